This is an optimization exercise on Yosys and OpenROAD, whose aim is small area, a short achievable clock period and few clock cycles per item, not a production implementation.
RTL that was checked went through simulation tests only; none was proved equivalent to the original.
Order is by start time. A run may have started before the one above it ended, and the first run may already hold edits.
Some runs may be left out. An edit can pass the tests and still lose a function that they never use.
No functional check of the RTL was part of runs 1, 2 and 5.
Power and IR drop assume default switching activity.

$ cat config.mk
export PLATFORM = sky130hd
export DESIGN_NAME = fe_divsqrt
export DESIGN_NICKNAME = fe_divsqrt
export VERILOG_FILES = /design/flow/design.v
export SDC_FILE = /design/flow/constraint.sdc
export NUM_CORES = 4
export LEC_CHECK = 0
export CAP_MARGIN = 20
export CORE_MARGIN = 2
export CORE_UTILIZATION = 40
export PLACE_DENSITY = 0.6
export SLEW_MARGIN = 20
$ cat constraint.sdc
create_clock -name core_clock -period 10.5 [get_ports {clk}]
set_input_delay 2.1000 -clock core_clock [delete_from_list [all_inputs] [get_ports {clk}]]
set_output_delay 2.1000 -clock core_clock [all_outputs]
set_load 0.01 [all_outputs]
$ cat design.v
module fe_divsqrt (
    input  wire        clk,
    input  wire        rst,       
    input  wire        start,
    input  wire        op,        
    input  wire [47:0] a,
    input  wire [47:0] b,
    input  wire [4:0]  ra,
    input  wire [4:0]  rb,
    output wire        ready,
    output reg         done,
    output reg  [47:0] y,
    output reg  [4:0]  ry,
    output reg         divz,
    output reg         sqneg,
    output reg         sat,
    output reg         rerr
);
    localparam [47:0] MAX48 = 48'h7FFF_FFFF_FFFF;
    localparam [47:0] MIN48 = 48'h8000_0000_0000;
    function [4:0] mod31_fold;
        input [9:0] s;
        reg   [5:0] t;
        begin
            t = s[4:0] + s[9:5];             
            t = t[4:0] + t[5];               
            if (t >= 6'd31)
                t = t - 6'd31;
            mod31_fold = t[4:0];
        end
    endfunction
    function [4:0] res48;
        input [47:0] x;
        reg   [9:0]  s;
        reg   [5:0]  r;
        integer      i;
        begin
            s = {7'd0, x[47:45]};
            for (i = 0; i < 9; i = i + 1)
                s = s + x[5*i +: 5];
            r = {1'b0, mod31_fold(s)};
            if (x[47])
                r = r + 6'd23;
            if (r >= 6'd31)
                r = r - 6'd31;
            res48 = r[4:0];
        end
    endfunction
    reg        busy;
    reg  [6:0] cnt;           
    reg        op_r;
    reg        a_neg;         
    reg        q_neg;         
    reg        b_zero;
    reg        rerr_r;
    reg  [71:0] num;          
    reg  [49:0] rem;          
    reg  [47:0] den;          
    reg  [35:0] root;         
    assign ready = !busy;
    wire        accept = start && ready;
    wire [47:0] a_mag = a[47] ? (~a + 48'd1) : a;
    wire [47:0] b_mag = b[47] ? (~b + 48'd1) : b;
    wire [50:0] div_trial = {rem, num[71]} - {3'd0, den};
    wire        div_ok    = !div_trial[50];
    wire [51:0] sq_rem_sh = {rem, num[71:70]};
    wire [51:0] sq_trial  = sq_rem_sh - {14'd0, root, 2'b01};
    wire        sq_ok     = !sq_trial[51];
    reg  [47:0] y_n;
    reg         sat_n;
    always @(*) begin
        y_n   = 48'd0;
        sat_n = 1'b0;
        if (op_r) begin
            if (!a_neg)
                y_n = {12'd0, root};
        end else if (b_zero) begin
            y_n = a_neg ? MIN48 : MAX48;
        end else if (!q_neg) begin
            if (num > {24'd0, MAX48}) begin
                y_n   = MAX48;
                sat_n = 1'b1;
            end else begin
                y_n = num[47:0];
            end
        end else begin
            if (num > {24'd0, MIN48}) begin
                y_n   = MIN48;
                sat_n = 1'b1;
            end else begin
                y_n = ~num[47:0] + 48'd1;
            end
        end
    end
    always @(posedge clk) begin
        if (rst) begin
            busy  <= 1'b0;
            done  <= 1'b0;
            cnt   <= 7'd0;
        end else begin
            done <= 1'b0;
            if (accept) begin
                busy   <= 1'b1;
                op_r   <= op;
                a_neg  <= a[47];
                q_neg  <= a[47] ^ b[47];
                b_zero <= (b == 48'd0);
                rerr_r <= (ra != res48(a)) || (!op && (rb != res48(b)));
                rem    <= 50'd0;
                root   <= 36'd0;
                den    <= b_mag;
                if (op) begin
                    num <= {a, 24'd0};
                    cnt <= 7'd36;
                end else begin
                    num <= {a_mag, 24'd0};
                    cnt <= 7'd72;
                end
            end else if (busy) begin
                if (cnt != 7'd0) begin
                    cnt <= cnt - 7'd1;
                    if (op_r) begin
                        num  <= {num[69:0], 2'b00};
                        root <= {root[34:0], sq_ok};
                        rem  <= sq_ok ? sq_trial[49:0] : sq_rem_sh[49:0];
                    end else begin
                        num  <= {num[70:0], div_ok};
                        rem  <= div_ok ? div_trial[49:0] : {rem[48:0], num[71]};
                    end
                end else begin
                    busy  <= 1'b0;
                    done  <= 1'b1;
                    y     <= y_n;
                    ry    <= res48(y_n);
                    sat   <= sat_n;
                    divz  <= !op_r && b_zero;
                    sqneg <= op_r && a_neg;
                    rerr  <= rerr_r;
                end
            end
        end
    end
endmodule
$ cat run.sh
#!/bin/bash
# synth_recipe.tcl (not shown) runs the flow's synth.tcl, then flattens the netlist and writes it again
# the make line also repeats each setting of config.mk as NAME=value (left out here)
make -C /OpenROAD-flow-scripts/flow DESIGN_CONFIG=/design/flow/config.mk WORK_HOME=/design/flow/orfs CLKGATE_MAP_FILE= SYNTH_SCRIPT=/design/flow/synth_recipe.tcl finish
==> results of run 1 <==
Yosys cell counts, types with 7 or more instances:
cell,number
a211o_1,8
a211oi_1,66
a21o_1,61
a21oi_1,192
a31oi_1,36
and2_1,7
and3_1,21
and4_1,9
buf_1,22
clkbuf_1,116
dfxtp_1,9
edfxtp_1,268
fa_1,109
ha_1,149
inv_1,267
mux2i_1,104
nand2_1,209
nand2b_1,26
nand3_1,36
nand4_1,30
nor2_1,256
nor2b_1,28
nor3_1,74
nor4_1,30
o211ai_1,18
o21a_1,18
o21ai_0,190
o21bai_1,23
o22a_1,9
o22ai_1,29
o31ai_1,38
o41ai_1,15
or2_2,15
or3_1,38
or4_1,23
xnor2_1,187
xor2_1,79
path summary, 6_finish.rpt:
path / to / slack, ns / cells after the start
worst max-delay path: ry[1] / 0.36 / 46
worst min-delay path: rerr / 0.43 / 0
worst max register to register: ry[1] / 0.36 / 46
worst min register to register: rerr / 0.43 / 0
sequential cells by signal, summed over array words and instances (netlist names):
register,flops
num,72
rem,50
den,48
y,48
root,36
cnt,7
ry,5
a_neg,1
b_zero,1
busy,1
divz,1
done,1
op_r,1
q_neg,1
rerr,1
rerr_r,1
sat,1
sqneg,1
cells by family after synthesis:
| group | Yosys count | share of synthesized area, % |
|---|---|---|
| simple gates | 834 | 15.4 |
| flops | 277 | 31.2 |
| compound gates | 772 | 18.7 |
| fa+ha+maj | 261 | 15.5 |
| mux | 106 | 4.03 |
| buf+inv | 415 | 5.95 |
| xor+xnor | 271 | 9.22 |
critical path, delay by kind of cell, from the launching register on:
| family | cells | cell delay, ns |
|---|---|---|
| AO/OA/AOI/OAI | 13 | 1.89 |
| multiplexers | 2 | 0.45 |
| adder cells (fa/ha/maj) | 10 | 3.33 |
| flip-flops | 1 | 0.39 |
| XOR/XNOR | 1 | 0.17 |
| AND/OR/NAND/NOR | 17 | 3.40 |
| buffers and inverters | 3 | 0.25 |
area by class of cell:
type	instances	area share (%)
tap	864	3.32
clock inverter	14	0.496
inverter	269	3.10
multi-input combinational	2244	52.7
clock buffer	47	2.83
timing repair buffer	468	12.2
sequential	277	25.3
through the flow:
stage | hold slack [ns] | setup TNS (ns) | util [%] | worst slack (ns) | instances
2_1_floorplan | 0.400 | -0.0240 | - | -0.0240 | 2936
3_3_place_gp | 0.405 | -0.315 | 47.0 | -0.312 | 4098
3_5_place_dp | 0.416 | -0.649 | 47.0 | -0.461 | 4098
4_1_cts | 0.429 | 0 | 48.7 | 0.0461 | 4164
5_1_grt | 0.435 | -0.149 | 49.6 | -0.0943 | 4183
6_report | 0.429 | 0 | 49.6 | 0.357 | 4183
metal layers:
metal | vias up | wire [um]
met4 | 0 | 1540
met1 | 10939 | 34100
met5 | - | 0
met3 | 99 | 3290
met2 | 588 | 36900
li1 | 11265 | -
timing repair:
item / 4_1_cts / 5_1_grt
endpoints found under the setup margin: 2 / 6
gates resized for setup: 16 / 112
setup buffers: 5 / 19
hold endpoints to repair: 0 / 0
pin swaps: 5 / 80
cloned: 0 / 0
==> run summary, run 1 <==
The flow ran to the end and the layout has no timing, DRC or antenna violations. The worst clock skew came out at 0.0221 ns. The origin of the critical flop-to-flop path is num[16]. The global placer's final weighted congestion is 0.937.

The max-cap check violation count came out at 0. The worst hold path startpoint is rerr_r. The library cell appearing most often on the critical path is a21oi_2. The slowest stage of the critical path is the or4_4 cell. The placed instance area is 30800 sq um. The via count of the first global-routing pass is 22408. After the last flow step, the layout net total stands at 3662. The final number of max-transition violations came out at 0.

The first global-routing pass estimated 120 mm of wire. The most critical setup path has its startpoint at num[16]. The layer flagged by global routing as most heavily used is met2.

The cell area after synthesis came out at 26400 sq um. Clock tree synthesis inserted a total of 34 buffers. The number of antenna violations at the first check in global routing came out at 0. The sequential cell area fraction in the yosys report came out at 31.2%. The average wire per cell in the routed design is 18.1 um. STA classifies the critical path startpoint as a register. The final-report hold violation count came to 0. The layout overhead on the synthesized area came out at 23.3%. Pin placement for this block handled 169 I/O pins. The first routing iteration left 1780 violations. Once detailed placement completed, the half-perimeter wirelength came to 60.1 mm. The synthesized design spends more area on one cell type than any other, namely edfxtp_1. The met3 usage is 2.01%.

The area used by sequential logic in the layout is 8230 sq um. The largest single stage delay on the critical path is 0.55 ns. The transition time of the tightest slew-check pin came out at 1.10 ns. The library cells used most frequently in the layout, excluding fill and tap cells, are 296 x buf_4, 268 x edfxtp_1, 264 x inv_1, 243 x nor2_1, 207 x nand2_1. After routing the design area is 32500 sq um.

The number of placement rows came out at 94. The synthesized design contains 268 enable-type register cells. The die is 261 um wide. The share of synthesized flip-flops with an asynchronous set or reset came out at 0%. The critical path is of the register to register type.

Global routing consumed, on the met1 layer, 29.7% of the routing resources. By area the synthesized netlist is led by edfxtp_1 31%, fa_1 8.3%, ha_1 7.1%. In this run the number of H-tree levels came out at 2. The sink count of the clock tree came out at 277. The total DRC errors in the routed layout is 0. The quantity of hold-fixing buffers added after cts came out at 0. The type of the tightest min-delay check is register to register. The cell sitting at the root of the clock tree is a clkbuf_16. The remaining number of nets flagged by the antenna check after routing is 0. The count of yosys warnings during synthesis is 1. The repair_antennas step left the layout with diodes totalling 0. The most common cell after layout, fill and taps aside is buf_4. The clock latency on the worst-skew pair is 0.55 ns. The synthesized instance count is 2936. The aggregate global routing overflow is 0.

STA classifies the critical path endpoint as a register. The maximum net fanout on the critical path is 4. The total nets after synthesis is 3304.

The share of the clock period used by the worst path after layout is 96.6%. The top achievable clock speed is 98.6 MHz. The area taken by multi-input logic gates is 17100 sq um. The count of filler cells inserted in the layout came out at 6065. The largest net degree at the start of global routing is 102.

The number of vias after detailed routing is 22891. In this run the tightest slew margin relative to its limit is 26.9%. The leading register cell type out of synthesis is edfxtp_1. The die covers 68000 sq um. The post-layout minimum cycle time is 10.14 ns. The floorplan die height is 261 um. The met2 global-route usage came out at 37.6%. The deepest clock path buffer count is 3. The number of I/O port buffers is 168. The via-per-instance ratio came out at 5.47. The worst endpoint required time came out at 10.80 ns. The number of different library cells in the post-synthesis netlist is 89. The share of the synthesized area in the top cell type is 30.5%. The post-synthesis register bit count came out at 277. The clock tree from TritonCTS is built. The placeable core region came out at 65500 sq um. The data arrival time of the critical path is 10.45 ns.

The initial core utilization is 40.2%. The post-route netlist has 14.8% of its cells at a drive strength greater than 1. The first detailed-routing pass ran for 6 iterations. The final setup violation count is 0. The CTS clock-pin slew for the worst setup and hold paths is 0.06 ns. The global routing usage summed across all routing layers is 21.9%.

The per-instance average area after synthesis came out at 8.98 sq um. The detailed-route wire length is 75.8 mm.
Power of run 1 is not shown: default switching activity piles up to over one toggle a cycle in this logic, so the estimate is an artifact.
==> run 2, diff against run 1 <==
==> design.v (replaced) <==
module fe_divsqrt (
    input  wire        clk,
    input  wire        rst,       
    input  wire        start,
    input  wire        op,        
    input  wire [47:0] a,
    input  wire [47:0] b,
    input  wire [4:0]  ra,
    input  wire [4:0]  rb,
    output wire        ready,
    output reg         done,
    output wire [47:0] y,
    output wire [4:0]  ry,
    output wire        divz,
    output wire        sqneg,
    output wire        sat,
    output reg         rerr
);
    function [4:0] mod31_fold;
        input [9:0] s;
        reg   [5:0] t;
        begin
            t = s[4:0] + s[9:5];
            t = t[4:0] + t[5];
            if (t >= 6'd31)
                t = t - 6'd31;
            mod31_fold = t[4:0];
        end
    endfunction
    function [4:0] res48;
        input [47:0] x;
        reg   [9:0]  s;
        reg   [5:0]  r;
        integer      i;
        begin
            s = {7'd0, x[47:45]};
            for (i = 0; i < 9; i = i + 1)
                s = s + x[5*i +: 5];
            r = {1'b0, mod31_fold(s)};
            if (x[47])
                r = r + 6'd23;
            if (r >= 6'd31)
                r = r - 6'd31;
            res48 = r[4:0];
        end
    endfunction
    localparam [1:0] S_IDLE = 2'd0, S_PREP = 2'd1, S_RUN = 2'd2, S_FIX = 2'd3;
    reg  [1:0]  st;
    reg         op_r;
    reg         a_neg;
    reg         q_neg;
    reg         b_zero;
    reg         cin;
    reg  [4:0]  ra_r, rb_r;
    reg  [6:0]  cnt;           
    reg         lead;          
    reg         ovf;           
    reg         f47;           
    reg         nzlow;         
    reg  [4:0]  acc;           
    reg  [47:0] R, Q, D;
    assign ready = (st == S_IDLE);
    wire accept = start && ready;
    wire [47:0] C = {R[0], Q[47:1]};
    wire        neg_en = (st == S_FIX) || (!op_r && a_neg);
    reg  [47:0] below;         
    integer k;
    always @(*) begin
        below[0] = 1'b0;
        for (k = 1; k < 48; k = k + 1)
            below[k] = below[k-1] | C[k-1];
    end
    wire [47:0] negC = C ^ (below & {48{neg_en}});
    wire [47:0] X  = {R[46:0], Q[47]};
    wire [48:0] Zs = {1'b0, X} + {1'b0, D} + {48'd0, cin};
    wire        ok = Zs[48];             
    wire [47:0] W  = ok ? Zs[47:0] : X;
    wire [47:0] V = ~D;                  
    reg  [48:0] G;                       
    integer j;
    always @(*) begin
        G[48] = 1'b0;
        for (j = 47; j >= 0; j = j - 1)
            G[j] = G[j+1] | V[j];
    end
    wire [55:0] Xs = {R, Q[47:40]};
    wire        div_skip = ~|(Xs & ~{8'd0, G[48:1]});
    wire        sq_skip  = lead && !R[0] && (Q[47:41] == 7'd0);
    wire        skip     = (cnt >= 7'd9) && (op_r ? sq_skip : div_skip);
    wire [6:0]  pos      = cnt - 7'd1;   
    wire        last     = op_r ? (cnt == 7'd2) : (cnt == 7'd1);
    wire [4:0]  acc2     = {acc[3:0], acc[4]};
    wire [4:0]  acc_n    = (ok && acc2 == 5'd30) ? 5'd0 : acc2 + {4'd0, ok};
    wire sat_n   = q_neg ? (f47 && nzlow) : f47;
    wire use_c   = !op_r && (ovf || b_zero || sat_n);
    wire res_neg = !op_r && q_neg;
    wire [47:0] cval = q_neg ? 48'h8000_0000_0000 : 48'h7FFF_FFFF_FFFF;
    assign y = use_c ? cval : (op_r ? {12'd0, ~D[37:2]} : C);
    wire [4:0] accn = (acc == 5'd0) ? 5'd0 : ~acc;
    assign ry = use_c ? (q_neg ? 5'd27 : 5'd3) : (res_neg ? accn : acc);
    assign divz  = !op_r && b_zero;
    assign sqneg = op_r && a_neg;
    assign sat   = !op_r && !b_zero && (ovf || sat_n);
    always @(posedge clk) begin
        if (rst) begin
            st   <= S_IDLE;
            done <= 1'b0;
        end else begin
            done <= 1'b0;
            case (st)
            S_IDLE: if (start) begin
                st     <= S_PREP;
                op_r   <= op;
                a_neg  <= a[47];
                q_neg  <= a[47] ^ b[47];
                b_zero <= (b == 48'd0);
                cin    <= op | ~b[47];
                ra_r   <= ra;
                rb_r   <= rb;
            end
            S_PREP: begin
                rerr  <= (ra_r != res48(C)) ||
                         (!op_r && (cin ? ({1'b0, res48(D)} + {1'b0, rb_r} != 6'd30)
                                        : (res48(D) != rb_r)));
                cnt   <= op_r ? 7'd72 : 7'd71;
                lead  <= 1'b1;
                ovf   <= 1'b0;
                f47   <= 1'b0;
                nzlow <= 1'b0;
                acc   <= 5'd0;
                if ((op_r && a_neg) || (!op_r && b_zero)) begin
                    st   <= S_IDLE;
                    done <= 1'b1;
                end else
                    st   <= S_RUN;
            end
            S_RUN: begin
                if (skip) begin
                    cnt <= cnt - 7'd8;
                    acc <= {acc[1:0], acc[4:2]};    
                end else begin
                    cnt <= cnt - (op_r ? 7'd2 : 7'd1);
                    acc <= acc_n;
                    if (ok) lead <= 1'b0;
                    if (!op_r && ok) begin
                        if (pos >= 7'd48) ovf <= 1'b1;
                        if (pos == 7'd47) f47 <= 1'b1;
                        if (pos <  7'd47) nzlow <= 1'b1;
                    end
                    if ((!op_r && ok && (pos >= 7'd48 || (pos == 7'd47 && !q_neg)))) begin
                        st   <= S_IDLE;
                        done <= 1'b1;
                    end else if (last) begin
                        if (!op_r && q_neg) begin
                            st <= S_FIX;
                        end else begin
                            st   <= S_IDLE;
                            done <= 1'b1;
                        end
                    end
                end
            end
            S_FIX: begin
                st   <= S_IDLE;
                done <= 1'b1;
            end
            endcase
        end
    end
    always @(posedge clk) begin
        if (st == S_IDLE) begin
            R <= {47'd0, a[47]};
            Q <= {a[46:0], 1'b0};
            D <= op ? 48'hFFFF_FFFF_FFFE : (b ^ {48{~b[47]}});
        end else if (st == S_PREP || st == S_FIX) begin
            R <= {47'd0, negC[47]};
            Q <= {negC[46:0], 1'b0};
        end else if (skip) begin
            R <= Xs[47:0];
            Q <= {Q[39:0], 8'd0};
        end else if (op_r || last) begin
            R <= {W[46:0], Q[46]};
            Q <= {Q[45:0], ok & !op_r, 1'b0};
            if (op_r)
                D <= {D[46:2], ~ok, 2'b10};
        end else begin
            R <= W;
            Q <= {Q[46:0], ok};
        end
    end
endmodule
==> run summary, run 2 <==
By area the synthesized netlist is led by edfxtp_1 13%, dfxtp_1 11%, fa_1 8.3%. The total nets after synthesis came out at 2596. The sequential cell area fraction in the yosys report came out at 23.8%. The synthesized instance count is 2301. The share of the synthesized area in the top cell type came out at 13.2%. The number of antenna violations at the first check in global routing came out at 1. After detailed routing, the average wire length per cell comes to 23.4 um. The sink count of the clock tree is 179.

The remaining number of nets flagged by the antenna check after routing came out at 0. In this run, synthesis produced a sequential element count of 179. The post-layout instance count excluding filler cells came out at 2993. The placeable core region is 45400 sq um. The number of buffers created by CTS came out at 17. The layout overhead on the synthesized area is 16.1%. STA classifies the critical path startpoint as a register. The initial core utilization is 40.6%.

The number of buffer and inverter instances along the worst setup path came out at 0. The largest individual stage delay along the critical path comes from the cell fa_1. The count of filler cells inserted in the layout is 4421. STA classifies the critical path endpoint as a register. The largest net degree at the start of global routing came out at 89. The number of different library cells in the post-synthesis netlist came out at 87. The smallest setup slack after layout is 0.487 ns. The detailed router placed 18510 vias in this run. The CTS clock-pin slew for the worst setup and hold paths is 0.08 ns. The aggregate global routing overflow came out at 0. The flow ran to the end and the layout has no timing, DRC or antenna violations. The classification of the worst setup path is register to register.

The transition time of the tightest slew-check pin came out at 1.15 ns. The number of cells in the design after placement is 2951. The final number of max-transition violations is 0.

Summing all multi-input logic gate instances after layout gives 13200 sq um. edfxtp_1 takes more of the synthesized area than any other cell. The maximum net fanout on the critical path is 5. The number of nets at the end of the flow is 2675.

The relative slew slack came out at 23.1%. The horizontal die dimension is 219 um. The global routing usage summed across all routing layers came out at 28.9%. The total DRC errors in the routed layout came out at 0.

The synthesized netlist occupies a cell area of 18400 sq um. Among all flip-flop cells after synthesis, the most frequent one is dfxtp_1. The share of synthesized flip-flops with an asynchronous set or reset came out at 0%. The number of placement rows came out at 78. In the layout the commonest cells are 283 x a21oi_1, 264 x nand2_1, 172 x o21ai_0, 167 x clkdlybuf4s50_1, 139 x nor2_1. The global placer's final weighted congestion came out at 0.965. The number of antenna diodes is 0. The delay contributed by the slowest stage of the critical path is 0.56 ns. TritonCTS built the clock tree. The total die area is 47800 sq um. The clock latency on the worst-skew pair is 0.48 ns. The first-pass GRT wire length is 105 mm. Among cell families on the critical path, the largest total delay comes from adder cells. For this run, the number of Yosys warnings is 1. The worst clock skew came out at 0.0155 ns. The top achievable clock speed is 99.9 MHz.

The first-iteration detailed-routing DRC count is 2212. The share of the clock period used by the worst path after layout is 95.4%. The final setup violation count came out at 0. The final-report hold violation count came out at 0.

In the final layout, the registers with the most flip-flops are D x48, Q x48, R x48. The max-cap check violation count is 0. The half-perimeter wire length after placement is 52.4 mm. Among the stages of the critical path, the cell type that occurs most often is ha_1.

Of the cells placed in the final design, the portion with a size suffix greater than 1 is 5.31%. The number of I/O port buffers came out at 168. The post-layout minimum cycle time is 10.01 ns.

The per-instance average area after synthesis is 8.01 sq um. The worst endpoint required time is 10.72 ns. The clock passes through at most 2 buffers. The first TritonRoute pass finished after 6 iterations. The area used by sequential logic in the layout came out at 4390 sq um.

The data arrival time of the critical path is 10.23 ns. In the post-synthesis netlist, the cell with the most instances is a21oi_1. The via count of the first global-routing pass is 17722. The pre-CTS setup slack came out at 0.219 ns.

The path class of the tightest hold or removal check is register to register. The most common cell after layout, fill and taps aside is a21oi_1. The number of levels the H-tree was split into is 4. The floorplan die height came out at 219 um. The via-per-instance ratio is 6.18.

The commonest cells after synthesis are 287 x a21oi_1, 265 x nand2_1, 172 x o21ai_0, 141 x nor2_1, 119 x clkbuf_1. The number of flops mapped to enable cells by yosys came out at 81. The tree is rooted in a clkbuf_16. Adding up every negative setup slack in the final design gives 0 ns. The detailed-route wire length is 69.9 mm. The top-level port count is 169.
run 2: cell types whose count changed after synthesis, sizes merged, moves of 70 or more:
cell,before,now
inv,268,104
xnor2,189,88
nor2,257,141
edfxtp,268,81
mux2i,104,34
dfxtp,9,98
a21oi,192,290
run 2: stage by stage:
| step | util, % | area [sq um] | hold slack, ns |
|---|---|---|---|
| after detailed placement | 45.4 | 20600 | 0.519 |
| after floorplan | - | 18400 | 0.451 |
| after global routing | 47.1 | 21400 | 0.564 |
| after global placement | 45.3 | 20600 | 0.505 |
| after CTS | 46.8 | 21200 | 0.532 |
| final | 47.1 | 21400 | 0.533 |
run 2: kinds of logic after synthesis:
family	share of synthesized area, %
DFF	23.8
and+or+nand+nor	16.5
muxes	2.03
adders and majority gates	15.7
buffers and inverters	5.47
AOI/OAI and AO/OA	27.2
xor gates and xnor gates	9.30
run 2: path summary, 6_finish.rpt:
| path | cells past startpoint | endpoint | slack (ns) | start |
|---|---|---|---|---|
| worst max-delay path | 42 | rerr | 0.49 | D[7] |
| worst min-delay path | 2 | R[22] | 0.53 | R[14] |
| worst max register to register | 42 | rerr | 0.49 | D[7] |
| worst min register to register | 2 | R[22] | 0.53 | R[14] |
run 2: worst min-delay path, cell delays in order (launching register included):
cell and delay, ns:
dfxtp_1 0.36, nand3_1 0.08, nand2_1 0.05
run 2: repair_timing:
action,CTS,global route
gates resized for setup,0,11
hold buffers,0,0
setup buffers,0,7
endpoints found under the setup margin,0,1
run 2: metal layers:
metal / up-vias / global-route usage (%) / part of all wire, %
met1: 8967 / 39.1 / 43
met4: 2 / 9.61 / 3.1
met2: 949 / 45.6 / 45
li1: 8447 / - / -
met3: 145 / 6.30 / 9.3
met5: - / 0 / 0.016
run 2: final cells by class:
cell class	instances	area share, %
multi-input cells	1863	61.5
flip-flops and latches	179	20.5
repair buffers	214	9.57
well taps	600	3.51
clock buffers	18	2.05
inverters	105	1.84
clock inverters	14	0.977
Power of run 2 is left out for the same reason.
==> run 3, diff against run 2 <==
==> design.v (replaced) <==
module fe_csa31 (
    input  wire [4:0] x,
    input  wire [4:0] y,
    input  wire [4:0] z,
    output wire [4:0] s,
    output wire [4:0] c
);
    wire [4:0] m = (x & y) | (x & z) | (y & z);
    assign s = x ^ y ^ z;
    assign c = {m[3:0], m[4]};
endmodule
module fe_res31z (
    input  wire [47:0] x,
    input  wire [4:0]  k,
    output wire        z
);
    wire [4:0] o9 = {2'b00, ~x[47], x[46], x[45]};
    wire [4:0] s1, c1, s2, c2, s3, c3, s4, c4, s5, c5;
    wire [4:0] s6, c6, s7, c7, s8, c8, s9, c9;
    fe_csa31 u1 (x[4:0],   x[9:5],   x[14:10], s1, c1);
    fe_csa31 u2 (x[19:15], x[24:20], x[29:25], s2, c2);
    fe_csa31 u3 (x[34:30], x[39:35], x[44:40], s3, c3);
    fe_csa31 u4 (o9,       k,        s1,       s4, c4);
    fe_csa31 u5 (c1,       s2,       c2,       s5, c5);
    fe_csa31 u6 (s3,       c3,       s4,       s6, c6);
    fe_csa31 u7 (c4,       s5,       c5,       s7, c7);
    fe_csa31 u8 (s6,       c6,       s7,       s8, c8);
    fe_csa31 u9 (c7,       s8,       c8,       s9, c9);
    wire s0 = (s9 == 5'd0) || (s9 == 5'd31);
    wire c0 = (c9 == 5'd0) || (c9 == 5'd31);
    assign z = (c9 == ~s9) || (s0 && c0);
endmodule
module fe_divsqrt (
    input  wire        clk,
    input  wire        rst,       
    input  wire        start,
    input  wire        op,        
    input  wire [47:0] a,
    input  wire [47:0] b,
    input  wire [4:0]  ra,
    input  wire [4:0]  rb,
    output wire        ready,
    output reg         done,
    output wire [47:0] y,
    output wire [4:0]  ry,
    output wire        divz,
    output wire        sqneg,
    output wire        sat,
    output reg         rerr
);
    function [4:0] k_sub;
        input [4:0] r;
        begin
            k_sub = (r <= 5'd27) ? (5'd27 - r) : (5'd27 + 5'd31 - r);
        end
    endfunction
    function [4:0] k_add;
        input [4:0] r;
        begin
            k_add = (r <= 5'd2) ? (r + 5'd28) : (r - 5'd3);
        end
    endfunction
    localparam [1:0] S_IDLE = 2'd0, S_PREP = 2'd1, S_RUN = 2'd2, S_FIX = 2'd3;
    reg  [1:0]  st;
    reg  [1:0]  ph;            
    reg         op_r;
    reg         a_neg;
    reg         q_neg;
    reg         b_zero;
    reg         cin;
    reg  [4:0]  ka, kb;        
    reg  [6:0]  cnt;           
    reg         lead;          
    reg         ovf;           
    reg         f47;           
    reg         nzlow;         
    reg         use_c;         
    reg  [4:0]  acc;           
    reg  [47:0] R, Q, D;
    assign ready = (st == S_IDLE);
    wire [47:0] C = {R[0], Q[47:1]};
    wire        neg_en = (st != S_RUN);
    reg  [47:0] below;         
    integer k;
    always @(*) begin
        below[0] = 1'b0;
        for (k = 1; k < 48; k = k + 1)
            below[k] = below[k-1] | C[k-1];
    end
    wire [47:0] negC = C ^ (below & {48{neg_en}});
    wire [47:0] X  = {R[46:0], Q[47]};
    wire [48:0] Zs = {1'b0, X} + {1'b0, D} + {48'd0, cin};
    wire        ok = Zs[48];             
    wire [47:0] W  = ok ? Zs[47:0] : X;
    wire [47:0] V = ~D;                  
    reg  [48:0] G;                       
    integer j;
    always @(*) begin
        G[48] = 1'b0;
        for (j = 47; j >= 0; j = j - 1)
            G[j] = G[j+1] | V[j];
    end
    wire [55:0] Xs = {R, Q[47:40]};
    wire        div_skip = ~|(Xs & ~{8'd0, G[48:1]});
    wire        sq_skip  = lead && !R[0] && (Q[47:41] == 7'd0);
    wire        skip     = (cnt >= 7'd9) && (op_r ? sq_skip : div_skip);
    wire [6:0]  pos      = cnt - 7'd1;   
    wire        last     = op_r ? (cnt == 7'd2) : (cnt == 7'd1);
    wire        hi_ok    = !op_r && ok && (pos >= 7'd48);
    wire        p47_ok   = !op_r && ok && (pos == 7'd47);
    wire        rz;
    fe_res31z u_res (.x(ph == 2'd0 ? C : D), .k(ph == 2'd0 ? ka : kb), .z(rz));
    wire [4:0]  acc2     = {acc[3:0], acc[4]};
    wire [4:0]  acc_n    = (ok && acc2 == 5'd30) ? 5'd0 : acc2 + {4'd0, ok};
    wire [47:0] cval = q_neg ? 48'h8000_0000_0000 : 48'h7FFF_FFFF_FFFF;
    assign y = use_c ? cval : (op_r ? {12'd0, ~D[37:2]} : C);
    wire [4:0] accn = (acc == 5'd0) ? 5'd0 : ~acc;
    assign ry = use_c ? (q_neg ? 5'd27 : 5'd3) : ((!op_r && q_neg) ? accn : acc);
    assign divz  = !op_r && b_zero;
    assign sqneg = op_r && a_neg;
    assign sat   = use_c && !b_zero;
    wire        end_ovf  = ovf || hi_ok || (p47_ok && !q_neg);
    always @(posedge clk) begin
        if (rst) begin
            st   <= S_IDLE;
            done <= 1'b0;
        end else begin
            done <= 1'b0;
            case (st)
            S_IDLE: begin
                op_r   <= op;
                a_neg  <= a[47];
                q_neg  <= a[47] ^ b[47];
                b_zero <= (b == 48'd0);
                cin    <= op | ~b[47];
                ka     <= k_sub(ra);
                kb     <= b[47] ? k_sub(rb) : k_add(rb);
                rerr   <= (ra == 5'd31) || (!op && rb == 5'd31);
                cnt    <= op ? 7'd72 : 7'd71;
                ph     <= 2'd0;
                lead   <= 1'b1;
                ovf    <= !op && (b == 48'd0);
                f47    <= 1'b0;
                nzlow  <= 1'b0;
                use_c  <= 1'b0;
                acc    <= 5'd0;
                if (start)
                    st <= (!op && a[47]) ? S_PREP : S_RUN;
            end
            S_PREP: begin
                ph <= 2'd1;
                if (!rz) rerr <= 1'b1;
                st <= S_RUN;
            end
            S_RUN: begin
                if (ph != 2'd2) ph <= ph + 2'd1;
                if (ph == 2'd0 && !rz) rerr <= 1'b1;
                if (ph == 2'd1 && !op_r && !rz) rerr <= 1'b1;
                if (op_r && a_neg) begin
                    st   <= S_IDLE;
                    done <= 1'b1;
                end else if (end_ovf && (op_r || ph != 2'd0)) begin
                    st    <= S_IDLE;
                    done  <= 1'b1;
                    use_c <= 1'b1;
                end else if (skip && !ovf) begin
                    cnt <= cnt - 7'd8;
                    acc <= {acc[1:0], acc[4:2]};    
                end else begin
                    cnt <= cnt - (op_r ? 7'd2 : 7'd1);
                    acc <= acc_n;
                    if (ok) lead <= 1'b0;
                    if (hi_ok) ovf <= 1'b1;
                    if (p47_ok) f47 <= 1'b1;
                    if (!op_r && ok && pos < 7'd47) nzlow <= 1'b1;
                    if (last) begin
                        if (!op_r && q_neg) begin
                            st <= S_FIX;
                        end else begin
                            st   <= S_IDLE;
                            done <= 1'b1;
                        end
                    end
                end
            end
            S_FIX: begin
                st    <= S_IDLE;
                done  <= 1'b1;
                use_c <= f47 && nzlow;
            end
            endcase
        end
    end
    always @(posedge clk) begin
        if (st == S_IDLE) begin
            R <= {47'd0, a[47]};
            Q <= {a[46:0], 1'b0};
            D <= op ? 48'hFFFF_FFFF_FFFE : (b ^ {48{~b[47]}});
        end else if (st != S_RUN) begin
            R <= {47'd0, negC[47]};
            Q <= {negC[46:0], 1'b0};
        end else if (skip) begin
            R <= Xs[47:0];
            Q <= {Q[39:0], 8'd0};
        end else if (op_r || last) begin
            R <= {W[46:0], Q[46]};
            Q <= {Q[45:0], ok & !op_r, 1'b0};
            if (op_r && !a_neg)
                D <= {D[46:2], ~ok, 2'b10};
        end else begin
            R <= W;
            Q <= {Q[46:0], ok};
        end
    end
endmodule
--- a/config.mk
+++ b/config.mk
@@ -5,6 +5,7 @@
 export SDC_FILE = /design/flow/constraint.sdc
 export NUM_CORES = 4
 export LEC_CHECK = 0
+export ABC_CLOCK_PERIOD_IN_PS = 4000
 export CAP_MARGIN = 20
 export CORE_MARGIN = 2
 export CORE_UTILIZATION = 40
==> run summary, run 3 <==
The flow ran to the end and the layout has no timing, DRC or antenna violations. The maximum net fanout on the critical path came out at 60. The number of vias after detailed routing came out at 17924. The floorplan die height is 215 um.

The horizontal die dimension came out at 215 um. Sequential elements use 25.2% of the synthesized area. The total die area came out at 46200 sq um.

The via-per-instance ratio is 6.26. The global routing usage summed across all routing layers came out at 29.4%. The classification of the worst setup path is register to register.

STA classifies the critical path endpoint as a register. The endpoint of the worst hold path is st[0]. Setup violations remaining at the end of the flow were counted as 0.

The final number of max-transition violations is 0. For this design the top-level I/O count stands at 169. The count of yosys warnings during synthesis is 1.

The origin of the critical flop-to-flop path is ph[0]. The number of stages on the worst hold path is 2. In the synthesized netlist the async set-or-reset flop fraction comes to 0%. The met1 usage in global routing came out at 42.1%. The number of different library cells in the post-synthesis netlist is 93. The clock net in this run drives a total of 182 sinks. The final-report hold violation count came out at 0. For met2 alone, demand over resource in global routing was 42.8%. The share of the clock period used by the worst path after layout is 52.7%. The global placer's final weighted congestion came out at 0.927. The worst-case IR drop observed on VDD is 0.000488 V. Synthesis inferred 182 register bits. The detailed-route wire length came out at 69.9 mm. In this run the most used layer during global routing was met2. The data arrival time of the critical path came out at 5.67 ns. The synthesized instance count came out at 2220.

At the placement stage, the worst setup path has a slack of 4.99 ns. The clock arrives with 0.0145 ns of skew. Leaving out fill and tap cells, the most frequent cells in the layout are 211 x nand2_1, 210 x nor2_1, 193 x a21oi_1, 167 x clkdlybuf4s50_1, 108 x nand3_1. The reg-to-reg setup timing slack came out at 4.97 ns. The number of buffers created by CTS came out at 17. The max-cap check violation count came out at 0. In this run the core area contains 77 standard-cell rows. The worst endpoint required time is 10.64 ns.

The post-cts repair resize count came out at 0. The HPWL after detailed placement is 52.0 mm. The first global-routing pass estimated 104 mm of wire.

The root cell of the clock tree is clkbuf_16. The via count of the first global-routing pass came to 16623. The commonest cells after synthesis are 212 x nand2_1, 212 x nor2_1, 194 x a21oi_1, 137 x clkbuf_1, 108 x nand3_1. The per-instance average area after synthesis is 8.02 sq um.

By area the synthesized netlist is led by edfxtp_1 14%, dfxtp_1 11%, ha_1 5.6%. The cell type with the highest aggregate area in the netlist is edfxtp_1. TritonCTS built the clock tree. The area growth from synthesis to layout is 14.5%. The worst register-to-register path ends at rerr.

The remaining number of nets flagged by the antenna check after routing is 0. For this design the ratio of total power to cell area is 352 nW/um^2. Buffers inserted to repair hold after CTS numbered 0. The first-iteration detailed-routing DRC count is 2041. For this run, the leading register cell type out of synthesis is dfxtp_1. The initial core utilization is 40.4%. The min-delay analysis places its worst path in the category register to register.

The met3 usage is 7.13%. After floorplanning, the core was sized to cover 44000 sq um. The post-layout minimum cycle time is 5.53 ns.

Buffers added to address setup during post-CTS repair amount to 0. The number of antenna violations at the first check in global routing came out at 1. The worst pin sits at a relative slew slack of 24.4%. The count of filler cells inserted in the layout is 4377. The CTS clock-pin slew for the worst setup and hold paths is 0.07 ns. The average wire per cell in the routed design came out at 24.4 um. The fraction of layout instances using a drive strength above 1 is 7.59%.

The number of I/O port buffers is 168. The detailed-routing iteration count for the pre-antenna-repair pass came out at 8. The top achievable clock speed came out at 181 MHz. The transition time of the tightest slew-check pin came out at 1.13 ns. The number of cells on the worst reg-to-reg path is 17. Setup repair after global routing left no endpoint under its margin. The smallest setup slack after layout is 4.97 ns. The number of levels the H-tree was split into came out at 4. STA classifies the critical path startpoint as a register. For the worst-skew pair, the clock arrives at the later sink with an insertion delay of 0.47 ns.

Summed over all cells, the static leakage comes to 0.00795 uW. In this run the deepest clock path goes through 2 buffers. The overall power of the completed layout is 7180 uW.

In the final design database the tool counted 2490 nets. The setup TNS came out at 0 ns. The number of flops mapped to enable cells by yosys came out at 84.

After synthesis, the largest area contributor takes up 14.2% of total cell area. Summing every instance area after synthesis gives 17800 sq um. In the routed design, unresolved DRC markers number 0. The number of nets in the synthesized netlist is 2455.

The final-layout worst hold slack is 0.544 ns. The most common cell after layout, fill and taps aside is nand2_1. The aggregate global routing overflow came out at 0. In the final layout, the registers with the most flip-flops are D x48, Q x48, R x48. The largest net degree at the start of global routing is 88.

The worst hold path startpoint is st[0].
run 3: cell count changes after synthesis, sizes merged, moves of 53 or more:
cell | previous run | this run
o21ai | 180 | 81
a21oi | 290 | 194
nor2 | 141 | 214
nand3 | 48 | 110
mux2 | 3 | 56
nand2 | 265 | 212
run 3: critical path: stages (launching register included):
cell and delay (ns):
edfxtp_1 0.40, inv_1 0.12, ha_2 0.18, buf_4 0.62, mux2_2 0.44, fa_1 0.53
inv_1 0.06, fa_1 0.49, inv_1 0.05, fa_1 0.49, inv_1 0.05, fa_1 0.46
fa_1 0.59, nor4_1 0.08, nand4_1 0.10, o41ai_1 0.07, o22a_1 0.18, nor4_1 0.24
run 3: where the power goes:
part           total, uW  internal (uW)  switching (uW)
clock network        677            372             306
logic               5020           2140            2880
registers           1490            973             513
run 3: final cells by class:
cell class	count	area (sq um)	area share (%)
inverter	87	327	1.60
tap	592	741	3.63
timing repair buffer	197	1910	9.39
multi-input combinational	1770	12300	60.4
clock buffer	23	553	2.71
clock inverter	8	52.6	0.258
sequential	182	4480	22.0
antenna	2	5.00	0.0245
run 3: metrics by stage:
step	cell area, sq um	std cells	util [%]
2_1_floorplan	17800	2220	-
3_3_place_gp	19800	2827	44.9
3_5_place_dp	19800	2828	44.9
4_1_cts	20400	2859	46.3
5_1_grt	20400	2859	46.3
6_report	20400	2861	46.3
run 3: logic make-up after synthesis:
| group | synth area share [%] |
|---|---|
| AND/OR/NAND/NOR | 20.2 |
| AO/OA/AOI/OAI | 25.1 |
| buffers and inverters | 5.96 |
| flip-flops | 25.2 |
| adder cells (fa/ha/maj) | 10.7 |
| XOR/XNOR | 5.85 |
| multiplexers | 7.00 |
run 3: metal layers:
metal | wire length [um] | up-vias
met5 | 0 | -
met4 | 2330 | 0
met3 | 7290 | 123
met2 | 29400 | 960
met1 | 30800 | 8661
li1 | - | 8180
run 3: how the worst max path moves through the flow:
stage | cells past startpoint | slack [ns] | from | endpoint
after detailed placement | 17 | 4.99 | ph[0] | rerr
after CTS | 17 | 4.97 | ph[0] | rerr
after global routing | 17 | 4.73 | ph[0] | rerr
after global placement | 16 | 5.14 | ph[0] | rerr
final | 17 | 4.97 | ph[0] | rerr
after floorplan | 8 | 4.30 | D[39] | D[0]
Testbench counts for the RTL of run 3, summed over its fixed seeds: cycles 95,014, items 3,200.
==> run 4, diff against run 3 <==
--- a/config.mk
+++ b/config.mk
@@ -10,4 +10,5 @@
 export CORE_MARGIN = 2
 export CORE_UTILIZATION = 40
 export PLACE_DENSITY = 0.6
+export SETUP_SLACK_MARGIN = 5
 export SLEW_MARGIN = 20
==> run summary, run 4 <==
The flow ran to the end and the layout has no timing, DRC or antenna violations. Counting tap cells, the placed design contains a total of 2827 instances. Fill cells in the final layout number 4353. Counting flops with a built-in enable in the synthesized netlist gives 84. The final-report hold violation count was 0.

The number of I/O port buffers came out at 168. Across all hold checks on the routed design, the worst slack comes to 0.540 ns. The number of antenna violations at the first check in global routing was 1.

The first detailed-routing pass took 6 iterations. The fraction of layout instances using a drive strength above 1 came out at 7.54%. The total DRC errors in the routed layout came out at 0. The detailed-route wire length is 69.4 mm. STA puts the critical path data arrival time at 5.37 ns. 169 I/O pins were placed.

The final number of max-transition violations is 0. The capturing element type of the critical path is a register. The remaining number of nets flagged by the antenna check after routing is 0. Entering global routing, the biggest net connects 85 pins. The first-iteration detailed-routing DRC count is 2091. The synthesized instance count is 2220. The global routing usage summed across all routing layers came out at 29.2%. The setup TNS is 0 ns. The net count of the finished layout is 2489. The cell area after synthesis is 17800 sq um.

For the worst setup path, the data required time is 10.62 ns. The count of yosys warnings during synthesis came out at 1. After routing the design area is 20400 sq um. Dividing the detail-routed wire length by the instance count gives 24.3 um. In the final layout, the registers with the most flip-flops are D x48, Q x48, R x48. The number of buffers created by CTS is 17. The share of synthesized flip-flops with an asynchronous set or reset is 0%. The half-perimeter wire length after placement is 51.6 mm. The number of levels the H-tree was split into came out at 4. The pre-CTS setup slack came out at 5.05 ns.

The total nets after synthesis came out at 2455. Setup repair after global routing left no endpoint under its margin. The horizontal die dimension is 215 um. The total power per unit cell area is 353 nW/um^2. The sink count of the clock tree is 182. The transition time of the tightest slew-check pin came out at 1.10 ns.

Once layout is complete, the cells apart from fillers number 2860. The initial core utilization came out at 40.4%. The worst path meets setup with 5.25 ns of slack. By startpoint and endpoint, the worst setup path is classified as register to register. The number of placement rows is 77. The placed instance area came out at 19800 sq um.

The maximum net fanout on the critical path is 60. The analysis attributes to cell leakage a power of 0.00795 uW. Compared with the post-synthesis result, the final layout area differs by 14.5%.

Synthesis instantiated 93 different standard cells from the library. Summed over its instances, the top area cell type makes up 14.2% of the synthesized netlist area. The root cell of the clock tree is clkbuf_16. The largest total area in the synthesized netlist belongs to edfxtp_1. The total die area came out at 46200 sq um. From bottom edge to top edge, the die measures 215 um.

The post-layout minimum cycle time is 5.25 ns. The max-cap check violation count is 0. Ranked by total cell area, the synthesized netlist is headed by edfxtp_1 14%, dfxtp_1 11%, ha_1 5.6%.

The via count of the first global-routing pass is 16641. The number of vias after detailed routing is 17866. The type of the tightest min-delay check is register to register. The worst IR drop on VDD came out at 0.000440 V. TritonCTS built the clock tree. The relative slew slack came out at 25.8%.

The placeable core region came out at 44000 sq um. After clock tree synthesis, the setup repair step added 0 buffers. Clock-pin slew was measured on the worst setup and hold paths at 0.07 ns. The per-instance average area after synthesis is 8.02 sq um. STA classifies the critical path startpoint as a register.

The global placer's final weighted congestion is 0.934. The top cell types in the final layout, fill and taps aside, are 211 x nand2_1, 210 x nor2_1, 193 x a21oi_1, 167 x clkdlybuf4s50_1, 108 x nand3_1. No sink is reached through more buffers than the 2 on the longest clock path.

The final setup violation count is 0. The post-synthesis register bit count came out at 182. The library cell used most frequently in the layout, excluding fill and tap cells, is nand2_1. The first-pass GRT wire length is 104 mm. The aggregate global routing overflow is 0. Using the TritonRoute via totals, the vias-per-cell ratio works out to 6.25. The top achievable clock speed is 190 MHz. In the synthesized netlist the dominant register cell turns out to be dfxtp_1. Ranked by instance count, the synthesized netlist is headed by 212 x nand2_1, 212 x nor2_1, 194 x a21oi_1, 137 x clkbuf_1, 108 x nand3_1. The clock latency on the worst-skew pair came out at 0.46 ns.

The sequential cell area fraction in the yosys report is 25.2%. Between clock sinks in the finished design, the worst skew comes to 0.0210 ns. The share of the clock period used by the worst path after layout is 50.0%.
run 4: cell counts after synthesis:
Identical to the previous run, type by type.
run 4: worst paths after layout:
path | startpoint | slack (ns) | cells past startpoint | endpoint
setup / recovery | ph[0] | 5.25 | 17 | rerr
hold / removal | R[19] | 0.54 | 2 | R[27]
setup reg to reg | ph[0] | 5.25 | 17 | rerr
hold reg to reg | R[19] | 0.54 | 2 | R[27]
run 4: cell type report:
type                            instances  area [sq um]  area share [%]
Inverter                               87           327            1.60
Multi-Input combinational cell       1770         12300            60.4
Tap cell                              592           741            3.63
Antenna cell                            1          2.50          0.0123
Sequential cell                       182          4480            22.0
Timing Repair Buffer                  196          1910            9.39
Clock buffer                           21           526            2.58
Clock inverter                         11          81.3           0.399
run 4: per-stage QoR:
step	utilization (%)	total power (uW)
after global placement	44.8	6360
after floorplan	-	4960
final	46.3	7200
after CTS	46.3	7100
after detailed placement	44.9	6400
after global routing	46.3	7720
run 4: routing by layer:
metal	up-vias	part of all wire [%]	global-route usage [%]
li1	8179	-	-
met1	8594	45	42.1
met2	983	43	43.1
met3	110	9.8	6.68
met4	0	3.0	9.40
met5	-	0	0
run 4: cell families after synthesis:
family,synth area share (%)
buf+inv,5.96
flops,25.2
mux,7.00
compound gates,25.1
xor+xnor,5.85
simple gates,20.2
fa+ha+maj,10.7
run 4: timing repair:
item | in CTS | in global routing
setup endpoints to repair | 0 | 1
hold buffers | 0 | 0
gates resized for setup | 0 | 3
run 4: critical path, stage by stage, from the launching register on:
cell	delay [ns]
edfxtp_1	0.40
inv_1	0.12
ha_2	0.20
buf_8	0.39
mux2_2	0.41
fa_1	0.53
inv_1	0.05
fa_1	0.49
inv_1	0.05
fa_1	0.50
inv_1	0.05
fa_1	0.46
fa_1	0.59
nor4_1	0.08
nand4_1	0.09
o41ai_1	0.07
o22a_1	0.18
nor4_1	0.25
run 4: where the power goes:
group / switching (uW) / internal [uW]
sequential: 503 / 973
combinational: 2910 / 2150
clock: 309 / 363
total: 3720 / 3480
==> run 5, diff against run 4 <==
==> design.v (replaced) <==
module fe_csa31 (
    input  wire [4:0] x,
    input  wire [4:0] y,
    input  wire [4:0] z,
    output wire [4:0] s,
    output wire [4:0] c
);
    wire [4:0] m = (x & y) | (x & z) | (y & z);
    assign s = x ^ y ^ z;
    assign c = {m[3:0], m[4]};
endmodule
module fe_res31 (
    input  wire [47:0] x,
    input  wire [4:0]  k,
    output wire [4:0]  s,
    output wire [4:0]  c
);
    wire [4:0] o9 = {2'b00, ~x[47], x[46], x[45]};
    wire [4:0] s1, c1, s2, c2, s3, c3, s4, c4, s5, c5;
    wire [4:0] s6, c6, s7, c7, s8, c8, s9, c9;
    fe_csa31 u1 (x[4:0],   x[9:5],   x[14:10], s1, c1);
    fe_csa31 u2 (x[19:15], x[24:20], x[29:25], s2, c2);
    fe_csa31 u3 (x[34:30], x[39:35], x[44:40], s3, c3);
    fe_csa31 u4 (o9,       k,        s1,       s4, c4);
    fe_csa31 u5 (c1,       s2,       c2,       s5, c5);
    fe_csa31 u6 (s3,       c3,       s4,       s6, c6);
    fe_csa31 u7 (c4,       s5,       c5,       s7, c7);
    fe_csa31 u8 (s6,       c6,       s7,       s8, c8);
    fe_csa31 u9 (c7,       s8,       c8,       s9, c9);
    assign s = s9;
    assign c = c9;
endmodule
module fe_divsqrt (
    input  wire        clk,
    input  wire        rst,       
    input  wire        start,
    input  wire        op,        
    input  wire [47:0] a,
    input  wire [47:0] b,
    input  wire [4:0]  ra,
    input  wire [4:0]  rb,
    output wire        ready,
    output reg         done,
    output wire [47:0] y,
    output wire [4:0]  ry,
    output reg         divz,
    output reg         sqneg,
    output reg         sat,
    output reg         rerr
);
    function [4:0] k_sub;
        input [4:0] r;
        begin
            k_sub = (r <= 5'd27) ? (5'd27 - r) : (5'd27 + 5'd31 - r);
        end
    endfunction
    function [4:0] k_add;
        input [4:0] r;
        begin
            k_add = (r <= 5'd2) ? (r + 5'd28) : (r - 5'd3);
        end
    endfunction
    localparam [1:0] S_IDLE = 2'd0, S_PREP = 2'd1, S_RUN = 2'd2, S_FIX = 2'd3;
    reg  [1:0]  st;
    reg  [1:0]  ph;            
    reg         op_r;
    reg         a_neg;
    reg         q_neg;
    reg         cin;
    reg  [4:0]  ka, kb;        
    reg  [4:0]  rs, rc;        
    reg  [6:0]  cnt;           
    reg         lead;          
    reg         ovf;           
    reg         f47;           
    reg         nzlow;         
    reg  [4:0]  acc;           
    reg         ysel_q;        
    reg         ysel_d;        
    reg         ycv;           
    reg         ycv47;         
    reg  [47:0] R, Q, D;
    assign ready = (st == S_IDLE);
    wire   idle  = (st == S_IDLE);
    wire   run   = (st == S_RUN);
    wire [47:0] C = {R[0], Q[47:1]};
    reg  [47:0] below;         
    integer k;
    always @(*) begin
        below[0] = 1'b0;
        for (k = 1; k < 48; k = k + 1)
            below[k] = below[k-1] | C[k-1];
    end
    wire [47:0] negC = C ^ below;
    wire [47:0] X  = {R[46:0], Q[47]};
    wire [48:0] Zs = {1'b0, X} + {1'b0, D} + {48'd0, cin};
    wire        ok = Zs[48];             
    wire [47:0] Z  = Zs[47:0];
    wire [47:0] V = ~D;                  
    reg  [48:0] G;                       
    integer j;
    always @(*) begin
        G[48] = 1'b0;
        for (j = 47; j >= 0; j = j - 1)
            G[j] = G[j+1] | V[j];
    end
    wire [55:0] Xs = {R, Q[47:40]};
    wire        div_skip = ~|(Xs & ~{8'd0, G[48:1]});
    wire        sq_skip  = lead && !R[0] && (Q[47:41] == 7'd0);
    wire        skip     = (cnt >= 7'd9) && !ovf && (op_r ? sq_skip : div_skip);
    wire [6:0]  pos      = cnt - 7'd1;   
    wire        last     = op_r ? (cnt == 7'd2) : (cnt == 7'd1);
    wire        sqf      = op_r || last;    
    wire        hi_ok    = !op_r && ok && (pos >= 7'd48);
    wire        p47_ok   = !op_r && ok && (pos == 7'd47);
    wire [4:0]  ts, tc;
    fe_res31 u_res (.x(ph == 2'd0 ? C : D), .k(ph == 2'd0 ? ka : kb), .s(ts), .c(tc));
    wire        rs0 = (rs == 5'd0) || (rs == 5'd31);
    wire        rc0 = (rc == 5'd0) || (rc == 5'd31);
    wire        rz  = (rc == ~rs) || (rs0 && rc0);
    wire [4:0]  acc2     = {acc[3:0], acc[4]};
    wire [4:0]  acc_n    = (ok && acc2 == 5'd30) ? 5'd0 : acc2 + {4'd0, ok};
    assign y[47]    = ycv47 | (ysel_q & C[47]);
    assign y[46:36] = {11{ycv}} | ({11{ysel_q}} & C[46:36]);
    assign y[35:0]  = {36{ycv}} | ({36{ysel_q}} & C[35:0]) | ({36{ysel_d}} & ~D[37:2]);
    assign ry = acc;
    wire        hold     = op_r && a_neg;   
    wire        end_ovf  = ovf || hi_ok || (p47_ok && !q_neg);
    always @(posedge clk) begin
        rs <= ts;
        rc <= tc;
        if (rst) begin
            st   <= S_IDLE;
            done <= 1'b0;
        end else begin
            done <= 1'b0;
            case (st)
            S_IDLE: begin
                op_r   <= op;
                a_neg  <= a[47];
                q_neg  <= a[47] ^ b[47];
                cin    <= op | ~b[47];
                ka     <= k_sub(ra);
                kb     <= b[47] ? k_sub(rb) : k_add(rb);
                rerr   <= (ra == 5'd31) || (!op && rb == 5'd31);
                divz   <= !op && (b == 48'd0);
                sqneg  <= op && a[47];
                sat    <= 1'b0;
                cnt    <= op ? 7'd72 : 7'd71;
                ph     <= 2'd0;
                lead   <= 1'b1;
                ovf    <= !op && (b == 48'd0);
                f47    <= 1'b0;
                nzlow  <= 1'b0;
                acc    <= 5'd0;
                ysel_q <= !op;
                ysel_d <= op;
                ycv    <= 1'b0;
                ycv47  <= 1'b0;
                if (start)
                    st <= (!op && a[47]) ? S_PREP : S_RUN;
            end
            S_PREP: begin
                ph <= 2'd1;
                st <= S_RUN;
            end
            S_RUN: begin
                if (ph != 2'd3) ph <= ph + 2'd1;
                if (ph == 2'd1 && !rz) rerr <= 1'b1;
                if (ph == 2'd2 && !op_r && !rz) rerr <= 1'b1;
                if (hold) begin
                    if (ph == 2'd1) begin
                        st   <= S_IDLE;
                        done <= 1'b1;
                    end
                end else if (end_ovf && !op_r && ph[1]) begin
                    st     <= S_IDLE;
                    done   <= 1'b1;
                    sat    <= !divz;
                    acc    <= q_neg ? 5'd27 : 5'd3;
                    ysel_q <= 1'b0;
                    ycv    <= !q_neg;
                    ycv47  <= q_neg;
                end else if (skip) begin
                    cnt <= cnt - 7'd8;
                    acc <= {acc[1:0], acc[4:2]};    
                end else begin
                    cnt <= cnt - (op_r ? 7'd2 : 7'd1);
                    acc <= acc_n;
                    if (ok) lead <= 1'b0;
                    if (hi_ok) ovf <= 1'b1;
                    if (p47_ok) f47 <= 1'b1;
                    if (!op_r && ok && pos < 7'd47) nzlow <= 1'b1;
                    if (last) begin
                        if (!op_r && q_neg) begin
                            st <= S_FIX;
                        end else begin
                            st   <= S_IDLE;
                            done <= 1'b1;
                        end
                    end
                end
            end
            S_FIX: begin
                st    <= S_IDLE;
                done  <= 1'b1;
                if (f47 && nzlow) begin
                    sat    <= 1'b1;
                    acc    <= 5'd27;
                    ysel_q <= 1'b0;
                    ycv47  <= 1'b1;
                end else begin
                    acc    <= (acc == 5'd0) ? 5'd0 : ~acc;
                end
            end
            endcase
        end
    end
    wire        take_z = run && ok && !skip;
    wire [47:0] r_z    = sqf ? {Z[46:0], Q[46]} : Z;
    wire [47:0] r_x    = idle ? {47'd0, a[47]} :
                         !run ? {47'd0, negC[47]} :
                         skip ? Xs[47:0] :
                         sqf  ? {X[46:0], Q[46]} : X;
    always @(posedge clk) begin
        R <= take_z ? r_z : r_x;
        if (idle)
            Q <= {a[46:0], 1'b0};
        else if (!run)
            Q <= {negC[46:0], 1'b0};
        else if (skip)
            Q <= {Q[39:0], 8'd0};
        else if (sqf)
            Q <= {Q[45:0], ok & !op_r, 1'b0};
        else
            Q <= {Q[46:0], ok};
        if (idle)
            D <= op ? 48'hFFFF_FFFF_FFFE : (b ^ {48{~b[47]}});
        else if (run && op_r && !a_neg && !skip)
            D <= {D[46:2], ~ok, 2'b10};
    end
endmodule
--- a/config.mk
+++ b/config.mk
@@ -5,7 +5,6 @@
 export SDC_FILE = /design/flow/constraint.sdc
 export NUM_CORES = 4
 export LEC_CHECK = 0
-export ABC_CLOCK_PERIOD_IN_PS = 4000
 export CAP_MARGIN = 20
 export CORE_MARGIN = 2
 export CORE_UTILIZATION = 40
==> run summary, run 5 <==
The slowest library cell on the worst path is edfxtp_1. The mapped netlist covers 17300 sq um. The run finished with no timing, DRC or antenna violations.

On the worst path, the slowest cell contributes a delay of 0.39 ns. The global placer's final weighted congestion came out at 0.949. Hold is met by 0.581 ns. The number of buffer and inverter instances along the worst setup path came out at 1. The worst clock skew came out at 0.0110 ns. The utilization after layout is 47.9%. Among all cell types in the netlist, the one instantiated most often is nand2_1.

Max-cap violations in this run came to 0. The worst pin sits at a relative slew slack of 21.8%. In this run the remaining antenna-violating nets after routing total 0. The aggregate global routing overflow is 0.

The share of synthesized flip-flops with an asynchronous set or reset came out at 0%. The longest clock path from root to sink contains 2 buffers. For this run, the register share of the synthesized area comes to 27.7%. The half-perimeter wire length after placement came out at 46.9 mm.

For this run, the number of Yosys warnings is 1. The via-per-instance ratio is 5.91. The worst endpoint required time is 10.84 ns. The startpoint kind of the worst setup timing path is a register. The via count of the first global-routing pass is 15867. The detailed-route wire length is 61.8 mm. The final-report hold violation count is 0. The clock latency on the worst-skew pair came out at 0.47 ns.

The number of flops mapped to enable cells by yosys came out at 88. The first routing iteration left 1749 violations. The total die area came out at 45000 sq um. The post-layout minimum cycle time is 8.26 ns. The top achievable clock speed is 121 MHz. In this run the clock root is driven by a clkbuf_16. By count the netlist is led by 277 x nand2_1, 222 x a21oi_1, 177 x inv_1, 165 x o21ai_0, 126 x ha_1. Sorting the synthesized cells by area gives the leading types as edfxtp_1 15%, dfxtp_1 12%, ha_1 9.1%.

Among all flip-flop cells after synthesis, the most frequent one is dfxtp_1. The number of antenna diodes in the final layout is 0. Synthesis produced a netlist whose cell count is 2117.

Among cell families on the critical path, the largest total delay comes from adder cells. The most common cell after layout, fill and taps aside is nand2_1. For this design, the sink count on the clock tree is 196. The initial core utilization is 40.4%.

The floorplan die height came out at 212 um. The number of different library cells in the post-synthesis netlist is 77. The number of I/O port buffers came out at 168. The capturing element type of the critical path is a register. The H-tree was split into 4 levels. The number of nets at the end of the flow is 2472. The detailed-routing iteration count for the pre-antenna-repair pass came out at 9. The horizontal die dimension came out at 212 um. Summed over all failing endpoints, the final setup total negative slack is 0 ns. Across every metal layer, demand over resource in global routing totals 27.5%.

The number of vias after detailed routing came out at 16473. The top-level port count is 169. Clock-pin slew was measured on the worst setup and hold paths at 0.07 ns.

The number of buffers created by CTS is 17. The floorplan has 76 rows. Entering global routing, the biggest net connects 194 pins.

The first global-routing pass estimated 94.5 mm of wire. The min-delay analysis places its worst path in the category register to register. The final number of max-transition violations came out at 0. The share of the clock period used by the worst path after layout is 78.7%. The classification of the worst setup path is register to register. The layout overhead on the synthesized area is 18.5%.

The top cell types in the final layout, fill and taps aside, are 276 x nand2_1, 221 x a21oi_1, 176 x inv_1, 167 x clkdlybuf4s50_1, 147 x o21ai_0. For the pin with the worst max-slew slack, the measured transition is 1.17 ns. The average wire per cell in the routed design is 22.2 um. The total nets after synthesis is 2399. The post-synthesis register bit count came out at 196.

The most numerous cell type found on the critical path is ha_4. In the routed design, unresolved DRC markers number 0. The number of antenna violations at the first check in global routing is 0. Summed over its instances, the top area cell type makes up 15.2% of the synthesized netlist area. The fraction of layout instances using a drive strength above 1 came out at 6.35%. Setup repair after global routing could not meet its margin everywhere.

Summed over all instances, the cell type with the most area after synthesis is edfxtp_1. The maximum net fanout on the critical path is 2. The placeable core region came out at 42900 sq um.

A synthesized cell averages 8.19 sq um. The quantity of hold-fixing buffers added after cts is 0. TritonCTS built the clock tree.

The data arrival time of the critical path is 8.60 ns. The final setup violation count is 0. The largest registers in the layout are D x48, Q x48, R x48.
## run 5: cell types whose count changed after synthesis, sizes merged, moves of 47 or more
cell    before  now
inv         84  180
clkbuf     137   76
o21ai       81  168
nor2       214  108
ha          79  126
nand2      212  277
o211ai      63   15
mux2i       45  108
nand3      110   33
## run 5: repair_timing
item                       4_1_cts  5_1_grt
setup buffers                    2        0
setup endpoints to repair       18       54
gates resized for setup          3        0
## run 5: logic make-up after synthesis
group / after synthesis / share of synthesized area, %
flops: 196 / 27.7
fa+ha+maj: 172 / 14.4
simple gates: 549 / 14.2
buf+inv: 310 / 7.20
mux: 123 / 7.21
xor+xnor: 106 / 5.35
compound gates: 661 / 23.9
## run 5: cell type report
| type | count | area (sq um) |
|---|---|---|
| multi-input cells | 1611 | 11900 |
| inverters | 180 | 676 |
| clock inverters | 13 | 118 |
| clock buffers | 19 | 454 |
| repair buffers | 184 | 1830 |
| fillers | 4158 | 22300 |
| well taps | 585 | 732 |
| flip-flops and latches | 196 | 4810 |
## run 5: worst min-delay path, cell delays in order, from the launching register on
cell and delay (ns):
dfxtp_1 0.38, nand2_1 0.09, mux2i_1 0.07
## run 5: metal layers
metal	part of all wire (%)	global-route usage, %	vias to the layer above
li1	-	-	7699
met1	43	37.1	7923
met2	46	44.3	732
met3	6.6	3.19	119
met4	4.3	12.4	0
met5	0	0	-
## run 5: worst paths after layout
path	startpoint	end	slack, ns	cells after the start
setup / recovery	Q[1]	R[0]	2.24	52
hold / removal	st[1]	st[1]	0.58	2
setup reg to reg	Q[1]	R[0]	2.24	52
hold reg to reg	st[1]	st[1]	0.58	2
## run 5: metrics by stage
step	std cells	instance area (sq um)	worst slack [ns]
after detailed placement	2754	19900	2.18
final	2788	20500	2.24
after global routing	2788	20500	1.99
after CTS	2788	20500	2.26
after global placement	2753	19900	2.24
after floorplan	2117	17900	2.55
Power of run 5 is not shown: the default activity estimate is doubtful for this run.
==> run 6, diff against run 5 <==
--- a/design.v
+++ b/design.v
@@ -69,6 +69,7 @@
     reg         cin;
     reg  [4:0]  ka, kb;        
     reg  [4:0]  rs, rc;        
+    reg         tsel;          
     reg  [6:0]  cnt;           
     reg         lead;          
     reg         ovf;           
@@ -84,14 +85,16 @@
     wire   idle  = (st == S_IDLE);
     wire   run   = (st == S_RUN);
     wire [47:0] C = {R[0], Q[47:1]};
-    reg  [47:0] below;         
-    integer k;
+    reg  [47:0] pre;
+    integer k, l;
     always @(*) begin
-        below[0] = 1'b0;
-        for (k = 1; k < 48; k = k + 1)
-            below[k] = below[k-1] | C[k-1];
-    end
-    wire [47:0] negC = C ^ below;
+        pre = C;
+        for (l = 0; l < 6; l = l + 1)
+            for (k = 0; k < 48; k = k + 1)
+                if ((k >> l) & 1)
+                    pre[k] = pre[k] | pre[((k >> l) << l) - 1];
+    end
+    wire [47:0] negC = C ^ {pre[46:0], 1'b0};
     wire [47:0] X  = {R[46:0], Q[47]};
     wire [48:0] Zs = {1'b0, X} + {1'b0, D} + {48'd0, cin};
     wire        ok = Zs[48];             
@@ -114,7 +117,7 @@
     wire        hi_ok    = !op_r && ok && (pos >= 7'd48);
     wire        p47_ok   = !op_r && ok && (pos == 7'd47);
     wire [4:0]  ts, tc;
-    fe_res31 u_res (.x(ph == 2'd0 ? C : D), .k(ph == 2'd0 ? ka : kb), .s(ts), .c(tc));
+    fe_res31 u_res (.x(tsel ? C : D), .k(tsel ? ka : kb), .s(ts), .c(tc));
     wire        rs0 = (rs == 5'd0) || (rs == 5'd31);
     wire        rc0 = (rc == 5'd0) || (rc == 5'd31);
     wire        rz  = (rc == ~rs) || (rs0 && rc0);
@@ -127,8 +130,9 @@
     wire        hold     = op_r && a_neg;   
     wire        end_ovf  = ovf || hi_ok || (p47_ok && !q_neg);
     always @(posedge clk) begin
-        rs <= ts;
-        rc <= tc;
+        rs   <= ts;
+        rc   <= tc;
+        tsel <= idle;
         if (rst) begin
             st   <= S_IDLE;
             done <= 1'b0;
==> run summary, run 6 <==
After detailed routing, the average wire length per cell comes to 22.6 um. The startpoint kind of the worst setup timing path is a register. The number of antenna violations at the first check in global routing is 0. The number of placement rows came out at 76. The relative slew slack came out at 24.7%. The share of the synthesized area in the top cell type came out at 15.1%. Traced cell by cell, the critical path runs through inv_1 -> fa_1 -> inv_1 -> fa_1 -> a211oi_1 -> o21ai_0 -> a21o_1 -> a41o_1 -> a211oi_1 -> a2111oi_2 -> nor2_2 -> inv_1 -> ha_1 -> ha_1 -> nand3_1 -> nand2_1 -> a21oi_1 -> o22ai_1 -> and3_1 -> o21ai_0. The number of nets at the end of the flow came out at 2449. In the post-synthesis netlist, the cell with the most instances is nand2_1. The maximum net fanout on the critical path is 9. Of the cells placed in the final design, the portion with a size suffix greater than 1 is 5.94%. The number of different library cells in the post-synthesis netlist came out at 84. After the first detailed-routing iteration, the DRC count stood at 1783. The number of hold buffers added after CTS was 0. The half-perimeter wire length after placement is 46.4 mm. The number of cells in the design after placement is 2774.

The post-synthesis register bit count came out at 197. The delay contributed by the slowest stage of the critical path is 0.72 ns. Sorting the synthesized cells by how often they occur yields 279 x nand2_1, 274 x a21oi_1, 134 x inv_1, 123 x nor2_1, 119 x clkbuf_1.

The post-layout minimum cycle time came out at 5.26 ns. The share of synthesized flip-flops with an asynchronous set or reset is 0%. The number of flops mapped to enable cells by yosys came out at 88. The final setup violation count is 0.

The cell that appears most often on the critical path is inv_1. The top-level port count came out at 169. The worst hold path startpoint is divz.

The number of buffers created by CTS is 17. The total die area came out at 45500 sq um. Data arrives at the worst endpoint at 5.49 ns.

The number of stages on the worst hold path came out at 1. The final-report hold violation count came to 0. The first-pass GRT wire length came out at 95.0 mm. In this run the remaining antenna-violating nets after routing total 0. For this run, the number of Yosys warnings is 1. The sink count of the clock tree is 197. The flow ran to the end and the layout has no timing, DRC or antenna violations. The number of cells on the worst reg-to-reg path is 20. The endpoint identified for the worst register-to-register timing path is acc[4]. On the critical path, the stage with the largest delay is an instance of a2111oi_2.

The reg-to-reg setup timing slack came out at 5.24 ns. The max-cap check violation count came out at 0. The synthesized instance count is 2168. The deepest clock path buffer count is 2. The average instance in the mapped netlist occupies 8.08 sq um. The total nets after synthesis came out at 2409. The number of antenna diodes is 0. The CTS clock-pin slew for the worst setup and hold paths is 0.08 ns.

For this configuration, the core starts out at a cell density of 40.6%. The via count of the first global-routing pass came out at 15627. In the layout the commonest cells are 277 x nand2_1, 272 x a21oi_1, 167 x clkdlybuf4s50_1, 133 x inv_1, 121 x nor2_1. The placeable core region is 43200 sq um. The clock latency on the worst-skew pair is 0.48 ns.

edfxtp_1 takes more of the synthesized area than any other cell. Clock skew on the completed layout was measured at 0.0169 ns. The most used flip-flop cell after synthesis is dfxtp_1. The total overflow left after global routing is 0. Setup repair after global routing left no endpoint under its margin. The top achievable clock speed is 190 MHz.

The critical path is of the register to register type. The sequential cell area fraction in the yosys report came out at 27.5%. The origin of the critical flop-to-flop path is Q[47]. The post-CTS setup buffer count is 0.

The largest net degree at the start of global routing came out at 93. The global routing usage summed across all routing layers came out at 27.6%. In this run the number of H-tree levels came out at 4. The layout overhead on the synthesized area is 14.4%. In this run the vertical extent of the chip is 213 um. The cell sitting at the root of the clock tree is a clkbuf_16. The final number of max-transition violations came out at 0. The global placer's final weighted congestion is 0.962. The kind of cell with the highest combined delay on the critical path is compound AO/OA/AOI/OAI gates.

The detailed-route wire length came out at 63.4 mm. The total DRC errors in the routed layout came out at 0. For the worst setup path, the data required time is 10.73 ns. The clock tree from TritonCTS is built. The post-layout instance count excluding filler cells is 2806.

The final-layout worst hold slack came out at 0.600 ns. In the final layout, the registers with the most flip-flops are D x48, Q x48, R x48. Ranked by total cell area, the synthesized netlist is headed by edfxtp_1 15%, dfxtp_1 12%, a21oi_1 7.8%. The endpoint of the worst hold path is sat.

The horizontal die dimension is 213 um. The detailed-routing iteration count for the pre-antenna-repair pass is 6. The setup TNS is 0 ns. The type of the tightest min-delay check is register to register. The most common cell after layout, fill and taps aside is nand2_1. The worst path uses 50.1% of the clock period. Input and output buffers added on the ports amount to 168.

The transition time of the tightest slew-check pin came out at 1.13 ns. The worst setup path is captured at a register. The cell area after synthesis is 17500 sq um.

The number of buffer and inverter instances along the worst setup path came out at 3. The count of filler cells inserted in the layout came out at 4298. The number of vias after detailed routing came out at 16753.

Using the TritonRoute via totals, the vias-per-cell ratio works out to 5.97.
## run 6: cell count changes in the layout (fill, tap and decap cells not counted), moves of 22 or more
cell	previous run	this run
a21oi_1	221	272
nor3_1	14	36
inv_1	176	133
ha_4	48	0
o21ai_0	147	101
mux2i_1	108	70
## run 6: area by class of cell
class,instances,area [sq um],area share (%)
inverter,135,508,2.53
timing repair buffer,192,1860,9.26
sequential,197,4830,24.1
clock buffer,18,429,2.14
multi-input combinational,1665,11600,57.7
tap,585,732,3.65
clock inverter,14,133,0.662
## run 6: repair_timing
action                                 CTS  global route
cloned                                   0             0
resized for setup                        2             1
setup endpoints to repair               44             2
endpoints found under the hold margin    0             0
pin swaps                                0             0
## run 6: how the worst max path moves through the flow
stage	start	to	cells past startpoint
after floorplan	D[34]	D[0]	9
after global placement	Q[47]	R[17]	14
after detailed placement	Q[47]	R[32]	14
after CTS	Q[47]	acc[4]	20
after global routing	Q[47]	acc[4]	20
final	Q[47]	acc[4]	20
## run 6: metal layers
layer  vias to the layer above  GRT usage (%)  share of wire (%)  wire [um]
met1                      8068           38.4                 44      27600
li1                       7853              -                  -          -
met4                         0           9.58                2.8       1800
met3                        96           3.75                7.2       4570
met2                       736           43.9                 46      29400
met5                         -              0                  0          0
## run 6: cell families after synthesis
family	Yosys count	share of synthesized area, %
adder cells (fa/ha/maj)	131	11.3
multiplexers	106	6.35
AO/OA/AOI/OAI	684	24.7
XOR/XNOR	138	6.90
buffers and inverters	306	6.90
AND/OR/NAND/NOR	606	16.3
flip-flops	197	27.5
## run 6: metrics by stage
stage               utilization, %  worst slack, ns  instance area (sq um)
floorplan                        -             6.13                  17500
global placement              45.1             4.94                  19500
detailed placement            45.1             4.96                  19500
CTS                           46.4             5.17                  20000
global route                  46.4             5.12                  20000
finish                        46.4             5.24                  20000
## run 6: worst register-to-register path, delay by kind of cell (launching register included)
kind,cells,cell delay (ns)
compound gates,9,2.16
fa+ha+maj,4,1.13
simple gates,4,0.64
buf+inv,3,0.55
flops,1,0.52
Testbench counts for the RTL of run 6, summed over its fixed seeds: cycles 95,016, items 3,200.
Power of run 6 is not shown: the default activity estimate is doubtful for this run.
==> run 7, diff against run 6 <==
==> flow/run.sh (new file) <==
#!/bin/bash
set -euo pipefail
bash standard.sh SETUP_SLACK_MARGIN=7 finish > flow_make.log 2>&1
==> standard.sh (new file) <==
#!/bin/bash
# synth_recipe.tcl (not shown) runs the flow's synth.tcl, then flattens the netlist and writes it again
# the make line also repeats each setting of config.mk as NAME=value (left out here)
make -C /OpenROAD-flow-scripts/flow DESIGN_CONFIG=/design/flow/config.mk WORK_HOME=/design/flow/orfs CLKGATE_MAP_FILE= SYNTH_SCRIPT=/design/flow/synth_recipe.tcl "${@:-finish}"
removed: run.sh
==> run summary, run 7 <==
The largest registers in the layout are D x48, Q x48, R x48. The flow ran to the end and the layout has no timing, DRC or antenna violations. Measured against its own limit, the worst slew margin works out to 23.7%. The sequential cell area fraction in the yosys report came out at 27.5%. The final layout contains 2566 nets. After layout, the worst path uses 38.0% of the clock period. Setup repair after global routing could not meet its margin everywhere.

The final number of max-transition violations came to 0. The global routing usage summed across all routing layers came out at 31.8%. At the worst endpoint, the arrival time is 1.89 ns. The number of vias after detailed routing came out at 18285. The total DRC errors in the routed layout is 0. The total die area came out at 45500 sq um. The number of placement rows came out at 76. For the final routed database, the setup TNS stands at 0 ns.

The area growth from synthesis to layout is 31.1%. In this run the worst path has a maximum fanout of 6. The post-synthesis register bit count came out at 197. The quantity of hold-fixing buffers added after cts is 0. The area taken by multi-input logic gates is 12900 sq um.

Sorting the synthesized cells by how often they occur yields 279 x nand2_1, 274 x a21oi_1, 134 x inv_1, 123 x nor2_1, 119 x clkbuf_1. TritonCTS built the clock tree. The horizontal die dimension came out at 213 um. The CTS clock-pin slew for the worst setup and hold paths is 0.08 ns. The total nets after synthesis is 2409. The via-per-instance ratio is 6.25. The number of I/O port buffers is 168.

TritonCTS created 17 clock buffers. The final setup violation count is 0. The startpoint kind of the worst setup timing path is a register. The per-instance average area after synthesis came out at 8.08 sq um. The deepest clock path buffer count came out at 2. Registers take 4870 sq um. The leading cell type by number of instances after synthesis is nand2_1. The synthesized instance count came out at 2168.

The sink count of the clock tree is 197. The initial core utilization came out at 40.6%. The half-perimeter wire length after placement is 50.4 mm. The type of the tightest min-delay check is register to register.

The top cell types in the final layout, fill and taps aside, are 270 x nand2_1, 266 x a21oi_1, 117 x inv_1, 113 x nor2_1, 101 x clkdlybuf4s50_1. The post-layout minimum cycle time came out at 3.99 ns. The floorplan die height came out at 213 um. The max-cap check violation count is 0.

The detailed-routing iteration count for the pre-antenna-repair pass came out at 5. Synthesis instantiated 84 different standard cells from the library. Of all flip-flops after synthesis, the portion carrying an async set or reset was 0%. The worst endpoint required time came out at 8.40 ns. The capturing element type of the critical path is an output pin. Leaving out fill and tap cells, the most frequent cell in the layout is nand2_1. The number of levels the H-tree was split into came out at 4. The top achievable clock speed is 250 MHz. After synthesis the cells add up to 17500 sq um.

The placeable core region came out at 43200 sq um. The fraction of layout instances using a drive strength above 1 is 21.0%. The aggregate global routing overflow came out at 0. Yosys mapped a number of flops with a built-in enable equal to 88. The count of filler cells inserted in the layout came out at 3988. The remaining number of nets flagged by the antenna check after routing came out at 0.

The largest net degree at the start of global routing is 97. The top-level port count came out at 169. The cell sitting at the root of the clock tree is a clkbuf_16. The via count of the first global-routing pass was 17119. The setup path with the least slack is of type register to output pin. The routed design has 75.7 mm of wire. The average wire per cell in the routed design came out at 25.9 um.

The final-report hold violation count is 0. The first-pass GRT wire length came out at 108 mm. Summed over all instances, the cell type with the most area after synthesis is edfxtp_1.

For the pin with the worst max-slew slack, the measured transition is 1.13 ns. In the synthesized netlist the dominant register cell turns out to be dfxtp_1. Yosys attributes the largest share of cell area to edfxtp_1 15%, dfxtp_1 12%, a21oi_1 7.8%.

The first-iteration detailed-routing DRC count is 2304. The clock latency on the worst-skew pair is 0.49 ns. The count of yosys warnings during synthesis is 1. The number of antenna violations at the first check in global routing is 1. The reg-to-reg setup timing slack is 6.64 ns. At the end of routability-driven placement, the weighted congestion stood at 0.977. On the final layout, the worst clock skew is 0.0189 ns. The share of the synthesized area in the top cell type came out at 15.1%.
==> run 7: cell types whose count changed in the layout (fill, tap and decap cells not counted), moves of 29 or more <==
| cell | delta |
|---|---|
| dfxtp_1 | -29 |
| dlymetal6s2s_1 | +30 |
| clkdlybuf4s50_1 | -66 |
| o22ai_2 | +37 |
| o21ai_0 | -32 |
| o22ai_1 | -38 |
| buf_4 | +46 |
==> run 7: logic make-up after synthesis <==
logic type	share of synthesized area, %
AO/OA/AOI/OAI	24.7
AND/OR/NAND/NOR	16.3
buffers and inverters	6.90
flip-flops	27.5
XOR/XNOR	6.90
adder cells (fa/ha/maj)	11.3
multiplexers	6.35
==> run 7: per-layer routing <==
metal	GRT usage, %	part of all wire, %	vias to the layer above
li1	-	-	8118
met1	43.0	39	8795
met2	49.5	45	1160
met3	5.21	11	212
met4	15.1	5.4	0
met5	0	0	-
==> run 7: final cells by class <==
cell class / count / share of cell area [%]
diodes: 1 / 0.0109
clock buffers: 20 / 2.08
clock inverters: 12 / 0.495
inverters: 135 / 2.24
multi-input cells: 1674 / 56.2
flip-flops and latches: 197 / 21.2
well taps: 585 / 3.19
repair buffers: 300 / 14.6
==> run 7: stage by stage <==
stage                     setup slack, ns  area [sq um]  hold slack (ns)  cells  util, %
after floorplan                      6.89         17600            0.541   2168        -
after global placement               5.64         19500            0.580   2771     45.2
after detailed placement             5.62         19500            0.609   2772     45.2
after CTS                            6.40         21500            0.554   2857     49.8
after global routing                 6.49         23000            0.579   2923     53.2
final                                6.51         23000            0.554   2924     53.2
==> run 7: worst paths after layout <==
check / start / to / cells after the start
max reg2reg: D[0] / acc[4] / 21
min: st[0] / st[0] / 2
min reg2reg: st[0] / st[0] / 2
max: ysel_q / y[35] / 4
==> run 7: critical path: stages, from the launching register on <==
cell       delay [ns]
edfxtp_1         0.46
buf_6            0.19
clkbuf_16        0.17
a221o_1          0.41
buf_2            0.19
==> run 7: timing repair <==
item	in CTS	in global routing
setup buffers	36	52
hold endpoints to repair	0	0
gates resized for setup	275	220
setup endpoints to repair	282	240
pin swaps	52	107
cloned	17	13
Power of run 7 is not shown: the default activity estimate is doubtful for this run.
==> run 8, diff against run 7 <==
==> flow/run.sh (replaced) <==
#!/bin/bash
set -euo pipefail
bash standard.sh SETUP_SLACK_MARGIN=8 finish > flow_make.log 2>&1
==> run summary, run 8 <==
In this run the most critical hold path is launched from st[0]. The capturing element type of the critical path is an output pin. The placeable core region came out at 43200 sq um. Leaving out fill and tap cells, the most frequent cell in the layout is nand2_1.

The floorplan step defined a die boundary enclosing 45500 sq um. The top-level port count came out at 169. The critical path is of the register to output pin type. The sink count of the clock tree is 197. The first-iteration detailed-routing DRC count came out at 2339. Counting every net in the synthesized netlist gives 2409. The remaining number of nets flagged by the antenna check after routing came out at 0.

Counting distinct cell types in the post-synthesis netlist gives 84. For this run, the number of Yosys warnings is 1. The clock latency on the worst-skew pair came out at 0.48 ns. Ranked by instance count, the synthesized netlist is headed by 279 x nand2_1, 274 x a21oi_1, 134 x inv_1, 123 x nor2_1, 119 x clkbuf_1. The final-report hold violation count is 0. The post-synthesis register bit count came out at 197. The average wire per cell in the routed design is 26.7 um. The number of I/O port buffers came out at 168. The tree is rooted in a clkbuf_16. The number of antenna diodes is 0. STA classifies the critical path startpoint as a register. The endpoint identified for the worst register-to-register timing path is acc[4]. The number of levels the H-tree was split into is 4. The layout overhead on the synthesized area came out at 45.7%. The per-instance average area after synthesis came out at 8.08 sq um.

The leading cell type by number of instances after synthesis is nand2_1. The floorplan die height is 213 um. The post-route standard cell area excluding fillers came out at 25500 sq um. The worst register-to-register path has a setup slack of 6.60 ns.

The relative slew slack came out at -16.6%. The sequential cell area fraction in the yosys report is 27.5%. After detailed routing, the total wire length is 81.2 mm.

The CTS clock-pin slew for the worst setup and hold paths came out at 0.08 ns. The run finished, with violations left. The final critical path takes up 37.6% of the cycle. The final setup violation count came out at 0. The congestion estimate from routability-driven global placement came to 0.970. In the post-synthesis netlist, the biggest area contributors are edfxtp_1 15%, dfxtp_1 12%, a21oi_1 7.8%.

Summed over all failing endpoints, the final setup total negative slack is 0 ns. For this design, the CTS-stage hold fixing added 0 buffers. The pre-CTS setup slack is 5.63 ns. The fraction of layout instances using a drive strength above 1 is 34.1%. The number of stages on the worst hold path is 3. The number of buffers created by CTS came out at 17. The clock passes through at most 2 buffers.

In the final layout, the registers with the most flip-flops are D x48, Q x48, R x48. In the layout the commonest cells are 259 x nand2_1, 211 x a21oi_1, 122 x buf_4, 106 x inv_1, 106 x nor2_1. The cell type with the highest aggregate area in the netlist is edfxtp_1. The global routing usage summed across all routing layers came out at 34.1%. At the pin with the least slew margin, the transition time is 1.75 ns. The data arrival time of the critical path is 1.85 ns. The initial core utilization came out at 40.6%. The count of filler cells inserted in the layout came out at 3603. The placed instance area came out at 20100 sq um. The tightest min-delay check is of the register to register type. Setup slack on the critical path of the routed design comes to 6.55 ns.

The number of flops mapped to enable cells by yosys came out at 88. The number of antenna violations at the first check in global routing was 0. After technology mapping, the gate count stands at 2168. Timing would allow up to 253 MHz. The maximum net fanout on the critical path came out at 6. The number of nets at the end of the flow is 2682. The max-cap check violation count came out at 1. The worst register-to-register path begins at cin. The number of placement rows is 76. The via count of the first global-routing pass came to 18442. Across the routed clock network, the largest skew measured is 0.0107 ns. The total DRC errors in the routed layout came out at 0.

The worst endpoint required time came out at 8.40 ns. The first global-routing pass estimated 115 mm of wire. The clock period could shrink to 3.95 ns. For this run, the detailed router's first-pass iteration total came to 8. The utilization after layout is 59.1%. The horizontal die dimension is 213 um.

The reasons given for failing layout checks are max-capacitance violations, max-slew violations. The largest net degree at the start of global routing is 91. The via-per-instance ratio came out at 6.38. TritonCTS built the clock tree. The share of synthesized area in the top cell type comes to 15.1%. For hold timing, the worst endpoint is st[0]. The leading register cell type out of synthesis is dfxtp_1.

The number of vias after detailed routing came out at 19379. The share of synthesized flip-flops with an asynchronous set or reset came out at 0%. The aggregate global routing overflow came out at 0. The number of cells on the worst reg-to-reg path is 22. In this run the cell area of the synthesized design comes to 17500 sq um.

Setup repair after global routing could not meet its margin everywhere. The final number of max-transition violations came to 14. The half-perimeter wire length after placement came out at 47.7 mm.
run 8: cells by family after synthesis:
kind of cell / Yosys count / synth area share [%]
AO/OA/AOI/OAI: 684 / 24.7
AND/OR/NAND/NOR: 606 / 16.3
buffers and inverters: 306 / 6.90
flip-flops: 197 / 27.5
XOR/XNOR: 138 / 6.90
adder cells (fa/ha/maj): 131 / 11.3
multiplexers: 106 / 6.35
run 8: how the worst max path moves through the flow:
| stage | from | to | slack, ns |
|---|---|---|---|
| 2_1_floorplan | cin | acc[2] | 6.89 |
| 3_3_place_gp | op | st[0] | 5.72 |
| 3_5_place_dp | op | st[0] | 5.63 |
| 4_1_cts | ysel_q | y[29] | 6.57 |
| 5_1_grt | cin | acc[4] | 6.51 |
| 6_report | ysel_q | y[29] | 6.55 |
run 8: what timing repair did:
item                       in CTS  in global routing
setup buffers                 143                 40
resized for setup             840                187
setup endpoints to repair     332                306
gates cloned                   40                 16
pin swaps                     172                125
run 8: layer usage:
metal / track usage [%] / wire length, um / vias up
met2: 53.8 / 36400 / 1374
met5: 0 / 0 / -
li1: - / - / 8344
met1: 43.0 / 29700 / 9319
met4: 20.9 / 6270 / 0
met3: 6.99 / 8800 / 342
run 8: cell type report:
type,instances,area [sq um],area share (%)
Clock buffer,21,460,1.80
Clock inverter,11,149,0.583
Inverter,135,567,2.22
Multi-Input combinational cell,1676,14000,55.0
Sequential cell,197,4850,19.0
Tap cell,585,732,2.87
Timing Repair Buffer,414,4740,18.6
run 8: critical path, cell delays in order (launching register included):
cell and delay, ns:
edfxtp_1 0.45, buf_8 0.20, buf_16 0.14, a221o_1 0.40, buf_2 0.18
run 8: stage by stage:
stage	cells	hold WS, ns
after global routing	3039	0.658
after CTS	2983	0.631
after detailed placement	2768	0.592
after floorplan	2168	0.526
final	3039	0.650
after global placement	2768	0.569
Power of run 8 is not shown: the default activity estimate is doubtful for this run.
==> run 9, diff against run 8 <==
--- a/design.v
+++ b/design.v
@@ -80,7 +80,8 @@
     reg         ysel_d;        
     reg         ycv;           
     reg         ycv47;         
-    reg  [47:0] R, Q, D;
+    reg  [46:0] R;             
+    reg  [47:0] Q, D;
     assign ready = (st == S_IDLE);
     wire   idle  = (st == S_IDLE);
     wire   run   = (st == S_RUN);
@@ -107,7 +108,7 @@
         for (j = 47; j >= 0; j = j - 1)
             G[j] = G[j+1] | V[j];
     end
-    wire [55:0] Xs = {R, Q[47:40]};
+    wire [55:0] Xs = {1'b0, R, Q[47:40]};
     wire        div_skip = ~|(Xs & ~{8'd0, G[48:1]});
     wire        sq_skip  = lead && !R[0] && (Q[47:41] == 7'd0);
     wire        skip     = (cnt >= 7'd9) && !ovf && (op_r ? sq_skip : div_skip);
@@ -122,7 +123,8 @@
     wire        rc0 = (rc == 5'd0) || (rc == 5'd31);
     wire        rz  = (rc == ~rs) || (rs0 && rc0);
     wire [4:0]  acc2     = {acc[3:0], acc[4]};
-    wire [4:0]  acc_n    = (ok && acc2 == 5'd30) ? 5'd0 : acc2 + {4'd0, ok};
+    wire [4:0]  acc2p    = (acc2 == 5'd30) ? 5'd0 : acc2 + 5'd1;
+    wire [4:0]  acc_n    = ok ? acc2p : acc2;
     assign y[47]    = ycv47 | (ysel_q & C[47]);
     assign y[46:36] = {11{ycv}} | ({11{ysel_q}} & C[46:36]);
     assign y[35:0]  = {36{ycv}} | ({36{ysel_q}} & C[35:0]) | ({36{ysel_d}} & ~D[37:2]);
@@ -221,11 +223,11 @@
         end
     end
     wire        take_z = run && ok && !skip;
-    wire [47:0] r_z    = sqf ? {Z[46:0], Q[46]} : Z;
-    wire [47:0] r_x    = idle ? {47'd0, a[47]} :
-                         !run ? {47'd0, negC[47]} :
-                         skip ? Xs[47:0] :
-                         sqf  ? {X[46:0], Q[46]} : X;
+    wire [46:0] r_z    = sqf ? {Z[45:0], Q[46]} : Z[46:0];
+    wire [46:0] r_x    = idle ? {46'd0, a[47]} :
+                         !run ? {46'd0, negC[47]} :
+                         skip ? Xs[46:0] :
+                         sqf  ? {X[45:0], Q[46]} : X[46:0];
     always @(posedge clk) begin
         R <= take_z ? r_z : r_x;
         if (idle)
==> flow/run.sh (replaced) <==
#!/bin/bash
set -euo pipefail
bash standard.sh SETUP_SLACK_MARGIN=7.5 finish > flow_make.log 2>&1
==> run summary, run 9 <==
The flow ran to the end and the layout has no timing, DRC or antenna violations. The share of the synthesized area in compound gates (AO/OA/AOI/OAI) is 24.3%. The xor-xnor portion of the synthesized cell area is 6.70%. The post-layout minimum cycle time is 4.00 ns.

The final number of max-transition violations is 0. The layout overhead on the synthesized area came out at 49.0%. The number of vias after detailed routing is 19302. The core region is 42100 sq um. The detailed-routing iteration count for the pre-antenna-repair pass is 6. After detailed routing, the number of remaining DRC violations is 0. Of all nets on the critical path, the largest fanout is 10. Setup repair after global routing could not meet its margin everywhere. The share of the synthesized area in the top cell type came out at 15.4%. The aggregate global routing overflow is 0. The slowest library cell on the worst path is edfxtp_1. The leading register cell type out of synthesis is dfxtp_1. The floorplan has 75 rows. After Yosys synthesis, full adders, half adders and majority gates account for 11.6% of the synthesized area. The floorplan die height is 211 um. Ranked by total cell area, the synthesized netlist is headed by edfxtp_1 15%, dfxtp_1 13%, ha_1 6.2%. The synthesized design contains 196 register bits. The via count of the first global-routing pass came out at 18235.

The setup path with the least slack is of type register to output pin. The final-report hold violation count came out at 0. The max-cap check violation count is 0. Summed over all failing endpoints, the final setup total negative slack is 0 ns. The type of the tightest min-delay check is register to register. The number of antenna violations at the first check in global routing came out at 1. The length of routed wiring on met1 is 31.0 mm. The largest family of logic cells by synthesized area is compound AO/OA/AOI/OAI gates. Port buffering added 168 buffers. The delay contributed by the slowest stage of the critical path came out at 0.41 ns. The number of flops mapped to enable cells by yosys is 88.

The global placer's final weighted congestion came out at 0.996. The transition time of the tightest slew-check pin came out at 1.03 ns. The quantity of hold-fixing buffers added after cts came out at 0. The worst clock skew is 0.0272 ns. The library cell used most frequently in the layout, excluding fill and tap cells, is nand2_1. TritonCTS built the clock tree.

The first-iteration detailed-routing DRC count came out at 2717. The deepest clock path buffer count is 2. The half-perimeter wire length after placement is 48.9 mm.

In the layout the commonest cells are 232 x nand2_1, 139 x buf_4, 107 x nor2_1, 102 x inv_1, 92 x a21oi_1. The synthesized instance count is 2078. Sequential elements use 28.1% of the synthesized area. In this run, distinct cell masters in the synthesized netlist total 89. The average wire per cell in the routed design is 28.6 um. The count of yosys warnings during synthesis is 1.

Summed over all nets, wire length on met3 after detailed routing comes to 11.4 mm. The startpoint kind of the worst setup timing path is a register. The relative slew slack is 31.3%. The clock latency on the worst-skew pair came out at 0.49 ns. Clock-pin slew was measured on the worst setup and hold paths at 0.08 ns.

The data arrival time of the critical path is 1.90 ns. Setup violations remaining at the end of the flow were counted as 0. The total nets after synthesis is 2319. The per-instance average area after synthesis came out at 8.24 sq um.

The detailed-route wire length is 84.6 mm. The die covers 44500 sq um. The initial utilization of the core area, before any placement, comes to 40.6%.

In the final design database the tool counted 2649 nets. In the final layout, the share of cells above drive strength 1 is 34.0%. The top achievable clock speed is 250 MHz. Summing the areas of all and, or, nand and nor instances in the mapped netlist gives 16.4% of the synthesized area. In the global route stage, overall resource usage came out at 35.8%.

Among all cell types in the netlist, the one instantiated most often is nand2_1. The largest registers in the layout are D x48, Q x48, R x47. The synthesized design spends more area on one cell type than any other, namely edfxtp_1. Traced cell by cell, the critical path runs through buf_6 -> buf_12 -> buf_16 -> a221o_1 -> buf_2. The first global-routing pass estimated 118 mm of wire. The horizontal die dimension came out at 211 um. The number of levels the H-tree was split into is 4. The repair_antennas step left the layout with diodes totalling 0. The remaining number of nets flagged by the antenna check after routing came out at 0. Fill cells in the final layout number 3408. The share of synthesized flip-flops with an asynchronous set or reset is 0%.

The share of the clock period used by the worst path after layout is 38.1%. The highest metal layer with signal wires is met5. The routed length on met2 came out at 35.5 mm.

Sorting the synthesized cells by how often they occur yields 251 x nand2_1, 155 x o21ai_0, 131 x clkbuf_1, 130 x inv_1, 124 x nor2_1. The root cell of the clock tree is clkbuf_16. STA classifies the critical path endpoint as an output pin. STA puts the critical path data required time at 8.40 ns. The top-level port count is 169. The sink count of the clock tree came out at 196. The largest net degree at the start of global routing is 85.

Using the TritonRoute via totals, the vias-per-cell ratio works out to 6.52. After synthesis, the share of cell area in mux cells is 6.27%. The cell area after synthesis came out at 17100 sq um. The number of clock buffers added by TritonCTS is 17.
-- run 9: worst paths after layout --
check                           slack [ns]    from  cells past startpoint    end
worst max register to register        6.65    D[0]                     18  R[35]
worst min register to register        0.65   st[1]                      3  st[1]
worst max-delay path                  6.50  ysel_q                      5  y[21]
worst min-delay path                  0.65   st[1]                      3  st[1]
-- run 9: cells by family after synthesis --
group                    count (synthesis)
AO/OA/AOI/OAI                          613
XOR/XNOR                               131
adder cells (fa/ha/maj)                131
buffers and inverters                  295
flip-flops                             196
multiplexers                           101
AND/OR/NAND/NOR                        611
-- run 9: cell type report --
type	instances	area, sq um	share of cell area, %
flip-flops and latches	196	4850	19.0
multi-input cells	1595	13500	52.8
clock inverters	7	53.8	0.211
repair buffers	467	5350	21.0
clock buffers	25	561	2.20
well taps	539	674	2.64
inverters	131	543	2.13
-- run 9: per-stage QoR --
step                      std cells  utilization (%)  hold WS, ns  area, sq um  setup slack, ns
after global routing           2960             60.5        0.664        25500             6.49
after global placement         2642             46.2        0.532        19500             6.12
after CTS                      2864             56.2        0.616        23700             6.43
after detailed placement       2642             46.2        0.548        19500             6.05
after floorplan                2078                -        0.509        17800             6.95
final                          2960             60.5        0.651        25500             6.50
-- run 9: worst max-delay path, delay by kind of cell, from the launching register on --
kind / cells / cell delay [ns]
AOI/OAI and AO/OA: 1 / 0.39
buffers and inverters: 4 / 0.62
DFF: 1 / 0.41
-- run 9: what timing repair did --
item	in CTS	in global routing
resized for setup	676	302
gates cloned	48	8
pin swaps	99	106
endpoints found under the setup margin	325	249
setup buffers	142	88
-- run 9: metal layers --
| layer | track usage [%] | vias to the layer above |
|---|---|---|
| met5 | 0 | - |
| met4 | 22.8 | 2 |
| met3 | 8.91 | 364 |
| met2 | 53.2 | 1471 |
| met1 | 46.5 | 9229 |
| li1 | - | 8236 |
Testbench counts for the RTL of run 9, summed over its fixed seeds: cycles 95,016, items 3,200.
Power of run 9 is not shown: the default activity estimate is doubtful for this run.
==> run 10, diff against run 9 <==
==> flow/run.sh (replaced) <==
#!/bin/bash
set -euo pipefail
bash standard.sh SETUP_SLACK_MARGIN=6.5 finish > flow_make.log 2>&1
==> run summary, run 10 <==
The flow ran to the end and the layout has no timing, DRC or antenna violations. The data arrival time of the critical path is 2.03 ns. The floorplan die height is 211 um.

The worst hold path startpoint is st[0]. After detailed routing, the average wire length per cell comes to 24.0 um. The number of buffer and inverter instances along the worst setup path is 2.

The relative slew slack is 26.0%. Traced cell by cell, the critical path runs through buf_12 -> a221o_1 -> clkdlybuf4s50_1. The top achievable clock speed is 242 MHz. Entering global routing, the biggest net connects 91 pins.

For this run, the number of Yosys warnings is 1. The via-per-instance ratio came out at 6.22. After synthesis, the cell types taking the most area are edfxtp_1 15%, dfxtp_1 13%, ha_1 6.2%. The origin of the critical flop-to-flop path is cin. The number of different library cells in the post-synthesis netlist came out at 89. Dividing the final minimum period by the clock period gives 39.3%. The clock latency on the worst-skew pair came out at 0.47 ns. The initialized floorplan defines 75 standard-cell rows.

The biggest area contributor in the post-synthesis netlist is edfxtp_1. The kind of cell with the highest combined delay on the critical path is buffers and inverters. The die covers 44500 sq um. The detailed-route wire length is 64.7 mm. The max-cap check violation count came out at 0. The number of antenna violations at the first check in global routing was 0. The number of vias after detailed routing came out at 16798. The number of nets at the end of the flow came out at 2388. The delay contributed by the slowest stage of the critical path is 0.51 ns. The capturing element type of the critical path is an output pin. The total nets after synthesis is 2319. Setup repair after global routing could not meet its margin everywhere.

The transition time of the tightest slew-check pin came out at 1.11 ns. The tree is rooted in a clkbuf_16. The number of levels the H-tree was split into is 4. The number of flops mapped to enable cells by yosys is 88.

The aggregate global routing overflow came out at 0. The fraction of layout instances using a drive strength above 1 came out at 9.58%. Counting I/O delays and the setup requirement, the final critical path takes 4.13 ns. The share of the synthesized area in the top cell type came out at 15.4%. Along the worst path, the maximum fanout reaches 24.

For this run, asynchronously set or reset flops after synthesis account for 0%. The critical path is of the register to output pin type. The tightest min-delay check is of the register to register type. The critical path starts at ysel_q. The number of buffers created by CTS is 17. The setup TNS is 0 ns. The sequential cell area fraction in the yosys report is 28.1%.

The number of I/O port buffers is 168. The worst endpoint required time is 8.40 ns. STA classifies the critical path startpoint as a register. The top-level port count came out at 169. The via count of the first global-routing pass came to 15743.

The cell area after synthesis came out at 17100 sq um. The sink count of the clock tree is 196. For the final database, setup skew stands at 0.0117 ns.

The first-pass GRT wire length is 95.8 mm. The commonest cells after synthesis are 251 x nand2_1, 155 x o21ai_0, 131 x clkbuf_1, 130 x inv_1, 124 x nor2_1. The leading register cell type out of synthesis is dfxtp_1. The slowest library cell on the worst path is clkdlybuf4s50_1. The number of antenna diodes is 0. TritonCTS built the clock tree. The global placer's final weighted congestion came out at 0.959. The post-synthesis register bit count is 196. Once detailed placement completed, the half-perimeter wirelength came to 45.9 mm. Once detail routing completed, the nets flagged for antenna violations numbered 0. The final-report hold violation count is 0. Leaving out fill and tap cells, the most frequent cell in the layout is nand2_1.

The first detailed-routing pass took 6 iterations. The initial core utilization came out at 40.6%. The layout overhead on the synthesized area is 18.7%. In the synthesized netlist, the number of instances is 2078. Yosys instantiated no cell more often than nand2_1.

In the layout the commonest cells are 249 x nand2_1, 153 x o21ai_0, 130 x clkdlybuf4s50_1, 125 x inv_1, 118 x nor2_1. The per-instance average area after synthesis is 8.24 sq um. The placeable core region came out at 42100 sq um.

The final number of max-transition violations was 0. Clock-pin slew was measured on the worst setup and hold paths at 0.08 ns. The largest registers in the layout are D x48, Q x48, R x47. The first-iteration detailed-routing DRC count is 1762. The total DRC errors in the routed layout is 0. Global routing consumed, over all layers together, 28.1% of the routing resources. The deepest clock path buffer count is 2. The horizontal die dimension came out at 211 um.

The final setup violation count is 0.
[run 10: cells by family (layout without fill, tap and decap cells)]
group,count (synthesis),count (layout),share of synthesized area (%)
compound gates,613,613,24.3
xor+xnor,131,131,6.70
fa+ha+maj,131,131,11.6
buf+inv,295,376,6.67
flops,196,196,28.1
mux,101,101,6.27
simple gates,611,612,16.4
[run 10: final timing paths]
path	end	slack, ns	cells after the start
setup reg to reg	cnt[2]	6.59	16
hold reg to reg	st[0]	0.56	2
setup / recovery	y[31]	6.37	3
hold / removal	st[0]	0.56	2
[run 10: worst register-to-register path: stages (launching register included)]
cell,delay (ns)
edfxtp_1,0.38
inv_2,0.08
fa_2,0.22
inv_1,0.07
fa_2,0.39
a211oi_2,0.30
o21ai_2,0.14
a31oi_4,0.25
o32ai_4,0.16
nor4_4,0.42
buf_4,0.20
o41ai_4,0.11
o211ai_1,0.19
buf_4,0.18
nand3_1,0.10
a21o_4,0.31
nor2_4,0.14
[run 10: repair_timing]
action	CTS	global route
gates cloned	1	4
setup buffers	7	13
hold endpoints to repair	0	0
hold buffers	0	0
pin swaps	11	12
endpoints found under the setup margin	218	187
gates resized for setup	49	67
[run 10: layer usage]
layer	global-route usage, %	vias to the layer above	wire (um)
met1	39.6	8177	27400
met5	0	-	0
li1	-	7664	-
met3	3.70	112	5270
met4	11.0	0	2600
met2	43.9	845	29400
[run 10: final cells by class]
| class | instances | area [sq um] |
|---|---|---|
| clock buffer | 18 | 439 |
| clock inverter | 14 | 174 |
| fill | 4063 | 21800 |
| inverter | 131 | 495 |
| multi-input combinational | 1588 | 11500 |
| sequential | 196 | 4810 |
| tap | 539 | 674 |
| timing repair buffer | 213 | 2240 |
[run 10: stage by stage]
step	hold WS, ns	std cells	util [%]	instance area (sq um)	setup WS [ns]
floorplan	0.509	2078	-	17100	6.52
global placement	0.565	2642	45.2	19000	5.80
detailed placement	0.540	2642	45.2	19000	5.60
CTS	0.554	2682	47.1	19900	6.34
global route	0.611	2699	48.2	20300	6.36
finish	0.560	2699	48.2	20300	6.37
Power of run 10 is not shown: the default activity estimate is doubtful for this run.
==> run 11, diff against run 10 <==
==> flow/run.sh (replaced) <==
#!/bin/bash
set -euo pipefail
bash standard.sh SETUP_SLACK_MARGIN=7 finish > flow_make.log 2>&1
==> run summary, run 11 <==
The kind of cell with the highest combined delay along the critical path is buffers and inverters. The aggregate global routing overflow is 0. The utilization after layout came out at 53.6%. By area the synthesized netlist is led by edfxtp_1 15%, dfxtp_1 13%, ha_1 6.2%.

The final setup violation count is 0. Final hold analysis gives a worst-case slack of 0.597 ns. The largest net degree at the start of global routing is 100. The biggest area contributor in the post-synthesis netlist is edfxtp_1. The first-pass GRT wire length is 107 mm.

The setup TNS is 0 ns. The final number of max-transition violations came to 0. The top achievable clock speed is 258 MHz. In the layout the commonest cells are 241 x nand2_1, 124 x o21ai_0, 117 x nor2_1, 112 x inv_1, 101 x clkdlybuf4s50_1. The worst endpoint required time came out at 8.40 ns. The share of the synthesized area in the top cell type came out at 15.4%.

The worst path in the final design needs a cycle of 3.88 ns, including I/O delays and setup. The reg-to-reg setup timing slack came out at 6.70 ns. The synthesized design contains 196 register bits.

After detailed routing, the number of remaining DRC violations is 0. The filler cells instantiated in the layout total 3830. The detailed-route wire length is 75.6 mm. Row generation in the floorplan step produced 75 rows. In this run the cell area of the synthesized design comes to 17100 sq um. The sequential cell area fraction in the yosys report came out at 28.1%. At the end of routability-driven placement, the weighted congestion stood at 0.983.

Setup repair after global routing could not meet its margin everywhere. The final-report hold violation count came to 0. The number of nets at the end of the flow came out at 2488.

The half-perimeter wire length after placement is 48.9 mm. In the synthesized netlist, the cells that appear most often are 251 x nand2_1, 155 x o21ai_0, 131 x clkbuf_1, 130 x inv_1, 124 x nor2_1. The per-instance average area after synthesis came out at 8.24 sq um. The number of levels the H-tree was split into came out at 4.

The number of nets handed over by synthesis was 2319. The floorplan die height came out at 211 um. The number of buffer and inverter instances along the worst setup path came out at 3. The delay contributed by the slowest stage of the critical path came out at 0.40 ns. The later pin in the worst-skew pair is clocked with a latency of 0.46 ns. The critical path goes through buf_8 -> buf_12 -> a221o_1 -> buf_2.

The sink count of the clock tree is 196. The first-iteration detailed-routing DRC count came out at 2243. The fraction of layout instances using a drive strength above 1 came out at 22.5%. Along the worst path, the maximum fanout reaches 13. The transition time of the tightest slew-check pin is 1.00 ns. Including well taps, the total number of placed cells is 2639. The die is 211 um wide. The synthesized instance count is 2078. Counting the buffers created by CTS gives 17. The via count of the first global-routing pass is 16812. The layout overhead on the synthesized area came out at 32.0%. 169 I/O pins were placed. The max-cap check violation count came out at 0.

The number of antenna violations at the first check in global routing came out at 0. The deepest clock path buffer count is 2. Registers take 4840 sq um.

The detailed-routing iteration count for the pre-antenna-repair pass is 6. The total die area came out at 44500 sq um. The number of flops mapped to enable cells by yosys came out at 88.

The share of synthesized flip-flops with an asynchronous set or reset came out at 0%. STA classifies the critical path startpoint as a register. The global routing usage summed across all routing layers came out at 32.1%. TritonCTS built the clock tree.

In the synthesized netlist the dominant register cell turns out to be dfxtp_1. The quantity of hold-fixing buffers added after cts came out at 0. The worst clock skew came out at 0.0122 ns.

After the flow finishes, the layout carries non-filler instances totaling 2799. The count of nets left with antenna violations once routing finished came out at 0. The data arrival time of the critical path came out at 1.78 ns.

The area taken by multi-input logic gates is 12500 sq um. The number of I/O port buffers came out at 168. The worst pin sits at a relative slew slack of 33.0%. The CTS clock-pin slew for the worst setup and hold paths came out at 0.07 ns. The classification of the worst setup path is register to output pin.

The number of antenna diodes is 0. For this run, the number of Yosys warnings is 1. The root cell of the clock tree is clkbuf_16.

The initial core utilization is 40.6%. In this run the worst hold path is classified as register to register. The core region is 42100 sq um. Dividing the detail-routed wire length by the instance count gives 27.0 um. In the finished design, the share of the clock period the worst path needs comes to 37.0%. The number of different library cells in the post-synthesis netlist came out at 89. The run finished with no timing, DRC or antenna violations. The via-per-instance ratio came out at 6.36. The routed layout has 17791 vias. The leading cell type by number of instances after synthesis is nand2_1. The worst setup path is captured at an output pin. The largest registers in the layout are D x48, Q x48, R x47. Leaving out fill and tap cells, the most frequent cell in the layout is nand2_1. For this design, the slowest cell found on the critical path is edfxtp_1.
run 11: changes by cell type in the layout (fill, tap and decap cells not counted), sizes merged:
cell           previous run  this run
buf                      42       174
bufbuf                    0         2
clkbuf                   22        42
clkdlybuf4s15             0         1
clkdlybuf4s50           130       101
clkinvlp                  1         2
dlygate4sd2              12         6
dlymetal6s2s             25         7
inv                     134       129
nand3                    92        93
nor2                    125       126
run 11: routing by layer:
layer	GRT usage, %	routed length, um
met1	43.7	30300
met2	49.2	32400
met3	6.24	8410
met4	15.0	4510
met5	0	0
run 11: cell type report:
type / count / share of cell area, %
Tap cell: 539 / 2.98
Clock buffer: 22 / 2.01
Clock inverter: 10 / 0.587
Inverter: 131 / 2.23
Sequential cell: 196 / 21.4
Multi-Input combinational cell: 1590 / 55.2
Timing Repair Buffer: 311 / 15.6
run 11: kinds of logic after synthesis:
group           count (synthesis)  share of synthesized area [%]
fa+ha+maj                     131                           11.6
xor+xnor                      131                           6.70
compound gates                613                           24.3
flops                         196                           28.1
simple gates                  611                           16.4
buf+inv                       295                           6.67
mux                           101                           6.27
run 11: worst paths after layout:
path | start | endpoint | cells after the start
worst max-delay path | ysel_d | y[31] | 4
worst min-delay path | divz | sat | 1
worst max register to register | Q[47] | ycv | 16
worst min register to register | divz | sat | 1
run 11: worst register-to-register path, stage by stage (launching register included):
cell and delay [ns]:
dfxtp_4 0.36, inv_4 0.04, fa_2 0.40, inv_2 0.07, fa_2 0.24, a211oi_4 0.08
o21ai_2 0.22, a31oi_4 0.16, o32ai_4 0.44, nor4_4 0.07, buf_6 0.16, buf_6 0.11
o41ai_4 0.43, o211ai_1 0.16, buf_4 0.21, or2_4 0.25, a21oi_2 0.12
run 11: metrics by stage:
step	setup WS (ns)	instance area [sq um]
5_1_grt	6.57	22600
6_report	6.62	22600
3_3_place_gp	5.78	19100
3_5_place_dp	5.84	19100
4_1_cts	6.64	21300
2_1_floorplan	6.95	17200
run 11: timing repair:
item	CTS	global route
gates resized for setup	437	144
pin swaps	95	104
setup endpoints to repair	263	218
cloned	22	18
setup buffers	57	31
hold endpoints to repair	0	0
Power of run 11 is not shown: the default activity estimate is doubtful for this run.
==> run 12, diff against run 11 <==
--- a/design.v
+++ b/design.v
@@ -130,7 +130,7 @@
     assign y[35:0]  = {36{ycv}} | ({36{ysel_q}} & C[35:0]) | ({36{ysel_d}} & ~D[37:2]);
     assign ry = acc;
     wire        hold     = op_r && a_neg;   
-    wire        end_ovf  = ovf || hi_ok || (p47_ok && !q_neg);
+    wire        end_ovf  = ovf || (f47 && !q_neg);    
     always @(posedge clk) begin
         rs   <= ts;
         rc   <= tc;
==> flow/run.sh (replaced) <==
#!/bin/bash
set -euo pipefail
bash standard.sh SETUP_SLACK_MARGIN=6.5 finish > flow_make.log 2>&1
--- a/config.mk
+++ b/config.mk
@@ -5,6 +5,7 @@
 export SDC_FILE = /design/flow/constraint.sdc
 export NUM_CORES = 4
 export LEC_CHECK = 0
+export ABC_AREA = 1
 export CAP_MARGIN = 20
 export CORE_MARGIN = 2
 export CORE_UTILIZATION = 40
==> run summary, run 12 <==
The first-pass GRT wire length came out at 106 mm. The number of flops mapped to enable cells by yosys is 88. The first detailed-routing pass took 6 iterations. The worst setup path is launched from a register. The most common cell in the synthesized netlist is nand2_1. The post-route netlist has 10.1% of its cells at a drive strength greater than 1.

The horizontal die dimension came out at 215 um. In the layout the commonest cells are 609 x nand2_1, 350 x inv_1, 321 x o21ai_0, 193 x nor2_1, 134 x nand3_1. The detailed router put a total of 30.0 mm of wire on met1. The tree built by TritonCTS fans out to 196 sinks. The number of nets at the end of the flow is 3032. Wire segments on met3 add up to 5.64 mm in the final route. TritonCTS built the clock tree. Buffers placed on the I/O ports in this run total 168.

The commonest cells after synthesis are 615 x nand2_1, 358 x inv_1, 325 x o21ai_0, 199 x nor2_1, 135 x nand3_1. The number of cells in the design after placement is 3295. The smallest setup slack after layout is 6.41 ns.

The share of the synthesized area in the top cell type came out at 14.8%. The number of vias after detailed routing came out at 19440. On the final layout, the worst clock skew is 0.0129 ns. The utilization after layout is 49.6%. For this block, the initial DRC count from the detailed router was 2399.

The min-delay analysis places its worst path in the category register to register. The global placer's final weighted congestion is 0.942. The final-report hold violation count is 0.

The maximum net fanout on the critical path is 7. For this run, the number of Yosys warnings is 1. The H-tree generated during clock tree synthesis spans 4 levels. Counting flops with an async set or reset pin after synthesis yields a share of 0%. The endpoint identified for the worst register-to-register timing path is D[40]. The global routing usage summed across all routing layers is 29.8%.

Derived from the worst setup path, the maximum achievable clock frequency is 245 MHz. The library cell used most frequently in the layout, excluding fill and tap cells, is nand2_1. Sequential elements use 26.9% of the synthesized area. The reg-to-reg setup timing slack is 6.41 ns. Of the available clock period, the critical path in the final layout requires 38.9%. The pre-CTS setup slack came out at 5.16 ns.

In the post-synthesis netlist, the biggest area contributors are edfxtp_1 15%, nand2_1 13%, dfxtp_1 12%. The total DRC errors in the routed layout is 0. The max-cap check violation count came out at 0. For hold timing, the worst endpoint is Q[15]. In this run the count of I/O pins placed on the die edge is 169. The data arrival time of the critical path came out at 4.29 ns.

The flow ran to the end and the layout has no timing, DRC or antenna violations. The relative slew slack came out at 20.4%. The initial core utilization is 40.5%.

After clock tree synthesis, the clock-pin slew on the worst setup and hold paths is 0.09 ns. The highest metal layer carrying signal wires in the routed design is met4. Setup repair after global routing could not meet its margin everywhere.

Measured in cells, the most critical reg-to-reg path has a length of 24. The floorplan step defined a die boundary enclosing 46400 sq um. The setup TNS came out at 0 ns. The half-perimeter wire length after placement is 51.2 mm. The remaining number of nets flagged by the antenna check after routing came out at 0. The via count of the first global-routing pass came out at 18001. The final setup violation count came out at 0. The aggregate global routing overflow is 0.

A synthesized cell averages 6.75 sq um. STA puts the critical path data required time at 10.70 ns. The routed length on met2 came out at 33.8 mm. The deepest clock path buffer count came out at 2. The cell area after synthesis is 17900 sq um. In this run the critical register-to-register path is launched from D[47].

The placeable core region is 44100 sq um. The average wire per cell in the routed design is 21.5 um. The clock latency on the worst-skew pair came out at 0.48 ns. The number of antenna diodes came out at 0. The final number of max-transition violations came out at 0. The largest registers in the layout are D x48, Q x48, R x47. The number of placement rows came out at 77. The setup path with the least slack is of type register to register. For this run, the leading register cell type out of synthesis is dfxtp_1. The number of stages on the worst hold path came out at 3.

The post-layout instance count excluding filler cells is 3395. The clock period could shrink to 4.09 ns. The synthesized instance count came out at 2647. The capturing element type of the critical path is a register. Buffers inserted to repair hold after CTS numbered 0. The synthesized design contains 196 register bits. Entering global routing, the biggest net connects 102 pins. In this run the most critical hold path is launched from Q[15]. In this run, distinct cell masters in the synthesized netlist total 59. In the routed layout, each cell is associated on average with a via count of 5.73. The detailed-route wire length came out at 72.9 mm. The transition time of the tightest slew-check pin came out at 1.19 ns. The number of antenna violations at the first check in global routing is 0.

CTS placed an instance of clkbuf_16 at the clock tree root. Measured along the y axis, the die boundary spans 215 um. The cell type with the highest aggregate area in the netlist is edfxtp_1. Buffers inserted during clock tree synthesis total 17. Synthesis produced a netlist with a net count of 2889. Compared with the post-synthesis result, the final layout area differs by 22.6%.
[run 12: routing by layer]
layer | up-vias | track usage [%]
li1 | 9117 | -
met1 | 9217 | 39.0
met2 | 942 | 48.7
met3 | 164 | 3.91
met4 | 0 | 14.5
met5 | - | 0
[run 12: how the worst max path moves through the flow]
stage,cells past startpoint,start,to
floorplan,24,D[47],D[0]
global placement,24,Q[47],R[40]
detailed placement,24,Q[47],R[38]
CTS,24,Q[47],R[5]
global route,24,D[47],D[16]
finish,24,D[47],D[40]
[run 12: area by class of cell]
type | instances | area, sq um
clock buffers | 17 | 425
well taps | 592 | 741
flip-flops and latches | 196 | 4810
clock inverters | 15 | 178
inverters | 367 | 1410
fillers | 4503 | 22200
multi-input cells | 1955 | 11700
repair buffers | 253 | 2660
[run 12: logic make-up after synthesis]
kind of cell,Yosys count,share of synthesized area [%]
AND/OR/NAND/NOR,1079,26.0
AO/OA/AOI/OAI,657,20.8
buffers and inverters,498,10.9
flip-flops,196,26.9
adder cells (fa/ha/maj),132,11.2
XOR/XNOR,79,3.87
multiplexers,6,0.371
[run 12: timing repair]
action / CTS / global route
hold endpoints to repair: 0 / 0
gates resized for setup: 102 / 116
pin swaps: 3 / 28
setup buffers: 13 / 37
gates cloned: 5 / 12
endpoints found under the setup margin: 185 / 189
[run 12: critical path, stage by stage (launching register included)]
cell       delay [ns]
edfxtp_1         0.45
nand2_2          0.12
nor2_4           0.14
nand4_4          0.12
nor2_4           0.16
nand4_4          0.11
nor2_4           0.18
nand4_4          0.12
nor2_4           0.18
nand4_4          0.10
nor2_4           0.20
nand4_4          0.12
nor2_4           0.18
nand4_4          0.12
nor2_4           0.16
nand3_2          0.07
nand2_1          0.10
nor2_2           0.05
nand2_4          0.13
nand2_8          0.08
nand2_8          0.12
nand2_8          0.06
o31ai_4          0.30
buf_6            0.22
clkbuf_16        0.19
[run 12: per-stage QoR]
stage	instance area [sq um]	hold WS, ns
after CTS	21000	0.580
after global placement	19900	0.546
after global routing	21900	0.607
after detailed placement	19900	0.560
after floorplan	17900	0.510
final	21900	0.584
Testbench counts for the RTL of run 12, summed over its fixed seeds: cycles 95,212, items 3,200.
Power of run 12 is not shown: the default activity estimate is doubtful for this run.
==> run 13, diff against run 12 <==
--- a/config.mk
+++ b/config.mk
@@ -5,7 +5,6 @@
 export SDC_FILE = /design/flow/constraint.sdc
 export NUM_CORES = 4
 export LEC_CHECK = 0
-export ABC_AREA = 1
 export CAP_MARGIN = 20
 export CORE_MARGIN = 2
 export CORE_UTILIZATION = 40
==> run summary, run 13 <==
The flow ran to the end and the layout has no timing, DRC or antenna violations. The classification of the worst setup path is register to output pin. The share of the synthesized area in the top cell type came out at 15.4%. For this run, the number of Yosys warnings is 1. Setup violations remaining at the end of the flow were counted as 0.

Along the worst path, the maximum fanout reaches 48. Walking the worst path, the cells encountered are buf_12 -> a21o_1 -> clkdlybuf4s50_1. The number of antenna diodes in the final layout is 0.

The CTS clock-pin slew for the worst setup and hold paths is 0.09 ns. The post-layout minimum cycle time came out at 4.05 ns. After detailed routing, the total wire length is 64.1 mm. Using the TritonRoute via totals, the vias-per-cell ratio works out to 6.21. The startpoint kind of the worst setup timing path is a register. The worst clock skew is 0.0164 ns.

The floorplan die height came out at 211 um. The layout has 4137 filler cells. The relative slew slack is 28.3%. For this run, the slowest stage of the critical path takes 0.57 ns. The largest total area in the synthesized netlist belongs to edfxtp_1. The via count of the first global-routing pass is 16065. The total DRC errors in the routed layout came out at 0. The most common cell after layout, fill and taps aside is nand2_1.

The final-layout worst hold slack is 0.582 ns. The horizontal die dimension came out at 211 um. The layout overhead on the synthesized area is 17.1%. The congestion estimate from routability-driven global placement came to 0.984. The number of different library cells in the post-synthesis netlist is 81.

The top-level port count came out at 169. The half-perimeter wire length after placement came out at 46.6 mm. The deepest clock path buffer count came out at 2. The number of levels the H-tree was split into is 4. CTS placed an instance of clkbuf_16 at the clock tree root. After detailed routing, the average wire length per cell comes to 23.5 um. For this run, the register share of the synthesized area comes to 28.1%. The number of flops mapped to enable cells by yosys came out at 88. Synthesis produced 2119 cells. In the final design database the tool counted 2418 nets. The top achievable clock speed is 247 MHz. The first-iteration detailed-routing DRC count is 1741.

The clock tree from TritonCTS is built. The final-report hold violation count came to 0. The capturing element type of the critical path is an output pin. At the pin with the least slew margin, the transition time is 1.07 ns. The commonest cells after synthesis are 259 x nand2_1, 144 x clkbuf_1, 141 x o21ai_0, 139 x inv_1, 132 x nor2_1. Counting the buffers created by CTS gives 17.

Setup repair after global routing could not meet its margin everywhere. The per-instance average area after synthesis is 8.08 sq um. The detailed-routing iteration count for the pre-antenna-repair pass is 6. The data arrival time of the critical path is 1.95 ns. The die covers 44500 sq um. The fraction of layout instances using a drive strength above 1 is 6.90%. Data on the critical path is required at its endpoint by 8.40 ns. The clock latency on the worst-skew pair is 0.47 ns. Among all cell types in the netlist, the one instantiated most often is nand2_1. The sink count of the clock tree came out at 196.

The type of the tightest min-delay check is register to register. The number of I/O port buffers is 168. The first global-routing pass estimated 96.1 mm of wire. Global routing used 28.2% of the available tracks across all layers.

When the netlist entered floorplanning its net count stood at 2361. The placeable core region is 42000 sq um. Max-cap violations in this run came to 0. The final number of max-transition violations is 0. Ranked by total cell area, the synthesized netlist is headed by edfxtp_1 15%, dfxtp_1 13%, ha_1 6.3%. In the final layout, the registers with the most flip-flops are D x48, Q x48, R x47.

The number of antenna violations at the first check in global routing is 0. Entering global routing, the biggest net connects 90 pins. The worst path uses 38.6% of the clock period. The cell area after synthesis came out at 17100 sq um.

The slowest stage of the critical path belongs to the cell clkdlybuf4s50_1. In the final timing run, aggregate negative setup slack is 0 ns. The remaining number of nets flagged by the antenna check after routing came out at 0.

The aggregate global routing overflow came out at 0. The share of synthesized flip-flops with an asynchronous set or reset is 0%. The number of placement rows came out at 75. The library cells used most frequently in the layout, excluding fill and tap cells, are 257 x nand2_1, 139 x o21ai_0, 136 x inv_1, 131 x clkdlybuf4s50_1, 128 x nor2_1. The most used flip-flop cell after synthesis is dfxtp_1. Once the floorplan was initialized, standard cells occupied 40.7% of the core. Detailed routing inserted a total of 16950 vias. The post-synthesis register bit count came out at 196.
-- run 13: cell count changes in the layout (fill, tap and decap cells not counted), moves of 31 or more --
cell      previous run  this run
nor2_1             193       128
mux2i_1              1        54
nand3_1            134        82
a221o_1              0        37
a21o_1               3        45
nand2_1            609       257
o21ai_1             40         2
o211ai_1            10        60
inv_1              350       136
o21ai_0            321       139
xor2_1              52        83
-- run 13: worst paths after layout --
path           from  endpoint  slack [ns]  cells past startpoint
max          ysel_q     y[46]        6.45                      3
min           st[0]     st[0]        0.58                      2
max reg2reg   Q[44]     Q[28]        6.58                     13
min reg2reg   st[0]     st[0]        0.58                      2
-- run 13: timing repair --
action,CTS,global route
gates cloned,0,1
endpoints found under the setup margin,213,164
setup buffers,8,11
hold buffers,0,0
pin swaps,8,4
resized for setup,65,30
-- run 13: worst max-delay path, delay by kind of cell (launching register included) --
| family | cells | cell delay, ns |
|---|---|---|
| buffers and inverters | 2 | 0.82 |
| flip-flops | 1 | 0.41 |
| AO/OA/AOI/OAI | 1 | 0.23 |
-- run 13: cells by family after synthesis --
family / synth area share, %
AOI/OAI and AO/OA: 25.1
buffers and inverters: 6.96
muxes: 4.32
DFF: 28.1
and+or+nand+nor: 17.0
adders and majority gates: 11.7
xor gates and xnor gates: 6.80
-- run 13: layout make-up --
cell class                      instances  area (sq um)  share of cell area (%)
Tap cell                              539           674                    3.36
Sequential cell                       196          4810                    24.0
Clock inverter                         15           213                    1.06
Timing Repair Buffer                  211          2120                    10.6
Clock buffer                           17           425                    2.12
Inverter                              139           523                    2.61
Multi-Input combinational cell       1611         11300                    56.3
-- run 13: layer usage --
| layer | GRT usage, % | routed length, um |
|---|---|---|
| met5 | 0 | 0 |
| met4 | 10.8 | 2210 |
| met3 | 4.37 | 5510 |
| met2 | 44.8 | 29300 |
| met1 | 38.7 | 27100 |
-- run 13: metrics by stage --
step | cells | worst slack [ns] | instance area [sq um] | util, %
floorplan | 2119 | 6.57 | 17100 | -
global placement | 2675 | 5.00 | 19000 | 45.2
detailed placement | 2676 | 5.34 | 19000 | 45.3
CTS | 2716 | 6.34 | 19800 | 47.2
global route | 2728 | 6.43 | 20000 | 47.7
finish | 2728 | 6.45 | 20000 | 47.7
Power of run 13 is not shown: the default activity estimate is doubtful for this run.
==> run 14, diff against run 13 <==
==> flow/run.sh (replaced) <==
#!/bin/bash
set -euo pipefail
bash standard.sh SETUP_SLACK_MARGIN=6 finish > flow_make.log 2>&1
==> run summary, run 14 <==
The flow ran to the end and the layout has no timing, DRC or antenna violations. The core region is 42000 sq um. Summing every instance area after synthesis gives 17100 sq um. The worst hold path belongs to the class register to register.

In this run the clock root is driven by a clkbuf_16. The largest net degree at the start of global routing came out at 93. The number of levels the H-tree was split into came out at 4. The smallest setup slack after layout came out at 6.11 ns. The share of the clock period used by the worst path after layout came out at 41.8%. STA classifies the critical path startpoint as a register. The largest registers in the layout are D x48, Q x48, R x47. The detailed-route wire length came out at 64.7 mm.

The global placer's final weighted congestion came out at 0.955. The utilization after layout is 47.0%. Across every metal layer, demand over resource in global routing totals 28.5%.

The final-report hold violation count was 0. The count of yosys warnings during synthesis came out at 1. The final number of max-transition violations is 0. After synthesis the netlist holds a flip-flop and latch count of 196. The layout overhead on the synthesized area came out at 15.5%.

The average wire per cell in the routed design came out at 23.8 um. The sink count of the clock tree came out at 196. The synthesized design devotes to its leading area cell type 15.4% of total area. The area taken by multi-input logic gates came out at 11200 sq um. The synthesized instance count came out at 2119. The library cells used most frequently in the layout, excluding fill and tap cells, are 258 x nand2_1, 167 x clkdlybuf4s50_1, 140 x o21ai_0, 137 x inv_1, 129 x nor2_1. STA classifies the critical path endpoint as an output pin. The count of filler cells inserted in the layout is 4161. The total die area is 44500 sq um.

After synthesis, the most frequently instantiated cells are 259 x nand2_1, 144 x clkbuf_1, 141 x o21ai_0, 139 x inv_1, 132 x nor2_1. The deepest clock path buffer count is 2. TritonCTS built the clock tree. For this run, the top clock speed supported by timing is 228 MHz.

The first detailed-routing pass took 7 iterations. The sequential cell area fraction in the yosys report is 28.1%. By instance count, the leading cell after synthesis is nand2_1. Counting distinct cell types in the post-synthesis netlist gives 81.

The transition time of the tightest slew-check pin is 1.09 ns. By area the synthesized netlist is led by edfxtp_1 15%, dfxtp_1 13%, ha_1 6.3%. The sequential cells in the finished layout cover a total of 4810 sq um.

The fraction of layout instances using a drive strength above 1 came out at 5.38%. The number of buffers created by CTS is 17. The classification of the worst setup path is register to output pin. When the netlist entered floorplanning its net count stood at 2361. The largest total area in the synthesized netlist belongs to edfxtp_1. Leaving out fill and tap cells, the most frequent cell in the layout is nand2_1.

The initial core utilization came out at 40.7%. The maximum net fanout on the critical path came out at 49. The worst clock skew is 0.0148 ns. The max-cap check violation count came out at 0. The number of placement rows is 75. After the first detailed-routing iteration, the DRC count stood at 1805. The horizontal die dimension is 211 um.

The number of flops mapped to enable cells by yosys came out at 88. The half-perimeter wire length after placement is 46.7 mm. The clock latency on the worst-skew pair came out at 0.48 ns.

The post-layout minimum cycle time is 4.39 ns. The relative slew slack is 27.4%. The number of I/O port buffers is 168.

The share of synthesized flip-flops with an asynchronous set or reset is 0%. The floorplan die height is 211 um. The aggregate global routing overflow is 0. The data arrival time of the critical path came out at 2.29 ns. The per-instance average area after synthesis came out at 8.08 sq um. Once detail routing completed, the nets flagged for antenna violations numbered 0. The leading register cell type out of synthesis is dfxtp_1. STA puts the critical path data required time at 8.40 ns.

The via-per-instance ratio is 6.21. The number of antenna diodes is 0. The top-level port count came out at 169.

The quantity of hold-fixing buffers added after cts is 0. Setup repair after global routing left no endpoint under its margin. The routed layout has 16854 vias. The pre-CTS setup slack came out at 5.27 ns. The final setup violation count is 0. The CTS clock-pin slew for the worst setup and hold paths is 0.09 ns. The first-pass GRT wire length is 96.1 mm. For this run, design rule violations remaining after detail routing come to 0. The setup TNS is 0 ns. After the last flow step, the layout net total stands at 2403.

The number of antenna violations at the first check in global routing came out at 1. The via count of the first global-routing pass is 15847.
## run 14: changes by cell type in the layout (fill, tap and decap cells not counted), sizes merged, moves of 2 or more
| cell | change |
|---|---|
| clkdlybuf4s50 | +36 |
| buf | -15 |
| dlymetal6s2s | -11 |
| dlygate4sd2 | -25 |
| inv | +2 |
## run 14: timing repair
item | CTS | global route
setup buffers | 2 | 2
setup endpoints to repair | 100 | 148
gates resized for setup | 8 | 9
gates cloned | 1 | 0
pin swaps | 1 | 1
## run 14: routing by layer
layer  vias up  global-route usage, %  part of all wire, %
met3       131                   4.98                  8.4
met1      8115                   39.0                   43
met5         -                      0                    0
met4         0                   13.5                  4.4
met2       846                   43.7                   44
li1       7762                      -                    -
## run 14: worst max-delay path, cell delays in order (launching register included)
cell and delay [ns]:
edfxtp_1 0.33, buf_4 0.51, a221o_1 0.37, clkdlybuf4s50_1 0.58
## run 14: per-stage QoR
stage | area, sq um | hold slack (ns) | cells
global placement | 19000 | 0.557 | 2674
global route | 19800 | 0.622 | 2713
detailed placement | 19000 | 0.564 | 2675
floorplan | 17100 | 0.524 | 2119
finish | 19800 | 0.586 | 2713
CTS | 19700 | 0.579 | 2710
## run 14: layout make-up
type / count / share of cell area [%]
Multi-Input combinational cell: 1612 / 56.7
Sequential cell: 196 / 24.3
Timing Repair Buffer: 195 / 9.80
Tap cell: 539 / 3.41
Inverter: 139 / 2.65
Clock buffer: 17 / 2.15
Clock inverter: 15 / 0.949
## run 14: kinds of logic (layout without fill, tap and decap cells)
| group | Yosys count | count (layout) | share of synthesized area, % |
|---|---|---|---|
| compound gates | 647 | 647 | 25.1 |
| fa+ha+maj | 132 | 132 | 11.7 |
| buf+inv | 312 | 366 | 6.96 |
| flops | 196 | 196 | 28.1 |
| xor+xnor | 132 | 132 | 6.80 |
| simple gates | 628 | 629 | 17.0 |
| mux | 72 | 72 | 4.32 |
## run 14: path summary, 6_finish.rpt
kind / start / slack (ns) / cells past startpoint / to
worst min-delay path: st[0] / 0.59 / 2 / st[0]
worst max register to register: tsel / 6.16 / 9 / rs[0]
worst max-delay path: ysel_d / 6.11 / 3 / y[31]
worst min register to register: st[0] / 0.59 / 2 / st[0]
Power of run 14 is not shown: the default activity estimate is doubtful for this run.
==> run 15, diff against run 14 <==
==> flow/run.sh (replaced) <==
#!/bin/bash
set -euo pipefail
bash standard.sh SETUP_SLACK_MARGIN=6.5 finish > flow_make.log 2>&1
--- a/config.mk
+++ b/config.mk
@@ -8,6 +8,7 @@
 export CAP_MARGIN = 20
 export CORE_MARGIN = 2
 export CORE_UTILIZATION = 40
+export GPL_TIMING_DRIVEN = 1
 export PLACE_DENSITY = 0.6
 export SETUP_SLACK_MARGIN = 5
 export SLEW_MARGIN = 20
==> run summary, run 15 <==
The run finished with no timing, DRC or antenna violations. The global routing usage summed across all routing layers came out at 28.2%. The number of cells on the worst reg-to-reg path is 13.

The detailed-route wire length is 64.1 mm. The top achievable clock speed came out at 247 MHz. The first-iteration detailed-routing DRC count came out at 1741. Across the run, the number of max-cap violations was 0.

The xor-xnor portion of the synthesized cell area is 6.80%. The mux share of post-synthesis cell area came out at 4.32%. The number of antenna violations at the first check in global routing came out at 0. The number of antenna diodes in the final layout is 0. The relative slew slack is 28.3%. The cell area after synthesis came out at 17100 sq um.

Buffers placed on the I/O ports in this run total 168. The root cell of the clock tree is clkbuf_16. The largest family of logic cells by synthesized area is compound AO/OA/AOI/OAI gates.

Each instance of the synthesized netlist takes up on average 8.08 sq um. In this run, synthesis produced a sequential element count of 196. The placeable core region came out at 42000 sq um. The setup TNS is 0 ns. In this run, distinct cell masters in the synthesized netlist total 81.

Data on the critical path arrives at its endpoint at 1.95 ns. The H-tree was split into 4 levels. The maximum net fanout on the critical path is 48. The horizontal die dimension came out at 211 um. Using the TritonRoute via totals, the vias-per-cell ratio works out to 6.21.

The total overflow left after global routing is 0. The number of placement rows is 75. The worst endpoint required time is 8.40 ns. The number of vias after detailed routing came out at 16950. In the post-synthesis netlist, the biggest area contributors are edfxtp_1 15%, dfxtp_1 13%, ha_1 6.3%. The remaining number of nets flagged by the antenna check after routing came out at 0. In the layout the commonest cells are 257 x nand2_1, 139 x o21ai_0, 136 x inv_1, 131 x clkdlybuf4s50_1, 128 x nor2_1. Counting I/O delays and the setup requirement, the final critical path takes 4.05 ns. The via count of the first global-routing pass came to 16065. The classification of the worst setup path is register to output pin.

The share of the synthesized area in the top cell type is 15.4%. At the pin with the least slew margin, the transition time is 1.07 ns. The global placer's final weighted congestion came out at 0.984. The first-pass GRT wire length is 96.1 mm. For this design, the sink count on the clock tree is 196. The final-report hold violation count came out at 0. The total nets after synthesis is 2361.

The count of yosys warnings during synthesis came out at 1. Of the total synthesized cell area, the portion taken by AND, OR, NAND and NOR gates is 17.0%. The number of flops mapped to enable cells by yosys came out at 88.

Relative to the synthesized area, the layout overhead comes to 17.1%. The cell type with the highest aggregate area in the netlist is edfxtp_1. The floorplan die height came out at 211 um. The share of the clock period used by the worst path after layout came out at 38.6%. After detailed routing, the average wire length per cell comes to 23.5 um. The commonest cells after synthesis are 259 x nand2_1, 144 x clkbuf_1, 141 x o21ai_0, 139 x inv_1, 132 x nor2_1. The number of nets at the end of the flow is 2418. The largest net degree at the start of global routing is 90. Once the floorplan was initialized, standard cells occupied 40.7% of the core. The worst clock skew is 0.0164 ns.

The total die area came out at 44500 sq um. Setup repair after global routing could not meet its margin everywhere. In the final layout, the registers with the most flip-flops are D x48, Q x48, R x47.

Synthesis handed over a netlist of 2119 instances. The clock tree from TritonCTS is built. Measured on the finished design, the core utilization comes to 47.7%. The final-layout worst hold slack came out at 0.582 ns. In this run the worst hold path is classified as register to register. The CTS clock-pin slew for the worst setup and hold paths came out at 0.09 ns.

STA classifies the critical path endpoint as an output pin. The worst hold path was traced through 2 stages. For this run, asynchronously set or reset flops after synthesis account for 0%. The number of buffers created by CTS is 17. In the synthesized netlist the dominant register cell turns out to be dfxtp_1. By instance count, the leading cell after synthesis is nand2_1. The synthesized netlist devotes 25.1% of its cell area to compound gates. The sequential cell area fraction in the yosys report came out at 28.1%. Setup violations remaining at the end of the flow were counted as 0.

The fraction of layout instances using a drive strength above 1 came out at 6.90%. The top-level port count came out at 169. The final number of max-transition violations was 0. The clock latency on the worst-skew pair is 0.47 ns. The half-perimeter wire length after placement is 46.6 mm.

In the routed design, unresolved DRC markers number 0. The most common cell after layout, fill and taps aside is nand2_1. The deepest clock path buffer count came out at 2. The first detailed-routing pass ran for 6 iterations. After Yosys synthesis, full adders, half adders and majority gates account for 11.7% of the synthesized area. STA classifies the critical path startpoint as a register.
## run 15: cell counts after synthesis
No cell type changed its count.
## run 15: through the flow
stage / worst slack, ns / instances / area, sq um
CTS: 6.34 / 2716 / 19800
global placement: 5.00 / 2675 / 19000
global route: 6.43 / 2728 / 20000
finish: 6.45 / 2728 / 20000
floorplan: 6.57 / 2119 / 17100
detailed placement: 5.34 / 2676 / 19000
## run 15: cell families after synthesis
logic type | Yosys count
simple gates | 628
buf+inv | 312
xor+xnor | 132
mux | 72
compound gates | 647
fa+ha+maj | 132
flops | 196
## run 15: final cells by class
cell class,instances,area [sq um]
fill,4137,22000
multi-input combinational,1611,11300
sequential,196,4810
timing repair buffer,211,2120
tap,539,674
inverter,139,523
clock buffer,17,425
clock inverter,15,213
## run 15: timing repair
action	4_1_cts	5_1_grt
hold buffers	0	0
setup buffers	8	11
endpoints found under the setup margin	213	164
cloned	0	1
gates resized for setup	65	30
pin swaps	8	4
## run 15: final timing paths
check / from / end / slack, ns
max: ysel_q / y[46] / 6.45
max reg2reg: Q[44] / Q[28] / 6.58
min: st[0] / st[0] / 0.58
min reg2reg: st[0] / st[0] / 0.58
## run 15: critical path, stage by stage, from the launching register on
cell and delay, ns:
edfxtp_1 0.41, buf_12 0.25, a21o_1 0.23, clkdlybuf4s50_1 0.57
## run 15: metal layers
layer  track usage, %  vias up  share of wire, %
met5                0        -                 0
met4             10.8        0               3.4
met3             4.37      128               8.6
met2             44.8      869                46
met1             38.7     8172                42
li1                 -     7781                 -
Power of run 15 is not shown: the default activity estimate is doubtful for this run.
==> run 16, diff against run 15 <==
==> flow/run.sh (replaced) <==
#!/bin/bash
set -euo pipefail
bash standard.sh SETUP_SLACK_MARGIN=6.75 finish > flow_make.log 2>&1
--- a/config.mk
+++ b/config.mk
@@ -8,7 +8,6 @@
 export CAP_MARGIN = 20
 export CORE_MARGIN = 2
 export CORE_UTILIZATION = 40
-export GPL_TIMING_DRIVEN = 1
 export PLACE_DENSITY = 0.6
 export SETUP_SLACK_MARGIN = 5
 export SLEW_MARGIN = 20
==> run summary, run 16 <==
Counting instances in the post-synthesis netlist gives the leading cell types as 259 x nand2_1, 144 x clkbuf_1, 141 x o21ai_0, 139 x inv_1, 132 x nor2_1. The critical path goes through buf_6 -> buf_16 -> a221o_1 -> buf_2. The classification of the worst setup path is register to output pin. Together, buffers and inverters on the worst path number 3. The top achievable clock speed came out at 250 MHz. For this design the top-level I/O count stands at 169.

The xor-xnor portion of the synthesized cell area came out at 6.80%. The data arrival time of the critical path is 1.89 ns. The type of the tightest min-delay check is register to register.

The delay contributed by the slowest stage of the critical path is 0.49 ns. At the end of routability-driven placement, the weighted congestion stood at 0.929. The final number of max-transition violations is 0. The final setup violation count is 0. Counting every net in the synthesized netlist gives 2361.

The first global-routing pass estimated 101 mm of wire. The slowest library cell on the worst path is edfxtp_1. The placed instances occupy a cell area of 19000 sq um.

Summing the areas of all and, or, nand and nor instances in the mapped netlist gives 17.0% of the synthesized area. The remaining number of nets flagged by the antenna check after routing came out at 0. The per-instance average area after synthesis came out at 8.08 sq um.

Once the floorplan was initialized, standard cells occupied 40.7% of the core. Setup repair after global routing could not meet its margin everywhere. The horizontal die dimension is 211 um. The via count of the first global-routing pass was 16630. The capturing element type of the critical path is an output pin. The number of antenna violations at the first check in global routing came to 1.

Of all nets on the critical path, the largest fanout is 6. The share of the clock period used by the worst path after layout came out at 38.0%. TritonCTS built the clock tree.

The number of cells in the design after placement came out at 2675. For this run, design rule violations remaining after detail routing come to 0. The tree is rooted in a clkbuf_16. The floorplan step set the die height to 211 um. The number of I/O port buffers came out at 168.

The number of nets at the end of the flow is 2477. The kind of cell with the highest combined delay along the critical path is buffers and inverters. By area, the combinational part of the netlist is dominated by compound AO/OA/AOI/OAI gates. The count of yosys warnings during synthesis came out at 1. Global routing finished with a remaining overflow of 0. The post-layout instance count excluding filler cells is 2788. Dividing the detail-routed via count by the number of cells gives 6.32. The leading cell type by number of instances after synthesis is nand2_1. The post-route netlist has 13.5% of its cells at a drive strength greater than 1. The largest net degree at the start of global routing is 99. The share of the synthesized area in the top cell type came out at 15.4%. The leading register cell type out of synthesis is dfxtp_1. The total die area came out at 44500 sq um. The mux share of post-synthesis cell area is 4.32%. The final-report hold violation count came to 0. The max-cap check violation count is 0. The number of vias after detailed routing came out at 17631. The quantity of hold-fixing buffers added after cts is 0. For the pin with the worst max-slew slack, the measured transition is 0.964 ns. Counting I/O delays and the setup requirement, the final critical path takes 3.99 ns. The detailed-route wire length came out at 68.1 mm. For this run, the total global-route usage over all layers was measured as 29.7%.

The synthesized instance count came out at 2119. The largest registers in the layout are D x48, Q x48, R x47. The first-iteration detailed-routing DRC count is 1991. The cell area after synthesis came out at 17100 sq um.

Summing the areas of all fa, ha and maj instances in the mapped netlist gives 11.7% of the synthesized area. For the worst setup path, the data required time is 8.40 ns. The number of different library cells in the post-synthesis netlist is 81. The longest clock path from root to sink contains 2 buffers. The placeable core region came out at 42000 sq um. The wire-length estimate of the detail-placed layout is 46.2 mm.

The synthesized netlist devotes 25.1% of its cell area to compound gates. The sink count of the clock tree came out at 196. The post-route standard cell area excluding fillers is 20900 sq um. In the layout the commonest cells are 257 x nand2_1, 129 x inv_1, 127 x nor2_1, 124 x o21ai_0, 117 x clkdlybuf4s50_1. The sequential cell area fraction in the yosys report came out at 28.1%. The most common cell after layout, fill and taps aside is nand2_1. The number of flops mapped to enable cells by yosys came out at 88.

The layout overhead on the synthesized area is 22.3%. The CTS clock-pin slew for the worst setup and hold paths came out at 0.09 ns. The clock latency on the worst-skew pair came out at 0.49 ns. The cell type with the highest aggregate area in the netlist is edfxtp_1. The relative slew slack is 35.7%. Counting flops with an async set or reset pin after synthesis yields a share of 0%. The average wire per cell in the routed design came out at 24.4 um. The post-synthesis register bit count is 196.

The setup TNS came out at 0 ns. Hold timing on the final database bottoms out at a slack of 0.612 ns. The number of placement rows is 75. Clock tree synthesis inserted a total of 17 buffers. The detailed-routing iteration count for the pre-antenna-repair pass came out at 6. The run finished with no timing, DRC or antenna violations. The number of levels the H-tree was split into came out at 4. The worst clock skew came out at 0.0182 ns. The startpoint kind of the worst setup timing path is a register.

In the post-synthesis netlist, the biggest area contributors are edfxtp_1 15%, dfxtp_1 13%, ha_1 6.3%.
[run 16: cell types whose count changed in the layout (fill, tap and decap cells not counted), sizes merged, moves of 2 or more]
| cell | previous run | this run |
|---|---|---|
| dlymetal6s2s | 11 | 1 |
| clkdlybuf4s50 | 131 | 117 |
| clkbuf | 18 | 32 |
| bufbuf | 0 | 2 |
| clkinv | 5 | 2 |
| inv | 145 | 147 |
| nand3 | 83 | 85 |
| buf | 43 | 131 |
| clkinvlp | 1 | 3 |
| dlygate4sd2 | 25 | 1 |
[run 16: kinds of logic after synthesis]
family	Yosys count
xor gates and xnor gates	132
buffers and inverters	312
AOI/OAI and AO/OA	647
muxes	72
adders and majority gates	132
DFF	196
and+or+nand+nor	628
[run 16: layer usage]
metal	part of all wire (%)	track usage (%)
met5	0	0
met4	4.6	13.9
met3	9.8	6.32
met2	45	45.6
met1	41	40.1
[run 16: cell type report]
class                   instances  area [sq um]
fillers                      4044         21100
clock inverters                15           203
clock buffers                  17           425
repair buffers                267          2700
inverters                     139           532
diodes                          1          2.50
well taps                     539           674
flip-flops and latches        196          4830
multi-input cells            1614         11600
[run 16: worst paths after layout]
path           end  slack (ns)  startpoint  cells after the start
min reg2reg  st[0]        0.61       st[0]                      2
max          y[25]        6.51      ysel_q                      4
min          st[0]        0.61       st[0]                      2
max reg2reg  D[17]        6.75       Q[46]                     13
[run 16: through the flow]
stage / worst slack [ns] / util [%]
finish: 6.51 / 49.8
global route: 6.52 / 49.8
CTS: 6.49 / 48.2
detailed placement: 5.07 / 45.3
global placement: 5.20 / 45.3
floorplan: 6.72 / -
[run 16: what timing repair did]
action,4_1_cts,5_1_grt
setup buffers,31,28
gates resized for setup,237,109
endpoints found under the setup margin,223,202
pin swaps,34,64
cloned,12,8
[run 16: worst register-to-register path, stage by stage, from the launching register on]
cell       delay [ns]
dfxtp_1          0.62
inv_1            0.14
a211o_1          0.29
nand2_1          0.06
a41oi_1          0.17
o211ai_1         0.29
a311oi_2         0.14
buf_6            0.18
nor2_4           0.12
buf_12           0.24
buf_16           0.30
nand2_4          0.17
o31ai_4          0.41
clkbuf_16        0.30
Power of run 16 is not shown: the default activity estimate is doubtful for this run.
==> run 17, diff against run 16 <==
==> flow/run.sh (replaced) <==
#!/bin/bash
set -euo pipefail
bash standard.sh SETUP_SLACK_MARGIN=6.5 finish > flow_make.log 2>&1
--- a/config.mk
+++ b/config.mk
@@ -7,7 +7,7 @@
 export LEC_CHECK = 0
 export CAP_MARGIN = 20
 export CORE_MARGIN = 2
-export CORE_UTILIZATION = 40
-export PLACE_DENSITY = 0.6
+export CORE_UTILIZATION = 30
+export PLACE_DENSITY = 0.5
 export SETUP_SLACK_MARGIN = 5
 export SLEW_MARGIN = 20
==> run summary, run 17 <==
The flow ran to the end and the layout has no timing, DRC or antenna violations. The commonest cells after synthesis are 259 x nand2_1, 144 x clkbuf_1, 141 x o21ai_0, 139 x inv_1, 132 x nor2_1. The clock latency on the worst-skew pair came out at 0.48 ns.

The setup TNS came out at 0 ns. The number of buffer and inverter instances along the worst setup path is 3. The pre-CTS setup slack is 5.30 ns. Global routing finished with a remaining overflow of 0. The maximum net fanout on the critical path is 21. The total nets after synthesis is 2361. The top achievable clock speed is 245 MHz.

In the final layout, the registers with the most flip-flops are D x48, Q x48, R x47. The number of different library cells in the post-synthesis netlist is 81. The layout overhead on the synthesized area came out at 18.9%. The top-level port count came out at 169. TritonCTS built the clock tree. The library cells used most frequently in the layout, excluding fill and tap cells, are 257 x nand2_1, 138 x o21ai_0, 133 x inv_1, 130 x clkdlybuf4s50_1, 129 x nor2_1.

For this design, the sink count on the clock tree is 196. Among all flip-flop cells after synthesis, the most frequent one is dfxtp_1. The number of I/O port buffers is 168. The half-perimeter wire length after placement is 50.6 mm. CTS placed an instance of clkbuf_16 at the clock tree root.

The worst hold path belongs to the class register to register. Clock skew on the completed layout was measured at 0.0146 ns. The share of the synthesized area in the top cell type is 15.4%.

The global placer's final weighted congestion came out at 0.917. The end of the worst register-to-register path is R[46]. The number of cells on the worst reg-to-reg path is 12. STA classifies the critical path startpoint as a register. The number of flops mapped to enable cells by yosys is 88. The relative slew slack came out at 36.5%. The max-cap check violation count is 0. The clock period could shrink to 4.08 ns. The total die area came out at 59000 sq um. Setup repair after global routing could not meet its margin everywhere. The worst endpoint required time is 8.40 ns. The floorplan step set the die height to 243 um. The placeable core region is 56400 sq um. A synthesized cell averages 8.08 sq um. The number of antenna violations at the first check in global routing is 0. The synthesized instance count is 2119. The most critical setup path has its endpoint at y[22]. The deepest clock path buffer count is 2.

The via count of the first global-routing pass is 16346. The post-route netlist has 7.66% of its cells at a drive strength greater than 1. The placed instance area is 19400 sq um. The capturing element type of the critical path is an output pin. The routed design has 70.1 mm of wire.

The delay contributed by the slowest stage of the critical path is 0.45 ns. The horizontal die dimension came out at 243 um. The total number of cells along the worst setup path is 4. The most common cell after layout, fill and taps aside is nand2_1. In the global route stage, overall resource usage came out at 23.0%. After routing the design area is 20300 sq um. Among cell families on the critical path, the largest total delay comes from buffers and inverters. The cell area after synthesis came out at 17100 sq um.

The number of levels the H-tree was split into came out at 4. Sorting the synthesized cells by area gives the leading types as edfxtp_1 15%, dfxtp_1 13%, ha_1 6.3%. Among all stages on the critical path, the largest delay is contributed by edfxtp_1. The first-iteration detailed-routing DRC count came out at 1767.

The share of synthesized flip-flops with an asynchronous set or reset came out at 0%. The first-pass GRT wire length came out at 104 mm. The final number of max-transition violations is 0. The CTS clock-pin slew for the worst setup and hold paths is 0.08 ns. In this run the worst setup path begins at ysel_d. The post-synthesis register bit count is 196.

Setup violations remaining at the end of the flow were counted as 0. The final-layout worst hold slack is 0.573 ns. For this run, the number of Yosys warnings is 1. The initial utilization of the core area, before any placement, comes to 30.3%.

The transition time of the tightest slew-check pin came out at 0.946 ns. In the post-synthesis netlist, the cell with the most instances is nand2_1. The signal on the critical path passes through buf_4 -> bufbuf_16 -> a221o_1 -> clkbuf_2.

The via-per-instance ratio came out at 5.73. The cell type with the highest aggregate area in the netlist is edfxtp_1. The number of placement rows is 87. The detailed-routing iteration count for the pre-antenna-repair pass came out at 6. The number of antenna diodes came out at 0. The number of buffers created by CTS came out at 17. The number of vias after detailed routing is 16893. The count of nets left with antenna violations once routing finished came out at 0. The data arrival time of the critical path came out at 1.98 ns. The final-report hold violation count came to 0.

The smallest setup slack after layout came out at 6.42 ns. The classification of the worst setup path is register to output pin. The reg-to-reg setup timing slack came out at 6.56 ns. In this run the critical register-to-register path is launched from D[27]. Of the available clock period, the critical path in the final layout requires 38.9%. The total DRC errors in the routed layout is 0. The largest net degree at the start of global routing came out at 84. The number of nets at the end of the flow is 2423.

The average wire per cell in the routed design is 23.8 um. The sequential cell area fraction in the yosys report came out at 28.1%.
==> run 17: cell count changes in the layout (fill, tap and decap cells not counted), moves of 9 or more <==
cell             previous run  this run
o21ai_0                   124       138
dfxtp_1                    94       103
dlymetal6s2s_1              1        18
o21ai_1                    12         3
clkdlybuf4s50_1           117       130
buf_2                      38         1
buf_6                      16         4
buf_4                      60        34
==> run 17: kinds of logic (layout without fill, tap and decap cells) <==
| group | after synthesis | count (layout) | share of synthesized area [%] |
|---|---|---|---|
| XOR/XNOR | 132 | 132 | 6.80 |
| adder cells (fa/ha/maj) | 132 | 132 | 11.7 |
| buffers and inverters | 312 | 386 | 6.96 |
| multiplexers | 72 | 72 | 4.32 |
| AO/OA/AOI/OAI | 647 | 647 | 25.1 |
| AND/OR/NAND/NOR | 628 | 629 | 17.0 |
| flip-flops | 196 | 196 | 28.1 |
==> run 17: routing by layer <==
| layer | wire length [um] | track usage [%] |
|---|---|---|
| met5 | 0 | 0 |
| met4 | 2870 | 10.3 |
| met3 | 4950 | 3.55 |
| met2 | 31800 | 36.0 |
| met1 | 30500 | 31.3 |
==> run 17: worst min path at each step <==
stage / startpoint / endpoint / slack [ns] / depth (start not counted)
2_1_floorplan: st[0] / st[0] / 0.52 / 2
3_3_place_gp: st[0] / st[0] / 0.56 / 2
3_5_place_dp: st[0] / st[0] / 0.56 / 2
4_1_cts: st[0] / st[0] / 0.57 / 2
5_1_grt: st[0] / st[0] / 0.60 / 2
6_report: st[0] / st[0] / 0.57 / 2
==> run 17: worst reg2reg max path, stage by stage (launching register included) <==
cell and delay [ns]:
edfxtp_1 0.51, ha_1 0.45, nand2_1 0.13, o21ai_0 0.32, a211oi_1 0.14, a211o_1 0.36
a2111oi_2 0.53, a2111oi_2 0.17, nor2_2 0.31, nand3_4 0.27, buf_16 0.28, o32a_1 0.34
o31ai_1 0.06
==> run 17: area by class of cell <==
type	count	area, sq um
inverters	139	524
flip-flops and latches	196	4810
well taps	756	946
multi-input cells	1612	11300
repair buffers	215	2170
clock inverters	14	143
fillers	5991	36000
clock buffers	18	429
==> run 17: what timing repair did <==
item | CTS | global route
hold buffers | 0 | 0
gates resized for setup | 61 | 62
setup buffers | 11 | 6
endpoints found under the setup margin | 177 | 173
hold endpoints to repair | 0 | 0
pin swaps | 5 | 15
cloned | 2 | 1
==> run 17: through the flow <==
stage | instances | util (%)
after global routing | 2950 | 36.1
after floorplan | 2119 | -
after global placement | 2897 | 34.3
after detailed placement | 2898 | 34.3
after CTS | 2943 | 35.8
final | 2950 | 36.1
Power of run 17 is not shown: the default activity estimate is doubtful for this run.
==> run 18, diff against run 17 <==
--- a/config.mk
+++ b/config.mk
@@ -7,7 +7,7 @@
 export LEC_CHECK = 0
 export CAP_MARGIN = 20
 export CORE_MARGIN = 2
-export CORE_UTILIZATION = 30
-export PLACE_DENSITY = 0.5
+export CORE_UTILIZATION = 50
+export PLACE_DENSITY = 0.65
 export SETUP_SLACK_MARGIN = 5
 export SLEW_MARGIN = 20
==> run summary, run 18 <==
The run finished with no timing, DRC or antenna violations. The half-perimeter wire length after placement came out at 46.1 mm. The post-synthesis register bit count came out at 196. The worst path in the final design needs a cycle of 4.14 ns, including I/O delays and setup.

The number of flops mapped to enable cells by yosys is 88. TritonCTS built the clock tree. The transition time of the tightest slew-check pin is 1.10 ns.

The met2 global-route usage is 55.7%. Setup violations remaining at the end of the flow were counted as 0. The repair_antennas step left the layout with diodes totalling 0. The reg-to-reg setup timing slack is 6.62 ns. Tracing the worst setup path back leads to its startpoint at ysel_d.

The number of nets at the end of the flow came out at 2414. Between clock sinks in the finished design, the worst skew comes to 0.0203 ns. The total number of cells along the worst setup path came out at 4.

The initial utilization of the core area, before any placement, comes to 50.9%. The first-pass GRT wire length came out at 95.8 mm. Across every metal layer, demand over resource in global routing totals 35.2%. Entering global routing, the biggest net connects 110 pins. The count of nets left with antenna violations once routing finished came out at 0.

The number of different library cells in the post-synthesis netlist came out at 81. The number of antenna violations at the first check in global routing is 0. The origin of the critical flop-to-flop path is tsel. In this run the standard cell core region covers 33600 sq um. The clock passes through at most 2 buffers. The slowest stage of the critical path belongs to the cell edfxtp_1.

The later pin in the worst-skew pair is clocked with a latency of 0.48 ns. The startpoint kind of the worst setup timing path is a register. The number of buffers created by CTS is 17. The detailed-route wire length is 64.5 mm. Counting every net in the synthesized netlist gives 2361. In this run the most critical hold path is launched from st[1].

The worst endpoint required time came out at 8.40 ns. The top-level port count is 169. The average wire per cell in the routed design is 24.5 um.

The most used flip-flop cell after synthesis is dfxtp_1. The library cells used most frequently in the layout, excluding fill and tap cells, are 258 x nand2_1, 140 x o21ai_0, 135 x inv_1, 130 x clkdlybuf4s50_1, 128 x nor2_1. In the global route stage, met1 resource usage came out at 48.3%.

Setup repair after global routing could not meet its margin everywhere. Buffers placed on the I/O ports in this run total 168. The final-report hold violation count came out at 0.

The cell area after synthesis is 17100 sq um. Clock tree synthesis selected as its root buffer the cell clkbuf_16. The number of buffer and inverter instances along the worst setup path came out at 3.

The via count of the first global-routing pass came out at 15956. The maximum net fanout on the critical path came out at 24. The largest registers in the layout are D x48, Q x48, R x47. The most used routing layer is met2. The total die area is 35700 sq um. The top achievable clock speed came out at 242 MHz.

The relative slew slack came out at 26.3%. The share of synthesized area in the top cell type comes to 15.4%. The end of the worst register-to-register path is rs[0]. Summing the sequential cell areas from Yosys gives 28.1% of the chip area. The aggregate global routing overflow came out at 0. The H-tree was split into 4 levels. In the final timing run, aggregate negative setup slack is 0 ns. The global placer's final weighted congestion is 0.979. Once placement completed, the tool counted placed cells totaling 2585. From synthesis to final layout, the design area changed by 16.2%. The library cell used most frequently in the layout, excluding fill and tap cells, is nand2_1.

The sink count of the clock tree came out at 196. nand2_1 is the most common cell in the netlist. Dividing the final minimum period by the clock period gives 39.4%. The first-iteration detailed-routing DRC count came out at 1916. Of all cell types, the one taking the most synthesized area is edfxtp_1. The capturing element type of the critical path is an output pin. Following the worst setup path forward leads to its endpoint at y[30]. The per-instance average area after synthesis came out at 8.08 sq um. The classification of the worst setup path is register to output pin. Counting cells, the worst reg-to-reg path comes to 10. The post-layout instance count excluding filler cells is 2633. The commonest cells after synthesis are 259 x nand2_1, 144 x clkbuf_1, 141 x o21ai_0, 139 x inv_1, 132 x nor2_1. The number of placement rows came out at 67.

The fraction of layout instances using a drive strength above 1 is 6.27%. The met3 usage came out at 5.95%. From left edge to right edge, the die measures 189 um. The final number of max-transition violations came out at 0.

The min-delay analysis places its worst path in the category register to register. The count of filler cells inserted in the layout is 3043. The number of vias after detailed routing is 17090. The via-per-instance ratio came out at 6.49. Synthesis handed over a netlist of 2119 instances. The critical path goes through buf_4 -> clkbuf_16 -> a221o_1 -> dlygate4sd2_1. Measured along the y axis, the die boundary spans 189 um.

The detailed-routing iteration count for the pre-antenna-repair pass is 6. The count of yosys warnings during synthesis is 1. Grouping stages by cell kind, the critical path spends the most delay in buffers and inverters. The CTS clock-pin slew for the worst setup and hold paths came out at 0.08 ns. The delay contributed by the slowest stage of the critical path is 0.46 ns. The max-cap check violation count came out at 0.

The data arrival time of the critical path is 2.04 ns. By area the synthesized netlist is led by edfxtp_1 15%, dfxtp_1 13%, ha_1 6.3%. The total DRC errors in the routed layout came out at 0. The share of synthesized flip-flops with an asynchronous set or reset is 0%.
run 18: cell counts after synthesis:
No cell type changed its count.
run 18: worst reg2reg max path, cell delays in order (launching register included):
cell	delay [ns]
dfxtp_2	0.51
buf_12	0.25
nand2_1	0.09
o21ai_0	0.17
fa_1	0.57
fa_1	0.54
fa_1	0.55
inv_1	0.05
fa_1	0.50
inv_1	0.08
fa_1	0.47
run 18: worst min-delay path by stage:
stage,end,slack (ns),cells past startpoint
final,st[1],0.59,2
after detailed placement,st[0],0.57,2
after global placement,st[0],0.55,2
after CTS,st[0],0.59,2
after global routing,st[1],0.62,2
after floorplan,st[0],0.52,2
run 18: what timing repair did:
item / in CTS / in global routing
gates cloned: 1 / 2
setup endpoints to repair: 215 / 119
pin swaps: 3 / 3
resized for setup: 57 / 38
setup buffers: 5 / 8
hold buffers: 0 / 0
run 18: metrics by stage:
step	area, sq um	hold slack (ns)	setup WS [ns]	util, %
2_1_floorplan	17100	0.524	6.57	-
3_5_place_dp	18900	0.568	5.56	56.3
5_1_grt	19900	0.618	6.34	59.1
4_1_cts	19600	0.587	6.35	58.4
3_3_place_gp	18900	0.549	5.70	56.3
6_report	19900	0.586	6.36	59.1
run 18: cell families (layout without fill, tap and decap cells):
logic type,after synthesis,count (layout),synth area share [%]
compound gates,647,647,25.1
simple gates,628,628,17.0
buf+inv,312,378,6.96
flops,196,196,28.1
fa+ha+maj,132,132,11.7
xor+xnor,132,132,6.80
mux,72,72,4.32
run 18: cell type report:
class,count,area [sq um],area share (%)
clock buffer,20,437,2.20
clock inverter,12,113,0.566
inverter,139,523,2.63
multi-input combinational,1611,11300,56.8
sequential,196,4810,24.2
tap,448,561,2.82
timing repair buffer,207,2150,10.8
run 18: layer usage:
layer / share of wire, % / vias up
met3: 9.3 / 134
met5: 0 / -
met1: 41 / 8196
li1: - / 7777
met2: 46 / 983
met4: 3.7 / 0
Power of run 18 is not shown: the default activity estimate is doubtful for this run.
==> run 19, diff against run 18 <==
--- a/config.mk
+++ b/config.mk
@@ -7,7 +7,9 @@
 export LEC_CHECK = 0
 export CAP_MARGIN = 20
 export CORE_MARGIN = 2
-export CORE_UTILIZATION = 50
-export PLACE_DENSITY = 0.65
+export CORE_UTILIZATION = 40
+export CTS_CLUSTER_DIAMETER = 150
+export CTS_CLUSTER_SIZE = 40
+export PLACE_DENSITY = 0.6
 export SETUP_SLACK_MARGIN = 5
 export SLEW_MARGIN = 20
==> run summary, run 19 <==
The number of nets handed over by synthesis was 2361. Based on the critical path, the design can be clocked at up to 247 MHz. The commonest cells after synthesis are 259 x nand2_1, 144 x clkbuf_1, 141 x o21ai_0, 139 x inv_1, 132 x nor2_1. Dividing the detail-routed wire length by the instance count gives 23.5 um. The number of nets at the end of the flow came out at 2418. Setup violations remaining at the end of the flow were counted as 0. Summed over all failing endpoints, the final setup total negative slack is 0 ns.

The CTS clock-pin slew for the worst setup and hold paths came out at 0.09 ns. The number of I/O port buffers came out at 168. By startpoint and endpoint, the worst setup path is classified as register to output pin.

The die covers 44500 sq um. The cell area after synthesis came out at 17100 sq um. On the critical path the largest part of the delay comes from buffers and inverters. The largest net degree at the start of global routing is 90. Walking the worst path, the cells encountered are buf_12 -> a21o_1 -> clkdlybuf4s50_1. The number of flops mapped to enable cells by yosys is 88. The root cell of the clock tree is clkbuf_16.

The finished layout holds 2728 standard cells, fillers aside. The longest clock path from root to sink contains 2 buffers. Data on the critical path arrives at its endpoint at 1.95 ns. The most common cell after layout, fill and taps aside is nand2_1. STA classifies the critical path startpoint as a register. The number of levels the H-tree was split into came out at 4. Summed over all layers, the global routing overflow is 0. The first-pass GRT wire length came out at 96.1 mm.

The top-level port count is 169. The met1 usage in global routing is 38.7%. The detailed-route wire length came out at 64.1 mm. The flow ran to the end and the layout has no timing, DRC or antenna violations. The detail route stage leaves a number of antenna-violating nets equal to 0. TritonCTS built the clock tree. The half-perimeter wire length after placement is 46.6 mm.

Counting flops and latches in the post-synthesis netlist gives 196. Measured along the x axis, the die boundary spans 211 um. The largest total area in the synthesized netlist belongs to edfxtp_1. Global routing used 4.37% of the available met3 tracks.

The layout overhead on the synthesized area came out at 17.1%. The cell count after synthesis came out at 2119. After synthesis, the cell types taking the most area are edfxtp_1 15%, dfxtp_1 13%, ha_1 6.3%. Clock latency on the worst-skew pair, taken at its later pin, is 0.47 ns.

The maximum net fanout on the critical path came out at 48. The detailed router finished its first iteration with 1741 violations. For this run, the number of Yosys warnings is 1. Fill cells in the final layout number 4137. Subtracting the final worst setup slack from the clock period gives 4.05 ns. The global routing usage summed across all routing layers came out at 28.2%. The slowest library cell on the worst path is clkdlybuf4s50_1. The met2 global-route usage is 44.8%. The via count of the first global-routing pass is 16065. The largest registers in the layout are D x48, Q x48, R x47.

The floorplan die height came out at 211 um. The layer flagged by global routing as most heavily used is met2. The delay contributed by the slowest stage of the critical path is 0.57 ns. Clock tree synthesis inserted a total of 17 buffers. The number of placement rows is 75.

The repair_antennas step left the layout with diodes totalling 0. After synthesis, the largest area contributor takes up 15.4% of total cell area. In this run the tightest slew margin relative to its limit is 28.3%. Setup repair after global routing could not meet its margin everywhere. The final route contains 16950 vias.

The per-instance average area after synthesis is 8.08 sq um. The sink count of the clock tree is 196. The placeable core region came out at 42000 sq um. The library cells used most frequently in the layout, excluding fill and tap cells, are 257 x nand2_1, 139 x o21ai_0, 136 x inv_1, 131 x clkdlybuf4s50_1, 128 x nor2_1. The share of synthesized flip-flops with an asynchronous set or reset came out at 0%. The via-per-instance ratio is 6.21. The number of cells in the design after placement came out at 2676. For the worst setup path, the data required time is 8.40 ns.

The final-report hold violation count is 0. The sequential cell area fraction in the yosys report came out at 28.1%. The max-cap check violation count is 0.

The transition time of the tightest slew-check pin is 1.07 ns. By instance count, the leading cell after synthesis is nand2_1. The netlist uses 81 different library cells. The worst clock skew came out at 0.0164 ns. The total DRC errors in the routed layout came out at 0. The path class of the tightest hold or removal check is register to register. The worst setup path is captured at an output pin. The global placer's final weighted congestion is 0.984.

The final number of max-transition violations is 0. The fraction of layout instances using a drive strength above 1 came out at 6.90%. The number of antenna violations at the first check in global routing came out at 0. The leading register cell type out of synthesis is dfxtp_1. For this run, the detailed router's first-pass iteration total came to 6. The final-layout worst hold slack is 0.582 ns.

The initial core utilization is 40.7%. The share of the clock period used by the worst path after layout came out at 38.6%. The number of buffer and inverter instances along the worst setup path is 2.
## run 19: metal layers
metal | part of all wire [%] | up-vias
met1 | 42 | 8172
met4 | 3.4 | 0
met2 | 46 | 869
met5 | 0 | -
li1 | - | 7781
met3 | 8.6 | 128
## run 19: cell type report
type	count	area, sq um	area share (%)
Inverter	139	523	2.61
Clock buffer	17	425	2.12
Tap cell	539	674	3.36
Clock inverter	15	213	1.06
Multi-Input combinational cell	1611	11300	56.3
Timing Repair Buffer	211	2120	10.6
Sequential cell	196	4810	24.0
## run 19: cells by family (layout without fill, tap and decap cells)
group / Yosys count / in the layout / synth area share [%]
flops: 196 / 196 / 28.1
buf+inv: 312 / 382 / 6.96
mux: 72 / 72 / 4.32
xor+xnor: 132 / 132 / 6.80
fa+ha+maj: 132 / 132 / 11.7
simple gates: 628 / 628 / 17.0
compound gates: 647 / 647 / 25.1
## run 19: stage by stage
stage               utilization, %  area (sq um)  setup WS [ns]
detailed placement            45.3         19000           5.34
global placement              45.2         19000           5.00
floorplan                        -         17100           6.57
global route                  47.7         20000           6.43
CTS                           47.2         19800           6.34
finish                        47.7         20000           6.45
## run 19: repair_timing
action | 4_1_cts | 5_1_grt
gates resized for setup | 65 | 30
hold buffers | 0 | 0
pin swaps | 8 | 4
setup endpoints to repair | 213 | 164
cloned | 0 | 1
setup buffers | 8 | 11
## run 19: worst register-to-register path, stage by stage (launching register included)
cell and delay [ns]:
dfxtp_1 0.48, or4_1 0.63, nor2_2 0.21, o311ai_0 0.20, a41oi_1 0.34, o211ai_1 0.21
a311oi_2 0.29, buf_6 0.18, buf_4 0.16, or2_4 0.21, buf_4 0.31, o21ai_0 0.15
a211oi_1 0.34, a21oi_1 0.07
## run 19: worst paths after layout
path | from | end | slack [ns] | cells past startpoint
max | ysel_q | y[46] | 6.45 | 3
min | st[0] | st[0] | 0.58 | 2
max reg2reg | Q[44] | Q[28] | 6.58 | 13
min reg2reg | st[0] | st[0] | 0.58 | 2
Power of run 19 is not shown: the default activity estimate is doubtful for this run.
==> run 20, diff against run 19 <==
--- a/config.mk
+++ b/config.mk
@@ -8,8 +8,7 @@
 export CAP_MARGIN = 20
 export CORE_MARGIN = 2
 export CORE_UTILIZATION = 40
-export CTS_CLUSTER_DIAMETER = 150
-export CTS_CLUSTER_SIZE = 40
+export CTS_BUF_LIST = sky130_fd_sc_hd__clkbuf_8
 export PLACE_DENSITY = 0.6
 export SETUP_SLACK_MARGIN = 5
 export SLEW_MARGIN = 20
==> run summary, run 20 <==
The run finished with no timing, DRC or antenna violations. Summed over all nets, the half-perimeter wirelength after detailed placement is 46.6 mm. The data arrival time of the critical path is 1.92 ns. The floorplan die height is 211 um. The worst endpoint required time is 8.40 ns.

Measured on the finished design, the core utilization comes to 47.3%. The final-report hold violation count came to 0. On the critical path, the stage with the largest delay is an instance of edfxtp_1. Summing all flip-flop and latch instances after layout gives 4810 sq um. The detailed-route wire length is 64.9 mm. The pre-CTS setup slack is 5.34 ns. The via count of the first global-routing pass is 16155.

The critical path in this run is classified as register to output pin. The netlist uses 81 different library cells. The layout overhead on the synthesized area is 16.2%.

The number of antenna violations at the first check in global routing is 1. The detailed-routing iteration count for the pre-antenna-repair pass is 6. Setup slack closes at 6.48 ns.

The number of nets at the end of the flow came out at 2427. The multi-input combinational cells in the finished layout cover a total of 11300 sq um. STA classifies the critical path startpoint as a register. 0 antenna diodes ended up in the layout. The first global-routing pass estimated 96.9 mm of wire. The average wire per cell in the routed design is 23.7 um.

In this design, the stage delay of the slowest critical-path cell is 0.40 ns. In this run the critical register-to-register path is launched from Q[46]. The quantity of hold-fixing buffers added after cts is 0. The clock latency on the worst-skew pair is 0.52 ns. Adding up every negative setup slack in the final design gives 0 ns.

The post-layout minimum cycle time came out at 4.02 ns. In this run, synthesis produced a sequential element count of 196. The number of I/O port buffers came out at 168. For the worst flop-to-flop path, the logic depth is 13. The final number of max-transition violations came out at 0. The library cell used most frequently in the layout, excluding fill and tap cells, is nand2_1. The number of buffers created by CTS is 17. Row generation in the floorplan step produced 75 rows. The count of filler cells inserted in the layout is 4161. The deepest clock path buffer count came out at 2. Summed over all layers, the global routing overflow is 0. Across every metal layer, demand over resource in global routing totals 28.6%. After technology mapping, the gate count stands at 2119.

TritonCTS built the clock tree. The endpoint of the worst hold path is st[0]. The number of vias after detailed routing came out at 17060.

The number of levels the H-tree was split into is 4. Of all nets on the critical path, the largest fanout is 6. The leading register cell type out of synthesis is dfxtp_1. The startpoint identified for the worst hold timing path is st[0]. The share of the clock period used by the worst path after layout came out at 38.3%.

Timing would allow up to 249 MHz. In the final layout, the share of cells above drive strength 1 is 8.78%. The remaining number of nets flagged by the antenna check after routing came out at 0. The type of the tightest min-delay check is register to register. The global placer's final weighted congestion is 0.984. The sink count of the clock tree is 196. STA classifies the critical path endpoint as an output pin. The root cell of the clock tree is clkbuf_8. The share of the synthesized area in the top cell type came out at 15.4%. The core region is 42000 sq um. The endpoint identified for the worst register-to-register timing path is Q[19]. The largest net degree at the start of global routing came out at 90. Using the TritonRoute via totals, the vias-per-cell ratio works out to 6.23.

The count of yosys warnings during synthesis came out at 1. The total nets after synthesis is 2361. The per-instance average area after synthesis came out at 8.08 sq um.

In the post-synthesis netlist, the cell with the most instances is nand2_1. The transition time of the tightest slew-check pin is 1.05 ns. Counting flops with a built-in enable in the synthesized netlist gives 88. Sequential cells were found to cover 28.1% of the synthesized design area. In the routed design, unresolved DRC markers number 0. The worst clock skew came out at 0.0206 ns. Setup repair after global routing could not meet its margin everywhere. The final setup violation count is 0.

By count the netlist is led by 259 x nand2_1, 144 x clkbuf_1, 141 x o21ai_0, 139 x inv_1, 132 x nor2_1. Measured against its own limit, the worst slew margin works out to 29.7%. The initial core utilization is 40.7%.

The max-cap check violation count came out at 0. The floorplan step defined a die boundary enclosing 44500 sq um. The top-level port count is 169. The horizontal die dimension is 211 um. Along the worst hold path, the cell count comes to 2. Summed over all instances, the cell type with the most area after synthesis is edfxtp_1.

For flop-to-flop paths, the worst setup slack is 6.60 ns. The share of synthesized flip-flops with an asynchronous set or reset is 0%. The signal on the critical path passes through buf_6 -> buf_12 -> buf_16 -> a221o_1 -> buf_2. By area the synthesized netlist is led by edfxtp_1 15%, dfxtp_1 13%, ha_1 6.3%.

The first-iteration detailed-routing DRC count came out at 1777. The largest registers in the layout are D x48, Q x48, R x47. In the layout the commonest cells are 257 x nand2_1, 139 x o21ai_0, 136 x inv_1, 128 x nor2_1, 119 x clkdlybuf4s50_1. The cell area after synthesis came out at 17100 sq um.

The CTS clock-pin slew for the worst setup and hold paths came out at 0.12 ns.
run 20: cell counts after synthesis:
Identical to the previous run, type by type.
run 20: layout make-up:
class / instances / share of cell area (%)
repair buffers: 220 / 10.7
clock inverters: 15 / 1.07
clock buffers: 17 / 1.18
multi-input cells: 1611 / 56.8
inverters: 139 / 2.63
well taps: 539 / 3.39
flip-flops and latches: 196 / 24.2
run 20: stage by stage:
stage | instances | hold WS (ns) | cell area (sq um)
finish | 2737 | 0.591 | 19900
global placement | 2675 | 0.554 | 19000
detailed placement | 2676 | 0.566 | 19000
global route | 2737 | 0.631 | 19900
CTS | 2726 | 0.587 | 19700
floorplan | 2119 | 0.524 | 17100
run 20: how the worst max path moves through the flow:
stage                      start     to  slack (ns)  cells after the start
after floorplan            Q[41]   D[0]        6.57                     11
after global placement     Q[47]  R[42]        5.00                     14
final                     ysel_q  y[32]        6.48                      5
after detailed placement   Q[47]  R[42]        5.34                     15
after global routing      ysel_q  y[30]        6.44                      5
after CTS                 ysel_d  y[31]        6.32                      4
run 20: timing repair:
item	4_1_cts	5_1_grt
hold endpoints to repair	0	0
cloned	6	1
gates resized for setup	166	48
setup buffers	12	10
endpoints found under the setup margin	213	179
pin swaps	21	15
run 20: logic make-up (layout without fill, tap and decap cells):
logic type / count (synthesis) / in the layout / share of synthesized area (%)
adders and majority gates: 132 / 132 / 11.7
xor gates and xnor gates: 132 / 132 / 6.80
muxes: 72 / 72 / 4.32
DFF: 196 / 196 / 28.1
and+or+nand+nor: 628 / 628 / 17.0
AOI/OAI and AO/OA: 647 / 647 / 25.1
buffers and inverters: 312 / 391 / 6.96
run 20: worst max-delay path, delay by kind of cell, from the launching register on:
kind,cells,cell delay [ns]
AOI/OAI and AO/OA,1,0.37
buffers and inverters,4,0.61
DFF,1,0.40
run 20: per-layer routing:
layer | wire length (um) | track usage (%) | part of all wire, %
met5 | 0 | 0 | 0
met4 | 2700 | 12.4 | 4.2
met3 | 5530 | 5.14 | 8.5
met2 | 29300 | 44.7 | 45
met1 | 27400 | 38.9 | 42
Power of run 20 is not shown: the default activity estimate is doubtful for this run.
==> run 21, diff against run 20 <==
--- a/config.mk
+++ b/config.mk
@@ -8,7 +8,7 @@
 export CAP_MARGIN = 20
 export CORE_MARGIN = 2
 export CORE_UTILIZATION = 40
-export CTS_BUF_LIST = sky130_fd_sc_hd__clkbuf_8
+export CTS_BUF_LIST = sky130_fd_sc_hd__clkbuf_8 sky130_fd_sc_hd__clkbuf_16
 export PLACE_DENSITY = 0.6
 export SETUP_SLACK_MARGIN = 5
 export SLEW_MARGIN = 20
==> run summary, run 21 <==
The run finished with no timing, DRC or antenna violations. The clock latency on the worst-skew pair is 0.47 ns. The average wire per cell in the routed design came out at 23.5 um.

The half-perimeter wire length after placement came out at 46.6 mm. The post-layout minimum cycle time came out at 4.05 ns. The remaining number of nets flagged by the antenna check after routing is 0. The total DRC errors in the routed layout came out at 0. In this run the cell area of the synthesized design comes to 17100 sq um. In the final timing run, aggregate negative setup slack is 0 ns. In this run, the number of DRC markers left after iteration 0 of detailed routing was 1741. Measured against its own limit, the worst slew margin works out to 28.3%. The count of yosys warnings during synthesis came out at 1. The tightest min-delay check is of the register to register type. Measured along the y axis, the die boundary spans 211 um. The maximum net fanout on the critical path came out at 48. The setup path with the least slack is of type register to output pin.

The per-instance average area after synthesis is 8.08 sq um. For this configuration, the core starts out at a cell density of 40.7%. The die is 211 um wide. The total nets after synthesis is 2361.

The number of different library cells in the post-synthesis netlist came out at 81. After clock tree synthesis, the clock-pin slew on the worst setup and hold paths is 0.09 ns. The number of buffers created by CTS came out at 17. The delay contributed by the slowest stage of the critical path is 0.57 ns. In the final layout, the registers with the most flip-flops are D x48, Q x48, R x47.

The count of filler cells inserted in the layout came out at 4137. The deepest clock path buffer count is 2. The via count of the first global-routing pass is 16065. The top cell types in the final layout, fill and taps aside, are 257 x nand2_1, 139 x o21ai_0, 136 x inv_1, 131 x clkdlybuf4s50_1, 128 x nor2_1. The transition time of the tightest slew-check pin came out at 1.07 ns. Of all cell types, the one taking the most synthesized area is edfxtp_1. The cell sitting at the root of the clock tree is a clkbuf_16. CTS built an H-tree with a depth of 4. The top-level port count came out at 169. The number of placement rows is 75. The post-synthesis register bit count is 196. The fraction of layout instances using a drive strength above 1 came out at 6.90%. TritonCTS built the clock tree. The synthesized instance count is 2119. The startpoint kind of the worst setup timing path is a register. Ranked by total cell area, the synthesized netlist is headed by edfxtp_1 15%, dfxtp_1 13%, ha_1 6.3%. Setup violations remaining at the end of the flow were counted as 0. The floorplan step defined a core boundary enclosing 42000 sq um.

STA classifies the critical path endpoint as an output pin. The aggregate global routing overflow came out at 0. The total die area came out at 44500 sq um. Compared with the post-synthesis result, the final layout area differs by 17.1%. Summing all flip-flop and latch instances after layout gives 4810 sq um. The number of antenna diodes is 0.

After synthesis, flip-flops and latches occupy 28.1% of the total area. The count of buffers added on input and output ports is 168. The utilization after layout came out at 47.7%. The largest net degree at the start of global routing is 90.

The worst clock skew came out at 0.0164 ns. The share of the clock period used by the worst path after layout is 38.6%. By count the netlist is led by 259 x nand2_1, 144 x clkbuf_1, 141 x o21ai_0, 139 x inv_1, 132 x nor2_1. The most common cell after layout, fill and taps aside is nand2_1. The first global-routing pass estimated 96.1 mm of wire. Summing over every cut layer, the via total after detailed routing is 16950.

The number of cells in the design after placement is 2676. The number of antenna violations at the first check in global routing came out at 0. Traced cell by cell, the critical path runs through buf_12 -> a21o_1 -> clkdlybuf4s50_1. On the critical path, the stage with the largest delay is an instance of clkdlybuf4s50_1. The worst endpoint required time is 8.40 ns.

After synthesis, the share of flip-flops with an asynchronous set or reset is 0%. For this run, the leading register cell type out of synthesis is dfxtp_1. The final-report hold violation count is 0.

The global placer's final weighted congestion is 0.984. The detailed-route wire length is 64.1 mm. The leading cell type by number of instances after synthesis is nand2_1. The post-layout instance count excluding filler cells came out at 2728. The number of nets at the end of the flow came out at 2418. The share of the synthesized area in the top cell type is 15.4%. The synthesized design contains 88 enable-type register cells.

In the final layout, the multi-input gates occupy 11300 sq um. The detailed-routing iteration count for the pre-antenna-repair pass came out at 6. The via-per-instance ratio came out at 6.21.

For this design, the sink count on the clock tree is 196. The data arrival time of the critical path is 1.95 ns. The final number of max-transition violations came out at 0. For this run, the top clock speed supported by timing is 247 MHz. Setup repair after global routing could not meet its margin everywhere. Global routing consumed, over all layers together, 28.2% of the routing resources. The max-cap check violation count is 0.
## run 21: cell counts after synthesis
Identical to the previous run, type by type.
## run 21: final cells by class
class	count	area share (%)
repair buffers	211	10.6
flip-flops and latches	196	24.0
clock inverters	15	1.06
clock buffers	17	2.12
well taps	539	3.36
multi-input cells	1611	56.3
inverters	139	2.61
## run 21: cell families (layout without fill, tap and decap cells)
family | Yosys count | in the layout | share of synthesized area, %
simple gates | 628 | 628 | 17.0
xor+xnor | 132 | 132 | 6.80
fa+ha+maj | 132 | 132 | 11.7
buf+inv | 312 | 382 | 6.96
flops | 196 | 196 | 28.1
mux | 72 | 72 | 4.32
compound gates | 647 | 647 | 25.1
## run 21: critical path: cells and delay by family, from the launching register on
family                 cells  cell delay [ns]
AOI/OAI and AO/OA          1             0.23
DFF                        1             0.41
buffers and inverters      2             0.82
## run 21: per-stage QoR
| step | worst slack [ns] | cell area [sq um] | hold WS (ns) |
|---|---|---|---|
| global placement | 5.00 | 19000 | 0.554 |
| finish | 6.45 | 20000 | 0.582 |
| global route | 6.43 | 20000 | 0.625 |
| detailed placement | 5.34 | 19000 | 0.566 |
| floorplan | 6.57 | 17100 | 0.524 |
| CTS | 6.34 | 19800 | 0.581 |
## run 21: final timing paths
check	start	end	slack (ns)	depth (start not counted)
max	ysel_q	y[46]	6.45	3
min	st[0]	st[0]	0.58	2
min reg2reg	st[0]	st[0]	0.58	2
max reg2reg	Q[44]	Q[28]	6.58	13
## run 21: layer usage
metal  vias to the layer above  GRT usage [%]  wire [um]
li1                       7781              -          -
met1                      8172           38.7      27100
met2                       869           44.8      29300
met3                       128           4.37       5510
met4                         0           10.8       2210
met5                         -              0          0
## run 21: what timing repair did
action / in CTS / in global routing
hold buffers: 0 / 0
endpoints found under the setup margin: 213 / 164
resized for setup: 65 / 30
cloned: 0 / 1
setup buffers: 8 / 11
pin swaps: 8 / 4
Power of run 21 is not shown: the default activity estimate is doubtful for this run.

[port drivers added, routing unchanged]
The results above use ideal ports. As a check the final layouts listed here were re-extracted and re-timed, cells and wires unchanged. Step 1 assumes that a clkbuf_16 drives the clock port and a buf_2 every other input. Step 2 moves the port delays by t, midway between the first and last clock arrival at a register: inputs arrive t later, outputs are due t later. That takes back most of the time a late clock gives input paths. Three values: ideal, step 1, step 2; two values: the first two.
run	t (ns)	slack for setup (ns)	worst setup path after step 2	latest minus earliest clock arrival (ns)	slew at the worst register clock pin (ns)
run 1	0.601	0.357 / 0.357 / -0.175	input to register	0.024 / 0.024	0.06 / 0.06
run 2	0.527	0.487 / 0.487 / 0.487	register to register	0.016 / 0.016	0.08 / 0.08
run 3	0.510	4.968 / 4.968 / 4.968	register to register	0.014 / 0.015	0.08 / 0.08
run 4	0.504	5.249 / 5.249 / 5.249	register to register	0.021 / 0.021	0.08 / 0.08
run 5	0.520	2.239 / 2.239 / 2.239	register to register	0.011 / 0.011	0.08 / 0.08
run 6	0.532	5.241 / 5.241 / 5.241	register to register	0.017 / 0.017	0.09 / 0.09
run 7	0.532	6.506 / 6.450 / 6.425	input to register	0.019 / 0.019	0.09 / 0.09
run 8	0.532	6.548 / 6.489 / 6.598	register to register	0.011 / 0.011	0.08 / 0.08
run 9	0.534	6.499 / 6.441 / 6.649	register to register	0.028 / 0.027	0.09 / 0.09
run 10	0.525	6.370 / 6.309 / 6.097	input to register	0.012 / 0.012	0.08 / 0.08
run 11	0.513	6.620 / 6.564 / 6.529	input to register	0.012 / 0.012	0.08 / 0.08
run 12	0.534	6.412 / 6.360 / 6.233	input to register	0.012 / 0.013	0.09 / 0.09
run 13	0.526	6.452 / 6.388 / 6.266	input to register	0.016 / 0.017	0.09 / 0.09
run 14	0.530	6.113 / 6.053 / 5.854	input to register	0.015 / 0.015	0.09 / 0.09
run 15	0.526	6.452 / 6.388 / 6.266	input to register	0.016 / 0.017	0.09 / 0.09
run 16	0.537	6.507 / 6.451 / 6.313	input to register	0.019 / 0.018	0.09 / 0.09
run 17	0.532	6.416 / 6.357 / 6.291	input to register	0.015 / 0.015	0.09 / 0.09
run 18	0.524	6.360 / 6.302 / 6.282	input to register	0.020 / 0.020	0.08 / 0.08
run 19	0.526	6.452 / 6.388 / 6.266	input to register	0.016 / 0.017	0.09 / 0.09
run 20	0.562	6.477 / 6.423 / 6.212	input to register	0.021 / 0.020	0.12 / 0.12
run 21	0.526	6.452 / 6.388 / 6.266	input to register	0.016 / 0.017	0.09 / 0.09
Met with ideal ports but missed after step 2: setup timing in run 1. For run 1, which loses most, drivers alone change the setup slack by 0.000 ns; drivers and shift together by -0.532 ns.
